Source: an optimization exercise on an open RTL-to-GDS flow (aim: small area). Production flows keep margins and buffers that such runs may drop. Where RTL was checked, it was by simulation tests only, not by an equivalence proof against the original. The runs stand in the order in which they began. Some may have run side by side, so a run need not build on the results above it, and the first need not be the original design. The series may have gaps, and a smaller design here may also do less where the tests do not look. Only the layout flow was run in runs 1 to 10 and 12 to 16; the RTL was not checked for function there. Power and IR drop assume default switching activity.

$ cat config.mk
export PLATFORM = sky130hd
export DESIGN_NAME = vdx_istore_ecc
export DESIGN_NICKNAME = vdx_istore_ecc
export VERILOG_FILES = /design/flow/design.v
export SDC_FILE = /design/flow/constraint.sdc
export NUM_CORES = 4
export LEC_CHECK = 0
export CAP_MARGIN = 20
export CORE_MARGIN = 2
export CORE_UTILIZATION = 35
export SLEW_MARGIN = 20
$ cat constraint.sdc
create_clock -name core_clock -period 8.0 [get_ports {clk}]
set_input_delay 1.6000 -clock core_clock [delete_from_list [all_inputs] [get_ports {clk}]]
set_output_delay 1.6000 -clock core_clock [all_outputs]
set_load 0.01 [all_outputs]
$ cat design.v
`default_nettype none
module vdx_istore_ecc #(
    parameter LANES = 4
) (
    input  wire                 clk,
    input  wire                 rst,
    input  wire                 wr_valid,
    input  wire [79:0]          wr_data,
    output reg                  enc_valid,
    output reg  [7:0]           enc_chk,
    input  wire [LANES-1:0]     rd_valid,
    input  wire [LANES*88-1:0]  rd_word,
    output reg  [LANES-1:0]     chk_valid,
    output reg  [LANES*2-1:0]   chk_status,
    output reg  [LANES*80-1:0]  chk_data,
    output reg  [LANES-1:0]     wb_valid,
    output reg  [LANES*8-1:0]   wb_chk,
    input  wire                 cnt_clr,
    output reg  [15:0]          ce_cnt
);
    localparam [1:0] ST_OK      = 2'd0;
    localparam [1:0] ST_CORR    = 2'd1;
    localparam [1:0] ST_PONLY   = 2'd2;
    localparam [1:0] ST_UNCORR  = 2'd3;
    wire [7:0] wr_chk;
    vdx_secded_enc u_enc (
        .data (wr_data),
        .chk  (wr_chk)
    );
    always @(posedge clk) begin
        if (rst)
            enc_valid <= 1'b0;
        else
            enc_valid <= wr_valid;
        enc_chk <= wr_chk;
    end
    reg [LANES-1:0]    s1_valid;
    reg [LANES*88-1:0] s1_word;
    always @(posedge clk) begin
        if (rst)
            s1_valid <= {LANES{1'b0}};
        else
            s1_valid <= rd_valid;
        s1_word <= rd_word;
    end
    wire [LANES-1:0]   lane_status_corr;
    wire [LANES-1:0]   lane_status_ponly;
    genvar g;
    generate
        for (g = 0; g < LANES; g = g + 1) begin : g_lane
            wire [1:0]  status;
            wire [79:0] data;
            wire [7:0]  chk;
            vdx_secded_dec u_dec (
                .word    (s1_word[g*88 +: 88]),
                .status  (status),
                .data    (data),
                .wb_chk  (chk)
            );
            assign lane_status_corr[g]  = (status == ST_CORR);
            assign lane_status_ponly[g] = (status == ST_PONLY);
            always @(posedge clk) begin
                if (rst) begin
                    chk_valid[g] <= 1'b0;
                    wb_valid[g]  <= 1'b0;
                end else begin
                    chk_valid[g] <= s1_valid[g];
                    wb_valid[g]  <= s1_valid[g] &&
                                    (status == ST_CORR || status == ST_PONLY);
                end
                chk_status[g*2 +: 2] <= status;
                chk_data[g*80 +: 80] <= data;
                wb_chk[g*8 +: 8]     <= chk;
            end
        end
    endgenerate
    integer i;
    reg [2:0]  n_wb;
    reg [16:0] cnt_sum;
    always @(*) begin
        n_wb = 3'd0;
        for (i = 0; i < LANES; i = i + 1)
            n_wb = n_wb + {2'd0, wb_valid[i]};
        cnt_sum = {1'b0, ce_cnt} + {14'd0, n_wb};
    end
    always @(posedge clk) begin
        if (rst || cnt_clr)
            ce_cnt <= 16'd0;
        else if (cnt_sum[16])
            ce_cnt <= 16'hFFFF;
        else
            ce_cnt <= cnt_sum[15:0];
    end
endmodule
module vdx_secded_enc (
    input  wire [79:0] data,
    output wire [7:0]  chk
);
    wire [6:0] c;
    vdx_secded_syn u_syn (
        .data (data),
        .c    (c)
    );
    assign chk = {(^data) ^ (^c), c};
endmodule
module vdx_secded_syn (
    input  wire [79:0] data,
    output wire [6:0]  c
);
    function automatic [6:0] data_pos(input integer i);
        integer q, n;
        begin
            data_pos = 7'd0;
            n = 0;
            for (q = 1; q < 88; q = q + 1) begin
                if ((q & (q - 1)) != 0) begin
                    if (n == i)
                        data_pos = q[6:0];
                    n = n + 1;
                end
            end
        end
    endfunction
    genvar j, k;
    generate
        for (j = 0; j < 7; j = j + 1) begin : g_c
            wire [79:0] sel;
            for (k = 0; k < 80; k = k + 1) begin : g_bit
                localparam [6:0] POS = data_pos(k);
                assign sel[k] = POS[j] ? data[k] : 1'b0;
            end
            assign c[j] = ^sel;
        end
    endgenerate
endmodule
module vdx_secded_dec (
    input  wire [87:0] word,
    output reg  [1:0]  status,
    output reg  [79:0] data,
    output wire [7:0]  wb_chk
);
    wire [79:0] rd_data = word[79:0];
    wire [6:0]  rd_c    = word[86:80];
    wire [6:0]  calc_c;
    wire [6:0]  syndrome;
    wire        p;
    vdx_secded_syn u_syn (
        .data (rd_data),
        .c    (calc_c)
    );
    assign syndrome = calc_c ^ rd_c;
    assign p        = ^word;
    function automatic [6:0] data_pos(input integer i);
        integer q, n;
        begin
            data_pos = 7'd0;
            n = 0;
            for (q = 1; q < 88; q = q + 1) begin
                if ((q & (q - 1)) != 0) begin
                    if (n == i)
                        data_pos = q[6:0];
                    n = n + 1;
                end
            end
        end
    endfunction
    wire [79:0] flip;
    genvar k;
    generate
        for (k = 0; k < 80; k = k + 1) begin : g_flip
            localparam [6:0] POS = data_pos(k);
            assign flip[k] = (syndrome == POS);
        end
    endgenerate
    always @(*) begin
        data = rd_data;
        if (!p) begin
            status = (syndrome == 7'd0) ? 2'd0 : 2'd3;
        end else if (syndrome == 7'd0) begin
            status = 2'd2;
        end else if (syndrome > 7'd87) begin
            status = 2'd3;
        end else begin
            status = 2'd1;
            data   = rd_data ^ flip;
        end
    end
    vdx_secded_enc u_wb_enc (
        .data (data),
        .chk  (wb_chk)
    );
endmodule
`default_nettype wire
$ cat run.sh
#!/bin/bash
# synth_recipe.tcl (not shown) runs the flow's synth.tcl, then flattens the netlist and writes it again
# the make line also repeats each setting of config.mk as NAME=value (left out here)
make -C /OpenROAD-flow-scripts/flow DESIGN_CONFIG=/design/flow/config.mk WORK_HOME=/design/flow/orfs CLKGATE_MAP_FILE= SYNTH_SCRIPT=/design/flow/synth_recipe.tcl finish
==> results of run 1 <==
==> sequential cells by signal (all words and copies together), names as in the netlist <==
| register | flops |
|---|---|
| enc_valid | 1 |
| chk_data | 320 |
| chk_status | 8 |
| enc_chk | 8 |
| ce_cnt | 16 |
| chk_valid | 4 |
| s1_word | 352 |
| wb_valid | 4 |
| s1_valid | 4 |
| wb_chk | 32 |
==> area by class of cell <==
| cell class | count | share of cell area |
|---|---|---|
| sequential | 749 | 0.295 |
| tap | 1403 | 0.0346 |
| antenna | 6 | 0.000296 |
| inverter | 94 | 0.00695 |
| clock buffer | 116 | 0.0479 |
| clock inverter | 36 | 0.00914 |
| timing repair buffer | 872 | 0.170 |
| multi-input combinational | 2359 | 0.436 |
==> layer usage <==
metal  vias up  global-route usage  share of wire
met5         -                   0        0.00057
met4        14              0.0761          0.025
met3       220              0.0692          0.090
met2      1382               0.464           0.48
met1     13200               0.344           0.41
li1      12400                   -              -
==> power by group through the flow <==
stage	registers (mW)	logic (mW)	clock network, mW
after floorplan	4.91	12.1	0
after global placement	4.83	18.1	0
after detailed placement	4.83	18.0	0
after CTS	4.76	18.1	4.15
after global routing	4.79	19.2	4.28
final	4.76	18.4	4.07
==> per-stage QoR <==
step | hold slack (ns) | power (mW)
after global routing | 0.482 | 28.3
after global placement | 0.454 | 23.0
final | 0.462 | 27.2
after detailed placement | 0.454 | 22.9
after CTS | 0.464 | 27.0
after floorplan | 0.439 | 17.1
==> cell families after synthesis <==
| family | count (synthesis) | synth area share |
|---|---|---|
| AOI/OAI and AO/OA | 138 | 0.0243 |
| xor gates and xnor gates | 1630 | 0.477 |
| adders and majority gates | 4 | 0.00193 |
| buffers and inverters | 178 | 0.0180 |
| DFF | 749 | 0.398 |
| muxes | 14 | 0.00385 |
| and+or+nand+nor | 573 | 0.0770 |
==> cell usage after synthesis, types with 12 or more instances <==
master,n
nand4_1,12
o21ai_0,19
nand2_1,142
dfxtp_1,749
nor2_1,86
xor3_1,39
o211ai_1,22
xnor3_1,218
nand2b_1,14
nand3_1,115
clkbuf_1,72
nor3_1,79
a21oi_1,42
nor2b_1,16
and2_1,16
xor2_1,333
xnor2_1,1030
inv_1,94
nor4_1,19
==> worst paths after layout <==
check                    from           end  slack (ns)  depth (start not counted)
setup reg to reg  s1_word[67]     wb_chk[7]        1.13                         14
hold / removal    s1_valid[2]  chk_valid[2]        0.46                          1
setup / recovery  s1_word[67]     wb_chk[7]        1.13                         14
hold reg to reg   s1_valid[2]  chk_valid[2]        0.46                          1
==> critical path, cell delays in order, from the launching register on <==
cell,delay (ns)
dfxtp_1,0.48
xnor2_1,0.13
xnor2_1,0.56
xnor3_1,0.56
xnor3_1,0.47
xnor2_2,0.86
nand4_1,0.73
or4_1,0.75
xnor2_2,0.47
xnor2_1,0.20
xnor3_1,0.46
xnor3_1,0.45
xnor2_1,0.20
xnor3_1,0.24
xnor3_1,0.18
==> out/qor.csv, run 1 <==
metric;value;unit
status;finished clean;
synth.top_cell.area_share;0.398;
detailedRoute.firstIterationViolations;2339;
grt-ovfl-total;0;
finClkSkew;0.0275;ns
final_util;0.475;
clockRootBuffer;clkbuf_16;
fp.dieW;332;µm
relSlewSlack;0.218;
worst_slack;1.13;ns
fin_crit;6.87;ns
cts_tree;done;
final-max-slew-violation-count;0;
worstSkewPairLatency;0.68;ns
dr.pass1.iters;5;
syn_area;37700;µm²
wl_per_cell;27.5;µm
core_area;107000;µm²
cp_max_fo;18;
final_cell_mix;1026 x xnor2_1, 832 x clkdlybuf4s50_1, 749 x dfxtp_1;
grt_first_pass_wirelength;214;mm
drtAntennaViolNets;0;
stdcell_area;50800;µm²
multi_input_area;22100;µm²
grt_max_degree;22;
critPathKind;flop to flop;
critPathLaunchType;flop;
switching_share;0.453;
tns;0;ns
final_nets;4603;
synth_warnings;2;
wirelength;155;mm
post-place-ws;1.45;ns
combPwrFrac;0.676;
synthesis.nets;3730;
grt_pass1_vias;28100;
seqCellArea;15000;µm²
vias_per_cell;4.85;
grt_usage;0.274;
syn_to_final_growth;34.8;%
async_flop_share;0;
synth_area_leaders;dfxtp_1 40%, xnor2_1 24%, xnor3_1 13%;
p_int;14.9;mW
ir_worst_vdd;0.000416;V
num_vias;27300;
placed_cell_area;47900;µm²
power.density;536;nW/µm²
post-route-period-util;0.859;
ys_seq_area_frac;0.398;
final_cells;5635;
cp.arrival;7.42;ns
fmax;145;MHz
drc;0;
worst_hold_path_type;flop to flop;
io_buffers;832;
finalSetupViolations;0;
start_util;0.352;
antenna_found_initial;23;
cp_data_required_time;8.55;ns
hold_viol;0;
fillCellCount;10000;
synth_ff_type;dfxtp_1;
post-place-cells;5477;
path_clk_slew;0.06;ns
final_common_cell;xnor2_1;
dieArea;110000;µm²
dieHeight;332;µm
synth.avg_cell_area;11.5;µm²
postCtsSetupBuffers;0;
leakage;20.3;nW
worstSetupEndpointType;flop;
io_pins;833;
synth_area_leader_cell;dfxtp_1;
clock_power_share;0.149;
synth-edff-count;0;
globalplace.congestion;0.983;
power.switching;12.3;mW
power_frac_seq;0.175;
clkSinkCount;749;
cts_buffers;83;
cts-resized-gates;0;
drive_gt1_frac;0.0556;
post-dp-hpwl;129;mm
num_rows;120;
ys_ff_latch;749;
cap_viol_max_count;0;
cts_max_level;3;
rsz0062_at_grt;false;
cts_buffer_depth;3;
cts_hold_buf;0;
syn_inst;3286;
ys_types;70;
worst_pin_slew;1.17;ns
==> inputs of run 2 (changes only) <==
==> design.v (replaced) <==
`default_nettype none
module vdx_istore_ecc (
    input  wire          clk,
    input  wire          rst,
    input  wire          wr_valid,
    input  wire [79:0]   wr_data,
    output reg           enc_valid,
    output reg  [7:0]    enc_chk,
    input  wire [3:0]    rd_valid,
    input  wire [351:0]  rd_word,
    output reg  [3:0]    chk_valid,
    output reg  [7:0]    chk_status,
    output reg  [319:0]  chk_data,
    output wire [3:0]    wb_valid,
    output reg  [31:0]   wb_chk,
    input  wire          cnt_clr,
    output reg  [15:0]   ce_cnt
);
    wire [7:0] wr_chk;
    vdx_enc u_enc (.d(wr_data), .c(wr_chk));
    always @(posedge clk) begin
        enc_valid <= wr_valid & ~rst;
        enc_chk   <= wr_chk;
    end
    reg [3:0]   s1_valid;
    reg [351:0] s1_word;
    always @(posedge clk) begin
        s1_valid <= rd_valid & {4{~rst}};
        s1_word  <= rd_word;
    end
    genvar g, k;
    generate
        for (g = 0; g < 4; g = g + 1) begin : g_lane
            wire [87:0] w = s1_word[g*88 +: 88];
            wire [6:0]  s;
            wire        p;
            vdx_syn u_syn (.w(w), .s(s), .p(p));
            wire nz   = |s;
            wire big  = s[6] & (s[5] | (s[4] & s[3]));    
            wire [1:0] status = {(p ^ nz) | (p & big), nz};
            wire [7:0]  lo;
            wire [10:0] hi;
            wire [87:0] hit;
            for (k = 0; k < 8; k = k + 1) begin : g_lo
                assign lo[k] = (s[2:0] == k);
            end
            for (k = 0; k < 11; k = k + 1) begin : g_hi
                assign hi[k] = p & (s[6:3] == k);
            end
            for (k = 0; k < 88; k = k + 1) begin : g_hit
                assign hit[k] = hi[k / 8] & lo[k % 8];
            end
            wire [79:0] data;
            wire [7:0]  chk;
            assign data[0] = w[0] ^ hit[3];
            assign data[1] = w[1] ^ hit[5];
            assign data[2] = w[2] ^ hit[6];
            assign data[3] = w[3] ^ hit[7];
            assign data[4] = w[4] ^ hit[9];
            assign data[5] = w[5] ^ hit[10];
            assign data[6] = w[6] ^ hit[11];
            assign data[7] = w[7] ^ hit[12];
            assign data[8] = w[8] ^ hit[13];
            assign data[9] = w[9] ^ hit[14];
            assign data[10] = w[10] ^ hit[15];
            assign data[11] = w[11] ^ hit[17];
            assign data[12] = w[12] ^ hit[18];
            assign data[13] = w[13] ^ hit[19];
            assign data[14] = w[14] ^ hit[20];
            assign data[15] = w[15] ^ hit[21];
            assign data[16] = w[16] ^ hit[22];
            assign data[17] = w[17] ^ hit[23];
            assign data[18] = w[18] ^ hit[24];
            assign data[19] = w[19] ^ hit[25];
            assign data[20] = w[20] ^ hit[26];
            assign data[21] = w[21] ^ hit[27];
            assign data[22] = w[22] ^ hit[28];
            assign data[23] = w[23] ^ hit[29];
            assign data[24] = w[24] ^ hit[30];
            assign data[25] = w[25] ^ hit[31];
            assign data[26] = w[26] ^ hit[33];
            assign data[27] = w[27] ^ hit[34];
            assign data[28] = w[28] ^ hit[35];
            assign data[29] = w[29] ^ hit[36];
            assign data[30] = w[30] ^ hit[37];
            assign data[31] = w[31] ^ hit[38];
            assign data[32] = w[32] ^ hit[39];
            assign data[33] = w[33] ^ hit[40];
            assign data[34] = w[34] ^ hit[41];
            assign data[35] = w[35] ^ hit[42];
            assign data[36] = w[36] ^ hit[43];
            assign data[37] = w[37] ^ hit[44];
            assign data[38] = w[38] ^ hit[45];
            assign data[39] = w[39] ^ hit[46];
            assign data[40] = w[40] ^ hit[47];
            assign data[41] = w[41] ^ hit[48];
            assign data[42] = w[42] ^ hit[49];
            assign data[43] = w[43] ^ hit[50];
            assign data[44] = w[44] ^ hit[51];
            assign data[45] = w[45] ^ hit[52];
            assign data[46] = w[46] ^ hit[53];
            assign data[47] = w[47] ^ hit[54];
            assign data[48] = w[48] ^ hit[55];
            assign data[49] = w[49] ^ hit[56];
            assign data[50] = w[50] ^ hit[57];
            assign data[51] = w[51] ^ hit[58];
            assign data[52] = w[52] ^ hit[59];
            assign data[53] = w[53] ^ hit[60];
            assign data[54] = w[54] ^ hit[61];
            assign data[55] = w[55] ^ hit[62];
            assign data[56] = w[56] ^ hit[63];
            assign data[57] = w[57] ^ hit[65];
            assign data[58] = w[58] ^ hit[66];
            assign data[59] = w[59] ^ hit[67];
            assign data[60] = w[60] ^ hit[68];
            assign data[61] = w[61] ^ hit[69];
            assign data[62] = w[62] ^ hit[70];
            assign data[63] = w[63] ^ hit[71];
            assign data[64] = w[64] ^ hit[72];
            assign data[65] = w[65] ^ hit[73];
            assign data[66] = w[66] ^ hit[74];
            assign data[67] = w[67] ^ hit[75];
            assign data[68] = w[68] ^ hit[76];
            assign data[69] = w[69] ^ hit[77];
            assign data[70] = w[70] ^ hit[78];
            assign data[71] = w[71] ^ hit[79];
            assign data[72] = w[72] ^ hit[80];
            assign data[73] = w[73] ^ hit[81];
            assign data[74] = w[74] ^ hit[82];
            assign data[75] = w[75] ^ hit[83];
            assign data[76] = w[76] ^ hit[84];
            assign data[77] = w[77] ^ hit[85];
            assign data[78] = w[78] ^ hit[86];
            assign data[79] = w[79] ^ hit[87];
            assign chk = w[87:80] ^ {hit[0], hit[64], hit[32], hit[16],
                                     hit[8], hit[4], hit[2], hit[1]};
            always @(posedge clk) begin
                chk_valid[g]         <= s1_valid[g] & ~rst;
                chk_status[g*2 +: 2] <= status;
                chk_data[g*80 +: 80] <= data;
                wb_chk[g*8 +: 8]     <= chk;
            end
            assign wb_valid[g] = chk_valid[g] &
                                 (chk_status[g*2] ^ chk_status[g*2+1]);
        end
    endgenerate
    wire [2:0]  n_wb = {2'd0, wb_valid[0]} + {2'd0, wb_valid[1]} +
                       {2'd0, wb_valid[2]} + {2'd0, wb_valid[3]};
    wire [16:0] cnt_sum = {1'b0, ce_cnt} + {14'd0, n_wb};
    always @(posedge clk) begin
        if (rst || cnt_clr)
            ce_cnt <= 16'd0;
        else
            ce_cnt <= cnt_sum[15:0] | {16{cnt_sum[16]}};
    end
endmodule
module vdx_syn (
    input  wire [87:0] w,
    output wire [6:0]  s,
    output wire        p
);
    wire x0 = w[87] ^ w[80];
    wire x1 = w[81] ^ w[0];
    wire x2 = w[80] ^ w[0];
    wire x3 = x0 ^ x1;
    wire x4 = w[82] ^ w[1];
    wire x5 = w[2] ^ w[3];
    wire x6 = w[1] ^ w[3];
    wire x7 = x4 ^ x5;
    wire x8 = x2 ^ x6;
    wire x9 = x1 ^ x5;
    wire x10 = x3 ^ x7;
    wire x11 = w[83] ^ w[4];
    wire x12 = w[5] ^ w[6];
    wire x13 = w[4] ^ w[6];
    wire x14 = x11 ^ x12;
    wire x15 = w[7] ^ w[8];
    wire x16 = w[9] ^ w[10];
    wire x17 = w[8] ^ w[10];
    wire x18 = x15 ^ x16;
    wire x19 = x13 ^ x17;
    wire x20 = x12 ^ x16;
    wire x21 = x14 ^ x18;
    wire x22 = x8 ^ x19;
    wire x23 = x9 ^ x20;
    wire x24 = x7 ^ x18;
    wire x25 = x10 ^ x21;
    wire x26 = w[84] ^ w[11];
    wire x27 = w[12] ^ w[13];
    wire x28 = w[11] ^ w[13];
    wire x29 = x26 ^ x27;
    wire x30 = w[14] ^ w[15];
    wire x31 = w[16] ^ w[17];
    wire x32 = w[15] ^ w[17];
    wire x33 = x30 ^ x31;
    wire x34 = x28 ^ x32;
    wire x35 = x27 ^ x31;
    wire x36 = x29 ^ x33;
    wire x37 = w[18] ^ w[19];
    wire x38 = w[20] ^ w[21];
    wire x39 = w[19] ^ w[21];
    wire x40 = x37 ^ x38;
    wire x41 = w[22] ^ w[23];
    wire x42 = w[24] ^ w[25];
    wire x43 = w[23] ^ w[25];
    wire x44 = x41 ^ x42;
    wire x45 = x39 ^ x43;
    wire x46 = x38 ^ x42;
    wire x47 = x40 ^ x44;
    wire x48 = x34 ^ x45;
    wire x49 = x35 ^ x46;
    wire x50 = x33 ^ x44;
    wire x51 = x36 ^ x47;
    wire x52 = x22 ^ x48;
    wire x53 = x23 ^ x49;
    wire x54 = x24 ^ x50;
    wire x55 = x21 ^ x47;
    wire x56 = x25 ^ x51;
    wire x57 = w[85] ^ w[26];
    wire x58 = w[27] ^ w[28];
    wire x59 = w[26] ^ w[28];
    wire x60 = x57 ^ x58;
    wire x61 = w[29] ^ w[30];
    wire x62 = w[31] ^ w[32];
    wire x63 = w[30] ^ w[32];
    wire x64 = x61 ^ x62;
    wire x65 = x59 ^ x63;
    wire x66 = x58 ^ x62;
    wire x67 = x60 ^ x64;
    wire x68 = w[33] ^ w[34];
    wire x69 = w[35] ^ w[36];
    wire x70 = w[34] ^ w[36];
    wire x71 = x68 ^ x69;
    wire x72 = w[37] ^ w[38];
    wire x73 = w[39] ^ w[40];
    wire x74 = w[38] ^ w[40];
    wire x75 = x72 ^ x73;
    wire x76 = x70 ^ x74;
    wire x77 = x69 ^ x73;
    wire x78 = x71 ^ x75;
    wire x79 = x65 ^ x76;
    wire x80 = x66 ^ x77;
    wire x81 = x64 ^ x75;
    wire x82 = x67 ^ x78;
    wire x83 = w[41] ^ w[42];
    wire x84 = w[43] ^ w[44];
    wire x85 = w[42] ^ w[44];
    wire x86 = x83 ^ x84;
    wire x87 = w[45] ^ w[46];
    wire x88 = w[47] ^ w[48];
    wire x89 = w[46] ^ w[48];
    wire x90 = x87 ^ x88;
    wire x91 = x85 ^ x89;
    wire x92 = x84 ^ x88;
    wire x93 = x86 ^ x90;
    wire x94 = w[49] ^ w[50];
    wire x95 = w[51] ^ w[52];
    wire x96 = w[50] ^ w[52];
    wire x97 = x94 ^ x95;
    wire x98 = w[53] ^ w[54];
    wire x99 = w[55] ^ w[56];
    wire x100 = w[54] ^ w[56];
    wire x101 = x98 ^ x99;
    wire x102 = x96 ^ x100;
    wire x103 = x95 ^ x99;
    wire x104 = x97 ^ x101;
    wire x105 = x91 ^ x102;
    wire x106 = x92 ^ x103;
    wire x107 = x90 ^ x101;
    wire x108 = x93 ^ x104;
    wire x109 = x79 ^ x105;
    wire x110 = x80 ^ x106;
    wire x111 = x81 ^ x107;
    wire x112 = x78 ^ x104;
    wire x113 = x82 ^ x108;
    wire x114 = x52 ^ x109;
    wire x115 = x53 ^ x110;
    wire x116 = x54 ^ x111;
    wire x117 = x55 ^ x112;
    wire x118 = x51 ^ x108;
    wire x119 = x56 ^ x113;
    wire x120 = w[86] ^ w[57];
    wire x121 = w[58] ^ w[59];
    wire x122 = w[57] ^ w[59];
    wire x123 = x120 ^ x121;
    wire x124 = w[60] ^ w[61];
    wire x125 = w[62] ^ w[63];
    wire x126 = w[61] ^ w[63];
    wire x127 = x124 ^ x125;
    wire x128 = x122 ^ x126;
    wire x129 = x121 ^ x125;
    wire x130 = x123 ^ x127;
    wire x131 = w[64] ^ w[65];
    wire x132 = w[66] ^ w[67];
    wire x133 = w[65] ^ w[67];
    wire x134 = x131 ^ x132;
    wire x135 = w[68] ^ w[69];
    wire x136 = w[70] ^ w[71];
    wire x137 = w[69] ^ w[71];
    wire x138 = x135 ^ x136;
    wire x139 = x133 ^ x137;
    wire x140 = x132 ^ x136;
    wire x141 = x134 ^ x138;
    wire x142 = x128 ^ x139;
    wire x143 = x129 ^ x140;
    wire x144 = x127 ^ x138;
    wire x145 = x130 ^ x141;
    wire x146 = w[72] ^ w[73];
    wire x147 = w[74] ^ w[75];
    wire x148 = w[73] ^ w[75];
    wire x149 = x146 ^ x147;
    wire x150 = w[76] ^ w[77];
    wire x151 = w[78] ^ w[79];
    wire x152 = w[77] ^ w[79];
    wire x153 = x150 ^ x151;
    wire x154 = x148 ^ x152;
    wire x155 = x147 ^ x151;
    wire x156 = x149 ^ x153;
    wire x157 = x142 ^ x154;
    wire x158 = x143 ^ x155;
    wire x159 = x144 ^ x153;
    wire x160 = x145 ^ x156;
    wire x161 = x114 ^ x157;
    wire x162 = x115 ^ x158;
    wire x163 = x116 ^ x159;
    wire x164 = x117 ^ x141;
    wire x165 = x118 ^ x156;
    wire x166 = x119 ^ x160;
    assign s[0] = x161;
    assign s[1] = x162;
    assign s[2] = x163;
    assign s[3] = x164;
    assign s[4] = x165;
    assign s[5] = x113;
    assign s[6] = x160;
    assign p = x166;
endmodule
module vdx_enc (
    input  wire [79:0] d,
    output wire [7:0]  c
);
    wire e0 = d[2] ^ d[3];
    wire e1 = d[1] ^ d[3];
    wire e2 = d[1] ^ e0;
    wire e3 = d[0] ^ e1;
    wire e4 = d[0] ^ e0;
    wire e5 = d[0] ^ e2;
    wire e6 = d[5] ^ d[6];
    wire e7 = d[4] ^ d[6];
    wire e8 = d[4] ^ e6;
    wire e9 = d[7] ^ d[8];
    wire e10 = d[9] ^ d[10];
    wire e11 = d[8] ^ d[10];
    wire e12 = e9 ^ e10;
    wire e13 = e7 ^ e11;
    wire e14 = e6 ^ e10;
    wire e15 = e8 ^ e12;
    wire e16 = e3 ^ e13;
    wire e17 = e4 ^ e14;
    wire e18 = e2 ^ e12;
    wire e19 = e5 ^ e15;
    wire e20 = d[12] ^ d[13];
    wire e21 = d[11] ^ d[13];
    wire e22 = d[11] ^ e20;
    wire e23 = d[14] ^ d[15];
    wire e24 = d[16] ^ d[17];
    wire e25 = d[15] ^ d[17];
    wire e26 = e23 ^ e24;
    wire e27 = e21 ^ e25;
    wire e28 = e20 ^ e24;
    wire e29 = e22 ^ e26;
    wire e30 = d[18] ^ d[19];
    wire e31 = d[20] ^ d[21];
    wire e32 = d[19] ^ d[21];
    wire e33 = e30 ^ e31;
    wire e34 = d[22] ^ d[23];
    wire e35 = d[24] ^ d[25];
    wire e36 = d[23] ^ d[25];
    wire e37 = e34 ^ e35;
    wire e38 = e32 ^ e36;
    wire e39 = e31 ^ e35;
    wire e40 = e33 ^ e37;
    wire e41 = e27 ^ e38;
    wire e42 = e28 ^ e39;
    wire e43 = e26 ^ e37;
    wire e44 = e29 ^ e40;
    wire e45 = e16 ^ e41;
    wire e46 = e17 ^ e42;
    wire e47 = e18 ^ e43;
    wire e48 = e15 ^ e40;
    wire e49 = e19 ^ e44;
    wire e50 = d[27] ^ d[28];
    wire e51 = d[26] ^ d[28];
    wire e52 = d[26] ^ e50;
    wire e53 = d[29] ^ d[30];
    wire e54 = d[31] ^ d[32];
    wire e55 = d[30] ^ d[32];
    wire e56 = e53 ^ e54;
    wire e57 = e51 ^ e55;
    wire e58 = e50 ^ e54;
    wire e59 = e52 ^ e56;
    wire e60 = d[33] ^ d[34];
    wire e61 = d[35] ^ d[36];
    wire e62 = d[34] ^ d[36];
    wire e63 = e60 ^ e61;
    wire e64 = d[37] ^ d[38];
    wire e65 = d[39] ^ d[40];
    wire e66 = d[38] ^ d[40];
    wire e67 = e64 ^ e65;
    wire e68 = e62 ^ e66;
    wire e69 = e61 ^ e65;
    wire e70 = e63 ^ e67;
    wire e71 = e57 ^ e68;
    wire e72 = e58 ^ e69;
    wire e73 = e56 ^ e67;
    wire e74 = e59 ^ e70;
    wire e75 = d[41] ^ d[42];
    wire e76 = d[43] ^ d[44];
    wire e77 = d[42] ^ d[44];
    wire e78 = e75 ^ e76;
    wire e79 = d[45] ^ d[46];
    wire e80 = d[47] ^ d[48];
    wire e81 = d[46] ^ d[48];
    wire e82 = e79 ^ e80;
    wire e83 = e77 ^ e81;
    wire e84 = e76 ^ e80;
    wire e85 = e78 ^ e82;
    wire e86 = d[49] ^ d[50];
    wire e87 = d[51] ^ d[52];
    wire e88 = d[50] ^ d[52];
    wire e89 = e86 ^ e87;
    wire e90 = d[53] ^ d[54];
    wire e91 = d[55] ^ d[56];
    wire e92 = d[54] ^ d[56];
    wire e93 = e90 ^ e91;
    wire e94 = e88 ^ e92;
    wire e95 = e87 ^ e91;
    wire e96 = e89 ^ e93;
    wire e97 = e83 ^ e94;
    wire e98 = e84 ^ e95;
    wire e99 = e82 ^ e93;
    wire e100 = e85 ^ e96;
    wire e101 = e71 ^ e97;
    wire e102 = e72 ^ e98;
    wire e103 = e73 ^ e99;
    wire e104 = e70 ^ e96;
    wire e105 = e74 ^ e100;
    wire e106 = e45 ^ e101;
    wire e107 = e46 ^ e102;
    wire e108 = e47 ^ e103;
    wire e109 = e48 ^ e104;
    wire e110 = e44 ^ e100;
    wire e111 = e49 ^ e105;
    wire e112 = d[58] ^ d[59];
    wire e113 = d[57] ^ d[59];
    wire e114 = d[57] ^ e112;
    wire e115 = d[60] ^ d[61];
    wire e116 = d[62] ^ d[63];
    wire e117 = d[61] ^ d[63];
    wire e118 = e115 ^ e116;
    wire e119 = e113 ^ e117;
    wire e120 = e112 ^ e116;
    wire e121 = e114 ^ e118;
    wire e122 = d[64] ^ d[65];
    wire e123 = d[66] ^ d[67];
    wire e124 = d[65] ^ d[67];
    wire e125 = e122 ^ e123;
    wire e126 = d[68] ^ d[69];
    wire e127 = d[70] ^ d[71];
    wire e128 = d[69] ^ d[71];
    wire e129 = e126 ^ e127;
    wire e130 = e124 ^ e128;
    wire e131 = e123 ^ e127;
    wire e132 = e125 ^ e129;
    wire e133 = e119 ^ e130;
    wire e134 = e120 ^ e131;
    wire e135 = e118 ^ e129;
    wire e136 = e121 ^ e132;
    wire e137 = d[72] ^ d[73];
    wire e138 = d[74] ^ d[75];
    wire e139 = d[73] ^ d[75];
    wire e140 = e137 ^ e138;
    wire e141 = d[76] ^ d[77];
    wire e142 = d[78] ^ d[79];
    wire e143 = d[77] ^ d[79];
    wire e144 = e141 ^ e142;
    wire e145 = e139 ^ e143;
    wire e146 = e138 ^ e142;
    wire e147 = e140 ^ e144;
    wire e148 = e133 ^ e145;
    wire e149 = e134 ^ e146;
    wire e150 = e135 ^ e144;
    wire e151 = e136 ^ e147;
    wire e152 = e106 ^ e148;
    wire e153 = e107 ^ e149;
    wire e154 = e108 ^ e150;
    wire e155 = e109 ^ e132;
    wire e156 = e110 ^ e147;
    wire e157 = e111 ^ e151;
    wire ep0 = e157 ^ e152;
    wire ep1 = ep0 ^ e153;
    wire ep2 = ep1 ^ e154;
    wire ep3 = ep2 ^ e155;
    wire ep4 = ep3 ^ e156;
    wire ep5 = ep4 ^ e105;
    wire ep6 = ep5 ^ e151;
    assign c[0] = e152;
    assign c[1] = e153;
    assign c[2] = e154;
    assign c[3] = e155;
    assign c[4] = e156;
    assign c[5] = e105;
    assign c[6] = e151;
    assign c[7] = ep6;
endmodule
`default_nettype wire
==> out/qor.csv, run 2 <==
metric;value;unit
status;finished clean;
globalplace.congestion;0.847;
io_pins;833;
regMostFlops;s1_word;
finalSetupViolations;0;
grt-ovfl-total;0;
reg2reg_depth;8;
core_area;83600;µm²
wl_per_cell;22.8;µm
synth_ff_type;dfxtp_1;
critPathKind;input pin to flop;
antenna_found_initial;17;
path_clk_slew;0.06;ns
drive_gt1_frac;0.0642;
ff2ff_setup_slack;4.27;ns
syn_inst;2566;
grt_first_pass_wirelength;145;mm
ys_types;46;
cts_max_level;3;
post-route-period-util;0.481;
timing.hold.ws;0.423;ns
post-place-ws;3.44;ns
grt_pass1_vias;21200;
synth_warnings;1;
dr.pass1.iters;5;
fp.dieW;294;µm
reg2reg_to;chk_status[0];
cts_buffer_depth;3;
cts_tree;done;
ys_seq_area_frac;0.506;
start_util;0.353;
synth_common_cells;998 x xnor2_1, 745 x dfxtp_1, 388 x nand3_1, 103 x xor2_1, 62 x buf_2;
worstHoldStart;s1_valid[0];
cp_max_fo;2;
fin_crit;3.85;ns
num_vias;20800;
ys_ff_latch;745;
clkSinkCount;745;
io_buffers;832;
top_regs;s1_word: 352 flops, chk_data: 320 flops, wb_chk: 32 flops;
grt_max_degree;33;
fmax;260;MHz
whs_path_depth;1;
worstSetupEndpointType;flop;
worst_pin_slew;1.13;ns
synth.top_cell.area_share;0.506;
wirelength;104;mm
syn_to_final_growth;42.0;%
post-dp-hpwl;81.8;mm
syn_area;29500;µm²
r2r-start;s1_word[34];
worst_hold_path_type;flop to flop;
final_nets;3856;
async_flop_share;0;
synth_area_leader_cell;dfxtp_1;
tns;0;ns
vias_per_cell;4.56;
cts-resized-gates;0;
largest_reg_flops;352;
grt_usage;0.232;
synth_most_common_cell;xnor2_1;
finClkSkew;0.0320;ns
cts_hold_buf;0;
dieArea;86600;µm²
clockRootBuffer;clkbuf_16;
synthesis.nets;3010;
detailedRoute.firstIterationViolations;929;
drtAntennaViolNets;0;
leakage;15.2;nW
final_cell_mix;998 x xnor2_1, 832 x clkdlybuf4s50_1, 745 x dfxtp_1;
synth_area_leaders;dfxtp_1 51%, xnor2_1 30%, nand3_1 6.6%;
worstSkewPairLatency;0.63;ns
hold_path_end;chk_valid[0];
synth.avg_cell_area;11.5;µm²
postCtsSetupBuffers;0;
num_rows;106;
relSlewSlack;0.245;
cp.arrival;4.36;ns
hold_viol;0;
final_common_cell;xnor2_1;
cts_buffers;83;
final-max-slew-violation-count;0;
synth-edff-count;0;
ir_worst_vdd;0.000375;V
rsz0062_at_grt;false;
cp_data_required_time;8.51;ns
drc;0;
dieHeight;294;µm
power;17.1;mW
critPathLaunchType;input pin;
power.density;408;nW/µm²
cap_viol_max_count;0;
fillCellCount;7660;
worst_slack;4.15;ns
[run 2: cell count changes after synthesis, moves of 25 or more]
cell | before | now
nor2_1 | 86 | 15
nand3_1 | 115 | 388
nand2_1 | 142 | 11
buf_2 | 8 | 62
nor3_1 | 79 | 2
xnor2_1 | 1030 | 998
clkbuf_1 | 72 | 23
inv_1 | 94 | 12
xnor3_1 | 218 | 36
xor3_1 | 39 | 14
xor2_1 | 333 | 103
[run 2: cell families after synthesis]
kind of cell,count (synthesis),share of synthesized area
buf+inv,119,0.0204
flops,745,0.506
compound gates,59,0.0129
simple gates,473,0.0839
fa+ha+maj,4,0.00246
mux,1,0.000340
xor+xnor,1165,0.374
[run 2: worst max-delay path by stage]
stage	from	end	slack, ns
2_1_floorplan	wr_data[3]	enc_chk[7]	4.50
3_3_place_gp	wr_data[25]	enc_chk[7]	3.45
3_5_place_dp	wr_data[25]	enc_chk[7]	3.44
4_1_cts	wr_data[25]	enc_chk[7]	4.11
5_1_grt	wr_data[25]	enc_chk[7]	3.95
6_report	wr_data[25]	enc_chk[7]	4.15
[run 2: critical path: stages]
cell             delay (ns)
clkdlybuf4s50_1        0.45
xnor2_1                0.43
xnor2_1                0.23
xor2_1                 0.54
xnor2_1                0.21
xnor2_1                0.18
xnor2_1                0.21
xnor2_1                0.17
xnor3_1                0.32
[run 2: area by class of cell]
type,count,area [µm²],share of cell area
inverter,12,45.0,0.00108
sequential,745,14900,0.356
multi-input combinational,1702,14100,0.336
antenna,9,22.5,0.000538
timing repair buffer,868,8600,0.205
tap,1080,1350,0.0323
clock buffer,107,2290,0.0547
clock inverter,41,596,0.0142
[run 2: per-layer routing]
metal  global-route usage  vias up  wire length [µm]
met1                0.278     9919             41500
met2                0.406      813             51600
met4               0.0613       12              2290
li1                     -     9953                 -
met5                    0        -                79
met3               0.0625      131              8410
[run 2: power by group]
group | internal, mW | switching [mW]
Clock | 2.40 | 1.61
Combinational | 3.05 | 5.62
Sequential | 4.15 | 0.280
Total | 9.60 | 7.50
[run 2: metrics by stage]
step,instance area (µm²),instances,util
after global routing,41900,4562,0.501
after CTS,41800,4554,0.501
after detailed placement,39000,4406,0.466
after global placement,39000,4406,0.466
after floorplan,29500,2566,-
final,41900,4564,0.501
==> inputs of run 3 (changes only) <==
--- a/config.mk
+++ b/config.mk
@@ -7,5 +7,6 @@
 export LEC_CHECK = 0
 export CAP_MARGIN = 20
 export CORE_MARGIN = 2
-export CORE_UTILIZATION = 35
+export CORE_UTILIZATION = 55
+export CTS_BUF_LIST = sky130_fd_sc_hd__clkbuf_2 sky130_fd_sc_hd__clkbuf_4
 export SLEW_MARGIN = 20
==> out/qor.csv, run 3 <==
metric;value;unit
grt-ovfl-total;0;
synth_area_leaders;dfxtp_1 51%, xnor2_1 30%, nand3_1 6.6%;
drive_gt1_frac;0.0956;
met1_usage;0.405;
drc;0;
status;finished clean;
grt_pass1_vias;23700;
worst_pin_slew;1.16;ns
path_cells;xor2_1 > nand2_1 > inv_1 > clkdlybuf4s50_1;
grt_max_degree;34;
finClkSkew;0.0657;ns
start_util;0.559;
antenna_found_initial;30;
core_area;52800;µm²
critPathSlowestCell;clkdlybuf4s50_1;
power.density;391;nW/µm²
final_common_cell;xnor2_1;
cp_data_required_time;6.40;ns
post-dp-hpwl;82.8;mm
synth_most_common_cell;xnor2_1;
cts-resized-gates;0;
synth_warnings;1;
async_flop_share;0;
cts_max_level;4;
syn_to_final_growth;38.2;%
post-place-cells;4022;
dr.pass1.iters;7;
grt-busiest-layer;met2;
synth.avg_cell_area;11.5;µm²
worst_hold_path_type;flop to flop;
hold_viol;0;
largest_reg_flops;352;
relSlewSlack;0.225;
cts_tree;done;
synth.top_cell.area_share;0.506;
dieArea;55500;µm²
worstSkewPairLatency;1.06;ns
ys_seq_area_frac;0.506;
syn_area;29500;µm²
ys_types;46;
multi_input_area;14000;µm²
critPathKind;flop to output port;
ir_worst_vdd;0.000500;V
timing.hold.ws;0.424;ns
synth_area_leader_cell;dfxtp_1;
synth_common_cells;998 x xnor2_1, 745 x dfxtp_1, 388 x nand3_1, 103 x xor2_1, 62 x buf_2;
cp.arrival;2.55;ns
finalSetupViolations;0;
seqCellArea;14900;µm²
clockRootBuffer;clkbuf_4;
grt.met3_usage;0.122;
fin_crit;4.15;ns
cap_viol_max_count;0;
grt_first_pass_wirelength;153;mm
fp.dieW;236;µm
postCtsSetupBuffers;0;
final-max-slew-violation-count;0;
final_nets;3965;
fillCellCount;3545;
ys_ff_latch;745;
rsz0062_at_grt;false;
post-route-period-util;0.518;
final_cells;4370;
cts_hold_buf;0;
vias_per_cell;5.18;
max_stage_delay;0.53;ns
wl_per_cell;24.2;µm
leakage;15.2;nW
fmax;241;MHz
stdcell_area;40800;µm²
final_cell_mix;998 x xnor2_1, 832 x clkdlybuf4s50_1, 745 x dfxtp_1;
cts_buffers;185;
detailedRoute.firstIterationViolations;1618;
worstSetupEndpointType;output port;
cp_max_fo;2;
num_rows;84;
num_vias;22600;
synth_ff_type;dfxtp_1;
path_clk_slew;0.06;ns
cts_buffer_depth;3;
synth-edff-count;0;
grt_util_met2;0.633;
critPathLaunchType;flop;
dieHeight;236;µm
io_buffers;832;
grt_usage;0.376;
io_pins;833;
globalplace.congestion;0.922;
tns;0;ns
synthesis.nets;3010;
placed_cell_area;38500;µm²
top_regs;s1_word: 352 flops, chk_data: 320 flops, wb_chk: 32 flops;
clkSinkCount;745;
syn_inst;2566;
wirelength;106;mm
drtAntennaViolNets;0;
regMostFlops;s1_word;
==> run 3: kinds of logic (layout without fill, tap and decap cells) <==
logic type	count (synthesis)	count (layout)	synth area share
xor gates and xnor gates	1165	1165	0.374
DFF	745	745	0.506
and+or+nand+nor	473	473	0.0839
buffers and inverters	119	1203	0.0204
AOI/OAI and AO/OA	59	59	0.0129
adders and majority gates	4	4	0.00246
muxes	1	1	0.000340
other	0	32	0
==> run 3: worst paths after layout <==
| kind | from | end | slack [ns] | depth (start not counted) |
|---|---|---|---|---|
| worst max-delay path | chk_status[5] | wb_valid[2] | 3.85 | 4 |
| worst max register to register | s1_word[214] | chk_data[210] | 4.33 | 9 |
| worst min register to register | s1_valid[1] | chk_valid[1] | 0.42 | 1 |
| worst min-delay path | s1_valid[1] | chk_valid[1] | 0.42 | 1 |
==> run 3: through the flow <==
stage,setup WS (ns),power (mW),utilization
5_1_grt,3.75,16.5,0.772
3_5_place_dp,3.37,12.7,0.729
4_1_cts,3.75,15.8,0.771
6_report,3.85,15.9,0.773
2_1_floorplan,4.50,9.84,-
3_3_place_gp,3.39,12.6,0.729
==> run 3: layout make-up <==
cell class / instances / area share
Clock buffer: 251 / 0.0462
Inverter: 12 / 0.00111
Antenna cell: 32 / 0.00196
Sequential cell: 745 / 0.366
Multi-Input combinational cell: 1702 / 0.344
Timing Repair Buffer: 875 / 0.212
Tap cell: 688 / 0.0211
Clock inverter: 65 / 0.00764
==> run 3: worst max-delay path, delay by kind of cell, from the launching register on <==
| family | cells | cell delay [ns] |
|---|---|---|
| flops | 1 | 0.44 |
| simple gates | 1 | 0.20 |
| buf+inv | 2 | 0.61 |
| xor+xnor | 1 | 0.26 |
==> run 3: report_power, final <==
group	switching, mW	leakage [nW]	internal, mW
Combinational	5.39	7.57	3.08
Sequential	0.285	6.28	4.15
Clock	1.55	1.30	1.49
Total	7.22	15.2	8.72
==> run 3: per-layer routing <==
| metal | vias to the layer above | wire, µm |
|---|---|---|
| met3 | 291 | 10300 |
| met2 | 1225 | 51400 |
| li1 | 10300 | - |
| met4 | 12 | 6930 |
| met1 | 10800 | 37100 |
| met5 | - | 82 |
==> inputs of run 4 (changes only) <==
==> flow/run.sh (new file) <==
#!/bin/bash
# The standard layout (standard.sh, standard synthesis unchanged),
# with two changes:
#  - the port buffers that buffer_ports inserts on every input and output
#    are buf_1 instead of the default cell;
#  - clock tree synthesis uses larger sink clusters of clkbuf_8 and no
#    dummy loads.
set -euo pipefail
CTS="-sink_clustering_enable -repair_clock_nets -dont_use_dummy_load"
CTS="$CTS -buf_list {${CTS_BUFS:-sky130_fd_sc_hd__clkbuf_8}}"
CTS="$CTS -sink_clustering_size ${CTS_SIZE:-20} -sink_clustering_max_diameter ${CTS_DIAM:-60}"
bash standard.sh \
  "BUFFER_PORTS_ARGS=-buffer_cell sky130_fd_sc_hd__buf_1" \
  "CTS_ARGS=$CTS" \
  finish > standard.log 2>&1
==> standard.sh (new file) <==
#!/bin/bash
# synth_recipe.tcl (not shown) runs the flow's synth.tcl, then flattens the netlist and writes it again
# the make line also repeats each setting of config.mk as NAME=value (left out here)
make -C /OpenROAD-flow-scripts/flow DESIGN_CONFIG=/design/flow/config.mk WORK_HOME=/design/flow/orfs CLKGATE_MAP_FILE= SYNTH_SCRIPT=/design/flow/synth_recipe.tcl "${@:-finish}"
==> config.mk (replaced) <==
export PLATFORM = sky130hd
export DESIGN_NAME = vdx_istore_ecc
export DESIGN_NICKNAME = vdx_istore_ecc
export VERILOG_FILES = /design/flow/design.v
export SDC_FILE = /design/flow/constraint.sdc
export NUM_CORES = 4
export LEC_CHECK = 0
export ABC_AREA = 1
export CAP_MARGIN = 20
export CORE_MARGIN = 2
export CORE_UTILIZATION = 60
export SLEW_MARGIN = 20
removed: run.sh
==> out/qor.csv, run 4 <==
metric;value;unit
fin_crit;3.56;ns
status;finished clean;
syn_inst;5326;
worst_slack;4.44;ns
relSlewSlack;0.245;
postCtsSetupBuffers;0;
largest_reg_flops;352;
vias_per_cell;5.05;
reg2reg_to;ce_cnt[9];
cap_viol_max_count;0;
cp.arrival;4.16;ns
worstHoldStart;s1_valid[2];
syn_area;38100;µm²
synth.top_cell.area_share;0.391;
ys_seq_area_frac;0.391;
ir_worst_vdd;0.000185;V
top_regs;s1_word: 352 flops, chk_data: 320 flops, wb_chk: 32 flops;
worstSetupEndpointType;flop;
fp.dieW;256;µm
reg2reg_depth;19;
finClkSkew;0.121;ns
r2r-start;chk_status[2];
dr.pass1.iters;6;
synth_area_leaders;dfxtp_1 39%, nand2_1 26%, xnor2_1 7.7%;
seqCellArea;14900;µm²
detailedRoute.firstIterationViolations;2415;
wirelength;119;mm
cts_hold_buf;0;
cts_max_level;2;
io_pins;833;
fillCellCount;5780;
timing.hold.ws;0.401;ns
synth_most_common_cell;nand2_1;
core_area;63000;µm²
hold_path_end;chk_valid[2];
synth-edff-count;0;
multi_input_area;20900;µm²
synth_area_leader_cell;dfxtp_1;
synthesis.nets;5770;
path_clk_slew;0.11;ns
clkSinkCount;745;
grt_usage;0.353;
final_cells;6945;
whs_path_depth;2;
post-place-cells;6866;
cts-resized-gates;0;
cts_tree;done;
start_util;0.605;
post-dp-hpwl;96.2;mm
leakage;20.2;nW
wl_per_cell;17.2;µm
post-place-ws;4.42;ns
critPathLaunchType;flop;
final_cell_mix;2672 x nand2_1, 832 x buf_1, 745 x dfxtp_1;
clockRootBuffer;clkbuf_8;
final-max-slew-violation-count;0;
drive_gt1_frac;0.0446;
dieArea;65500;µm²
grt-ovfl-total;0;
final_nets;6520;
cp_data_required_time;8.60;ns
rsz0062_at_grt;false;
antenna_found_initial;24;
drtAntennaViolNets;0;
io_buffers;832;
regMostFlops;s1_word;
synth_warnings;1;
async_flop_share;0;
num_vias;35100;
ff2ff_setup_slack;4.44;ns
cts_buffer_depth;3;
cts_buffers;53;
synth.avg_cell_area;7.16;µm²
drc;0;
finalSetupViolations;0;
final_common_cell;nand2_1;
worst_hold_path_type;flop to flop;
tns;0;ns
globalplace.congestion;0.941;
critPathKind;flop to flop;
hold_viol;0;
ys_ff_latch;745;
post-route-period-util;0.445;
cp_max_fo;11;
grt_first_pass_wirelength;180;mm
grt_max_degree;23;
worstSkewPairLatency;0.73;ns
synth_ff_type;dfxtp_1;
num_rows;92;
syn_to_final_growth;10.9;%
power.density;238;nW/µm²
worst_pin_slew;1.13;ns
synth_common_cells;2672 x nand2_1, 745 x dfxtp_1, 337 x xnor2_1, 293 x inv_1, 291 x nand3b_1;
fmax;281;MHz
ys_types;39;
dieHeight;256;µm
grt_pass1_vias;32300;
[run 4: cell types whose count changed after synthesis, moves of 21 or more]
cell      delta
xor2_1     +152
nor2_4      +35
inv_1      +281
buf_2       +36
xnor2_1    -661
o21ai_0     +21
a21oi_1     -21
inv_2       +42
nor2_1      +67
nand3_1    -165
nand3b_1   +291
xnor3_1     -36
nand2_1   +2661
nand2_2     +41
[run 4: kinds of logic (layout without fill, tap and decap cells)]
family,Yosys count,count (layout),share of synthesized area
fa+ha+maj,4,4,0.00190
other cells,0,25,0
simple gates,3424,3424,0.394
flops,745,745,0.391
xor+xnor,618,618,0.148
compound gates,39,39,0.00525
buf+inv,496,1244,0.0595
[run 4: worst max-delay path by stage]
| stage | slack, ns | start | endpoint |
|---|---|---|---|
| after floorplan | 4.72 | chk_status[3] | ce_cnt[15] |
| after global placement | 4.47 | wr_data[44] | enc_chk[7] |
| after detailed placement | 4.42 | wr_data[44] | enc_chk[7] |
| after CTS | 4.42 | chk_status[2] | ce_cnt[9] |
| after global routing | 4.04 | chk_status[2] | ce_cnt[11] |
| final | 4.44 | chk_status[2] | ce_cnt[9] |
[run 4: metal layers]
metal | wire (µm) | global-route usage
met5 | 55 | 0
met1 | 47900 | 0.430
met3 | 9050 | 0.0591
met4 | 6260 | 0.181
met2 | 56100 | 0.601
[run 4: critical path, stage by stage, from the launching register on]
cell      delay (ns)
dfxtp_1         0.34
nand2_1         0.07
nand2_1         0.04
nor2_1          0.16
inv_1           0.10
fa_1            0.49
fa_1            0.37
inv_1           0.09
fa_1            0.20
nand2_1         0.06
nor2_1          0.15
nand3_1         0.12
nand3b_1        0.22
nor3_1          0.25
inv_1           0.07
nor2_1          0.12
nand2_1         0.25
inv_1           0.19
o21ai_0         0.09
inv_1           0.07
[run 4: report_power, final]
part | internal [mW] | switching, mW
Combinational | 1.15 | 2.94
Sequential | 3.98 | 0.246
Clock | 0.591 | 1.16
Total | 5.72 | 4.35
[run 4: final cells by class]
cell class | count | area share
Antenna cell | 25 | 0.00148
Clock buffer | 53 | 0.0173
Inverter | 335 | 0.0297
Timing Repair Buffer | 856 | 0.0782
Multi-Input combinational cell | 4085 | 0.495
Tap cell | 846 | 0.0250
Sequential cell | 745 | 0.353
[run 4: through the flow]
step	utilization	area (µm²)	power [mW]
finish	0.671	42300	10.1
global route	0.671	42300	10.7
CTS	0.670	42200	10.0
detailed placement	0.658	41500	8.31
global placement	0.658	41500	8.23
floorplan	-	38100	7.18
==> inputs of run 5 (changes only) <==
--- a/flow/run.sh
+++ b/flow/run.sh
@@ -7,8 +7,8 @@
 #    dummy loads.
 set -euo pipefail
 CTS="-sink_clustering_enable -repair_clock_nets -dont_use_dummy_load"
-CTS="$CTS -buf_list {${CTS_BUFS:-sky130_fd_sc_hd__clkbuf_8}}"
-CTS="$CTS -sink_clustering_size ${CTS_SIZE:-20} -sink_clustering_max_diameter ${CTS_DIAM:-60}"
+CTS="$CTS -buf_list {${CTS_BUFS:-sky130_fd_sc_hd__clkbuf_4 sky130_fd_sc_hd__clkbuf_8}}"
+CTS="$CTS -sink_clustering_size ${CTS_SIZE:-12} -sink_clustering_max_diameter ${CTS_DIAM:-45}"
 bash standard.sh \
   "BUFFER_PORTS_ARGS=-buffer_cell sky130_fd_sc_hd__buf_1" \
   "CTS_ARGS=$CTS" \
--- a/config.mk
+++ b/config.mk
@@ -5,8 +5,7 @@
 export SDC_FILE = /design/flow/constraint.sdc
 export NUM_CORES = 4
 export LEC_CHECK = 0
-export ABC_AREA = 1
 export CAP_MARGIN = 20
 export CORE_MARGIN = 2
-export CORE_UTILIZATION = 60
+export CORE_UTILIZATION = 65
 export SLEW_MARGIN = 20
==> out/qor.csv, run 5 <==
metric;value;unit
synth_area_leaders;dfxtp_1 51%, xnor2_1 30%, nand3_1 6.6%;
status;did not finish;
synth_ff_type;dfxtp_1;
ys_ff_latch;745;
start_util;0.654;
synth-edff-count;0;
synth_common_cells;998 x xnor2_1, 745 x dfxtp_1, 388 x nand3_1, 103 x xor2_1, 62 x buf_2;
firstError;[ERROR PPL-0024] Number of IO pins (833) exceeds maximum number of available positions (780). Increase the die perimeter from 867.92um to 1132.88um.;
fp.dieW;217;µm
syn_area;29500;µm²
lastStage;I/O pin placement;
synth_area_leader_cell;dfxtp_1;
synth.top_cell.area_share;0.506;
synth_mux_area_frac;0.000339;
synth_comb_area_leader;XOR/XNOR gates;
ys_types;46;
async_flop_share;0;
syn_inst;2566;
synth-simple-area-share;0.0839;
synth_compound_area_frac;0.0129;
synth_adder_area_share;0.00246;
synthesis.nets;3010;
synth_xor_area_frac;0.374;
synth.avg_cell_area;11.5;µm²
num_rows;78;
dieHeight;217;µm
ys_seq_area_frac;0.506;
synth_warnings;1;
synth_most_common_cell;xnor2_1;
==> run 5: changes by cell type after synthesis, moves of 152 or more <==
cell	before	now
nand2_1	2672	11
xnor2_1	337	998
nand3b_1	291	0
inv_1	293	12
nand3_1	223	388
xor2_1	255	103
==> run 5: logic make-up after synthesis <==
kind of cell               Yosys count
AOI/OAI and AO/OA                   59
xor gates and xnor gates          1165
adders and majority gates            4
buffers and inverters              119
DFF                                745
muxes                                1
and+or+nand+nor                    473
==> inputs of run 6 (changes only) <==
--- a/flow/run.sh
+++ b/flow/run.sh
@@ -7,8 +7,8 @@
 #    dummy loads.
 set -euo pipefail
 CTS="-sink_clustering_enable -repair_clock_nets -dont_use_dummy_load"
-CTS="$CTS -buf_list {${CTS_BUFS:-sky130_fd_sc_hd__clkbuf_4 sky130_fd_sc_hd__clkbuf_8}}"
-CTS="$CTS -sink_clustering_size ${CTS_SIZE:-12} -sink_clustering_max_diameter ${CTS_DIAM:-45}"
+CTS="$CTS -buf_list {${CTS_BUFS:-sky130_fd_sc_hd__clkbuf_8}}"
+CTS="$CTS -sink_clustering_size ${CTS_SIZE:-15} -sink_clustering_max_diameter ${CTS_DIAM:-50}"
 bash standard.sh \
   "BUFFER_PORTS_ARGS=-buffer_cell sky130_fd_sc_hd__buf_1" \
   "CTS_ARGS=$CTS" \
--- a/config.mk
+++ b/config.mk
@@ -7,5 +7,5 @@
 export LEC_CHECK = 0
 export CAP_MARGIN = 20
 export CORE_MARGIN = 2
-export CORE_UTILIZATION = 65
+export CORE_UTILIZATION = 60
 export SLEW_MARGIN = 20
==> out/qor.csv, run 6 <==
metric;value;unit
syn_inst;2566;
lastStage;I/O pin placement;
dieHeight;226;µm
synth_common_cells;998 x xnor2_1, 745 x dfxtp_1, 388 x nand3_1, 103 x xor2_1, 62 x buf_2;
ys_ff_latch;745;
num_rows;81;
firstError;[ERROR PPL-0024] Number of IO pins (833) exceeds maximum number of available positions (810). Increase the die perimeter from 902.70um to 1132.88um.;
status;did not finish;
synth_most_common_cell;xnor2_1;
synth_ff_type;dfxtp_1;
synth_area_leader_cell;dfxtp_1;
synth_area_leaders;dfxtp_1 51%, xnor2_1 30%, nand3_1 6.6%;
syn_area;29500;µm²
fp.dieW;226;µm
async_flop_share;0;
synth_warnings;1;
synth.top_cell.area_share;0.506;
synthesis.nets;3010;
synth.avg_cell_area;11.5;µm²
ys_seq_area_frac;0.506;
synth-edff-count;0;
start_util;0.605;
ys_types;46;
[run 6: cell counts after synthesis]
Identical to the previous run, type by type.
[run 6: kinds of logic after synthesis]
| group | Yosys count | share of synthesized area |
|---|---|---|
| flops | 745 | 0.506 |
| fa+ha+maj | 4 | 0.00246 |
| buf+inv | 119 | 0.0204 |
| simple gates | 473 | 0.0839 |
| xor+xnor | 1165 | 0.374 |
| compound gates | 59 | 0.0129 |
| mux | 1 | 0.000340 |
==> inputs of run 7 (changes only) <==
--- a/flow/run.sh
+++ b/flow/run.sh
@@ -7,8 +7,8 @@
 #    dummy loads.
 set -euo pipefail
 CTS="-sink_clustering_enable -repair_clock_nets -dont_use_dummy_load"
-CTS="$CTS -buf_list {${CTS_BUFS:-sky130_fd_sc_hd__clkbuf_8}}"
-CTS="$CTS -sink_clustering_size ${CTS_SIZE:-15} -sink_clustering_max_diameter ${CTS_DIAM:-50}"
+CTS="$CTS -buf_list {${CTS_BUFS:-sky130_fd_sc_hd__clkbuf_4 sky130_fd_sc_hd__clkbuf_8}}"
+CTS="$CTS -sink_clustering_size ${CTS_SIZE:-12} -sink_clustering_max_diameter ${CTS_DIAM:-45}"
 bash standard.sh \
   "BUFFER_PORTS_ARGS=-buffer_cell sky130_fd_sc_hd__buf_1" \
   "CTS_ARGS=$CTS" \
--- a/config.mk
+++ b/config.mk
@@ -6,6 +6,6 @@
 export NUM_CORES = 4
 export LEC_CHECK = 0
 export CAP_MARGIN = 20
-export CORE_MARGIN = 2
-export CORE_UTILIZATION = 60
+export CORE_AREA = 2 2.72 498 109.52
+export DIE_AREA = 0 0 500 112
 export SLEW_MARGIN = 20
==> out/qor.csv, run 7 <==
metric;value;unit
status;finished clean;
finalSetupViolations;0;
synth_most_common_cell;xnor2_1;
clkSinkCount;745;
power;14.2;mW
syn_to_final_growth;16.4;%
drtAntennaViolNets;0;
worstSetupEndpointType;output port;
synth.top_cell.area_share;0.506;
syn_inst;2566;
critPathKind;flop to output port;
synth_xor_area_frac;0.374;
syn_area;29500;µm²
antenna_cells;0;
num_rows;39;
ys_seq_area_frac;0.506;
largest_reg_flops;352;
post-route-period-util;0.483;
dr.pass1.iters;6;
cts-resized-gates;0;
grt_first_pass_wirelength;115;mm
grt_usage;0.269;
final-max-slew-violation-count;0;
leakage;12.1;nW
rsz0062_at_grt;false;
fp.dieW;500;µm
fin_crit;3.86;ns
dieHeight;112;µm
drive_gt1_frac;0.0450;
synth_compound_area_frac;0.0129;
crit_start;chk_status[5];
synth-simple-area-share;0.0839;
worst_pin_slew;1.08;ns
synth_common_cells;998 x xnor2_1, 745 x dfxtp_1, 388 x nand3_1, 103 x xor2_1, 62 x buf_2;
cts_buffer_depth;3;
synth_mux_area_frac;0.000339;
cts_hold_buf;0;
post-place-ws;4.08;ns
worstSkewPairLatency;0.68;ns
antenna_found_initial;0;
wl_per_cell;18.7;µm
synth_ff_type;dfxtp_1;
start_util;0.561;
grt_max_degree;33;
vias_per_cell;4.91;
final_cell_mix;998 x xnor2_1, 832 x buf_1, 745 x dfxtp_1;
grt_pass1_vias;20900;
core_area;52600;µm²
num_vias;20200;
async_flop_share;0;
hold_viol;0;
ir_worst_vdd;0.000380;V
postCtsSetupBuffers;0;
fmax;259;MHz
detailedRoute.firstIterationViolations;1364;
cts_max_level;3;
relSlewSlack;0.283;
grt-ovfl-total;0;
final_nets;3846;
worstHoldStart;s1_valid[1];
power.density;412;nW/µm²
cp_max_fo;2;
cts_tree;done;
tns;0;ns
cts_buffers;72;
synth_comb_area_leader;XOR/XNOR gates;
drc;0;
wirelength;77.0;mm
path_clk_slew;0.08;ns
regMostFlops;s1_word;
post-dp-hpwl;58.7;mm
synth_adder_area_share;0.00246;
cap_viol_max_count;0;
synth_area_leader_cell;dfxtp_1;
synthesis.nets;3010;
cp.arrival;2.26;ns
ys_ff_latch;745;
final_common_cell;xnor2_1;
worst_slack;4.14;ns
synth_warnings;1;
clockRootBuffer;clkbuf_8;
final_util;0.653;
ys_types;46;
r2r-start;s1_word[77];
critPathLaunchType;flop;
synth_area_leaders;dfxtp_1 51%, xnor2_1 30%, nand3_1 6.6%;
top_regs;s1_word: 352 flops, chk_data: 320 flops, wb_chk: 32 flops;
io_pins;833;
synth.avg_cell_area;11.5;µm²
worst_hold_path_type;flop to flop;
fillCellCount;4430;
synth-edff-count;0;
finClkSkew;0.0597;ns
dieArea;56000;µm²
io_buffers;832;
cp_data_required_time;6.40;ns
globalplace.congestion;0.867;
==> run 7: cell counts after synthesis <==
Identical to the previous run, type by type.
==> run 7: layout make-up <==
| class | count | area, µm² | share of cell area |
|---|---|---|---|
| Clock buffer | 72 | 991 | 0.0289 |
| Inverter | 12 | 45.0 | 0.00131 |
| Multi-Input combinational cell | 1702 | 14000 | 0.409 |
| Sequential cell | 745 | 14900 | 0.435 |
| Tap cell | 717 | 897 | 0.0261 |
| Timing Repair Buffer | 869 | 3420 | 0.0998 |
==> run 7: per-layer routing <==
metal  up-vias  share of wire  track usage
met2       494           0.52        0.489
met4         0          0.023       0.0735
met1      9782           0.41        0.329
met3       124          0.047       0.0469
met5         -              0            0
li1       9834              -            -
==> run 7: where the power goes <==
group | switching (mW) | internal [mW] | leakage (nW)
registers | 0.237 | 4.15 | 6.28
clock network | 1.23 | 0.806 | 0.518
logic | 5.19 | 2.54 | 5.30
==> run 7: cells by family (layout without fill, tap and decap cells) <==
group,count (synthesis),after routing
mux,1,1
buf+inv,119,953
simple gates,473,473
xor+xnor,1165,1165
flops,745,745
fa+ha+maj,4,4
compound gates,59,59
==> run 7: final timing paths <==
kind                            slack [ns]            to  cells after the start
worst max register to register        4.18  chk_data[75]                      9
worst min-delay path                  0.45  chk_valid[1]                      1
worst min register to register        0.45  chk_valid[1]                      1
worst max-delay path                  4.14   wb_valid[2]                      4
==> run 7: through the flow <==
| step | hold slack, ns | instances | instance area [µm²] |
|---|---|---|---|
| after detailed placement | 0.437 | 4045 | 33300 |
| after global placement | 0.418 | 4042 | 33300 |
| after global routing | 0.454 | 4117 | 34300 |
| final | 0.445 | 4117 | 34300 |
| after floorplan | 0.414 | 2566 | 29500 |
| after CTS | 0.448 | 4117 | 34300 |
==> run 7: worst max-delay path, cell delays in order (launching register included) <==
cell     delay, ns
dfxtp_1       0.38
xor2_1        0.62
nand2_1       0.33
inv_1         0.11
buf_1         0.15
==> inputs of run 8 (changes only) <==
--- a/flow/run.sh
+++ b/flow/run.sh
@@ -7,8 +7,8 @@
 #    dummy loads.
 set -euo pipefail
 CTS="-sink_clustering_enable -repair_clock_nets -dont_use_dummy_load"
-CTS="$CTS -buf_list {${CTS_BUFS:-sky130_fd_sc_hd__clkbuf_4 sky130_fd_sc_hd__clkbuf_8}}"
-CTS="$CTS -sink_clustering_size ${CTS_SIZE:-12} -sink_clustering_max_diameter ${CTS_DIAM:-45}"
+CTS="$CTS -buf_list {${CTS_BUFS:-sky130_fd_sc_hd__clkbuf_8}}"
+CTS="$CTS -sink_clustering_size ${CTS_SIZE:-15} -sink_clustering_max_diameter ${CTS_DIAM:-50}"
 bash standard.sh \
   "BUFFER_PORTS_ARGS=-buffer_cell sky130_fd_sc_hd__buf_1" \
   "CTS_ARGS=$CTS" \
--- a/config.mk
+++ b/config.mk
@@ -6,6 +6,6 @@
 export NUM_CORES = 4
 export LEC_CHECK = 0
 export CAP_MARGIN = 20
-export CORE_AREA = 2 2.72 498 109.52
-export DIE_AREA = 0 0 500 112
+export CORE_AREA = 2 2.72 438 129.28
+export DIE_AREA = 0 0 440 132
 export SLEW_MARGIN = 20
==> out/qor.csv, run 8 <==
metric;value;unit
ir_worst_vdd;0.000546;V
grt_usage;0.304;
cp.arrival;4.39;ns
async_flop_share;0;
syn_to_final_growth;15.7;%
vias_per_cell;5.01;
final_util;0.626;
top_regs;s1_word: 352 flops, chk_data: 320 flops, wb_chk: 32 flops;
num_vias;20700;
worstSetupEndpointType;flop;
io_pins;833;
final_cell_mix;998 x xnor2_1, 832 x buf_1, 745 x dfxtp_1;
syn_area;29500;µm²
cts_buffers;55;
synth_warnings;1;
synth-edff-count;0;
grt_pass1_vias;20400;
clockRootBuffer;clkbuf_8;
dr.pass1.iters;5;
final_nets;3825;
final_common_cell;xnor2_1;
detailedRoute.firstIterationViolations;1582;
dieArea;58100;µm²
critPathKind;flop to flop;
worst_hold_path_type;flop to flop;
worst_pin_slew;1.15;ns
syn_inst;2566;
fp.dieW;440;µm
rsz0062_at_grt;false;
relSlewSlack;0.234;
post-dp-hpwl;71.8;mm
core_area;54500;µm²
status;finished clean;
drtAntennaViolNets;0;
cts_tree;done;
worstSkewPairLatency;0.69;ns
postCtsSetupBuffers;0;
synthesis.nets;3010;
wirelength;91.1;mm
io_buffers;832;
synth.top_cell.area_share;0.506;
cts_buffer_depth;3;
antenna_found_initial;8;
worst_slack;4.17;ns
combPwrFrac;0.567;
ys_types;46;
clock_power_share;0.126;
cts_hold_buf;0;
final-max-slew-violation-count;0;
fin_crit;3.83;ns
power_frac_seq;0.307;
hold_viol;0;
grt_max_degree;34;
ys_ff_latch;745;
ys_seq_area_frac;0.506;
synth_area_leader_cell;dfxtp_1;
cp_data_required_time;8.56;ns
num_rows;46;
post-place-ws;3.93;ns
leakage;11.9;nW
regMostFlops;s1_word;
clkSinkCount;745;
synth_common_cells;998 x xnor2_1, 745 x dfxtp_1, 388 x nand3_1, 103 x xor2_1, 62 x buf_2;
final_cells;4130;
finClkSkew;0.0250;ns
wl_per_cell;22.1;µm
fmax;261;MHz
drc;0;
cts_max_level;2;
tns;0;ns
cap_viol_max_count;0;
largest_reg_flops;352;
power.switching;7.04;mW
cp_max_fo;7;
post-place-cells;4068;
synth_most_common_cell;xnor2_1;
path_clk_slew;0.11;ns
synth_area_leaders;dfxtp_1 51%, xnor2_1 30%, nand3_1 6.6%;
synth.avg_cell_area;11.5;µm²
dieHeight;132;µm
post-route-period-util;0.479;
finalSetupViolations;0;
drive_gt1_frac;0.0408;
power.density;419;nW/µm²
switching_share;0.492;
grt_first_pass_wirelength;131;mm
critPathLaunchType;flop;
start_util;0.541;
globalplace.congestion;0.939;
synth_ff_type;dfxtp_1;
p_int;7.26;mW
grt-ovfl-total;0;
cts-resized-gates;0;
-- run 8: final cells by class --
type                            instances  area [µm²]
Fill cell                            4803       20400
Sequential cell                       745       14900
Multi-Input combinational cell       1702       14100
Timing Repair Buffer                  865        3380
Tap cell                              744         931
Clock buffer                           55         757
Inverter                               12        45.0
Antenna cell                            7        17.5
-- run 8: cell families after synthesis --
| kind of cell | after synthesis | share of synthesized area |
|---|---|---|
| AOI/OAI and AO/OA | 59 | 0.0129 |
| xor gates and xnor gates | 1165 | 0.374 |
| adders and majority gates | 4 | 0.00246 |
| buffers and inverters | 119 | 0.0204 |
| DFF | 745 | 0.506 |
| muxes | 1 | 0.000340 |
| and+or+nand+nor | 473 | 0.0839 |
-- run 8: worst max-delay path: stages (launching register included) --
cell	delay (ns)
dfxtp_1	0.49
xnor2_1	0.14
xnor2_1	0.47
xnor2_1	0.26
xnor3_1	0.54
xnor2_1	0.26
a21oi_1	0.82
buf_4	0.32
nand2_1	0.08
or3_1	0.33
-- run 8: final timing paths --
kind              cells after the start            end  slack [ns]          from
setup / recovery                      9  chk_status[2]        4.17  s1_word[159]
hold / removal                        1   chk_valid[3]        0.45   s1_valid[3]
setup reg to reg                      9  chk_status[2]        4.17  s1_word[159]
hold reg to reg                       1   chk_valid[3]        0.45   s1_valid[3]
-- run 8: per-layer routing --
| metal | vias up | GRT usage | wire [µm] | share of wire |
|---|---|---|---|---|
| met4 | 0 | 0.0740 | 2000 | 0.022 |
| met5 | - | 0 | 0 | 0 |
| met1 | 10000 | 0.444 | 41900 | 0.46 |
| met3 | 127 | 0.0478 | 6090 | 0.067 |
| li1 | 9812 | - | - | - |
| met2 | 756 | 0.471 | 41100 | 0.45 |
-- run 8: power groups by stage --
stage          clock network, mW  logic [mW]  registers [mW]
3_5_place_dp                   0        7.92            4.47
3_3_place_gp                   0        7.80            4.47
5_1_grt                     1.98        8.54            4.43
6_report                    1.80        8.10            4.39
4_1_cts                     1.83        7.94            4.39
2_1_floorplan                  0        5.26            4.58
-- run 8: stage by stage --
stage / total power, mW / instance area, µm² / hold WS, ns
after global placement: 12.3 / 33300 / 0.416
after detailed placement: 12.4 / 33300 / 0.424
after global routing: 15.0 / 34100 / 0.467
after floorplan: 9.84 / 29500 / 0.414
after CTS: 14.2 / 34100 / 0.449
final: 14.3 / 34100 / 0.448
==> inputs of run 9 (changes only) <==
==> design.v (replaced) <==
`default_nettype none
module vdx_istore_ecc (
    input  wire          clk,
    input  wire          rst,
    input  wire          wr_valid,
    input  wire [79:0]   wr_data,
    output reg           enc_valid,
    output reg  [7:0]    enc_chk,
    input  wire [3:0]    rd_valid,
    input  wire [351:0]  rd_word,
    output reg  [3:0]    chk_valid,
    output reg  [7:0]    chk_status,
    output reg  [319:0]  chk_data,
    output wire [3:0]    wb_valid,
    output reg  [31:0]   wb_chk,
    input  wire          cnt_clr,
    output reg  [15:0]   ce_cnt
);
    wire [7:0] wr_chk;
    vdx_enc u_enc (.d(wr_data), .c(wr_chk));
    always @(posedge clk) begin
        enc_valid <= wr_valid & ~rst;
        enc_chk   <= wr_chk;
    end
    reg [3:0]   s1_valid;
    reg [351:0] s1_word;
    always @(posedge clk) begin
        s1_valid <= rd_valid & {4{~rst}};
        s1_word  <= rd_word;
    end
    genvar g, k;
    generate
        for (g = 0; g < 4; g = g + 1) begin : g_lane
            wire [87:0] w = s1_word[g*88 +: 88];
            wire [6:0]  s;
            wire        p;
            vdx_syn u_syn (.w(w), .s(s), .p(p));
            wire nz   = |s;
            wire big  = s[6] & (s[5] | (s[4] & s[3]));    
            wire [1:0] status = {(p ^ nz) | (p & big), nz};
            wire [7:0]  lo;
            wire [10:0] hi;
            for (k = 0; k < 8; k = k + 1) begin : g_lo
                assign lo[k] = (s[2:0] == k);
            end
            for (k = 0; k < 11; k = k + 1) begin : g_hi
                assign hi[k] = p & (s[6:3] == k);
            end
            wire [79:0] data;
            wire [7:0]  chk;
            vdx_fix u_fix0 (.d(w[0]), .h(hi[0]), .l(lo[3]), .y(data[0]));
            vdx_fix u_fix1 (.d(w[1]), .h(hi[0]), .l(lo[5]), .y(data[1]));
            vdx_fix u_fix2 (.d(w[2]), .h(hi[0]), .l(lo[6]), .y(data[2]));
            vdx_fix u_fix3 (.d(w[3]), .h(hi[0]), .l(lo[7]), .y(data[3]));
            vdx_fix u_fix4 (.d(w[4]), .h(hi[1]), .l(lo[1]), .y(data[4]));
            vdx_fix u_fix5 (.d(w[5]), .h(hi[1]), .l(lo[2]), .y(data[5]));
            vdx_fix u_fix6 (.d(w[6]), .h(hi[1]), .l(lo[3]), .y(data[6]));
            vdx_fix u_fix7 (.d(w[7]), .h(hi[1]), .l(lo[4]), .y(data[7]));
            vdx_fix u_fix8 (.d(w[8]), .h(hi[1]), .l(lo[5]), .y(data[8]));
            vdx_fix u_fix9 (.d(w[9]), .h(hi[1]), .l(lo[6]), .y(data[9]));
            vdx_fix u_fix10 (.d(w[10]), .h(hi[1]), .l(lo[7]), .y(data[10]));
            vdx_fix u_fix11 (.d(w[11]), .h(hi[2]), .l(lo[1]), .y(data[11]));
            vdx_fix u_fix12 (.d(w[12]), .h(hi[2]), .l(lo[2]), .y(data[12]));
            vdx_fix u_fix13 (.d(w[13]), .h(hi[2]), .l(lo[3]), .y(data[13]));
            vdx_fix u_fix14 (.d(w[14]), .h(hi[2]), .l(lo[4]), .y(data[14]));
            vdx_fix u_fix15 (.d(w[15]), .h(hi[2]), .l(lo[5]), .y(data[15]));
            vdx_fix u_fix16 (.d(w[16]), .h(hi[2]), .l(lo[6]), .y(data[16]));
            vdx_fix u_fix17 (.d(w[17]), .h(hi[2]), .l(lo[7]), .y(data[17]));
            vdx_fix u_fix18 (.d(w[18]), .h(hi[3]), .l(lo[0]), .y(data[18]));
            vdx_fix u_fix19 (.d(w[19]), .h(hi[3]), .l(lo[1]), .y(data[19]));
            vdx_fix u_fix20 (.d(w[20]), .h(hi[3]), .l(lo[2]), .y(data[20]));
            vdx_fix u_fix21 (.d(w[21]), .h(hi[3]), .l(lo[3]), .y(data[21]));
            vdx_fix u_fix22 (.d(w[22]), .h(hi[3]), .l(lo[4]), .y(data[22]));
            vdx_fix u_fix23 (.d(w[23]), .h(hi[3]), .l(lo[5]), .y(data[23]));
            vdx_fix u_fix24 (.d(w[24]), .h(hi[3]), .l(lo[6]), .y(data[24]));
            vdx_fix u_fix25 (.d(w[25]), .h(hi[3]), .l(lo[7]), .y(data[25]));
            vdx_fix u_fix26 (.d(w[26]), .h(hi[4]), .l(lo[1]), .y(data[26]));
            vdx_fix u_fix27 (.d(w[27]), .h(hi[4]), .l(lo[2]), .y(data[27]));
            vdx_fix u_fix28 (.d(w[28]), .h(hi[4]), .l(lo[3]), .y(data[28]));
            vdx_fix u_fix29 (.d(w[29]), .h(hi[4]), .l(lo[4]), .y(data[29]));
            vdx_fix u_fix30 (.d(w[30]), .h(hi[4]), .l(lo[5]), .y(data[30]));
            vdx_fix u_fix31 (.d(w[31]), .h(hi[4]), .l(lo[6]), .y(data[31]));
            vdx_fix u_fix32 (.d(w[32]), .h(hi[4]), .l(lo[7]), .y(data[32]));
            vdx_fix u_fix33 (.d(w[33]), .h(hi[5]), .l(lo[0]), .y(data[33]));
            vdx_fix u_fix34 (.d(w[34]), .h(hi[5]), .l(lo[1]), .y(data[34]));
            vdx_fix u_fix35 (.d(w[35]), .h(hi[5]), .l(lo[2]), .y(data[35]));
            vdx_fix u_fix36 (.d(w[36]), .h(hi[5]), .l(lo[3]), .y(data[36]));
            vdx_fix u_fix37 (.d(w[37]), .h(hi[5]), .l(lo[4]), .y(data[37]));
            vdx_fix u_fix38 (.d(w[38]), .h(hi[5]), .l(lo[5]), .y(data[38]));
            vdx_fix u_fix39 (.d(w[39]), .h(hi[5]), .l(lo[6]), .y(data[39]));
            vdx_fix u_fix40 (.d(w[40]), .h(hi[5]), .l(lo[7]), .y(data[40]));
            vdx_fix u_fix41 (.d(w[41]), .h(hi[6]), .l(lo[0]), .y(data[41]));
            vdx_fix u_fix42 (.d(w[42]), .h(hi[6]), .l(lo[1]), .y(data[42]));
            vdx_fix u_fix43 (.d(w[43]), .h(hi[6]), .l(lo[2]), .y(data[43]));
            vdx_fix u_fix44 (.d(w[44]), .h(hi[6]), .l(lo[3]), .y(data[44]));
            vdx_fix u_fix45 (.d(w[45]), .h(hi[6]), .l(lo[4]), .y(data[45]));
            vdx_fix u_fix46 (.d(w[46]), .h(hi[6]), .l(lo[5]), .y(data[46]));
            vdx_fix u_fix47 (.d(w[47]), .h(hi[6]), .l(lo[6]), .y(data[47]));
            vdx_fix u_fix48 (.d(w[48]), .h(hi[6]), .l(lo[7]), .y(data[48]));
            vdx_fix u_fix49 (.d(w[49]), .h(hi[7]), .l(lo[0]), .y(data[49]));
            vdx_fix u_fix50 (.d(w[50]), .h(hi[7]), .l(lo[1]), .y(data[50]));
            vdx_fix u_fix51 (.d(w[51]), .h(hi[7]), .l(lo[2]), .y(data[51]));
            vdx_fix u_fix52 (.d(w[52]), .h(hi[7]), .l(lo[3]), .y(data[52]));
            vdx_fix u_fix53 (.d(w[53]), .h(hi[7]), .l(lo[4]), .y(data[53]));
            vdx_fix u_fix54 (.d(w[54]), .h(hi[7]), .l(lo[5]), .y(data[54]));
            vdx_fix u_fix55 (.d(w[55]), .h(hi[7]), .l(lo[6]), .y(data[55]));
            vdx_fix u_fix56 (.d(w[56]), .h(hi[7]), .l(lo[7]), .y(data[56]));
            vdx_fix u_fix57 (.d(w[57]), .h(hi[8]), .l(lo[1]), .y(data[57]));
            vdx_fix u_fix58 (.d(w[58]), .h(hi[8]), .l(lo[2]), .y(data[58]));
            vdx_fix u_fix59 (.d(w[59]), .h(hi[8]), .l(lo[3]), .y(data[59]));
            vdx_fix u_fix60 (.d(w[60]), .h(hi[8]), .l(lo[4]), .y(data[60]));
            vdx_fix u_fix61 (.d(w[61]), .h(hi[8]), .l(lo[5]), .y(data[61]));
            vdx_fix u_fix62 (.d(w[62]), .h(hi[8]), .l(lo[6]), .y(data[62]));
            vdx_fix u_fix63 (.d(w[63]), .h(hi[8]), .l(lo[7]), .y(data[63]));
            vdx_fix u_fix64 (.d(w[64]), .h(hi[9]), .l(lo[0]), .y(data[64]));
            vdx_fix u_fix65 (.d(w[65]), .h(hi[9]), .l(lo[1]), .y(data[65]));
            vdx_fix u_fix66 (.d(w[66]), .h(hi[9]), .l(lo[2]), .y(data[66]));
            vdx_fix u_fix67 (.d(w[67]), .h(hi[9]), .l(lo[3]), .y(data[67]));
            vdx_fix u_fix68 (.d(w[68]), .h(hi[9]), .l(lo[4]), .y(data[68]));
            vdx_fix u_fix69 (.d(w[69]), .h(hi[9]), .l(lo[5]), .y(data[69]));
            vdx_fix u_fix70 (.d(w[70]), .h(hi[9]), .l(lo[6]), .y(data[70]));
            vdx_fix u_fix71 (.d(w[71]), .h(hi[9]), .l(lo[7]), .y(data[71]));
            vdx_fix u_fix72 (.d(w[72]), .h(hi[10]), .l(lo[0]), .y(data[72]));
            vdx_fix u_fix73 (.d(w[73]), .h(hi[10]), .l(lo[1]), .y(data[73]));
            vdx_fix u_fix74 (.d(w[74]), .h(hi[10]), .l(lo[2]), .y(data[74]));
            vdx_fix u_fix75 (.d(w[75]), .h(hi[10]), .l(lo[3]), .y(data[75]));
            vdx_fix u_fix76 (.d(w[76]), .h(hi[10]), .l(lo[4]), .y(data[76]));
            vdx_fix u_fix77 (.d(w[77]), .h(hi[10]), .l(lo[5]), .y(data[77]));
            vdx_fix u_fix78 (.d(w[78]), .h(hi[10]), .l(lo[6]), .y(data[78]));
            vdx_fix u_fix79 (.d(w[79]), .h(hi[10]), .l(lo[7]), .y(data[79]));
            vdx_fix u_fixc0 (.d(w[80]), .h(hi[0]), .l(lo[1]), .y(chk[0]));
            vdx_fix u_fixc1 (.d(w[81]), .h(hi[0]), .l(lo[2]), .y(chk[1]));
            vdx_fix u_fixc2 (.d(w[82]), .h(hi[0]), .l(lo[4]), .y(chk[2]));
            vdx_fix u_fixc3 (.d(w[83]), .h(hi[1]), .l(lo[0]), .y(chk[3]));
            vdx_fix u_fixc4 (.d(w[84]), .h(hi[2]), .l(lo[0]), .y(chk[4]));
            vdx_fix u_fixc5 (.d(w[85]), .h(hi[4]), .l(lo[0]), .y(chk[5]));
            vdx_fix u_fixc6 (.d(w[86]), .h(hi[8]), .l(lo[0]), .y(chk[6]));
            vdx_fix u_fixc7 (.d(w[87]), .h(hi[0]), .l(lo[0]), .y(chk[7]));
            always @(posedge clk) begin
                chk_valid[g]         <= s1_valid[g] & ~rst;
                chk_status[g*2 +: 2] <= status;
                chk_data[g*80 +: 80] <= data;
                wb_chk[g*8 +: 8]     <= chk;
            end
            assign wb_valid[g] = chk_valid[g] &
                                 (chk_status[g*2] ^ chk_status[g*2+1]);
        end
    endgenerate
    wire [2:0]  n_wb = {2'd0, wb_valid[0]} + {2'd0, wb_valid[1]} +
                       {2'd0, wb_valid[2]} + {2'd0, wb_valid[3]};
    wire [16:0] cnt_sum = {1'b0, ce_cnt} + {14'd0, n_wb};
    always @(posedge clk) begin
        if (rst || cnt_clr)
            ce_cnt <= 16'd0;
        else
            ce_cnt <= cnt_sum[15:0] | {16{cnt_sum[16]}};
    end
endmodule
module vdx_syn (
    input  wire [87:0] w,
    output wire [6:0]  s,
    output wire        p
);
    wire x0;
    vdx_xor u_x0 (.a(w[87]), .b(w[80]), .y(x0));
    wire x1;
    vdx_xor u_x1 (.a(w[81]), .b(w[0]), .y(x1));
    wire x2;
    vdx_xor u_x2 (.a(w[80]), .b(w[0]), .y(x2));
    wire x3;
    vdx_xor u_x3 (.a(x0), .b(x1), .y(x3));
    wire x4;
    vdx_xor u_x4 (.a(w[82]), .b(w[1]), .y(x4));
    wire x5;
    vdx_xor u_x5 (.a(w[2]), .b(w[3]), .y(x5));
    wire x6;
    vdx_xor u_x6 (.a(w[1]), .b(w[3]), .y(x6));
    wire x7;
    vdx_xor u_x7 (.a(x4), .b(x5), .y(x7));
    wire x8;
    vdx_xor u_x8 (.a(x2), .b(x6), .y(x8));
    wire x9;
    vdx_xor u_x9 (.a(x1), .b(x5), .y(x9));
    wire x10;
    vdx_xor u_x10 (.a(x3), .b(x7), .y(x10));
    wire x11;
    vdx_xor u_x11 (.a(w[83]), .b(w[4]), .y(x11));
    wire x12;
    vdx_xor u_x12 (.a(w[5]), .b(w[6]), .y(x12));
    wire x13;
    vdx_xor u_x13 (.a(w[4]), .b(w[6]), .y(x13));
    wire x14;
    vdx_xor u_x14 (.a(x11), .b(x12), .y(x14));
    wire x15;
    vdx_xor u_x15 (.a(w[7]), .b(w[8]), .y(x15));
    wire x16;
    vdx_xor u_x16 (.a(w[9]), .b(w[10]), .y(x16));
    wire x17;
    vdx_xor u_x17 (.a(w[8]), .b(w[10]), .y(x17));
    wire x18;
    vdx_xor u_x18 (.a(x15), .b(x16), .y(x18));
    wire x19;
    vdx_xor u_x19 (.a(x13), .b(x17), .y(x19));
    wire x20;
    vdx_xor u_x20 (.a(x12), .b(x16), .y(x20));
    wire x21;
    vdx_xor u_x21 (.a(x14), .b(x18), .y(x21));
    wire x22;
    vdx_xor u_x22 (.a(x8), .b(x19), .y(x22));
    wire x23;
    vdx_xor u_x23 (.a(x9), .b(x20), .y(x23));
    wire x24;
    vdx_xor u_x24 (.a(x7), .b(x18), .y(x24));
    wire x25;
    vdx_xor u_x25 (.a(x10), .b(x21), .y(x25));
    wire x26;
    vdx_xor u_x26 (.a(w[84]), .b(w[11]), .y(x26));
    wire x27;
    vdx_xor u_x27 (.a(w[12]), .b(w[13]), .y(x27));
    wire x28;
    vdx_xor u_x28 (.a(w[11]), .b(w[13]), .y(x28));
    wire x29;
    vdx_xor u_x29 (.a(x26), .b(x27), .y(x29));
    wire x30;
    vdx_xor u_x30 (.a(w[14]), .b(w[15]), .y(x30));
    wire x31;
    vdx_xor u_x31 (.a(w[16]), .b(w[17]), .y(x31));
    wire x32;
    vdx_xor u_x32 (.a(w[15]), .b(w[17]), .y(x32));
    wire x33;
    vdx_xor u_x33 (.a(x30), .b(x31), .y(x33));
    wire x34;
    vdx_xor u_x34 (.a(x28), .b(x32), .y(x34));
    wire x35;
    vdx_xor u_x35 (.a(x27), .b(x31), .y(x35));
    wire x36;
    vdx_xor u_x36 (.a(x29), .b(x33), .y(x36));
    wire x37;
    vdx_xor u_x37 (.a(w[18]), .b(w[19]), .y(x37));
    wire x38;
    vdx_xor u_x38 (.a(w[20]), .b(w[21]), .y(x38));
    wire x39;
    vdx_xor u_x39 (.a(w[19]), .b(w[21]), .y(x39));
    wire x40;
    vdx_xor u_x40 (.a(x37), .b(x38), .y(x40));
    wire x41;
    vdx_xor u_x41 (.a(w[22]), .b(w[23]), .y(x41));
    wire x42;
    vdx_xor u_x42 (.a(w[24]), .b(w[25]), .y(x42));
    wire x43;
    vdx_xor u_x43 (.a(w[23]), .b(w[25]), .y(x43));
    wire x44;
    vdx_xor u_x44 (.a(x41), .b(x42), .y(x44));
    wire x45;
    vdx_xor u_x45 (.a(x39), .b(x43), .y(x45));
    wire x46;
    vdx_xor u_x46 (.a(x38), .b(x42), .y(x46));
    wire x47;
    vdx_xor u_x47 (.a(x40), .b(x44), .y(x47));
    wire x48;
    vdx_xor u_x48 (.a(x34), .b(x45), .y(x48));
    wire x49;
    vdx_xor u_x49 (.a(x35), .b(x46), .y(x49));
    wire x50;
    vdx_xor u_x50 (.a(x33), .b(x44), .y(x50));
    wire x51;
    vdx_xor u_x51 (.a(x36), .b(x47), .y(x51));
    wire x52;
    vdx_xor u_x52 (.a(x22), .b(x48), .y(x52));
    wire x53;
    vdx_xor u_x53 (.a(x23), .b(x49), .y(x53));
    wire x54;
    vdx_xor u_x54 (.a(x24), .b(x50), .y(x54));
    wire x55;
    vdx_xor u_x55 (.a(x21), .b(x47), .y(x55));
    wire x56;
    vdx_xor u_x56 (.a(x25), .b(x51), .y(x56));
    wire x57;
    vdx_xor u_x57 (.a(w[85]), .b(w[26]), .y(x57));
    wire x58;
    vdx_xor u_x58 (.a(w[27]), .b(w[28]), .y(x58));
    wire x59;
    vdx_xor u_x59 (.a(w[26]), .b(w[28]), .y(x59));
    wire x60;
    vdx_xor u_x60 (.a(x57), .b(x58), .y(x60));
    wire x61;
    vdx_xor u_x61 (.a(w[29]), .b(w[30]), .y(x61));
    wire x62;
    vdx_xor u_x62 (.a(w[31]), .b(w[32]), .y(x62));
    wire x63;
    vdx_xor u_x63 (.a(w[30]), .b(w[32]), .y(x63));
    wire x64;
    vdx_xor u_x64 (.a(x61), .b(x62), .y(x64));
    wire x65;
    vdx_xor u_x65 (.a(x59), .b(x63), .y(x65));
    wire x66;
    vdx_xor u_x66 (.a(x58), .b(x62), .y(x66));
    wire x67;
    vdx_xor u_x67 (.a(x60), .b(x64), .y(x67));
    wire x68;
    vdx_xor u_x68 (.a(w[33]), .b(w[34]), .y(x68));
    wire x69;
    vdx_xor u_x69 (.a(w[35]), .b(w[36]), .y(x69));
    wire x70;
    vdx_xor u_x70 (.a(w[34]), .b(w[36]), .y(x70));
    wire x71;
    vdx_xor u_x71 (.a(x68), .b(x69), .y(x71));
    wire x72;
    vdx_xor u_x72 (.a(w[37]), .b(w[38]), .y(x72));
    wire x73;
    vdx_xor u_x73 (.a(w[39]), .b(w[40]), .y(x73));
    wire x74;
    vdx_xor u_x74 (.a(w[38]), .b(w[40]), .y(x74));
    wire x75;
    vdx_xor u_x75 (.a(x72), .b(x73), .y(x75));
    wire x76;
    vdx_xor u_x76 (.a(x70), .b(x74), .y(x76));
    wire x77;
    vdx_xor u_x77 (.a(x69), .b(x73), .y(x77));
    wire x78;
    vdx_xor u_x78 (.a(x71), .b(x75), .y(x78));
    wire x79;
    vdx_xor u_x79 (.a(x65), .b(x76), .y(x79));
    wire x80;
    vdx_xor u_x80 (.a(x66), .b(x77), .y(x80));
    wire x81;
    vdx_xor u_x81 (.a(x64), .b(x75), .y(x81));
    wire x82;
    vdx_xor u_x82 (.a(x67), .b(x78), .y(x82));
    wire x83;
    vdx_xor u_x83 (.a(w[41]), .b(w[42]), .y(x83));
    wire x84;
    vdx_xor u_x84 (.a(w[43]), .b(w[44]), .y(x84));
    wire x85;
    vdx_xor u_x85 (.a(w[42]), .b(w[44]), .y(x85));
    wire x86;
    vdx_xor u_x86 (.a(x83), .b(x84), .y(x86));
    wire x87;
    vdx_xor u_x87 (.a(w[45]), .b(w[46]), .y(x87));
    wire x88;
    vdx_xor u_x88 (.a(w[47]), .b(w[48]), .y(x88));
    wire x89;
    vdx_xor u_x89 (.a(w[46]), .b(w[48]), .y(x89));
    wire x90;
    vdx_xor u_x90 (.a(x87), .b(x88), .y(x90));
    wire x91;
    vdx_xor u_x91 (.a(x85), .b(x89), .y(x91));
    wire x92;
    vdx_xor u_x92 (.a(x84), .b(x88), .y(x92));
    wire x93;
    vdx_xor u_x93 (.a(x86), .b(x90), .y(x93));
    wire x94;
    vdx_xor u_x94 (.a(w[49]), .b(w[50]), .y(x94));
    wire x95;
    vdx_xor u_x95 (.a(w[51]), .b(w[52]), .y(x95));
    wire x96;
    vdx_xor u_x96 (.a(w[50]), .b(w[52]), .y(x96));
    wire x97;
    vdx_xor u_x97 (.a(x94), .b(x95), .y(x97));
    wire x98;
    vdx_xor u_x98 (.a(w[53]), .b(w[54]), .y(x98));
    wire x99;
    vdx_xor u_x99 (.a(w[55]), .b(w[56]), .y(x99));
    wire x100;
    vdx_xor u_x100 (.a(w[54]), .b(w[56]), .y(x100));
    wire x101;
    vdx_xor u_x101 (.a(x98), .b(x99), .y(x101));
    wire x102;
    vdx_xor u_x102 (.a(x96), .b(x100), .y(x102));
    wire x103;
    vdx_xor u_x103 (.a(x95), .b(x99), .y(x103));
    wire x104;
    vdx_xor u_x104 (.a(x97), .b(x101), .y(x104));
    wire x105;
    vdx_xor u_x105 (.a(x91), .b(x102), .y(x105));
    wire x106;
    vdx_xor u_x106 (.a(x92), .b(x103), .y(x106));
    wire x107;
    vdx_xor u_x107 (.a(x90), .b(x101), .y(x107));
    wire x108;
    vdx_xor u_x108 (.a(x93), .b(x104), .y(x108));
    wire x109;
    vdx_xor u_x109 (.a(x79), .b(x105), .y(x109));
    wire x110;
    vdx_xor u_x110 (.a(x80), .b(x106), .y(x110));
    wire x111;
    vdx_xor u_x111 (.a(x81), .b(x107), .y(x111));
    wire x112;
    vdx_xor u_x112 (.a(x78), .b(x104), .y(x112));
    wire x113;
    vdx_xor u_x113 (.a(x82), .b(x108), .y(x113));
    wire x114;
    vdx_xor u_x114 (.a(x52), .b(x109), .y(x114));
    wire x115;
    vdx_xor u_x115 (.a(x53), .b(x110), .y(x115));
    wire x116;
    vdx_xor u_x116 (.a(x54), .b(x111), .y(x116));
    wire x117;
    vdx_xor u_x117 (.a(x55), .b(x112), .y(x117));
    wire x118;
    vdx_xor u_x118 (.a(x51), .b(x108), .y(x118));
    wire x119;
    vdx_xor u_x119 (.a(x56), .b(x113), .y(x119));
    wire x120;
    vdx_xor u_x120 (.a(w[86]), .b(w[57]), .y(x120));
    wire x121;
    vdx_xor u_x121 (.a(w[58]), .b(w[59]), .y(x121));
    wire x122;
    vdx_xor u_x122 (.a(w[57]), .b(w[59]), .y(x122));
    wire x123;
    vdx_xor u_x123 (.a(x120), .b(x121), .y(x123));
    wire x124;
    vdx_xor u_x124 (.a(w[60]), .b(w[61]), .y(x124));
    wire x125;
    vdx_xor u_x125 (.a(w[62]), .b(w[63]), .y(x125));
    wire x126;
    vdx_xor u_x126 (.a(w[61]), .b(w[63]), .y(x126));
    wire x127;
    vdx_xor u_x127 (.a(x124), .b(x125), .y(x127));
    wire x128;
    vdx_xor u_x128 (.a(x122), .b(x126), .y(x128));
    wire x129;
    vdx_xor u_x129 (.a(x121), .b(x125), .y(x129));
    wire x130;
    vdx_xor u_x130 (.a(x123), .b(x127), .y(x130));
    wire x131;
    vdx_xor u_x131 (.a(w[64]), .b(w[65]), .y(x131));
    wire x132;
    vdx_xor u_x132 (.a(w[66]), .b(w[67]), .y(x132));
    wire x133;
    vdx_xor u_x133 (.a(w[65]), .b(w[67]), .y(x133));
    wire x134;
    vdx_xor u_x134 (.a(x131), .b(x132), .y(x134));
    wire x135;
    vdx_xor u_x135 (.a(w[68]), .b(w[69]), .y(x135));
    wire x136;
    vdx_xor u_x136 (.a(w[70]), .b(w[71]), .y(x136));
    wire x137;
    vdx_xor u_x137 (.a(w[69]), .b(w[71]), .y(x137));
    wire x138;
    vdx_xor u_x138 (.a(x135), .b(x136), .y(x138));
    wire x139;
    vdx_xor u_x139 (.a(x133), .b(x137), .y(x139));
    wire x140;
    vdx_xor u_x140 (.a(x132), .b(x136), .y(x140));
    wire x141;
    vdx_xor u_x141 (.a(x134), .b(x138), .y(x141));
    wire x142;
    vdx_xor u_x142 (.a(x128), .b(x139), .y(x142));
    wire x143;
    vdx_xor u_x143 (.a(x129), .b(x140), .y(x143));
    wire x144;
    vdx_xor u_x144 (.a(x127), .b(x138), .y(x144));
    wire x145;
    vdx_xor u_x145 (.a(x130), .b(x141), .y(x145));
    wire x146;
    vdx_xor u_x146 (.a(w[72]), .b(w[73]), .y(x146));
    wire x147;
    vdx_xor u_x147 (.a(w[74]), .b(w[75]), .y(x147));
    wire x148;
    vdx_xor u_x148 (.a(w[73]), .b(w[75]), .y(x148));
    wire x149;
    vdx_xor u_x149 (.a(x146), .b(x147), .y(x149));
    wire x150;
    vdx_xor u_x150 (.a(w[76]), .b(w[77]), .y(x150));
    wire x151;
    vdx_xor u_x151 (.a(w[78]), .b(w[79]), .y(x151));
    wire x152;
    vdx_xor u_x152 (.a(w[77]), .b(w[79]), .y(x152));
    wire x153;
    vdx_xor u_x153 (.a(x150), .b(x151), .y(x153));
    wire x154;
    vdx_xor u_x154 (.a(x148), .b(x152), .y(x154));
    wire x155;
    vdx_xor u_x155 (.a(x147), .b(x151), .y(x155));
    wire x156;
    vdx_xor u_x156 (.a(x149), .b(x153), .y(x156));
    wire x157;
    vdx_xor u_x157 (.a(x142), .b(x154), .y(x157));
    wire x158;
    vdx_xor u_x158 (.a(x143), .b(x155), .y(x158));
    wire x159;
    vdx_xor u_x159 (.a(x144), .b(x153), .y(x159));
    wire x160;
    vdx_xor u_x160 (.a(x145), .b(x156), .y(x160));
    wire x161;
    vdx_xor u_x161 (.a(x114), .b(x157), .y(x161));
    wire x162;
    vdx_xor u_x162 (.a(x115), .b(x158), .y(x162));
    wire x163;
    vdx_xor u_x163 (.a(x116), .b(x159), .y(x163));
    wire x164;
    vdx_xor u_x164 (.a(x117), .b(x141), .y(x164));
    wire x165;
    vdx_xor u_x165 (.a(x118), .b(x156), .y(x165));
    wire x166;
    vdx_xor u_x166 (.a(x119), .b(x160), .y(x166));
    assign s[0] = x161;
    assign s[1] = x162;
    assign s[2] = x163;
    assign s[3] = x164;
    assign s[4] = x165;
    assign s[5] = x113;
    assign s[6] = x160;
    assign p = x166;
endmodule
module vdx_enc (
    input  wire [79:0] d,
    output wire [7:0]  c
);
    wire e0;
    vdx_xor u_e0 (.a(d[2]), .b(d[3]), .y(e0));
    wire e1;
    vdx_xor u_e1 (.a(d[1]), .b(d[3]), .y(e1));
    wire e2;
    vdx_xor u_e2 (.a(d[1]), .b(e0), .y(e2));
    wire e3;
    vdx_xor u_e3 (.a(d[0]), .b(e1), .y(e3));
    wire e4;
    vdx_xor u_e4 (.a(d[0]), .b(e0), .y(e4));
    wire e5;
    vdx_xor u_e5 (.a(d[0]), .b(e2), .y(e5));
    wire e6;
    vdx_xor u_e6 (.a(d[5]), .b(d[6]), .y(e6));
    wire e7;
    vdx_xor u_e7 (.a(d[4]), .b(d[6]), .y(e7));
    wire e8;
    vdx_xor u_e8 (.a(d[4]), .b(e6), .y(e8));
    wire e9;
    vdx_xor u_e9 (.a(d[7]), .b(d[8]), .y(e9));
    wire e10;
    vdx_xor u_e10 (.a(d[9]), .b(d[10]), .y(e10));
    wire e11;
    vdx_xor u_e11 (.a(d[8]), .b(d[10]), .y(e11));
    wire e12;
    vdx_xor u_e12 (.a(e9), .b(e10), .y(e12));
    wire e13;
    vdx_xor u_e13 (.a(e7), .b(e11), .y(e13));
    wire e14;
    vdx_xor u_e14 (.a(e6), .b(e10), .y(e14));
    wire e15;
    vdx_xor u_e15 (.a(e8), .b(e12), .y(e15));
    wire e16;
    vdx_xor u_e16 (.a(e3), .b(e13), .y(e16));
    wire e17;
    vdx_xor u_e17 (.a(e4), .b(e14), .y(e17));
    wire e18;
    vdx_xor u_e18 (.a(e2), .b(e12), .y(e18));
    wire e19;
    vdx_xor u_e19 (.a(e5), .b(e15), .y(e19));
    wire e20;
    vdx_xor u_e20 (.a(d[12]), .b(d[13]), .y(e20));
    wire e21;
    vdx_xor u_e21 (.a(d[11]), .b(d[13]), .y(e21));
    wire e22;
    vdx_xor u_e22 (.a(d[11]), .b(e20), .y(e22));
    wire e23;
    vdx_xor u_e23 (.a(d[14]), .b(d[15]), .y(e23));
    wire e24;
    vdx_xor u_e24 (.a(d[16]), .b(d[17]), .y(e24));
    wire e25;
    vdx_xor u_e25 (.a(d[15]), .b(d[17]), .y(e25));
    wire e26;
    vdx_xor u_e26 (.a(e23), .b(e24), .y(e26));
    wire e27;
    vdx_xor u_e27 (.a(e21), .b(e25), .y(e27));
    wire e28;
    vdx_xor u_e28 (.a(e20), .b(e24), .y(e28));
    wire e29;
    vdx_xor u_e29 (.a(e22), .b(e26), .y(e29));
    wire e30;
    vdx_xor u_e30 (.a(d[18]), .b(d[19]), .y(e30));
    wire e31;
    vdx_xor u_e31 (.a(d[20]), .b(d[21]), .y(e31));
    wire e32;
    vdx_xor u_e32 (.a(d[19]), .b(d[21]), .y(e32));
    wire e33;
    vdx_xor u_e33 (.a(e30), .b(e31), .y(e33));
    wire e34;
    vdx_xor u_e34 (.a(d[22]), .b(d[23]), .y(e34));
    wire e35;
    vdx_xor u_e35 (.a(d[24]), .b(d[25]), .y(e35));
    wire e36;
    vdx_xor u_e36 (.a(d[23]), .b(d[25]), .y(e36));
    wire e37;
    vdx_xor u_e37 (.a(e34), .b(e35), .y(e37));
    wire e38;
    vdx_xor u_e38 (.a(e32), .b(e36), .y(e38));
    wire e39;
    vdx_xor u_e39 (.a(e31), .b(e35), .y(e39));
    wire e40;
    vdx_xor u_e40 (.a(e33), .b(e37), .y(e40));
    wire e41;
    vdx_xor u_e41 (.a(e27), .b(e38), .y(e41));
    wire e42;
    vdx_xor u_e42 (.a(e28), .b(e39), .y(e42));
    wire e43;
    vdx_xor u_e43 (.a(e26), .b(e37), .y(e43));
    wire e44;
    vdx_xor u_e44 (.a(e29), .b(e40), .y(e44));
    wire e45;
    vdx_xor u_e45 (.a(e16), .b(e41), .y(e45));
    wire e46;
    vdx_xor u_e46 (.a(e17), .b(e42), .y(e46));
    wire e47;
    vdx_xor u_e47 (.a(e18), .b(e43), .y(e47));
    wire e48;
    vdx_xor u_e48 (.a(e15), .b(e40), .y(e48));
    wire e49;
    vdx_xor u_e49 (.a(e19), .b(e44), .y(e49));
    wire e50;
    vdx_xor u_e50 (.a(d[27]), .b(d[28]), .y(e50));
    wire e51;
    vdx_xor u_e51 (.a(d[26]), .b(d[28]), .y(e51));
    wire e52;
    vdx_xor u_e52 (.a(d[26]), .b(e50), .y(e52));
    wire e53;
    vdx_xor u_e53 (.a(d[29]), .b(d[30]), .y(e53));
    wire e54;
    vdx_xor u_e54 (.a(d[31]), .b(d[32]), .y(e54));
    wire e55;
    vdx_xor u_e55 (.a(d[30]), .b(d[32]), .y(e55));
    wire e56;
    vdx_xor u_e56 (.a(e53), .b(e54), .y(e56));
    wire e57;
    vdx_xor u_e57 (.a(e51), .b(e55), .y(e57));
    wire e58;
    vdx_xor u_e58 (.a(e50), .b(e54), .y(e58));
    wire e59;
    vdx_xor u_e59 (.a(e52), .b(e56), .y(e59));
    wire e60;
    vdx_xor u_e60 (.a(d[33]), .b(d[34]), .y(e60));
    wire e61;
    vdx_xor u_e61 (.a(d[35]), .b(d[36]), .y(e61));
    wire e62;
    vdx_xor u_e62 (.a(d[34]), .b(d[36]), .y(e62));
    wire e63;
    vdx_xor u_e63 (.a(e60), .b(e61), .y(e63));
    wire e64;
    vdx_xor u_e64 (.a(d[37]), .b(d[38]), .y(e64));
    wire e65;
    vdx_xor u_e65 (.a(d[39]), .b(d[40]), .y(e65));
    wire e66;
    vdx_xor u_e66 (.a(d[38]), .b(d[40]), .y(e66));
    wire e67;
    vdx_xor u_e67 (.a(e64), .b(e65), .y(e67));
    wire e68;
    vdx_xor u_e68 (.a(e62), .b(e66), .y(e68));
    wire e69;
    vdx_xor u_e69 (.a(e61), .b(e65), .y(e69));
    wire e70;
    vdx_xor u_e70 (.a(e63), .b(e67), .y(e70));
    wire e71;
    vdx_xor u_e71 (.a(e57), .b(e68), .y(e71));
    wire e72;
    vdx_xor u_e72 (.a(e58), .b(e69), .y(e72));
    wire e73;
    vdx_xor u_e73 (.a(e56), .b(e67), .y(e73));
    wire e74;
    vdx_xor u_e74 (.a(e59), .b(e70), .y(e74));
    wire e75;
    vdx_xor u_e75 (.a(d[41]), .b(d[42]), .y(e75));
    wire e76;
    vdx_xor u_e76 (.a(d[43]), .b(d[44]), .y(e76));
    wire e77;
    vdx_xor u_e77 (.a(d[42]), .b(d[44]), .y(e77));
    wire e78;
    vdx_xor u_e78 (.a(e75), .b(e76), .y(e78));
    wire e79;
    vdx_xor u_e79 (.a(d[45]), .b(d[46]), .y(e79));
    wire e80;
    vdx_xor u_e80 (.a(d[47]), .b(d[48]), .y(e80));
    wire e81;
    vdx_xor u_e81 (.a(d[46]), .b(d[48]), .y(e81));
    wire e82;
    vdx_xor u_e82 (.a(e79), .b(e80), .y(e82));
    wire e83;
    vdx_xor u_e83 (.a(e77), .b(e81), .y(e83));
    wire e84;
    vdx_xor u_e84 (.a(e76), .b(e80), .y(e84));
    wire e85;
    vdx_xor u_e85 (.a(e78), .b(e82), .y(e85));
    wire e86;
    vdx_xor u_e86 (.a(d[49]), .b(d[50]), .y(e86));
    wire e87;
    vdx_xor u_e87 (.a(d[51]), .b(d[52]), .y(e87));
    wire e88;
    vdx_xor u_e88 (.a(d[50]), .b(d[52]), .y(e88));
    wire e89;
    vdx_xor u_e89 (.a(e86), .b(e87), .y(e89));
    wire e90;
    vdx_xor u_e90 (.a(d[53]), .b(d[54]), .y(e90));
    wire e91;
    vdx_xor u_e91 (.a(d[55]), .b(d[56]), .y(e91));
    wire e92;
    vdx_xor u_e92 (.a(d[54]), .b(d[56]), .y(e92));
    wire e93;
    vdx_xor u_e93 (.a(e90), .b(e91), .y(e93));
    wire e94;
    vdx_xor u_e94 (.a(e88), .b(e92), .y(e94));
    wire e95;
    vdx_xor u_e95 (.a(e87), .b(e91), .y(e95));
    wire e96;
    vdx_xor u_e96 (.a(e89), .b(e93), .y(e96));
    wire e97;
    vdx_xor u_e97 (.a(e83), .b(e94), .y(e97));
    wire e98;
    vdx_xor u_e98 (.a(e84), .b(e95), .y(e98));
    wire e99;
    vdx_xor u_e99 (.a(e82), .b(e93), .y(e99));
    wire e100;
    vdx_xor u_e100 (.a(e85), .b(e96), .y(e100));
    wire e101;
    vdx_xor u_e101 (.a(e71), .b(e97), .y(e101));
    wire e102;
    vdx_xor u_e102 (.a(e72), .b(e98), .y(e102));
    wire e103;
    vdx_xor u_e103 (.a(e73), .b(e99), .y(e103));
    wire e104;
    vdx_xor u_e104 (.a(e70), .b(e96), .y(e104));
    wire e105;
    vdx_xor u_e105 (.a(e74), .b(e100), .y(e105));
    wire e106;
    vdx_xor u_e106 (.a(e45), .b(e101), .y(e106));
    wire e107;
    vdx_xor u_e107 (.a(e46), .b(e102), .y(e107));
    wire e108;
    vdx_xor u_e108 (.a(e47), .b(e103), .y(e108));
    wire e109;
    vdx_xor u_e109 (.a(e48), .b(e104), .y(e109));
    wire e110;
    vdx_xor u_e110 (.a(e44), .b(e100), .y(e110));
    wire e111;
    vdx_xor u_e111 (.a(e49), .b(e105), .y(e111));
    wire e112;
    vdx_xor u_e112 (.a(d[58]), .b(d[59]), .y(e112));
    wire e113;
    vdx_xor u_e113 (.a(d[57]), .b(d[59]), .y(e113));
    wire e114;
    vdx_xor u_e114 (.a(d[57]), .b(e112), .y(e114));
    wire e115;
    vdx_xor u_e115 (.a(d[60]), .b(d[61]), .y(e115));
    wire e116;
    vdx_xor u_e116 (.a(d[62]), .b(d[63]), .y(e116));
    wire e117;
    vdx_xor u_e117 (.a(d[61]), .b(d[63]), .y(e117));
    wire e118;
    vdx_xor u_e118 (.a(e115), .b(e116), .y(e118));
    wire e119;
    vdx_xor u_e119 (.a(e113), .b(e117), .y(e119));
    wire e120;
    vdx_xor u_e120 (.a(e112), .b(e116), .y(e120));
    wire e121;
    vdx_xor u_e121 (.a(e114), .b(e118), .y(e121));
    wire e122;
    vdx_xor u_e122 (.a(d[64]), .b(d[65]), .y(e122));
    wire e123;
    vdx_xor u_e123 (.a(d[66]), .b(d[67]), .y(e123));
    wire e124;
    vdx_xor u_e124 (.a(d[65]), .b(d[67]), .y(e124));
    wire e125;
    vdx_xor u_e125 (.a(e122), .b(e123), .y(e125));
    wire e126;
    vdx_xor u_e126 (.a(d[68]), .b(d[69]), .y(e126));
    wire e127;
    vdx_xor u_e127 (.a(d[70]), .b(d[71]), .y(e127));
    wire e128;
    vdx_xor u_e128 (.a(d[69]), .b(d[71]), .y(e128));
    wire e129;
    vdx_xor u_e129 (.a(e126), .b(e127), .y(e129));
    wire e130;
    vdx_xor u_e130 (.a(e124), .b(e128), .y(e130));
    wire e131;
    vdx_xor u_e131 (.a(e123), .b(e127), .y(e131));
    wire e132;
    vdx_xor u_e132 (.a(e125), .b(e129), .y(e132));
    wire e133;
    vdx_xor u_e133 (.a(e119), .b(e130), .y(e133));
    wire e134;
    vdx_xor u_e134 (.a(e120), .b(e131), .y(e134));
    wire e135;
    vdx_xor u_e135 (.a(e118), .b(e129), .y(e135));
    wire e136;
    vdx_xor u_e136 (.a(e121), .b(e132), .y(e136));
    wire e137;
    vdx_xor u_e137 (.a(d[72]), .b(d[73]), .y(e137));
    wire e138;
    vdx_xor u_e138 (.a(d[74]), .b(d[75]), .y(e138));
    wire e139;
    vdx_xor u_e139 (.a(d[73]), .b(d[75]), .y(e139));
    wire e140;
    vdx_xor u_e140 (.a(e137), .b(e138), .y(e140));
    wire e141;
    vdx_xor u_e141 (.a(d[76]), .b(d[77]), .y(e141));
    wire e142;
    vdx_xor u_e142 (.a(d[78]), .b(d[79]), .y(e142));
    wire e143;
    vdx_xor u_e143 (.a(d[77]), .b(d[79]), .y(e143));
    wire e144;
    vdx_xor u_e144 (.a(e141), .b(e142), .y(e144));
    wire e145;
    vdx_xor u_e145 (.a(e139), .b(e143), .y(e145));
    wire e146;
    vdx_xor u_e146 (.a(e138), .b(e142), .y(e146));
    wire e147;
    vdx_xor u_e147 (.a(e140), .b(e144), .y(e147));
    wire e148;
    vdx_xor u_e148 (.a(e133), .b(e145), .y(e148));
    wire e149;
    vdx_xor u_e149 (.a(e134), .b(e146), .y(e149));
    wire e150;
    vdx_xor u_e150 (.a(e135), .b(e144), .y(e150));
    wire e151;
    vdx_xor u_e151 (.a(e136), .b(e147), .y(e151));
    wire e152;
    vdx_xor u_e152 (.a(e106), .b(e148), .y(e152));
    wire e153;
    vdx_xor u_e153 (.a(e107), .b(e149), .y(e153));
    wire e154;
    vdx_xor u_e154 (.a(e108), .b(e150), .y(e154));
    wire e155;
    vdx_xor u_e155 (.a(e109), .b(e132), .y(e155));
    wire e156;
    vdx_xor u_e156 (.a(e110), .b(e147), .y(e156));
    wire e157;
    vdx_xor u_e157 (.a(e111), .b(e151), .y(e157));
    wire ep0;
    vdx_xor u_ep0 (.a(e157), .b(e152), .y(ep0));
    wire ep1;
    vdx_xor u_ep1 (.a(ep0), .b(e153), .y(ep1));
    wire ep2;
    vdx_xor u_ep2 (.a(ep1), .b(e154), .y(ep2));
    wire ep3;
    vdx_xor u_ep3 (.a(ep2), .b(e155), .y(ep3));
    wire ep4;
    vdx_xor u_ep4 (.a(ep3), .b(e156), .y(ep4));
    wire ep5;
    vdx_xor u_ep5 (.a(ep4), .b(e105), .y(ep5));
    wire ep6;
    vdx_xor u_ep6 (.a(ep5), .b(e151), .y(ep6));
    assign c[0] = e152;
    assign c[1] = e153;
    assign c[2] = e154;
    assign c[3] = e155;
    assign c[4] = e156;
    assign c[5] = e105;
    assign c[6] = e151;
    assign c[7] = ep6;
endmodule
module vdx_xor (
    input  wire a,
    input  wire b,
    output wire y
);
    assign y = a ^ b;
endmodule
module vdx_fix (
    input  wire d,
    input  wire h,
    input  wire l,
    output wire y
);
    assign y = d ^ (h & l);
endmodule
`default_nettype wire
--- a/flow/run.sh
+++ b/flow/run.sh
@@ -7,8 +7,8 @@
 #    dummy loads.
 set -euo pipefail
 CTS="-sink_clustering_enable -repair_clock_nets -dont_use_dummy_load"
-CTS="$CTS -buf_list {${CTS_BUFS:-sky130_fd_sc_hd__clkbuf_8}}"
-CTS="$CTS -sink_clustering_size ${CTS_SIZE:-15} -sink_clustering_max_diameter ${CTS_DIAM:-50}"
+CTS="$CTS -buf_list {${CTS_BUFS:-sky130_fd_sc_hd__clkbuf_4 sky130_fd_sc_hd__clkbuf_8}}"
+CTS="$CTS -sink_clustering_size ${CTS_SIZE:-12} -sink_clustering_max_diameter ${CTS_DIAM:-45}"
 bash standard.sh \
   "BUFFER_PORTS_ARGS=-buffer_cell sky130_fd_sc_hd__buf_1" \
   "CTS_ARGS=$CTS" \
--- a/config.mk
+++ b/config.mk
@@ -6,6 +6,8 @@
 export NUM_CORES = 4
 export LEC_CHECK = 0
 export CAP_MARGIN = 20
-export CORE_AREA = 2 2.72 438 129.28
-export DIE_AREA = 0 0 440 132
+export CORE_AREA = 2 2.72 498 109.52
+export DIE_AREA = 0 0 500 112
 export SLEW_MARGIN = 20
+export SYNTH_HIERARCHICAL = 1
+export SYNTH_MINIMUM_KEEP_SIZE = 0
==> out/qor.csv, run 9 <==
metric;value;unit
synthesis.nets;3012;
globalplace.congestion;0.878;
ys_types;43;
clockRootBuffer;clkbuf_8;
synth_ff_type;dfxtp_1;
synth_area_leader_cell;dfxtp_1;
path_clk_slew;0.08;ns
ys_ff_latch;745;
finClkSkew;0.0598;ns
wirelength;69.5;mm
grt_pass1_vias;19800;
async_flop_share;0;
finalSetupViolations;0;
status;finished clean;
vias_per_cell;4.61;
ff2ff_setup_slack;3.57;ns
met2WireLength;37.3;mm
cts_buffer_depth;3;
critPathKind;flop to flop;
cp.arrival;4.98;ns
reg2reg_depth;12;
synth_warnings;7;
syn_inst;2568;
cts_max_level;3;
cp_data_required_time;8.55;ns
postCtsSetupBuffers;0;
reg2reg_to;wb_chk[16];
start_util;0.541;
placed_cell_area;32300;µm²
critPathCapture;wb_chk[16];
detailedRoute.firstIterationViolations;827;
ir_worst_vdd;0.000364;V
num_vias;19100;
cts-resized-gates;0;
core_area;52600;µm²
drive_gt1_frac;0.0343;
grt_max_degree;17;
stdcell_area;33300;µm²
cts_tree;done;
worst_pin_slew;1.10;ns
crit_start;s1_word[232];
wl_per_cell;16.7;µm
top_layer;met4;
final-max-slew-violation-count;0;
antenna_found_initial;0;
cts_hold_buf;0;
top_regs;s1_word: 352 flops, chk_data: 320 flops, wb_chk: 32 flops;
r2r-start;s1_word[232];
critPathLaunchType;flop;
dr.pass1.iters;5;
final_cells;4155;
drtAntennaViolNets;0;
met1Wirelength;27.7;mm
post-dp-hpwl;52.7;mm
leakage;12.9;nW
grt_first_pass_wirelength;104;mm
final_common_cell;xor2_1;
fin_crit;4.43;ns
io_pins;833;
ys_seq_area_frac;0.525;
num_rows;39;
final_nets;3883;
worstHoldStart;s1_valid[2];
cap_viol_max_count;0;
seqCellArea;14900;µm²
tns;0;ns
drc;0;
syn_area;28400;µm²
io_buffers;832;
synth-edff-count;0;
largest_reg_flops;352;
multi_input_area;13200;µm²
synth.top_cell.area_share;0.525;
synth_common_cells;840 x xor2_1, 745 x dfxtp_1, 376 x nand2_1, 358 x xnor2_1, 36 x buf_4;
power.density;401;nW/µm²
regMostFlops;s1_word;
fmax;226;MHz
rsz0062_at_grt;false;
grt_usage;0.241;
final_cell_mix;840 x xor2_1, 832 x buf_1, 745 x dfxtp_1;
post-place-cells;4082;
hold_viol;0;
dieHeight;112;µm
grt-ovfl-total;0;
fillCellCount;4586;
relSlewSlack;0.263;
synth.avg_cell_area;11.1;µm²
worstSkewPairLatency;0.71;ns
post-route-period-util;0.553;
met3_length;2.76;mm
cts_buffers;72;
syn_to_final_growth;17.1;%
worstSetupEndpointType;flop;
synth_most_common_cell;xor2_1;
clkSinkCount;745;
dieArea;56000;µm²
worst_hold_path_type;flop to flop;
fp.dieW;500;µm
synth_area_leaders;dfxtp_1 52%, xor2_1 26%, xnor2_1 11%;
cp_max_fo;9;
[run 9: cell count changes after synthesis, moves of 13 or more]
cell,delta
nand2b_1,+13
xor2_1,+737
buf_4,+16
nand2_1,+365
xnor3_1,-36
nand3_1,-385
xnor2_1,-640
nor3_1,+25
clkbuf_1,-14
nor2_1,+13
xor3_1,-14
a21oi_1,-15
buf_2,-61
[run 9: worst min path at each step]
stage / end / slack (ns) / cells after the start
3_3_place_gp: chk_valid[2] / 0.42 / 1
2_1_floorplan: chk_valid[0] / 0.41 / 1
4_1_cts: chk_data[131] / 0.44 / 1
5_1_grt: chk_valid[1] / 0.46 / 1
6_report: chk_valid[2] / 0.44 / 1
3_5_place_dp: chk_valid[1] / 0.43 / 1
[run 9: layout make-up]
| cell class | instances | area share |
|---|---|---|
| sequential | 745 | 0.448 |
| antenna | 1 | 0.0000752 |
| multi-input combinational | 1762 | 0.397 |
| timing repair buffer | 844 | 0.0965 |
| tap | 717 | 0.0269 |
| inverter | 14 | 0.00158 |
| clock buffer | 72 | 0.0298 |
[run 9: metrics by stage]
step,util,setup WS (ns),hold WS (ns),power [mW]
after floorplan,-,3.39,0.414,9.46
after global placement,0.614,3.08,0.420,11.2
after detailed placement,0.614,2.99,0.427,11.4
after CTS,0.633,3.59,0.442,13.4
after global routing,0.633,3.18,0.462,14.2
final,0.634,3.57,0.443,13.3
[run 9: Yosys stat by module (local to each module, per instance)]
| module | cells inside | flip-flops and latches | copies in the design | area [µm²] |
|---|---|---|---|---|
| vdx_xor | 1 | 0 | 833 | 8.76 |
| vdx_syn | 7 | 0 | 4 | 52.6 |
| vdx_fix | 2 | 0 | 352 | 12.5 |
| vdx_istore_ecc | 995 | 745 | 1 | 16500 |
| vdx_enc | 8 | 0 | 1 | 60.1 |
[run 9: kinds of logic after synthesis]
kind of cell | share of synthesized area
xor+xnor | 0.369
flops | 0.525
simple gates | 0.0791
buf+inv | 0.0131
compound gates | 0.0117
fa+ha+maj | 0.00255
[run 9: layer usage]
layer / global-route usage / vias to the layer above
met1: 0.270 / 9044
met4: 0.0780 / 0
li1: - / 9590
met3: 0.0480 / 127
met2: 0.460 / 384
met5: 0 / -
[run 9: report_power, final]
part	switching (mW)	total, mW	internal (mW)	leakage (nW)
clock	1.22	2.03	0.806	0.518
sequential	0.232	4.46	4.23	6.28
combinational	4.82	6.86	2.04	6.13
total	6.27	13.3	7.07	12.9
[run 9: worst max-delay path, cell delays in order (launching register included)]
cell and delay, ns:
dfxtp_1 0.41, xor2_1 0.28, xor2_1 0.30, xor2_1 0.28
xor2_1 0.30, xor2_1 0.60, xor2_1 0.23, xor2_1 0.32
nor2b_1 0.29, nand2b_1 0.14, nor3_1 0.80, nand2_1 0.19
xnor2_1 0.17
==> inputs of run 10 (changes only) <==
--- a/config.mk
+++ b/config.mk
@@ -8,6 +8,7 @@
 export CAP_MARGIN = 20
 export CORE_AREA = 2 2.72 498 109.52
 export DIE_AREA = 0 0 500 112
+export GPL_TIMING_DRIVEN = 0
 export SLEW_MARGIN = 20
 export SYNTH_HIERARCHICAL = 1
 export SYNTH_MINIMUM_KEEP_SIZE = 0
==> out/qor.csv, run 10 <==
metric;value;unit
path_clk_slew;0.08;ns
power_frac_seq;0.315;
drc;0;
post-dp-hpwl;53.1;mm
synth_common_cells;840 x xor2_1, 745 x dfxtp_1, 376 x nand2_1, 358 x xnor2_1, 36 x buf_4;
final_util;0.641;
met1_usage;0.273;
wl_per_cell;16.6;µm
fillCellCount;4548;
synth_most_common_cell;xor2_1;
whs_path_depth;1;
syn_to_final_growth;18.4;%
finClkSkew;0.0667;ns
grt_usage;0.244;
ys_types;43;
synth.avg_cell_area;11.1;µm²
reg2reg_depth;12;
final_cell_mix;840 x xor2_1, 832 x buf_1, 745 x dfxtp_1;
worstSkewPairLatency;0.69;ns
final_common_cell;xor2_1;
final-max-slew-violation-count;0;
switching_share;0.456;
critical_path_buf_inv_count;2;
post-place-cells;4129;
hold_path_end;chk_data[127];
fin_crit;4.53;ns
critPathKind;input pin to flop;
drive_gt1_frac;0.0465;
reg2reg_to;wb_chk[17];
synth_ff_type;dfxtp_1;
fmax;221;MHz
post-route-period-util;0.567;
ys_seq_area_frac;0.525;
placed_cell_area;32700;µm²
rsz0062_at_grt;false;
power;14.1;mW
power.switching;6.44;mW
io_buffers;832;
regMostFlops;s1_word;
final_cells;4203;
ff2ff_setup_slack;3.85;ns
grt_first_pass_wirelength;105;mm
critPathLaunchType;input pin;
path_cells;buf_1 > xor2_1 > xor2_1 > xor2_1 > xor2_1 > xor2_1 > xor2_1 > xor2_1 > xor2_1 > xor2_1 > xor2_1 > xor2_1 > xor2_1 > xor2_1 > xor2_1 > buf_4;
combPwrFrac;0.541;
worstHoldStart;s1_word[135];
grt-busiest-layer;met2;
worst_hold_path_type;flop to flop;
hold_viol;0;
power.density;419;nW/µm²
syn_area;28400;µm²
core_area;52600;µm²
grt_pass1_vias;19700;
finalSetupViolations;0;
fp.dieW;500;µm
grt-ovfl-total;0;
drtAntennaViolNets;0;
num_vias;19100;
ir_worst_vdd;0.000379;V
cts_buffers;72;
tns;0;ns
clockRootBuffer;clkbuf_8;
io_pins;833;
globalplace.congestion;0.856;
cts-resized-gates;0;
async_flop_share;0;
cpMostUsedCell;xor2_1;
grt_util_met2;0.462;
synth.top_cell.area_share;0.525;
antenna_found_initial;2;
synthesis.nets;3012;
clkSinkCount;745;
worst_pin_slew;1.00;ns
stdcell_area;33700;µm²
final_nets;3930;
synth_area_leader_cell;dfxtp_1;
start_util;0.541;
cap_viol_max_count;0;
critPathSlowestCell;xor2_1;
max_stage_delay;0.38;ns
path_delay_family;XOR/XNOR gates;
cts_hold_buf;0;
relSlewSlack;0.328;
synth-edff-count;0;
cp_max_fo;3;
syn_inst;2568;
synth_warnings;7;
cts_buffer_depth;3;
wirelength;69.9;mm
dieArea;56000;µm²
postCtsSetupBuffers;0;
status;finished clean;
grt.met3_usage;0.0497;
cts_max_level;3;
dieHeight;112;µm
worstSetupEndpointType;flop;
ys_ff_latch;745;
detailedRoute.firstIterationViolations;767;
synth_area_leaders;dfxtp_1 52%, xor2_1 26%, xnor2_1 11%;
cts_tree;done;
grt_max_degree;13;
top_regs;s1_word: 352 flops, chk_data: 320 flops, wb_chk: 32 flops;
vias_per_cell;4.55;
num_rows;39;
cp.arrival;5.14;ns
leakage;13.1;nW
cp_data_required_time;8.61;ns
r2r-start;s1_word[201];
dr.pass1.iters;5;
clock_power_share;0.144;
p_int;7.69;mW
largest_reg_flops;352;
[run 10: changes by cell type in the layout (fill, tap and decap cells not counted), sizes merged]
cell    previous run  this run
buf              844       882
clkbuf            72        81
diode              1         2
[run 10: area by class of cell]
type	instances	area [µm²]	share of cell area
antenna	2	5.00	0.000149
buffer	47	320	0.00951
clock buffer	72	991	0.0294
inverter	14	52.6	0.00156
multi-input combinational	1762	13200	0.393
sequential	745	14900	0.443
tap	717	897	0.0266
timing repair buffer	844	3260	0.0967
[run 10: worst max path at each step]
stage | from | end | slack (ns) | cells after the start
floorplan | wr_data[56] | enc_chk[7] | 3.39 | 15
global placement | wr_data[56] | enc_chk[7] | 2.85 | 16
detailed placement | wr_data[56] | enc_chk[7] | 2.86 | 16
CTS | wr_data[56] | enc_chk[7] | 3.56 | 16
global route | wr_data[48] | enc_chk[7] | 3.21 | 16
finish | wr_data[56] | enc_chk[7] | 3.47 | 16
[run 10: power groups by stage]
stage	combinational (mW)	sequential (mW)	clock, mW
after detailed placement	7.65	4.55	0
after global placement	7.12	4.54	0
after floorplan	4.75	4.71	0
after CTS	7.68	4.46	2.11
final	7.64	4.46	2.03
after global routing	8.28	4.50	2.27
[run 10: layer usage]
metal	part of all wire	routed length [µm]
met5	0	0
met4	0.027	1910
met3	0.040	2770
met2	0.53	37100
met1	0.40	28100
[run 10: kinds of logic after synthesis]
| logic type | after synthesis | share of synthesized area |
|---|---|---|
| AO/OA/AOI/OAI | 44 | 0.0117 |
| XOR/XNOR | 1198 | 0.369 |
| adder cells (fa/ha/maj) | 4 | 0.00255 |
| buffers and inverters | 61 | 0.0131 |
| flip-flops | 745 | 0.525 |
| AND/OR/NAND/NOR | 516 | 0.0791 |
[run 10: worst reg2reg max path: stages (launching register included)]
cell and delay [ns]:
dfxtp_1 0.40, xor2_1 0.28, xor2_1 0.27, xor2_1 0.29, xor2_1 0.39, xor2_1 0.27, xor2_1 0.26, xor2_1 0.34
nor2b_1 0.29, nand2b_1 0.15, nor3_1 0.77, nand2_1 0.17, xnor2_1 0.16
[run 10: per-module statistics from Yosys, one instance, submodules excluded]
| module | flops+latches | copies in the design |
|---|---|---|
| vdx_istore_ecc | 745 | 1 |
| vdx_enc | 0 | 1 |
| vdx_syn | 0 | 4 |
| vdx_fix | 0 | 352 |
| vdx_xor | 0 | 833 |
[run 10: through the flow]
stage,hold WS [ns],setup WS [ns]
floorplan,0.414,3.39
global placement,0.418,2.85
detailed placement,0.441,2.86
CTS,0.432,3.56
global route,0.463,3.21
finish,0.450,3.47
==> inputs of run 11 (changes only) <==
--- a/design.v
+++ b/design.v
@@ -146,14 +146,27 @@
                                  (chk_status[g*2] ^ chk_status[g*2+1]);
         end
     endgenerate
-    wire [2:0]  n_wb = {2'd0, wb_valid[0]} + {2'd0, wb_valid[1]} +
-                       {2'd0, wb_valid[2]} + {2'd0, wb_valid[3]};
-    wire [16:0] cnt_sum = {1'b0, ce_cnt} + {14'd0, n_wb};
+    wire a0, a1, n0, b1, n1, n2;
+    vdx_fa u_pc0 (.a(wb_valid[0]), .b(wb_valid[1]), .c(wb_valid[2]), .s(a0), .co(a1));
+    vdx_ha u_pc1 (.a(a0), .b(wb_valid[3]), .s(n0), .co(b1));
+    vdx_ha u_pc2 (.a(a1), .b(b1), .s(n1), .co(n2));
+    wire [16:0] c;
+    wire [15:0] sum;
+    assign c[0] = 1'b0;
+    vdx_ha u_s0 (.a(ce_cnt[0]), .b(n0), .s(sum[0]), .co(c[1]));
+    vdx_fa u_s1 (.a(ce_cnt[1]), .b(n1), .c(c[1]), .s(sum[1]), .co(c[2]));
+    vdx_fa u_s2 (.a(ce_cnt[2]), .b(n2), .c(c[2]), .s(sum[2]), .co(c[3]));
+    genvar i;
+    generate
+        for (i = 3; i < 16; i = i + 1) begin : g_inc
+            vdx_ha u_s (.a(ce_cnt[i]), .b(c[i]), .s(sum[i]), .co(c[i+1]));
+        end
+    endgenerate
     always @(posedge clk) begin
         if (rst || cnt_clr)
             ce_cnt <= 16'd0;
         else
-            ce_cnt <= cnt_sum[15:0] | {16{cnt_sum[16]}};
+            ce_cnt <= sum | {16{c[16]}};
     end
 endmodule
 module vdx_syn (
@@ -862,4 +875,21 @@
 );
     assign y = d ^ (h & l);
 endmodule
+module vdx_ha (
+    input  wire a,
+    input  wire b,
+    output wire s,
+    output wire co
+);
+    assign {co, s} = a + b;
+endmodule
+module vdx_fa (
+    input  wire a,
+    input  wire b,
+    input  wire c,
+    output wire s,
+    output wire co
+);
+    assign {co, s} = a + b + c;
+endmodule
 `default_nettype wire
--- a/flow/run.sh
+++ b/flow/run.sh
@@ -7,8 +7,8 @@
 #    dummy loads.
 set -euo pipefail
 CTS="-sink_clustering_enable -repair_clock_nets -dont_use_dummy_load"
-CTS="$CTS -buf_list {${CTS_BUFS:-sky130_fd_sc_hd__clkbuf_4 sky130_fd_sc_hd__clkbuf_8}}"
-CTS="$CTS -sink_clustering_size ${CTS_SIZE:-12} -sink_clustering_max_diameter ${CTS_DIAM:-45}"
+CTS="$CTS -buf_list {${CTS_BUFS:-sky130_fd_sc_hd__clkbuf_8}}"
+CTS="$CTS -sink_clustering_size ${CTS_SIZE:-15} -sink_clustering_max_diameter ${CTS_DIAM:-50}"
 bash standard.sh \
   "BUFFER_PORTS_ARGS=-buffer_cell sky130_fd_sc_hd__buf_1" \
   "CTS_ARGS=$CTS" \
--- a/config.mk
+++ b/config.mk
@@ -8,7 +8,6 @@
 export CAP_MARGIN = 20
 export CORE_AREA = 2 2.72 498 109.52
 export DIE_AREA = 0 0 500 112
-export GPL_TIMING_DRIVEN = 0
 export SLEW_MARGIN = 20
 export SYNTH_HIERARCHICAL = 1
 export SYNTH_MINIMUM_KEEP_SIZE = 0
==> out/qor.csv, run 11 <==
metric;value;unit
fmax;182;MHz
ir_worst_vdd;0.000359;V
synth_ff_type;dfxtp_1;
detailedRoute.firstIterationViolations;816;
wirelength;68.1;mm
final_cell_mix;837 x xor2_1, 832 x buf_1, 745 x dfxtp_1;
reg2reg_depth;21;
ys_types;24;
tns;0;ns
antenna_found_initial;2;
seqCellArea;14900;µm²
io_pins;833;
synth_area_leader_cell;dfxtp_1;
critPathSlowestCell;fa_1;
synth.top_cell.area_share;0.529;
grt_max_degree;17;
start_util;0.537;
post-route-period-util;0.688;
syn_inst;2520;
power.density;401;nW/µm²
cp.arrival;6.06;ns
finClkSkew;0.0520;ns
final_nets;3835;
postCtsSetupBuffers;0;
grt_usage;0.237;
ys_seq_area_frac;0.529;
num_rows;39;
critPathLaunchType;flop;
final_common_cell;xor2_1;
max_stage_delay;0.41;ns
drc;0;
globalplace.congestion;0.872;
whs_path_depth;1;
cts_buffer_depth;3;
top_regs;s1_word: 352 flops, chk_data: 320 flops, wb_chk: 32 flops;
synth_area_leaders;dfxtp_1 53%, xor2_1 26%, xnor2_1 11%;
final_cells;4094;
grt-ovfl-total;0;
cts_buffers;55;
synth_xor_area_frac;0.369;
timing.hold.ws;0.443;ns
synth_mux_area_frac;0;
finalSetupViolations;0;
cap_viol_max_count;0;
async_flop_share;0;
critPathKind;flop to flop;
post-dp-hpwl;52.5;mm
core_area;52600;µm²
hold_viol;0;
synth_comb_area_leader;XOR/XNOR gates;
synth_compound_area_frac;0.00816;
worst_pin_slew;1.13;ns
worst_hold_path_type;flop to flop;
cts-resized-gates;0;
relSlewSlack;0.242;
synth_adder_area_share;0.00922;
fillCellCount;4584;
vias_per_cell;4.58;
cpMostUsedCell;ha_1;
dieHeight;112;µm
dr.pass1.iters;5;
cp_data_required_time;8.56;ns
syn_to_final_growth;16.6;%
status;finished clean;
synthesis.nets;2979;
cp_max_fo;16;
fp.dieW;500;µm
largest_reg_flops;352;
final-max-slew-violation-count;0;
dieArea;56000;µm²
clockRootBuffer;clkbuf_8;
syn_area;28200;µm²
wl_per_cell;16.6;µm
synth_common_cells;837 x xor2_1, 745 x dfxtp_1, 366 x nand2_1, 352 x xnor2_1, 36 x buf_4;
grt_first_pass_wirelength;102;mm
synth.avg_cell_area;11.2;µm²
clkSinkCount;745;
leakage;12.9;nW
multi_input_area;13100;µm²
path_cells;xor2_1 > and2_1 > fa_1 > ha_1 > ha_1 > fa_1 > fa_1 > ha_1 > ha_1 > ha_1 > ha_1 > ha_1 > ha_1 > ha_1 > ha_1 > ha_1 > ha_1 > ha_1 > ha_1 > ha_1 > o21a_1;
path_clk_slew;0.10;ns
post-place-cells;4036;
grt_pass1_vias;19500;
cts_max_level;2;
num_vias;18700;
synth-edff-count;0;
rsz0062_at_grt;false;
drtAntennaViolNets;0;
drive_gt1_frac;0.0261;
ys_ff_latch;745;
io_buffers;832;
synth_most_common_cell;xor2_1;
worstSetupEndpointType;flop;
synth-simple-area-share;0.0740;
synth_warnings;7;
regMostFlops;s1_word;
worstSkewPairLatency;0.70;ns
cts_tree;done;
cts_hold_buf;0;
fin_crit;5.50;ns
[run 11: metal layers]
metal	wire length, µm	track usage	up-vias
met5	0	0	-
met4	1600	0.0651	0
met3	2990	0.0513	113
met2	36700	0.460	332
met1	26800	0.262	8884
li1	-	-	9411
[run 11: kinds of logic (layout without fill, tap and decap cells)]
family	count (synthesis)	count (layout)
flip-flops	745	745
AO/OA/AOI/OAI	32	32
adder cells (fa/ha/maj)	19	19
other	0	3
buffers and inverters	47	901
AND/OR/NAND/NOR	488	488
XOR/XNOR	1189	1189
[run 11: power by group]
part,switching (mW),internal (mW)
sequential,0.227,4.23
combinational,4.92,2.06
clock,1.15,0.616
total,6.29,6.90
[run 11: final cells by class]
cell class / instances / share of cell area
Antenna cell: 3 / 0.000228
Clock buffer: 55 / 0.0230
Multi-Input combinational cell: 1728 / 0.398
Sequential cell: 745 / 0.453
Tap cell: 717 / 0.0273
Timing Repair Buffer: 846 / 0.0981
[run 11: Yosys stat by module, one instance, submodules excluded]
module	area, µm²	flip-flops and latches	cells inside
vdx_istore_ecc	16000	745	928
vdx_enc	60.1	0	8
vdx_syn	52.6	0	7
vdx_fa	20.0	0	1
vdx_fix	12.5	0	2
vdx_ha	12.5	0	1
vdx_xor	8.76	0	1
[run 11: critical path: cells and delay by family, from the launching register on]
family | cells | cell delay [ns]
compound gates | 1 | 0.27
simple gates | 1 | 0.22
xor+xnor | 1 | 0.30
fa+ha+maj | 18 | 4.26
flops | 1 | 0.36
[run 11: path summary, 6_finish.rpt]
path,start,end,slack [ns]
worst max-delay path,chk_status[0],ce_cnt[13],2.50
worst min-delay path,s1_valid[0],chk_valid[0],0.44
worst max register to register,chk_status[0],ce_cnt[13],2.50
worst min register to register,s1_valid[0],chk_valid[0],0.44
[run 11: through the flow]
step                utilization  cell area [µm²]  total power, mW  setup slack [ns]
floorplan                     -            28200             9.41              2.69
global placement          0.611            32100             11.3              2.65
detailed placement        0.611            32100             11.5              2.56
CTS                       0.626            32900             13.3              2.52
global route              0.626            32900             14.1              2.20
finish                    0.626            32900             13.2              2.50
==> inputs of run 12 (changes only) <==
--- a/design.v
+++ b/design.v
@@ -522,343 +522,331 @@
     output wire [7:0]  c
 );
     wire e0;
-    vdx_xor u_e0 (.a(d[2]), .b(d[3]), .y(e0));
+    vdx_xor u_e0 (.a(d[56]), .b(d[25]), .y(e0));
     wire e1;
-    vdx_xor u_e1 (.a(d[1]), .b(d[3]), .y(e1));
+    vdx_xor u_e1 (.a(d[40]), .b(d[71]), .y(e1));
     wire e2;
-    vdx_xor u_e2 (.a(d[1]), .b(e0), .y(e2));
+    vdx_xor u_e2 (.a(d[10]), .b(e0), .y(e2));
     wire e3;
-    vdx_xor u_e3 (.a(d[0]), .b(e1), .y(e3));
+    vdx_xor u_e3 (.a(e1), .b(e2), .y(e3));
     wire e4;
-    vdx_xor u_e4 (.a(d[0]), .b(e0), .y(e4));
+    vdx_xor u_e4 (.a(d[48]), .b(d[79]), .y(e4));
     wire e5;
-    vdx_xor u_e5 (.a(d[0]), .b(e2), .y(e5));
+    vdx_xor u_e5 (.a(d[17]), .b(e4), .y(e5));
     wire e6;
-    vdx_xor u_e6 (.a(d[5]), .b(d[6]), .y(e6));
+    vdx_xor u_e6 (.a(d[32]), .b(d[63]), .y(e6));
     wire e7;
-    vdx_xor u_e7 (.a(d[4]), .b(d[6]), .y(e7));
+    vdx_xor u_e7 (.a(d[3]), .b(e6), .y(e7));
     wire e8;
-    vdx_xor u_e8 (.a(d[4]), .b(e6), .y(e8));
+    vdx_xor u_e8 (.a(e5), .b(e7), .y(e8));
     wire e9;
-    vdx_xor u_e9 (.a(d[7]), .b(d[8]), .y(e9));
+    vdx_xor u_e9 (.a(e3), .b(e8), .y(e9));
     wire e10;
-    vdx_xor u_e10 (.a(d[9]), .b(d[10]), .y(e10));
+    vdx_xor u_e10 (.a(d[52]), .b(d[21]), .y(e10));
     wire e11;
-    vdx_xor u_e11 (.a(d[8]), .b(d[10]), .y(e11));
+    vdx_xor u_e11 (.a(d[36]), .b(d[67]), .y(e11));
     wire e12;
-    vdx_xor u_e12 (.a(e9), .b(e10), .y(e12));
+    vdx_xor u_e12 (.a(d[6]), .b(e10), .y(e12));
     wire e13;
-    vdx_xor u_e13 (.a(e7), .b(e11), .y(e13));
+    vdx_xor u_e13 (.a(e11), .b(e12), .y(e13));
     wire e14;
-    vdx_xor u_e14 (.a(e6), .b(e10), .y(e14));
+    vdx_xor u_e14 (.a(d[44]), .b(d[75]), .y(e14));
     wire e15;
-    vdx_xor u_e15 (.a(e8), .b(e12), .y(e15));
+    vdx_xor u_e15 (.a(d[13]), .b(e14), .y(e15));
     wire e16;
-    vdx_xor u_e16 (.a(e3), .b(e13), .y(e16));
+    vdx_xor u_e16 (.a(d[28]), .b(d[59]), .y(e16));
     wire e17;
-    vdx_xor u_e17 (.a(e4), .b(e14), .y(e17));
+    vdx_xor u_e17 (.a(d[0]), .b(e16), .y(e17));
     wire e18;
-    vdx_xor u_e18 (.a(e2), .b(e12), .y(e18));
+    vdx_xor u_e18 (.a(e15), .b(e17), .y(e18));
     wire e19;
-    vdx_xor u_e19 (.a(e5), .b(e15), .y(e19));
+    vdx_xor u_e19 (.a(e13), .b(e18), .y(e19));
     wire e20;
-    vdx_xor u_e20 (.a(d[12]), .b(d[13]), .y(e20));
+    vdx_xor u_e20 (.a(e9), .b(e19), .y(e20));
     wire e21;
-    vdx_xor u_e21 (.a(d[11]), .b(d[13]), .y(e21));
+    vdx_xor u_e21 (.a(d[54]), .b(d[23]), .y(e21));
     wire e22;
-    vdx_xor u_e22 (.a(d[11]), .b(e20), .y(e22));
+    vdx_xor u_e22 (.a(d[38]), .b(d[69]), .y(e22));
     wire e23;
-    vdx_xor u_e23 (.a(d[14]), .b(d[15]), .y(e23));
+    vdx_xor u_e23 (.a(d[8]), .b(e21), .y(e23));
     wire e24;
-    vdx_xor u_e24 (.a(d[16]), .b(d[17]), .y(e24));
+    vdx_xor u_e24 (.a(e22), .b(e23), .y(e24));
     wire e25;
-    vdx_xor u_e25 (.a(d[15]), .b(d[17]), .y(e25));
+    vdx_xor u_e25 (.a(d[46]), .b(d[77]), .y(e25));
     wire e26;
-    vdx_xor u_e26 (.a(e23), .b(e24), .y(e26));
+    vdx_xor u_e26 (.a(d[15]), .b(e25), .y(e26));
     wire e27;
-    vdx_xor u_e27 (.a(e21), .b(e25), .y(e27));
+    vdx_xor u_e27 (.a(d[30]), .b(d[61]), .y(e27));
     wire e28;
-    vdx_xor u_e28 (.a(e20), .b(e24), .y(e28));
+    vdx_xor u_e28 (.a(d[1]), .b(e27), .y(e28));
     wire e29;
-    vdx_xor u_e29 (.a(e22), .b(e26), .y(e29));
+    vdx_xor u_e29 (.a(e26), .b(e28), .y(e29));
     wire e30;
-    vdx_xor u_e30 (.a(d[18]), .b(d[19]), .y(e30));
+    vdx_xor u_e30 (.a(e24), .b(e29), .y(e30));
     wire e31;
-    vdx_xor u_e31 (.a(d[20]), .b(d[21]), .y(e31));
+    vdx_xor u_e31 (.a(d[50]), .b(d[19]), .y(e31));
     wire e32;
-    vdx_xor u_e32 (.a(d[19]), .b(d[21]), .y(e32));
+    vdx_xor u_e32 (.a(d[34]), .b(d[65]), .y(e32));
     wire e33;
-    vdx_xor u_e33 (.a(e30), .b(e31), .y(e33));
+    vdx_xor u_e33 (.a(d[4]), .b(e31), .y(e33));
     wire e34;
-    vdx_xor u_e34 (.a(d[22]), .b(d[23]), .y(e34));
+    vdx_xor u_e34 (.a(e32), .b(e33), .y(e34));
     wire e35;
-    vdx_xor u_e35 (.a(d[24]), .b(d[25]), .y(e35));
+    vdx_xor u_e35 (.a(d[42]), .b(d[73]), .y(e35));
     wire e36;
-    vdx_xor u_e36 (.a(d[23]), .b(d[25]), .y(e36));
+    vdx_xor u_e36 (.a(d[11]), .b(e35), .y(e36));
     wire e37;
-    vdx_xor u_e37 (.a(e34), .b(e35), .y(e37));
+    vdx_xor u_e37 (.a(d[26]), .b(d[57]), .y(e37));
     wire e38;
-    vdx_xor u_e38 (.a(e32), .b(e36), .y(e38));
+    vdx_xor u_e38 (.a(e37), .b(e36), .y(e38));
     wire e39;
-    vdx_xor u_e39 (.a(e31), .b(e35), .y(e39));
+    vdx_xor u_e39 (.a(e34), .b(e38), .y(e39));
     wire e40;
-    vdx_xor u_e40 (.a(e33), .b(e37), .y(e40));
+    vdx_xor u_e40 (.a(e30), .b(e39), .y(e40));
     wire e41;
-    vdx_xor u_e41 (.a(e27), .b(e38), .y(e41));
+    vdx_xor u_e41 (.a(e20), .b(e40), .y(e41));
     wire e42;
-    vdx_xor u_e42 (.a(e28), .b(e39), .y(e42));
+    vdx_xor u_e42 (.a(d[55]), .b(d[24]), .y(e42));
     wire e43;
-    vdx_xor u_e43 (.a(e26), .b(e37), .y(e43));
+    vdx_xor u_e43 (.a(d[39]), .b(d[70]), .y(e43));
     wire e44;
-    vdx_xor u_e44 (.a(e29), .b(e40), .y(e44));
+    vdx_xor u_e44 (.a(d[9]), .b(e42), .y(e44));
     wire e45;
-    vdx_xor u_e45 (.a(e16), .b(e41), .y(e45));
+    vdx_xor u_e45 (.a(e43), .b(e44), .y(e45));
     wire e46;
-    vdx_xor u_e46 (.a(e17), .b(e42), .y(e46));
+    vdx_xor u_e46 (.a(d[47]), .b(d[78]), .y(e46));
     wire e47;
-    vdx_xor u_e47 (.a(e18), .b(e43), .y(e47));
+    vdx_xor u_e47 (.a(d[16]), .b(e46), .y(e47));
     wire e48;
-    vdx_xor u_e48 (.a(e15), .b(e40), .y(e48));
+    vdx_xor u_e48 (.a(d[31]), .b(d[62]), .y(e48));
     wire e49;
-    vdx_xor u_e49 (.a(e19), .b(e44), .y(e49));
+    vdx_xor u_e49 (.a(d[2]), .b(e48), .y(e49));
     wire e50;
-    vdx_xor u_e50 (.a(d[27]), .b(d[28]), .y(e50));
+    vdx_xor u_e50 (.a(e47), .b(e49), .y(e50));
     wire e51;
-    vdx_xor u_e51 (.a(d[26]), .b(d[28]), .y(e51));
+    vdx_xor u_e51 (.a(e45), .b(e50), .y(e51));
     wire e52;
-    vdx_xor u_e52 (.a(d[26]), .b(e50), .y(e52));
+    vdx_xor u_e52 (.a(d[51]), .b(d[20]), .y(e52));
     wire e53;
-    vdx_xor u_e53 (.a(d[29]), .b(d[30]), .y(e53));
+    vdx_xor u_e53 (.a(d[35]), .b(d[66]), .y(e53));
     wire e54;
-    vdx_xor u_e54 (.a(d[31]), .b(d[32]), .y(e54));
+    vdx_xor u_e54 (.a(d[5]), .b(e52), .y(e54));
     wire e55;
-    vdx_xor u_e55 (.a(d[30]), .b(d[32]), .y(e55));
+    vdx_xor u_e55 (.a(e53), .b(e54), .y(e55));
     wire e56;
-    vdx_xor u_e56 (.a(e53), .b(e54), .y(e56));
+    vdx_xor u_e56 (.a(d[43]), .b(d[74]), .y(e56));
     wire e57;
-    vdx_xor u_e57 (.a(e51), .b(e55), .y(e57));
+    vdx_xor u_e57 (.a(d[12]), .b(e56), .y(e57));
     wire e58;
-    vdx_xor u_e58 (.a(e50), .b(e54), .y(e58));
+    vdx_xor u_e58 (.a(d[27]), .b(d[58]), .y(e58));
     wire e59;
-    vdx_xor u_e59 (.a(e52), .b(e56), .y(e59));
+    vdx_xor u_e59 (.a(e58), .b(e57), .y(e59));
     wire e60;
-    vdx_xor u_e60 (.a(d[33]), .b(d[34]), .y(e60));
+    vdx_xor u_e60 (.a(e55), .b(e59), .y(e60));
     wire e61;
-    vdx_xor u_e61 (.a(d[35]), .b(d[36]), .y(e61));
+    vdx_xor u_e61 (.a(e51), .b(e60), .y(e61));
     wire e62;
-    vdx_xor u_e62 (.a(d[34]), .b(d[36]), .y(e62));
+    vdx_xor u_e62 (.a(e61), .b(e20), .y(e62));
     wire e63;
-    vdx_xor u_e63 (.a(e60), .b(e61), .y(e63));
+    vdx_xor u_e63 (.a(d[53]), .b(d[22]), .y(e63));
     wire e64;
-    vdx_xor u_e64 (.a(d[37]), .b(d[38]), .y(e64));
+    vdx_xor u_e64 (.a(d[37]), .b(d[68]), .y(e64));
     wire e65;
-    vdx_xor u_e65 (.a(d[39]), .b(d[40]), .y(e65));
+    vdx_xor u_e65 (.a(d[7]), .b(e63), .y(e65));
     wire e66;
-    vdx_xor u_e66 (.a(d[38]), .b(d[40]), .y(e66));
+    vdx_xor u_e66 (.a(e64), .b(e65), .y(e66));
     wire e67;
-    vdx_xor u_e67 (.a(e64), .b(e65), .y(e67));
+    vdx_xor u_e67 (.a(d[45]), .b(d[76]), .y(e67));
     wire e68;
-    vdx_xor u_e68 (.a(e62), .b(e66), .y(e68));
+    vdx_xor u_e68 (.a(d[14]), .b(e67), .y(e68));
     wire e69;
-    vdx_xor u_e69 (.a(e61), .b(e65), .y(e69));
+    vdx_xor u_e69 (.a(d[29]), .b(d[60]), .y(e69));
     wire e70;
-    vdx_xor u_e70 (.a(e63), .b(e67), .y(e70));
+    vdx_xor u_e70 (.a(e69), .b(e68), .y(e70));
     wire e71;
-    vdx_xor u_e71 (.a(e57), .b(e68), .y(e71));
+    vdx_xor u_e71 (.a(e66), .b(e70), .y(e71));
     wire e72;
-    vdx_xor u_e72 (.a(e58), .b(e69), .y(e72));
+    vdx_xor u_e72 (.a(e9), .b(e71), .y(e72));
     wire e73;
-    vdx_xor u_e73 (.a(e56), .b(e67), .y(e73));
+    vdx_xor u_e73 (.a(e30), .b(e51), .y(e73));
     wire e74;
-    vdx_xor u_e74 (.a(e59), .b(e70), .y(e74));
+    vdx_xor u_e74 (.a(e72), .b(e73), .y(e74));
     wire e75;
-    vdx_xor u_e75 (.a(d[41]), .b(d[42]), .y(e75));
+    vdx_xor u_e75 (.a(d[49]), .b(d[18]), .y(e75));
     wire e76;
-    vdx_xor u_e76 (.a(d[43]), .b(d[44]), .y(e76));
+    vdx_xor u_e76 (.a(d[33]), .b(d[64]), .y(e76));
     wire e77;
-    vdx_xor u_e77 (.a(d[42]), .b(d[44]), .y(e77));
+    vdx_xor u_e77 (.a(e75), .b(e76), .y(e77));
     wire e78;
-    vdx_xor u_e78 (.a(e75), .b(e76), .y(e78));
+    vdx_xor u_e78 (.a(e77), .b(e13), .y(e78));
     wire e79;
-    vdx_xor u_e79 (.a(d[45]), .b(d[46]), .y(e79));
+    vdx_xor u_e79 (.a(e24), .b(e45), .y(e79));
     wire e80;
-    vdx_xor u_e80 (.a(d[47]), .b(d[48]), .y(e80));
+    vdx_xor u_e80 (.a(e3), .b(e78), .y(e80));
     wire e81;
-    vdx_xor u_e81 (.a(d[46]), .b(d[48]), .y(e81));
+    vdx_xor u_e81 (.a(e79), .b(e80), .y(e81));
     wire e82;
-    vdx_xor u_e82 (.a(e79), .b(e80), .y(e82));
+    vdx_xor u_e82 (.a(e34), .b(e55), .y(e82));
     wire e83;
-    vdx_xor u_e83 (.a(e77), .b(e81), .y(e83));
+    vdx_xor u_e83 (.a(e66), .b(e82), .y(e83));
     wire e84;
-    vdx_xor u_e84 (.a(e76), .b(e80), .y(e84));
+    vdx_xor u_e84 (.a(e83), .b(e81), .y(e84));
     wire e85;
-    vdx_xor u_e85 (.a(e78), .b(e82), .y(e85));
+    vdx_xor u_e85 (.a(d[41]), .b(d[72]), .y(e85));
     wire e86;
-    vdx_xor u_e86 (.a(d[49]), .b(d[50]), .y(e86));
+    vdx_xor u_e86 (.a(e31), .b(e52), .y(e86));
     wire e87;
-    vdx_xor u_e87 (.a(d[51]), .b(d[52]), .y(e87));
+    vdx_xor u_e87 (.a(e63), .b(e10), .y(e87));
     wire e88;
-    vdx_xor u_e88 (.a(d[50]), .b(d[52]), .y(e88));
+    vdx_xor u_e88 (.a(e21), .b(e42), .y(e88));
     wire e89;
-    vdx_xor u_e89 (.a(e86), .b(e87), .y(e89));
+    vdx_xor u_e89 (.a(e0), .b(e85), .y(e89));
     wire e90;
-    vdx_xor u_e90 (.a(d[53]), .b(d[54]), .y(e90));
+    vdx_xor u_e90 (.a(e15), .b(e26), .y(e90));
     wire e91;
-    vdx_xor u_e91 (.a(d[55]), .b(d[56]), .y(e91));
+    vdx_xor u_e91 (.a(e47), .b(e5), .y(e91));
     wire e92;
-    vdx_xor u_e92 (.a(d[54]), .b(d[56]), .y(e92));
+    vdx_xor u_e92 (.a(e86), .b(e87), .y(e92));
     wire e93;
-    vdx_xor u_e93 (.a(e90), .b(e91), .y(e93));
+    vdx_xor u_e93 (.a(e88), .b(e89), .y(e93));
     wire e94;
-    vdx_xor u_e94 (.a(e88), .b(e92), .y(e94));
+    vdx_xor u_e94 (.a(e90), .b(e91), .y(e94));
     wire e95;
-    vdx_xor u_e95 (.a(e87), .b(e91), .y(e95));
+    vdx_xor u_e95 (.a(e92), .b(e93), .y(e95));
     wire e96;
-    vdx_xor u_e96 (.a(e89), .b(e93), .y(e96));
+    vdx_xor u_e96 (.a(e94), .b(e95), .y(e96));
     wire e97;
-    vdx_xor u_e97 (.a(e83), .b(e94), .y(e97));
+    vdx_xor u_e97 (.a(e75), .b(e36), .y(e97));
     wire e98;
-    vdx_xor u_e98 (.a(e84), .b(e95), .y(e98));
+    vdx_xor u_e98 (.a(e57), .b(e68), .y(e98));
     wire e99;
-    vdx_xor u_e99 (.a(e82), .b(e93), .y(e99));
+    vdx_xor u_e99 (.a(e97), .b(e98), .y(e99));
     wire e100;
-    vdx_xor u_e100 (.a(e85), .b(e96), .y(e100));
+    vdx_xor u_e100 (.a(e99), .b(e96), .y(e100));
     wire e101;
-    vdx_xor u_e101 (.a(e71), .b(e97), .y(e101));
+    vdx_xor u_e101 (.a(d[28]), .b(d[30]), .y(e101));
     wire e102;
-    vdx_xor u_e102 (.a(e72), .b(e98), .y(e102));
+    vdx_xor u_e102 (.a(d[31]), .b(d[34]), .y(e102));
     wire e103;
-    vdx_xor u_e103 (.a(e73), .b(e99), .y(e103));
+    vdx_xor u_e103 (.a(d[35]), .b(d[37]), .y(e103));
     wire e104;
-    vdx_xor u_e104 (.a(e70), .b(e96), .y(e104));
+    vdx_xor u_e104 (.a(d[42]), .b(d[43]), .y(e104));
     wire e105;
-    vdx_xor u_e105 (.a(e74), .b(e100), .y(e105));
+    vdx_xor u_e105 (.a(d[45]), .b(d[49]), .y(e105));
     wire e106;
-    vdx_xor u_e106 (.a(e45), .b(e101), .y(e106));
+    vdx_xor u_e106 (.a(d[32]), .b(d[36]), .y(e106));
     wire e107;
-    vdx_xor u_e107 (.a(e46), .b(e102), .y(e107));
+    vdx_xor u_e107 (.a(d[38]), .b(d[39]), .y(e107));
     wire e108;
-    vdx_xor u_e108 (.a(e47), .b(e103), .y(e108));
+    vdx_xor u_e108 (.a(d[44]), .b(d[46]), .y(e108));
     wire e109;
-    vdx_xor u_e109 (.a(e48), .b(e104), .y(e109));
+    vdx_xor u_e109 (.a(d[47]), .b(d[50]), .y(e109));
     wire e110;
-    vdx_xor u_e110 (.a(e44), .b(e100), .y(e110));
+    vdx_xor u_e110 (.a(d[51]), .b(d[53]), .y(e110));
     wire e111;
-    vdx_xor u_e111 (.a(e49), .b(e105), .y(e111));
+    vdx_xor u_e111 (.a(d[40]), .b(d[48]), .y(e111));
     wire e112;
-    vdx_xor u_e112 (.a(d[58]), .b(d[59]), .y(e112));
+    vdx_xor u_e112 (.a(d[52]), .b(d[54]), .y(e112));
     wire e113;
-    vdx_xor u_e113 (.a(d[57]), .b(d[59]), .y(e113));
+    vdx_xor u_e113 (.a(d[55]), .b(d[56]), .y(e113));
     wire e114;
-    vdx_xor u_e114 (.a(d[57]), .b(e112), .y(e114));
+    vdx_xor u_e114 (.a(e101), .b(e102), .y(e114));
     wire e115;
-    vdx_xor u_e115 (.a(d[60]), .b(d[61]), .y(e115));
+    vdx_xor u_e115 (.a(e103), .b(e104), .y(e115));
     wire e116;
-    vdx_xor u_e116 (.a(d[62]), .b(d[63]), .y(e116));
+    vdx_xor u_e116 (.a(e105), .b(e106), .y(e116));
     wire e117;
-    vdx_xor u_e117 (.a(d[61]), .b(d[63]), .y(e117));
+    vdx_xor u_e117 (.a(e107), .b(e108), .y(e117));
     wire e118;
-    vdx_xor u_e118 (.a(e115), .b(e116), .y(e118));
+    vdx_xor u_e118 (.a(e109), .b(e110), .y(e118));
     wire e119;
-    vdx_xor u_e119 (.a(e113), .b(e117), .y(e119));
+    vdx_xor u_e119 (.a(e111), .b(e112), .y(e119));
     wire e120;
-    vdx_xor u_e120 (.a(e112), .b(e116), .y(e120));
+    vdx_xor u_e120 (.a(e113), .b(e114), .y(e120));
     wire e121;
-    vdx_xor u_e121 (.a(e114), .b(e118), .y(e121));
+    vdx_xor u_e121 (.a(e115), .b(e116), .y(e121));
     wire e122;
-    vdx_xor u_e122 (.a(d[64]), .b(d[65]), .y(e122));
+    vdx_xor u_e122 (.a(e117), .b(e118), .y(e122));
     wire e123;
-    vdx_xor u_e123 (.a(d[66]), .b(d[67]), .y(e123));
+    vdx_xor u_e123 (.a(e119), .b(e120), .y(e123));
     wire e124;
-    vdx_xor u_e124 (.a(d[65]), .b(d[67]), .y(e124));
+    vdx_xor u_e124 (.a(e121), .b(e122), .y(e124));
     wire e125;
-    vdx_xor u_e125 (.a(e122), .b(e123), .y(e125));
+    vdx_xor u_e125 (.a(e123), .b(e124), .y(e125));
     wire e126;
-    vdx_xor u_e126 (.a(d[68]), .b(d[69]), .y(e126));
+    vdx_xor u_e126 (.a(d[26]), .b(d[27]), .y(e126));
     wire e127;
-    vdx_xor u_e127 (.a(d[70]), .b(d[71]), .y(e127));
+    vdx_xor u_e127 (.a(d[29]), .b(d[33]), .y(e127));
     wire e128;
-    vdx_xor u_e128 (.a(d[69]), .b(d[71]), .y(e128));
+    vdx_xor u_e128 (.a(d[41]), .b(e126), .y(e128));
     wire e129;
-    vdx_xor u_e129 (.a(e126), .b(e127), .y(e129));
+    vdx_xor u_e129 (.a(e127), .b(e128), .y(e129));
     wire e130;
-    vdx_xor u_e130 (.a(e124), .b(e128), .y(e130));
+    vdx_xor u_e130 (.a(e129), .b(e125), .y(e130));
     wire e131;
-    vdx_xor u_e131 (.a(e123), .b(e127), .y(e131));
+    vdx_xor u_e131 (.a(d[59]), .b(d[61]), .y(e131));
     wire e132;
-    vdx_xor u_e132 (.a(e125), .b(e129), .y(e132));
+    vdx_xor u_e132 (.a(d[62]), .b(d[65]), .y(e132));
     wire e133;
-    vdx_xor u_e133 (.a(e119), .b(e130), .y(e133));
+    vdx_xor u_e133 (.a(d[66]), .b(d[68]), .y(e133));
     wire e134;
-    vdx_xor u_e134 (.a(e120), .b(e131), .y(e134));
+    vdx_xor u_e134 (.a(d[73]), .b(d[74]), .y(e134));
     wire e135;
-    vdx_xor u_e135 (.a(e118), .b(e129), .y(e135));
+    vdx_xor u_e135 (.a(d[76]), .b(d[63]), .y(e135));
     wire e136;
-    vdx_xor u_e136 (.a(e121), .b(e132), .y(e136));
+    vdx_xor u_e136 (.a(d[67]), .b(d[69]), .y(e136));
     wire e137;
-    vdx_xor u_e137 (.a(d[72]), .b(d[73]), .y(e137));
+    vdx_xor u_e137 (.a(d[70]), .b(d[75]), .y(e137));
     wire e138;
-    vdx_xor u_e138 (.a(d[74]), .b(d[75]), .y(e138));
+    vdx_xor u_e138 (.a(d[77]), .b(d[78]), .y(e138));
     wire e139;
-    vdx_xor u_e139 (.a(d[73]), .b(d[75]), .y(e139));
+    vdx_xor u_e139 (.a(d[71]), .b(d[79]), .y(e139));
     wire e140;
-    vdx_xor u_e140 (.a(e137), .b(e138), .y(e140));
+    vdx_xor u_e140 (.a(e131), .b(e132), .y(e140));
     wire e141;
-    vdx_xor u_e141 (.a(d[76]), .b(d[77]), .y(e141));
+    vdx_xor u_e141 (.a(e133), .b(e134), .y(e141));
     wire e142;
-    vdx_xor u_e142 (.a(d[78]), .b(d[79]), .y(e142));
+    vdx_xor u_e142 (.a(e135), .b(e136), .y(e142));
     wire e143;
-    vdx_xor u_e143 (.a(d[77]), .b(d[79]), .y(e143));
+    vdx_xor u_e143 (.a(e137), .b(e138), .y(e143));
     wire e144;
-    vdx_xor u_e144 (.a(e141), .b(e142), .y(e144));
+    vdx_xor u_e144 (.a(e139), .b(e140), .y(e144));
     wire e145;
-    vdx_xor u_e145 (.a(e139), .b(e143), .y(e145));
+    vdx_xor u_e145 (.a(e141), .b(e142), .y(e145));
     wire e146;
-    vdx_xor u_e146 (.a(e138), .b(e142), .y(e146));
+    vdx_xor u_e146 (.a(e143), .b(e144), .y(e146));
     wire e147;
-    vdx_xor u_e147 (.a(e140), .b(e144), .y(e147));
+    vdx_xor u_e147 (.a(e145), .b(e146), .y(e147));
     wire e148;
-    vdx_xor u_e148 (.a(e133), .b(e145), .y(e148));
+    vdx_xor u_e148 (.a(d[57]), .b(d[58]), .y(e148));
     wire e149;
-    vdx_xor u_e149 (.a(e134), .b(e146), .y(e149));
+    vdx_xor u_e149 (.a(d[60]), .b(d[64]), .y(e149));
     wire e150;
-    vdx_xor u_e150 (.a(e135), .b(e144), .y(e150));
+    vdx_xor u_e150 (.a(d[72]), .b(e148), .y(e150));
     wire e151;
-    vdx_xor u_e151 (.a(e136), .b(e147), .y(e151));
+    vdx_xor u_e151 (.a(e149), .b(e150), .y(e151));
     wire e152;
-    vdx_xor u_e152 (.a(e106), .b(e148), .y(e152));
+    vdx_xor u_e152 (.a(e151), .b(e147), .y(e152));
     wire e153;
-    vdx_xor u_e153 (.a(e107), .b(e149), .y(e153));
+    vdx_xor u_e153 (.a(e61), .b(e72), .y(e153));
     wire e154;
-    vdx_xor u_e154 (.a(e108), .b(e150), .y(e154));
+    vdx_xor u_e154 (.a(e96), .b(e125), .y(e154));
     wire e155;
-    vdx_xor u_e155 (.a(e109), .b(e132), .y(e155));
+    vdx_xor u_e155 (.a(e147), .b(e41), .y(e155));
     wire e156;
-    vdx_xor u_e156 (.a(e110), .b(e147), .y(e156));
+    vdx_xor u_e156 (.a(e81), .b(e153), .y(e156));
     wire e157;
-    vdx_xor u_e157 (.a(e111), .b(e151), .y(e157));
-    wire ep0;
-    vdx_xor u_ep0 (.a(e157), .b(e152), .y(ep0));
-    wire ep1;
-    vdx_xor u_ep1 (.a(ep0), .b(e153), .y(ep1));
-    wire ep2;
-    vdx_xor u_ep2 (.a(ep1), .b(e154), .y(ep2));
-    wire ep3;
-    vdx_xor u_ep3 (.a(ep2), .b(e155), .y(ep3));
-    wire ep4;
-    vdx_xor u_ep4 (.a(ep3), .b(e156), .y(ep4));
-    wire ep5;
-    vdx_xor u_ep5 (.a(ep4), .b(e105), .y(ep5));
-    wire ep6;
-    vdx_xor u_ep6 (.a(ep5), .b(e151), .y(ep6));
-    assign c[0] = e152;
-    assign c[1] = e153;
-    assign c[2] = e154;
-    assign c[3] = e155;
-    assign c[4] = e156;
-    assign c[5] = e105;
-    assign c[6] = e151;
-    assign c[7] = ep6;
+    vdx_xor u_e157 (.a(e154), .b(e155), .y(e157));
+    wire e158;
+    vdx_xor u_e158 (.a(e156), .b(e157), .y(e158));
+    assign c[0] = e41;
+    assign c[1] = e62;
+    assign c[2] = e74;
+    assign c[3] = e84;
+    assign c[4] = e100;
+    assign c[5] = e130;
+    assign c[6] = e152;
+    assign c[7] = e158;
 endmodule
 module vdx_xor (
     input  wire a,
==> out/qor.csv, run 12 <==
metric;value;unit
status;finished clean;
cts_hold_buf;0;
power.density;397;nW/µm²
cts_tree;done;
worst_hold_path_type;flop to flop;
num_rows;39;
post-dp-hpwl;54.4;mm
path_cells;xor2_1 > and2_1 > fa_1 > ha_1 > ha_1 > fa_1 > fa_1 > ha_1 > ha_1 > ha_1 > ha_1 > ha_1 > ha_1 > ha_1 > ha_1 > ha_1 > ha_1 > ha_1 > ha_1 > ha_1 > o21a_1;
stdcell_area;32900;µm²
final_common_cell;buf_1;
power;13.1;mW
worstSetupEndpointType;flop;
wl_per_cell;17.2;µm
worstHoldStart;s1_word[297];
regMostFlops;s1_word;
max_stage_delay;0.50;ns
syn_to_final_growth;16.7;%
synth.top_cell.area_share;0.529;
grt_util_met2;0.455;
cp_max_fo;16;
finClkSkew;0.0525;ns
combPwrFrac;0.522;
synthesis.nets;2973;
synth_area_leaders;dfxtp_1 53%, xor2_1 26%, xnor2_1 11%;
grt_max_degree;17;
largest_reg_flops;352;
post-place-cells;4028;
fin_crit;5.46;ns
num_vias;18700;
power.switching;6.24;mW
ff2ff_setup_slack;2.54;ns
cts_max_level;2;
dieArea;56000;µm²
antenna_found_initial;6;
p_int;6.82;mW
path_clk_slew;0.10;ns
final-max-slew-violation-count;0;
synth_common_cells;831 x xor2_1, 745 x dfxtp_1, 366 x nand2_1, 352 x xnor2_1, 36 x buf_4;
dieHeight;112;µm
worstSkewPairLatency;0.70;ns
cp_data_required_time;8.59;ns
wirelength;70.3;mm
tns;0;ns
post-place-ws;2.58;ns
crit_start;chk_status[1];
grt_pass1_vias;19500;
grt_first_pass_wirelength;106;mm
drive_gt1_frac;0.0258;
detailedRoute.firstIterationViolations;856;
switching_share;0.478;
fp.dieW;500;µm
ir_worst_vdd;0.000362;V
clock_power_share;0.136;
grt-ovfl-total;0;
core_area;52600;µm²
synth_warnings;7;
io_buffers;832;
grt_usage;0.246;
grt-busiest-layer;met2;
ys_types;24;
cts_buffers;55;
r2r-start;chk_status[1];
cts-resized-gates;0;
final_nets;3828;
critPathLaunchType;flop;
async_flop_share;0;
power_frac_seq;0.341;
clockRootBuffer;clkbuf_8;
clkSinkCount;745;
finalSetupViolations;0;
synth_area_leader_cell;dfxtp_1;
drtAntennaViolNets;0;
leakage;12.9;nW
cpMostUsedCell;ha_1;
cts_buffer_depth;3;
critPathSlowestCell;fa_1;
ys_seq_area_frac;0.529;
post-route-period-util;0.682;
met1_usage;0.288;
dr.pass1.iters;7;
vias_per_cell;4.58;
top_regs;s1_word: 352 flops, chk_data: 320 flops, wb_chk: 32 flops;
io_pins;833;
final_cells;4089;
synth-edff-count;0;
synth_most_common_cell;xor2_1;
syn_area;28200;µm²
syn_inst;2514;
start_util;0.536;
path_delay_family;adder cells;
worst_pin_slew;1.15;ns
synth.avg_cell_area;11.2;µm²
worst_slack;2.54;ns
critical_path_buf_inv_count;0;
drc;0;
critPathKind;flop to flop;
cp.arrival;6.05;ns
synth_ff_type;dfxtp_1;
cap_viol_max_count;0;
fmax;183;MHz
rsz0062_at_grt;false;
hold_viol;0;
globalplace.congestion;0.852;
ys_ff_latch;745;
grt.met3_usage;0.0483;
postCtsSetupBuffers;0;
placed_cell_area;32100;µm²
final_cell_mix;832 x buf_1, 831 x xor2_1, 745 x dfxtp_1;
relSlewSlack;0.232;
-- run 12: cell type report --
type / count / area [µm²]
Clock buffer: 55 / 757
Tap cell: 717 / 897
Antenna cell: 5 / 12.5
Fill cell: 4477 / 19700
Timing Repair Buffer: 845 / 3220
Multi-Input combinational cell: 1722 / 13100
Sequential cell: 745 / 14900
-- run 12: worst paths after layout --
kind / endpoint / cells past startpoint
max: ce_cnt[3] / 21
min: chk_data[273] / 1
max reg2reg: ce_cnt[3] / 21
min reg2reg: chk_data[273] / 1
-- run 12: layer usage --
metal  wire length, µm  vias up
met4              1820        0
met2             36600      388
met1             28800     8855
met3              3160      125
met5                 0        -
li1                  -     9379
-- run 12: power by group through the flow --
stage / registers, mW / logic, mW / clock network (mW)
after floorplan: 4.71 / 4.39 / 0
after global placement: 4.54 / 6.53 / 0
after detailed placement: 4.55 / 6.69 / 0
after CTS: 4.46 / 6.73 / 1.85
after global routing: 4.50 / 7.33 / 2.00
final: 4.45 / 6.82 / 1.78
-- run 12: worst reg2reg max path, cell delays in order, from the launching register on --
cell and delay [ns]:
dfxtp_1 0.33, xor2_1 0.16, and2_1 0.19, fa_1 0.50, ha_1 0.22, ha_1 0.29, fa_1 0.41, fa_1 0.38
ha_1 0.19, ha_1 0.18, ha_1 0.18, ha_1 0.21, ha_1 0.21, ha_1 0.19, ha_1 0.18, ha_1 0.18
ha_1 0.18, ha_1 0.18, ha_1 0.18, ha_1 0.17, ha_1 0.38, o21a_1 0.27
-- run 12: kinds of logic after synthesis --
group | count (synthesis) | synth area share
xor gates and xnor gates | 1183 | 0.368
DFF | 745 | 0.529
and+or+nand+nor | 488 | 0.0742
buffers and inverters | 47 | 0.0111
AOI/OAI and AO/OA | 32 | 0.00817
adders and majority gates | 19 | 0.00924
-- run 12: metrics by stage --
step	util	hold WS [ns]
floorplan	-	0.414
global placement	0.610	0.428
detailed placement	0.610	0.433
CTS	0.625	0.449
global route	0.626	0.476
finish	0.626	0.444
-- run 12: per-module statistics from Yosys (local to each module, per instance) --
module / times used / cell area, µm²
vdx_istore_ecc: 1 / 16000
vdx_enc: 1 / 60.1
vdx_syn: 4 / 52.6
vdx_fa: 3 / 20.0
vdx_fix: 352 / 12.5
vdx_ha: 16 / 12.5
vdx_xor: 827 / 8.76
==> inputs of run 13 (changes only) <==
--- a/flow/run.sh
+++ b/flow/run.sh
@@ -3,13 +3,16 @@
 # with two changes:
 #  - the port buffers that buffer_ports inserts on every input and output
 #    are buf_1 instead of the default cell;
+#  - after floorplan, cells that synthesis upsized go back to drive 1;
 #  - clock tree synthesis uses larger sink clusters of clkbuf_8 and no
 #    dummy loads.
 set -euo pipefail
 CTS="-sink_clustering_enable -repair_clock_nets -dont_use_dummy_load"
 CTS="$CTS -buf_list {${CTS_BUFS:-sky130_fd_sc_hd__clkbuf_8}}"
 CTS="$CTS -sink_clustering_size ${CTS_SIZE:-15} -sink_clustering_max_diameter ${CTS_DIAM:-50}"
+here=$(cd "$(dirname "$0")" && pwd)
 bash standard.sh \
+  "POST_FLOORPLAN_TCL=$here/downsize.tcl" \
   "BUFFER_PORTS_ARGS=-buffer_cell sky130_fd_sc_hd__buf_1" \
   "CTS_ARGS=$CTS" \
   finish > standard.log 2>&1
==> flow/downsize.tcl (new file) <==
# Sourced after floorplan (POST_FLOORPLAN_TCL): set every combinational cell
# that synthesis upsized back to its drive-1 variant. The placement and
# later repair steps fix any slew or capacitance this leaves.
set n 0
foreach inst [get_cells *] {
  set ref [get_property $inst ref_name]
  if {[regexp {^(sky130_fd_sc_hd__(?:a|o|nand|nor|and|or|xor|xnor|inv|mux)[0-9a-z_]*?)_([2-9]|1[0-9])$} $ref -> base d]} {
    if {[string match "*df*" $ref] || [string match "*clk*" $ref]} { continue }
    set target ${base}_1
    set lc [get_lib_cells -quiet */$target]
    if {$lc != ""} {
      replace_cell $inst [lindex $lc 0]
      incr n
    }
  }
}
puts "downsize.tcl: $n cells set to drive 1"
--- a/config.mk
+++ b/config.mk
@@ -5,9 +5,9 @@
 export SDC_FILE = /design/flow/constraint.sdc
 export NUM_CORES = 4
 export LEC_CHECK = 0
-export CAP_MARGIN = 20
+export CAP_MARGIN = 0
 export CORE_AREA = 2 2.72 498 109.52
 export DIE_AREA = 0 0 500 112
-export SLEW_MARGIN = 20
+export SLEW_MARGIN = 0
 export SYNTH_HIERARCHICAL = 1
 export SYNTH_MINIMUM_KEEP_SIZE = 0
==> out/qor.csv, run 13 <==
metric;value;unit
power.density;392;nW/µm²
top_regs;s1_word: 352 flops, chk_data: 320 flops, wb_chk: 32 flops;
final-max-slew-violation-count;0;
grt_util_met2;0.456;
post-place-cells;4028;
drtAntennaViolNets;0;
final_util;0.624;
post-route-period-util;0.681;
core_area;52600;µm²
hold_viol;0;
cts-resized-gates;0;
worst_hold_path_type;flop to flop;
grt_max_degree;17;
whs_path_depth;1;
cts_tree;done;
ff2ff_setup_slack;2.55;ns
vias_per_cell;4.55;
synth_area_leaders;dfxtp_1 53%, xor2_1 26%, xnor2_1 11%;
synth_adder_area_share;0.00924;
final_cell_mix;832 x buf_1, 831 x xor2_1, 745 x dfxtp_1;
fp.dieW;500;µm
finalSetupViolations;0;
leakage;12.9;nW
fin_crit;5.45;ns
grt.met3_usage;0.0425;
grt-busiest-layer;met2;
antenna_found_initial;4;
dr.pass1.iters;5;
cts_buffers;55;
worst_pin_slew;1.33;ns
postCtsSetupBuffers;0;
wirelength;70.4;mm
dieHeight;112;µm
ir_worst_vdd;0.000371;V
synth_common_cells;831 x xor2_1, 745 x dfxtp_1, 366 x nand2_1, 352 x xnor2_1, 36 x buf_4;
synth_ff_type;dfxtp_1;
fmax;184;MHz
relSlewSlack;0.106;
synth-edff-count;0;
final_nets;3828;
reg2reg_to;ce_cnt[2];
num_rows;39;
async_flop_share;0;
grt_pass1_vias;19400;
ys_seq_area_frac;0.529;
grt_first_pass_wirelength;105;mm
synth-simple-area-share;0.0742;
met1_usage;0.292;
start_util;0.536;
synth_most_common_cell;xor2_1;
cts_max_level;2;
wl_per_cell;17.2;µm
syn_to_final_growth;16.5;%
worstSkewPairLatency;0.69;ns
hold_path_end;chk_valid[1];
dieArea;56000;µm²
cp.arrival;6.03;ns
cp_data_required_time;8.58;ns
synth_compound_area_frac;0.00817;
final_cells;4088;
clkSinkCount;745;
critPathKind;flop to flop;
path_clk_slew;0.10;ns
post-dp-hpwl;54.3;mm
r2r-start;chk_status[1];
cts_hold_buf;0;
status;finished clean;
globalplace.congestion;0.852;
grt-ovfl-total;0;
synth_warnings;7;
syn_area;28200;µm²
reg2reg_depth;21;
synth_mux_area_frac;0;
worstHoldStart;s1_valid[1];
synth.top_cell.area_share;0.529;
ys_ff_latch;745;
detailedRoute.firstIterationViolations;788;
tns;0;ns
cap_viol_max_count;0;
clockRootBuffer;clkbuf_8;
synthesis.nets;2973;
io_pins;833;
grt_usage;0.244;
regMostFlops;s1_word;
syn_inst;2514;
cts_buffer_depth;3;
ys_types;24;
synth_area_leader_cell;dfxtp_1;
io_buffers;832;
num_vias;18600;
largest_reg_flops;352;
drive_gt1_frac;0.0249;
worstSetupEndpointType;flop;
synth_xor_area_frac;0.368;
rsz0062_at_grt;false;
synth.avg_cell_area;11.2;µm²
synth_comb_area_leader;XOR/XNOR gates;
cp_max_fo;16;
finClkSkew;0.0755;ns
critPathLaunchType;flop;
final_common_cell;buf_1;
drc;0;
[run 13: cell counts after synthesis]
No cell type changed its count.
[run 13: logic make-up after synthesis]
logic type      after synthesis
simple gates                488
fa+ha+maj                    19
flops                       745
xor+xnor                   1183
compound gates               32
buf+inv                      47
[run 13: area by class of cell]
cell class                 instances  area [µm²]
timing repair buffer             845        3220
antenna                            4        10.0
tap                              717         897
fill                            4578       19700
multi-input combinational       1722       13000
clock buffer                      55         757
sequential                       745       14900
[run 13: critical path: stages (launching register included)]
cell     delay, ns
dfxtp_1       0.34
xor2_1        0.15
and2_1        0.19
fa_1          0.50
ha_1          0.21
ha_1          0.29
fa_1          0.41
fa_1          0.38
ha_1          0.20
ha_1          0.18
ha_1          0.18
ha_1          0.21
ha_1          0.20
ha_1          0.19
ha_1          0.18
ha_1          0.18
ha_1          0.18
ha_1          0.18
ha_1          0.18
ha_1          0.18
ha_1          0.38
o21a_1        0.26
[run 13: through the flow]
stage          total power [mW]  setup slack, ns  hold slack (ns)  instance area [µm²]
6_report                   12.9             2.55            0.440                32800
3_3_place_gp               11.1             2.69            0.428                32000
5_1_grt                    13.7             2.30            0.473                32800
2_1_floorplan              9.09             2.69            0.414                28200
3_5_place_dp               11.1             2.58            0.432                32000
4_1_cts                    12.9             2.54            0.448                32800
[run 13: Yosys stat by module, one instance, submodules excluded]
module / times used / cell area, µm² / flip-flops and latches / cells inside
vdx_xor: 827 / 8.76 / 0 / 1
vdx_ha: 16 / 12.5 / 0 / 1
vdx_fa: 3 / 20.0 / 0 / 1
vdx_fix: 352 / 12.5 / 0 / 2
vdx_istore_ecc: 1 / 16000 / 745 / 928
vdx_syn: 4 / 52.6 / 0 / 7
vdx_enc: 1 / 60.1 / 0 / 8
[run 13: report_power, final]
part           total (mW)  switching [mW]  leakage (nW)  internal (mW)
Combinational        6.64            4.74          6.19           1.91
Clock                1.78            1.16         0.395          0.615
Sequential           4.46           0.233          6.28           4.22
Total                12.9            6.13          12.9           6.74
[run 13: worst max-delay path by stage]
stage	start	to	cells past startpoint
final	chk_status[1]	ce_cnt[2]	21
after detailed placement	chk_status[1]	ce_cnt[3]	21
after global placement	chk_status[1]	ce_cnt[0]	21
after CTS	chk_status[1]	ce_cnt[15]	21
after floorplan	chk_status[1]	ce_cnt[10]	23
after global routing	chk_status[1]	ce_cnt[15]	21
[run 13: per-layer routing]
metal,share of wire,vias to the layer above
li1,-,9373
met1,0.42,8765
met2,0.52,353
met3,0.039,114
met4,0.023,0
met5,0,-
==> inputs of run 14 (changes only) <==
--- a/design.v
+++ b/design.v
@@ -9,10 +9,10 @@
     input  wire [3:0]    rd_valid,
     input  wire [351:0]  rd_word,
     output reg  [3:0]    chk_valid,
-    output reg  [7:0]    chk_status,
-    output reg  [319:0]  chk_data,
+    output wire [7:0]    chk_status,
+    output wire [319:0]  chk_data,
     output wire [3:0]    wb_valid,
-    output reg  [31:0]   wb_chk,
+    output wire [31:0]   wb_chk,
     input  wire          cnt_clr,
     output reg  [15:0]   ce_cnt
 );
@@ -24,14 +24,17 @@
     end
     reg [3:0]   s1_valid;
     reg [351:0] s1_word;
+    reg [351:0] s2_word;
     always @(posedge clk) begin
-        s1_valid <= rd_valid & {4{~rst}};
-        s1_word  <= rd_word;
+        s1_valid  <= rd_valid & {4{~rst}};
+        s1_word   <= rd_word;
+        chk_valid <= s1_valid & {4{~rst}};
+        s2_word   <= s1_word;
     end
     genvar g, k;
     generate
         for (g = 0; g < 4; g = g + 1) begin : g_lane
-            wire [87:0] w = s1_word[g*88 +: 88];
+            wire [87:0] w = s2_word[g*88 +: 88];
             wire [6:0]  s;
             wire        p;
             vdx_syn u_syn (.w(w), .s(s), .p(p));
@@ -136,14 +139,10 @@
             vdx_fix u_fixc5 (.d(w[85]), .h(hi[4]), .l(lo[0]), .y(chk[5]));
             vdx_fix u_fixc6 (.d(w[86]), .h(hi[8]), .l(lo[0]), .y(chk[6]));
             vdx_fix u_fixc7 (.d(w[87]), .h(hi[0]), .l(lo[0]), .y(chk[7]));
-            always @(posedge clk) begin
-                chk_valid[g]         <= s1_valid[g] & ~rst;
-                chk_status[g*2 +: 2] <= status;
-                chk_data[g*80 +: 80] <= data;
-                wb_chk[g*8 +: 8]     <= chk;
-            end
-            assign wb_valid[g] = chk_valid[g] &
-                                 (chk_status[g*2] ^ chk_status[g*2+1]);
+            assign chk_status[g*2 +: 2] = status;
+            assign chk_data[g*80 +: 80] = data;
+            assign wb_chk[g*8 +: 8]     = chk;
+            assign wb_valid[g]          = chk_valid[g] & (status[0] ^ status[1]);
         end
     endgenerate
     wire a0, a1, n0, b1, n1, n2;
==> flow/run.sh (replaced) <==
#!/bin/bash
# The standard layout (standard.sh, standard synthesis unchanged),
# with these changes:
#  - the port buffers that buffer_ports inserts on every input and output
#    are buf_1 instead of the default cell;
#  - clock tree synthesis uses larger sink clusters of clkbuf_8 and no
#    dummy loads.
set -euo pipefail
CTS="-sink_clustering_enable -repair_clock_nets -dont_use_dummy_load"
CTS="$CTS -buf_list {${CTS_BUFS:-sky130_fd_sc_hd__clkbuf_8}}"
CTS="$CTS -sink_clustering_size ${CTS_SIZE:-15} -sink_clustering_max_diameter ${CTS_DIAM:-50}"
bash standard.sh \
  "BUFFER_PORTS_ARGS=-buffer_cell sky130_fd_sc_hd__buf_1" \
  "CTS_ARGS=$CTS" \
  finish > standard.log 2>&1
removed: flow/downsize.tcl
==> out/qor.csv, run 14 <==
metric;value;unit
status;finished clean;
synthesis.nets;2972;
dieArea;56000;µm²
worst_pin_slew;1.28;ns
core_area;52600;µm²
cts_max_level;2;
ys_ff_latch;737;
worst_hold_path_type;flop to flop;
syn_to_final_growth;16.7;%
path_delay_family;adder cells;
synth_area_leader_cell;dfxtp_1;
cts_tree;done;
seqCellArea;14800;µm²
multi_input_area;13100;µm²
leakage;12.9;nW
fmax;133;MHz
final_nets;3835;
synth_area_leaders;dfxtp_1 52%, xor2_1 26%, xnor2_1 11%;
cts_buffers;55;
path_clk_slew;0.11;ns
critPathKind;flop to flop;
post-place-cells;4036;
grt-ovfl-total;0;
syn_area;28200;µm²
drtAntennaViolNets;0;
drive_gt1_frac;0.0350;
synth.top_cell.area_share;0.524;
grt_usage;0.241;
relSlewSlack;0.145;
synth_warnings;7;
antenna_found_initial;3;
power.density;395;nW/µm²
cp.arrival;8.04;ns
cap_viol_max_count;0;
cp_data_required_time;8.53;ns
fillCellCount;4610;
ys_seq_area_frac;0.524;
finClkSkew;0.0759;ns
timing.hold.ws;0.301;ns
start_util;0.536;
synth-edff-count;0;
post-dp-hpwl;53.5;mm
placed_cell_area;32100;µm²
vias_per_cell;4.54;
cp_max_fo;16;
drc;0;
detailedRoute.firstIterationViolations;790;
io_buffers;832;
worstSkewPairLatency;0.69;ns
tns;0;ns
globalplace.congestion;0.886;
final_cells;4094;
worstSetupEndpointType;flop;
critPathSlowestCell;fa_1;
cts_buffer_depth;3;
clkSinkCount;737;
synth_ff_type;dfxtp_1;
dr.pass1.iters;4;
grt_max_degree;17;
hold_viol;0;
final_common_cell;buf_1;
io_pins;833;
final-max-slew-violation-count;0;
synth_most_common_cell;xor2_1;
final_cell_mix;832 x buf_1, 823 x xor2_1, 737 x dfxtp_1;
dieHeight;112;µm
grt_first_pass_wirelength;103;mm
cts_hold_buf;0;
critPathLaunchType;flop;
max_stage_delay;0.44;ns
grt_pass1_vias;19400;
finalSetupViolations;0;
critical_path_buf_inv_count;1;
clockRootBuffer;clkbuf_8;
fp.dieW;500;µm
wirelength;69.5;mm
ir_worst_vdd;0.000288;V
cpMostUsedCell;ha_1;
final_util;0.626;
synth.avg_cell_area;11.2;µm²
stdcell_area;32900;µm²
wl_per_cell;17.0;µm
synth_common_cells;827 x xor2_1, 737 x dfxtp_1, 373 x nand2_1, 352 x xnor2_1, 40 x buf_4;
syn_inst;2513;
num_rows;39;
ys_types;28;
post-route-period-util;0.940;
fin_crit;7.52;ns
num_vias;18600;
top_regs;s1_word: 352 flops, s2_word: 352 flops, ce_cnt: 16 flops;
async_flop_share;0;
run 14: cell count changes after synthesis, moves of 7 or more:
cell	change
nand2_1	+7
nor3_1	-8
nand2b_1	-8
nand3_1	+12
buf_2	+9
dfxtp_1	-8
or4_1	-8
clkbuf_1	-8
run 14: path summary, 6_finish.rpt:
check / depth (start not counted) / end / startpoint / slack [ns]
setup reg to reg: 29 / ce_cnt[11] / s2_word[232] / 0.48
setup / recovery: 29 / ce_cnt[11] / s2_word[232] / 0.48
hold reg to reg: 0 / s2_word[271] / s1_word[271] / 0.30
hold / removal: 0 / s2_word[271] / s1_word[271] / 0.30
run 14: power breakdown:
group / internal [mW] / leakage (nW) / switching [mW]
Combinational: 2.15 / 6.30 / 5.04
Sequential: 3.89 / 6.21 / 0.128
Clock: 0.614 / 0.395 / 1.14
run 14: cell families (layout without fill, tap and decap cells):
logic type / Yosys count / in the layout / share of synthesized area
XOR/XNOR: 1179 / 1179 / 0.366
flip-flops: 737 / 737 / 0.524
AND/OR/NAND/NOR: 495 / 495 / 0.0784
buffers and inverters: 55 / 916 / 0.0141
AO/OA/AOI/OAI: 24 / 24 / 0.00604
adder cells (fa/ha/maj): 19 / 19 / 0.00924
multiplexers: 4 / 4 / 0.00213
other: 0 / 3 / 0
run 14: timing repair:
item | 4_1_cts | 5_1_grt
setup buffers | 0 | 0
resized for setup | 0 | 5
endpoints found under the setup margin | 0 | 16
run 14: routing by layer:
| layer | track usage | wire length [µm] | up-vias |
|---|---|---|---|
| met2 | 0.463 | 36900 | 355 |
| li1 | - | - | 9400 |
| met3 | 0.0463 | 2830 | 120 |
| met4 | 0.0683 | 1820 | 0 |
| met1 | 0.273 | 28000 | 8711 |
| met5 | 0 | 0 | - |
run 14: area by class of cell:
| type | instances | area share |
|---|---|---|
| antenna | 3 | 0.000228 |
| sequential | 737 | 0.449 |
| tap | 717 | 0.0273 |
| timing repair buffer | 861 | 0.102 |
| clock buffer | 55 | 0.0230 |
| multi-input combinational | 1721 | 0.399 |
run 14: metrics by stage:
step	power [mW]	setup WS, ns
after global routing	13.8	-0.0190
after global placement	11.1	0.574
after floorplan	9.16	0.893
after detailed placement	11.2	0.449
after CTS	13.0	0.379
final	13.0	0.483
run 14: Yosys stat by module (local to each module, per instance):
module	copies in the design	flip-flops and latches	area (µm²)	cells
vdx_enc	1	0	60.1	8
vdx_fa	3	0	20.0	1
vdx_fix	352	0	12.5	2
vdx_ha	16	0	12.5	1
vdx_istore_ecc	1	737	16000	927
vdx_syn	4	0	52.6	7
vdx_xor	827	0	8.76	1
==> inputs of run 15 (changes only) <==
--- a/design.v
+++ b/design.v
@@ -9,10 +9,10 @@
     input  wire [3:0]    rd_valid,
     input  wire [351:0]  rd_word,
     output reg  [3:0]    chk_valid,
-    output wire [7:0]    chk_status,
-    output wire [319:0]  chk_data,
+    output reg  [7:0]    chk_status,
+    output reg  [319:0]  chk_data,
     output wire [3:0]    wb_valid,
-    output wire [31:0]   wb_chk,
+    output reg  [31:0]   wb_chk,
     input  wire          cnt_clr,
     output reg  [15:0]   ce_cnt
 );
@@ -24,17 +24,14 @@
     end
     reg [3:0]   s1_valid;
     reg [351:0] s1_word;
-    reg [351:0] s2_word;
     always @(posedge clk) begin
-        s1_valid  <= rd_valid & {4{~rst}};
-        s1_word   <= rd_word;
-        chk_valid <= s1_valid & {4{~rst}};
-        s2_word   <= s1_word;
+        s1_valid <= rd_valid & {4{~rst}};
+        s1_word  <= rd_word;
     end
     genvar g, k;
     generate
         for (g = 0; g < 4; g = g + 1) begin : g_lane
-            wire [87:0] w = s2_word[g*88 +: 88];
+            wire [87:0] w = s1_word[g*88 +: 88];
             wire [6:0]  s;
             wire        p;
             vdx_syn u_syn (.w(w), .s(s), .p(p));
@@ -139,10 +136,14 @@
             vdx_fix u_fixc5 (.d(w[85]), .h(hi[4]), .l(lo[0]), .y(chk[5]));
             vdx_fix u_fixc6 (.d(w[86]), .h(hi[8]), .l(lo[0]), .y(chk[6]));
             vdx_fix u_fixc7 (.d(w[87]), .h(hi[0]), .l(lo[0]), .y(chk[7]));
-            assign chk_status[g*2 +: 2] = status;
-            assign chk_data[g*80 +: 80] = data;
-            assign wb_chk[g*8 +: 8]     = chk;
-            assign wb_valid[g]          = chk_valid[g] & (status[0] ^ status[1]);
+            always @(posedge clk) begin
+                chk_valid[g]         <= s1_valid[g] & ~rst;
+                chk_status[g*2 +: 2] <= status;
+                chk_data[g*80 +: 80] <= data;
+                wb_chk[g*8 +: 8]     <= chk;
+            end
+            assign wb_valid[g] = chk_valid[g] &
+                                 (chk_status[g*2] ^ chk_status[g*2+1]);
         end
     endgenerate
     wire a0, a1, n0, b1, n1, n2;
--- a/config.mk
+++ b/config.mk
@@ -6,8 +6,8 @@
 export NUM_CORES = 4
 export LEC_CHECK = 0
 export CAP_MARGIN = 0
-export CORE_AREA = 2 2.72 498 109.52
-export DIE_AREA = 0 0 500 112
+export CORE_AREA = 2 2.72 498 101.28
+export DIE_AREA = 0 0 500 104
 export SLEW_MARGIN = 0
 export SYNTH_HIERARCHICAL = 1
 export SYNTH_MINIMUM_KEEP_SIZE = 0
==> out/qor.csv, run 15 <==
metric;value;unit
status;finished clean;
synth.top_cell.area_share;0.529;
detailedRoute.firstIterationViolations;876;
worstSkewPairLatency;0.68;ns
grt_usage;0.255;
antenna_found_initial;4;
cts_tree;done;
drtAntennaViolNets;0;
leakage;12.9;nW
synth_ff_type;dfxtp_1;
hold_viol;0;
grt_pass1_vias;19200;
worst_hold_path_type;flop to flop;
globalplace.congestion;0.898;
fp.dieW;500;µm
synthesis.nets;2973;
worst_pin_slew;1.21;ns
final_util;0.675;
io_buffers;832;
final_cell_mix;832 x buf_1, 831 x xor2_1, 745 x dfxtp_1;
cp.arrival;6.02;ns
max_stage_delay;0.51;ns
grt_first_pass_wirelength;103;mm
cts_buffer_depth;3;
path_cells;xor2_1 > and2_1 > fa_1 > ha_1 > ha_1 > fa_1 > fa_1 > ha_1 > ha_1 > ha_1 > ha_1 > ha_1 > ha_1 > ha_1 > ha_1 > ha_1 > ha_1 > ha_1 > ha_1 > ha_1 > o21a_1;
cts_max_level;2;
cts_hold_buf;0;
power.density;394;nW/µm²
cap_viol_max_count;0;
rsz0062_at_grt;false;
num_rows;36;
ys_types;24;
num_vias;18700;
post-dp-hpwl;52.7;mm
cp_max_fo;16;
finClkSkew;0.0556;ns
grt_max_degree;17;
io_pins;833;
dr.pass1.iters;4;
fillCellCount;3941;
syn_inst;2514;
synth_common_cells;831 x xor2_1, 745 x dfxtp_1, 366 x nand2_1, 352 x xnor2_1, 36 x buf_4;
multi_input_area;13000;µm²
dieArea;52000;µm²
cts-resized-gates;0;
wl_per_cell;17.0;µm
postCtsSetupBuffers;0;
critPathLaunchType;flop;
cpMostUsedCell;ha_1;
vias_per_cell;4.63;
finalSetupViolations;0;
fin_crit;5.45;ns
cp_data_required_time;8.57;ns
async_flop_share;0;
fmax;183;MHz
wirelength;68.8;mm
ys_ff_latch;745;
synth_area_leaders;dfxtp_1 53%, xor2_1 26%, xnor2_1 11%;
tns;0;ns
ir_worst_vdd;0.000337;V
ys_seq_area_frac;0.529;
top_regs;s1_word: 352 flops, chk_data: 320 flops, wb_chk: 32 flops;
final_nets;3828;
final-max-slew-violation-count;0;
grt-ovfl-total;0;
clockRootBuffer;clkbuf_8;
path_clk_slew;0.11;ns
synth_most_common_cell;xor2_1;
relSlewSlack;0.191;
synth_area_leader_cell;dfxtp_1;
post-route-period-util;0.681;
critPathSlowestCell;fa_1;
synth.avg_cell_area;11.2;µm²
synth-edff-count;0;
syn_to_final_growth;16.3;%
drive_gt1_frac;0.0249;
drc;0;
largest_reg_flops;352;
cts_buffers;55;
syn_area;28200;µm²
seqCellArea;14900;µm²
start_util;0.581;
final_common_cell;buf_1;
worstSetupEndpointType;flop;
clkSinkCount;745;
core_area;48500;µm²
critPathKind;flop to flop;
regMostFlops;s1_word;
dieHeight;104;µm
synth_warnings;7;
## run 15: cell count changes after synthesis, sizes merged, moves of 8 or more
cell,delta
nand2,-11
dfxtp,+8
nand3,-12
nand2b,+8
buf,-16
nor4,-8
or4,+8
clkbuf,+8
## run 15: power breakdown
group | total, mW | internal [mW] | switching, mW
clock | 1.77 | 0.615 | 1.16
sequential | 4.45 | 4.22 | 0.228
combinational | 6.67 | 1.91 | 4.76
total | 12.9 | 6.74 | 6.15
## run 15: final cells by class
type,count,share of cell area
Sequential cell,745,0.455
Clock buffer,55,0.0231
Timing Repair Buffer,845,0.0983
Tap cell,665,0.0254
Antenna cell,2,0.000153
Multi-Input combinational cell,1722,0.398
## run 15: kinds of logic after synthesis
logic type | after synthesis | share of synthesized area
compound gates | 32 | 0.00817
buf+inv | 47 | 0.0111
fa+ha+maj | 19 | 0.00924
simple gates | 488 | 0.0742
flops | 745 | 0.529
xor+xnor | 1183 | 0.368
## run 15: per-module statistics from Yosys (local to each module, per instance)
module,cell area (µm²),flops+latches,cells inside
vdx_fix,12.5,0,2
vdx_syn,52.6,0,7
vdx_enc,60.1,0,8
vdx_ha,12.5,0,1
vdx_xor,8.76,0,1
vdx_fa,20.0,0,1
vdx_istore_ecc,16000,745,928
## run 15: stage by stage
step                setup slack [ns]  cell area [µm²]  cells  hold WS, ns  power (mW)
global placement                2.65            32000   3976        0.420        11.0
global route                    2.34            32700   4034        0.463        13.6
CTS                             2.53            32700   4031        0.447        12.9
detailed placement              2.58            32000   3976        0.424        11.1
floorplan                       2.69            28200   2514        0.414        9.09
finish                          2.55            32700   4034        0.446        12.9
## run 15: worst max-delay path: cells and delay by family (launching register included)
kind,cells,cell delay (ns)
fa+ha+maj,18,4.38
flops,1,0.33
xor+xnor,1,0.15
compound gates,1,0.26
simple gates,1,0.20
## run 15: routing by layer
layer  wire (µm)  GRT usage
met2       35300      0.476
met5           8          0
met1       28400      0.299
met3        3340     0.0533
met4        1710     0.0643
## run 15: worst paths after layout
kind	cells after the start	startpoint	slack [ns]	to
worst max-delay path	21	chk_status[1]	2.55	ce_cnt[11]
worst min-delay path	1	s1_word[125]	0.45	chk_data[117]
worst max register to register	21	chk_status[1]	2.55	ce_cnt[11]
worst min register to register	1	s1_word[125]	0.45	chk_data[117]
==> inputs of run 16 (changes only) <==
--- a/design.v
+++ b/design.v
@@ -9,10 +9,10 @@
     input  wire [3:0]    rd_valid,
     input  wire [351:0]  rd_word,
     output reg  [3:0]    chk_valid,
-    output reg  [7:0]    chk_status,
-    output reg  [319:0]  chk_data,
+    output wire [7:0]    chk_status,
+    output wire [319:0]  chk_data,
     output wire [3:0]    wb_valid,
-    output reg  [31:0]   wb_chk,
+    output wire [31:0]   wb_chk,
     input  wire          cnt_clr,
     output reg  [15:0]   ce_cnt
 );
@@ -24,14 +24,17 @@
     end
     reg [3:0]   s1_valid;
     reg [351:0] s1_word;
+    reg [351:0] s2_word;
     always @(posedge clk) begin
-        s1_valid <= rd_valid & {4{~rst}};
-        s1_word  <= rd_word;
+        s1_valid  <= rd_valid & {4{~rst}};
+        s1_word   <= rd_word;
+        chk_valid <= s1_valid & {4{~rst}};
+        s2_word   <= s1_word;
     end
     genvar g, k;
     generate
         for (g = 0; g < 4; g = g + 1) begin : g_lane
-            wire [87:0] w = s1_word[g*88 +: 88];
+            wire [87:0] w = s2_word[g*88 +: 88];
             wire [6:0]  s;
             wire        p;
             vdx_syn u_syn (.w(w), .s(s), .p(p));
@@ -136,14 +139,10 @@
             vdx_fix u_fixc5 (.d(w[85]), .h(hi[4]), .l(lo[0]), .y(chk[5]));
             vdx_fix u_fixc6 (.d(w[86]), .h(hi[8]), .l(lo[0]), .y(chk[6]));
             vdx_fix u_fixc7 (.d(w[87]), .h(hi[0]), .l(lo[0]), .y(chk[7]));
-            always @(posedge clk) begin
-                chk_valid[g]         <= s1_valid[g] & ~rst;
-                chk_status[g*2 +: 2] <= status;
-                chk_data[g*80 +: 80] <= data;
-                wb_chk[g*8 +: 8]     <= chk;
-            end
-            assign wb_valid[g] = chk_valid[g] &
-                                 (chk_status[g*2] ^ chk_status[g*2+1]);
+            assign chk_status[g*2 +: 2] = status;
+            assign chk_data[g*80 +: 80] = data;
+            assign wb_chk[g*8 +: 8]     = chk;
+            assign wb_valid[g]          = chk_valid[g] & (status[0] ^ status[1]);
         end
     endgenerate
     wire a0, a1, n0, b1, n1, n2;
@@ -152,14 +151,18 @@
     vdx_ha u_pc2 (.a(a1), .b(b1), .s(n1), .co(n2));
     wire [16:0] c;
     wire [15:0] sum;
+    wire [16:3] ones;      
     assign c[0] = 1'b0;
     vdx_ha u_s0 (.a(ce_cnt[0]), .b(n0), .s(sum[0]), .co(c[1]));
     vdx_fa u_s1 (.a(ce_cnt[1]), .b(n1), .c(c[1]), .s(sum[1]), .co(c[2]));
     vdx_fa u_s2 (.a(ce_cnt[2]), .b(n2), .c(c[2]), .s(sum[2]), .co(c[3]));
+    assign ones[3] = 1'b1;
     genvar i;
     generate
         for (i = 3; i < 16; i = i + 1) begin : g_inc
-            vdx_ha u_s (.a(ce_cnt[i]), .b(c[i]), .s(sum[i]), .co(c[i+1]));
+            assign ones[i+1] = ones[i] & ce_cnt[i];
+            vdx_fix u_s (.d(ce_cnt[i]), .h(c[3]), .l(ones[i]), .y(sum[i]));
+            assign c[i+1] = c[3] & ones[i+1];
         end
     endgenerate
     always @(posedge clk) begin
--- a/config.mk
+++ b/config.mk
@@ -6,8 +6,8 @@
 export NUM_CORES = 4
 export LEC_CHECK = 0
 export CAP_MARGIN = 0
-export CORE_AREA = 2 2.72 498 101.28
-export DIE_AREA = 0 0 500 104
+export CORE_AREA = 2 2.72 498 109.52
+export DIE_AREA = 0 0 500 112
 export SLEW_MARGIN = 0
 export SYNTH_HIERARCHICAL = 1
 export SYNTH_MINIMUM_KEEP_SIZE = 0
==> out/qor.csv, run 16 <==
metric;value;unit
status;finished clean;
rsz0062_at_grt;false;
cp.arrival;5.40;ns
num_rows;39;
critPathLaunchType;flop;
dieHeight;112;µm
synth.avg_cell_area;11.0;µm²
postCtsSetupBuffers;0;
ir_worst_vdd;0.000365;V
final_util;0.624;
grt_pass1_vias;19200;
top_layer;met4;
globalplace.congestion;0.872;
detailedRoute.firstIterationViolations;879;
grt_usage;0.241;
final_cell_mix;832 x buf_1, 827 x xor2_1, 737 x dfxtp_1;
synth_ff_type;dfxtp_1;
drtAntennaViolNets;0;
post-route-period-util;0.875;
io_pins;833;
path_clk_slew;0.10;ns
final-max-slew-violation-count;0;
cts_hold_buf;0;
met1Wirelength;28.5;mm
cp_data_required_time;6.40;ns
ys_ff_latch;737;
vias_per_cell;4.56;
cts_tree;done;
grt_max_degree;17;
placed_cell_area;32000;µm²
synth_area_leaders;dfxtp_1 52%, xor2_1 26%, xnor2_1 11%;
dr.pass1.iters;5;
synthesis.nets;3004;
critPathKind;flop to output port;
fillCellCount;4530;
worstSkewPairLatency;0.71;ns
cts_buffer_depth;3;
final_nets;3854;
syn_area;28100;µm²
synth.top_cell.area_share;0.524;
final_common_cell;buf_1;
start_util;0.536;
synth_most_common_cell;xor2_1;
syn_to_final_growth;16.5;%
worst_hold_path_type;flop to flop;
cp_max_fo;11;
post-dp-hpwl;53.9;mm
ys_types;36;
wl_per_cell;17.0;µm
max_stage_delay;1.02;ns
synth_common_cells;827 x xor2_1, 737 x dfxtp_1, 418 x nand2_1, 365 x xnor2_1, 41 x buf_4;
async_flop_share;0;
fin_crit;7.00;ns
stdcell_area;32800;µm²
antenna_found_initial;4;
wirelength;70.0;mm
met2WireLength;37.0;mm
power.density;384;nW/µm²
fp.dieW;500;µm
cpMostUsedCell;xor2_1;
top_regs;s1_word: 352 flops, s2_word: 352 flops, ce_cnt: 16 flops;
core_area;52600;µm²
worstSetupEndpointType;output port;
finalSetupViolations;0;
io_buffers;832;
drive_gt1_frac;0.0279;
drc;0;
cts-resized-gates;0;
timing.hold.ws;0.258;ns
cts_buffers;55;
synth_area_leader_cell;dfxtp_1;
dieArea;56000;µm²
cap_viol_max_count;0;
clockRootBuffer;clkbuf_8;
leakage;12.9;nW
grt_first_pass_wirelength;103;mm
ys_seq_area_frac;0.524;
synth_warnings;7;
relSlewSlack;0.106;
met3_length;2.71;mm
finClkSkew;0.0926;ns
grt-ovfl-total;0;
worst_pin_slew;1.33;ns
synth-edff-count;0;
num_vias;18800;
clkSinkCount;737;
hold_viol;0;
path_cells;xor2_1 > xor2_1 > xor2_1 > xor2_1 > xor2_1 > xor2_1 > xor2_1 > nand3b_1 > nor3b_1 > nand2_1 > xnor2_1 > buf_1;
critPathSlowestCell;nor3b_1;
fmax;143;MHz
syn_inst;2558;
cts_max_level;2;
tns;0;ns
## run 16: changes by cell type after synthesis, moves of 7 or more
cell,before,now
nand2_1,366,418
o21a_1,16,0
ha_1,16,3
xnor2_1,352,365
nand2b_1,16,6
nand3_1,0,10
dfxtp_1,745,737
and3_1,4,11
or4_1,8,1
## run 16: kinds of logic (layout without fill, tap and decap cells)
logic type / Yosys count / count (layout) / synth area share
xor gates and xnor gates: 1192 / 1192 / 0.371
DFF: 737 / 737 / 0.524
and+or+nand+nor: 556 / 556 / 0.0855
buffers and inverters: 55 / 903 / 0.0128
AOI/OAI and AO/OA: 9 / 9 / 0.00218
adders and majority gates: 6 / 6 / 0.00347
muxes: 2 / 2 / 0.000800
other: 1 / 7 / 0.000133
## run 16: critical path, delay by kind of cell, from the launching register on
family	cells	cell delay [ns]
buffers and inverters	1	0.21
and+or+nand+nor	3	1.38
xor gates and xnor gates	8	2.68
DFF	1	0.41
## run 16: final cells by class
cell class	count	area (µm²)	area share
flip-flops and latches	737	14800	0.450
multi-input cells	1766	13100	0.400
repair buffers	847	3240	0.0987
well taps	717	897	0.0274
clock buffers	55	757	0.0231
diodes	6	15.0	0.000458
inverters	1	3.75	0.000115
## run 16: path summary, 6_finish.rpt
path,from,endpoint,slack (ns),depth (start not counted)
setup / recovery,s2_word[232],chk_data[235],1.00,12
setup reg to reg,s2_word[232],ce_cnt[14],1.62,17
hold / removal,s1_word[142],s2_word[142],0.26,0
hold reg to reg,s1_word[142],s2_word[142],0.26,0
## run 16: layer usage
layer,vias to the layer above,GRT usage
met3,126,0.0460
met5,-,0
met4,0,0.0711
met2,375,0.457
li1,9493,-
met1,8820,0.276
## run 16: power breakdown
| part | total [mW] | internal (mW) | switching [mW] |
|---|---|---|---|
| logic | 6.78 | 1.93 | 4.85 |
| clock network | 1.77 | 0.615 | 1.16 |
| registers | 4.02 | 3.89 | 0.132 |
## run 16: per-stage QoR
stage | setup slack (ns) | total power, mW | instances
after floorplan | 2.81 | 8.79 | 2558
after global placement | 1.90 | 10.7 | 4068
after detailed placement | 1.65 | 10.8 | 4068
after CTS | 0.835 | 12.6 | 4123
after global routing | 0.553 | 13.3 | 4128
final | 1.00 | 12.6 | 4129
## run 16: Yosys stat by module (local to each module, per instance)
module / flops+latches / cell area (µm²) / times used / cells inside
vdx_ha: 0 / 12.5 / 3 / 1
vdx_syn: 0 / 52.6 / 4 / 7
vdx_xor: 0 / 8.76 / 827 / 1
vdx_enc: 0 / 60.1 / 1 / 8
vdx_fa: 0 / 20.0 / 3 / 1
vdx_fix: 0 / 12.5 / 365 / 2
vdx_istore_ecc: 737 / 16000 / 1 / 959
==> inputs of run 17 (changes only) <==
--- a/design.v
+++ b/design.v
@@ -44,10 +44,10 @@
             wire [7:0]  lo;
             wire [10:0] hi;
             for (k = 0; k < 8; k = k + 1) begin : g_lo
-                assign lo[k] = (s[2:0] == k);
+                assign lo[k] = p & (s[2:0] == k);
             end
             for (k = 0; k < 11; k = k + 1) begin : g_hi
-                assign hi[k] = p & (s[6:3] == k);
+                assign hi[k] = (s[6:3] == k);
             end
             wire [79:0] data;
             wire [7:0]  chk;
==> flow/run.sh (replaced) <==
#!/bin/bash
# The standard layout (standard.sh, standard synthesis unchanged),
# with these changes:
#  - the port buffers that buffer_ports inserts on every input and output
#    are buf_1 instead of the default cell;
#  - clock tree synthesis uses larger sink clusters of clkbuf_16 and no
#    dummy loads.
set -euo pipefail
CTS="-sink_clustering_enable -repair_clock_nets -dont_use_dummy_load"
CTS="$CTS -buf_list {${CTS_BUFS:-sky130_fd_sc_hd__clkbuf_16}}"
CTS="$CTS -sink_clustering_size ${CTS_SIZE:-28} -sink_clustering_max_diameter ${CTS_DIAM:-70}"
bash standard.sh \
  "BUFFER_PORTS_ARGS=-buffer_cell sky130_fd_sc_hd__buf_1" \
  "CTS_ARGS=$CTS" \
  finish > standard.log 2>&1
==> out/qor.csv, run 17 <==
metric;value;unit
num_vias;18600;
cap_viol_max_count;0;
ff2ff_setup_slack;1.59;ns
timing.hold.ws;0.279;ns
cts_buffer_depth;3;
wl_per_cell;16.9;µm
antenna_found_initial;3;
whs_path_depth;0;
dr.pass1.iters;5;
cp_max_fo;11;
core_area;52600;µm²
synth_area_leaders;dfxtp_1 53%, xor2_1 26%, xnor2_1 11%;
hold_path_end;s2_word[222];
clkSinkCount;737;
detailedRoute.firstIterationViolations;947;
path_cells;xor2_1 > xor2_1 > xor2_1 > xor2_1 > xor2_1 > xor2_1 > xor2_1 > nand2b_1 > nor2_1 > nand2_1 > xnor2_1 > buf_1;
worstSetupEndpointType;output port;
cpMostUsedCell;xor2_1;
max_stage_delay;1.02;ns
synth_warnings;7;
num_rows;39;
rsz0062_at_grt;false;
io_buffers;832;
drtAntennaViolNets;0;
status;finished clean;
synth_most_common_cell;xor2_1;
final_nets;3839;
fp.dieW;500;µm
synth-edff-count;0;
fmax;149;MHz
fillCellCount;4580;
post-dp-hpwl;54.6;mm
drive_gt1_frac;0.0186;
ys_seq_area_frac;0.526;
cts_hold_buf;0;
dieArea;56000;µm²
worstHoldStart;s1_word[222];
finalSetupViolations;0;
worst_pin_slew;1.30;ns
clockRootBuffer;clkbuf_16;
post-place-cells;4078;
synthesis.nets;3003;
synth_ff_type;dfxtp_1;
reg2reg_to;ce_cnt[1];
final_common_cell;buf_1;
finClkSkew;0.0438;ns
drc;0;
fin_crit;6.69;ns
power.density;375;nW/µm²
grt_pass1_vias;19300;
synth.top_cell.area_share;0.526;
critical_path_buf_inv_count;1;
top_regs;s1_word: 352 flops, s2_word: 352 flops, ce_cnt: 16 flops;
grt-ovfl-total;0;
final_cells;4114;
leakage;12.7;nW
worstSkewPairLatency;0.65;ns
syn_inst;2557;
multi_input_area;13000;µm²
cts_max_level;1;
hold_viol;0;
async_flop_share;0;
cts_tree;done;
cts_buffers;30;
synth.avg_cell_area;11.0;µm²
tns;0;ns
io_pins;833;
path_clk_slew;0.11;ns
wirelength;69.4;mm
ys_ff_latch;737;
final_cell_mix;832 x buf_1, 827 x xor2_1, 737 x dfxtp_1;
critPathKind;flop to output port;
seqCellArea;14800;µm²
ys_types;32;
syn_to_final_growth;16.5;%
synth_common_cells;827 x xor2_1, 737 x dfxtp_1, 404 x nand2_1, 365 x xnor2_1, 47 x nor2_1;
synth_area_leader_cell;dfxtp_1;
critPathLaunchType;flop;
ir_worst_vdd;0.000318;V
relSlewSlack;0.128;
grt_usage;0.239;
post-route-period-util;0.837;
start_util;0.534;
grt_max_degree;29;
dieHeight;112;µm
reg2reg_depth;17;
r2r-start;s2_word[232];
path_delay_family;XOR/XNOR gates;
cp.arrival;5.09;ns
cp_data_required_time;6.40;ns
syn_area;28100;µm²
cts-resized-gates;0;
worst_hold_path_type;flop to flop;
postCtsSetupBuffers;0;
globalplace.congestion;0.850;
critPathSlowestCell;nor2_1;
vias_per_cell;4.53;
grt_first_pass_wirelength;103;mm
final-max-slew-violation-count;0;
run 17: cell count changes after synthesis, moves of 7 or more:
cell	previous run	this run
clkbuf_1	13	1
nor3b_1	16	0
nand2_1	418	404
nand2b_1	6	28
o21ai_0	0	8
nand3_1	10	1
and3b_1	7	0
nor3_1	20	33
o21ai_1	0	7
nor2_1	26	47
and3_1	11	2
run 17: power by group:
part | total (mW) | switching (mW) | internal, mW
registers | 4.02 | 0.129 | 3.89
logic | 6.44 | 4.61 | 1.83
clock network | 1.78 | 1.11 | 0.674
run 17: metrics by stage:
step                      cell area [µm²]  total power, mW  worst slack, ns  utilization
after detailed placement            31900             10.5             1.59        0.607
after global routing                32700             13.0            0.833        0.622
after CTS                           32700             12.3             1.21        0.622
final                               32700             12.2             1.31        0.622
after floorplan                     28100             8.63             3.03            -
after global placement              31900             10.4             1.82        0.607
run 17: worst max-delay path by stage:
| stage | startpoint | endpoint | slack (ns) | cells past startpoint |
|---|---|---|---|---|
| finish | s2_word[144] | chk_data[142] | 1.31 | 12 |
| global route | s2_word[144] | chk_data[142] | 0.83 | 12 |
| CTS | s2_word[144] | chk_data[142] | 1.21 | 12 |
| detailed placement | s2_word[232] | ce_cnt[1] | 1.59 | 17 |
| global placement | s2_word[232] | ce_cnt[5] | 1.82 | 17 |
| floorplan | s2_word[144] | ce_cnt[5] | 3.03 | 19 |
run 17: cell families after synthesis:
group                      count (synthesis)  synth area share
AOI/OAI and AO/OA                         32           0.00691
and+or+nand+nor                          536            0.0782
buffers and inverters                     53            0.0136
DFF                                      737             0.526
xor gates and xnor gates                1192             0.372
adders and majority gates                  6           0.00348
other                                      1          0.000134
run 17: per-layer routing:
layer  routed length, µm  global-route usage  vias up
met5                   0                   0        -
met4                1680              0.0628        0
met3                2510              0.0391      103
met2               37000               0.459      332
li1                    -                   -     9433
met1               28300               0.277     8766
run 17: modules after synthesis (local to each module, per instance):
module	cells	flip-flops and latches	cell area, µm²
vdx_ha	1	0	12.5
vdx_syn	7	0	52.6
vdx_istore_ecc	958	737	15900
vdx_xor	1	0	8.76
vdx_fix	2	0	12.5
vdx_enc	8	0	60.1
vdx_fa	1	0	20.0
run 17: layout make-up:
cell class / count / area share
inverters: 6 / 0.000689
flip-flops and latches: 737 / 0.451
repair buffers: 851 / 0.0999
multi-input cells: 1767 / 0.397
clock buffers: 30 / 0.0230
diodes: 6 / 0.000459
well taps: 717 / 0.0274
==> inputs of run 18 (changes only) <==
==> flow/run.sh (replaced) <==
#!/bin/bash
# The standard layout (standard.sh, standard synthesis unchanged),
# with these changes:
#  - the port buffers that buffer_ports inserts on every input and output
#    are buf_1 instead of the default cell;
#  - clock tree synthesis uses larger sink clusters of clkbuf_8 and no
#    dummy loads.
set -euo pipefail
CTS="-sink_clustering_enable -repair_clock_nets -dont_use_dummy_load"
CTS="$CTS -buf_list {${CTS_BUFS:-sky130_fd_sc_hd__clkbuf_8}}"
CTS="$CTS -sink_clustering_size ${CTS_SIZE:-15} -sink_clustering_max_diameter ${CTS_DIAM:-50}"
bash standard.sh \
  "BUFFER_PORTS_ARGS=-buffer_cell sky130_fd_sc_hd__buf_1" \
  "CTS_ARGS=$CTS" \
  finish > standard.log 2>&1
==> out/qor.csv, run 18 <==
metric;value;unit
synth.top_cell.area_share;0.526;
core_area;52600;µm²
drive_gt1_frac;0.0258;
grt-ovfl-total;0;
cp_data_required_time;6.40;ns
critPathKind;flop to output port;
path_clk_slew;0.11;ns
synth_ff_type;dfxtp_1;
cap_viol_max_count;0;
final_cell_mix;832 x buf_1, 827 x xor2_1, 737 x dfxtp_1;
dieArea;56000;µm²
dieHeight;112;µm
ys_ff_latch;737;
synth-edff-count;0;
clockRootBuffer;clkbuf_8;
globalplace.congestion;0.850;
cts_max_level;2;
vias_per_cell;4.54;
syn_to_final_growth;16.5;%
final_common_cell;buf_1;
hold_viol;0;
detailedRoute.firstIterationViolations;1008;
multi_input_area;13000;µm²
finClkSkew;0.0697;ns
worst_pin_slew;1.34;ns
worstSetupEndpointType;output port;
post-route-period-util;0.848;
synthesis.nets;3003;
cts-resized-gates;0;
cts_hold_buf;0;
wl_per_cell;16.9;µm
status;finished clean;
cts_buffer_depth;3;
clkSinkCount;737;
grt_usage;0.242;
cp_max_fo;11;
critPathLaunchType;flop;
power.density;374;nW/µm²
grt_max_degree;19;
fp.dieW;500;µm
final_cells;4138;
drtAntennaViolNets;0;
cts_buffers;55;
async_flop_share;0;
relSlewSlack;0.103;
syn_area;28100;µm²
finalSetupViolations;0;
grt_first_pass_wirelength;104;mm
worstSkewPairLatency;0.70;ns
drc;0;
io_buffers;832;
cts_tree;done;
leakage;12.7;nW
fin_crit;6.78;ns
synth_most_common_cell;xor2_1;
antenna_found_initial;4;
io_pins;833;
ir_worst_vdd;0.000328;V
num_vias;18800;
dr.pass1.iters;7;
fillCellCount;4588;
num_rows;39;
synth_warnings;7;
rsz0062_at_grt;false;
seqCellArea;14800;µm²
cp.arrival;5.18;ns
synth.avg_cell_area;11.0;µm²
worst_hold_path_type;flop to flop;
ys_seq_area_frac;0.526;
ys_types;32;
final_nets;3864;
wirelength;70.0;mm
start_util;0.534;
synth_area_leaders;dfxtp_1 53%, xor2_1 26%, xnor2_1 11%;
tns;0;ns
post-place-cells;4078;
post-dp-hpwl;54.6;mm
postCtsSetupBuffers;0;
synth_common_cells;827 x xor2_1, 737 x dfxtp_1, 404 x nand2_1, 365 x xnor2_1, 47 x nor2_1;
grt_pass1_vias;19500;
synth_area_leader_cell;dfxtp_1;
fmax;147;MHz
final-max-slew-violation-count;0;
syn_inst;2557;
top_regs;s1_word: 352 flops, s2_word: 352 flops, ce_cnt: 16 flops;
run 18: cell count changes in the layout (fill, tap and decap cells not counted), sizes merged:
cell / previous run / this run
clkbuf: 30 / 55
diode: 6 / 5
run 18: layout make-up:
| type | instances | area share |
|---|---|---|
| timing repair buffer | 851 | 0.0999 |
| inverter | 6 | 0.000689 |
| multi-input combinational | 1767 | 0.397 |
| sequential | 737 | 0.451 |
| clock buffer | 55 | 0.0232 |
| antenna | 5 | 0.000383 |
| tap | 717 | 0.0274 |
run 18: kinds of logic (layout without fill, tap and decap cells):
| group | after synthesis | after routing | share of synthesized area |
|---|---|---|---|
| compound gates | 32 | 32 | 0.00691 |
| xor+xnor | 1192 | 1192 | 0.372 |
| fa+ha+maj | 6 | 6 | 0.00348 |
| buf+inv | 53 | 912 | 0.0136 |
| flops | 737 | 737 | 0.526 |
| other cells | 1 | 6 | 0.000134 |
| simple gates | 536 | 536 | 0.0782 |
run 18: report_power, final:
part           switching, mW  internal [mW]  leakage [nW]
combinational           4.61           1.83          6.09
sequential             0.129           3.89          6.21
clock                   1.14          0.615         0.395
run 18: stage by stage:
stage          utilization  hold slack (ns)  instance area (µm²)  power, mW  worst slack, ns
2_1_floorplan            -            0.310                28100       8.63             3.03
3_3_place_gp         0.607            0.310                31900       10.4             1.82
3_5_place_dp         0.607            0.312                31900       10.5             1.59
4_1_cts              0.622            0.279                32700       12.3             1.18
5_1_grt              0.622            0.293                32700       13.0            0.811
6_report             0.622            0.294                32700       12.2             1.22
run 18: metal layers:
layer,share of wire,global-route usage
met4,0.023,0.0689
met3,0.041,0.0453
met2,0.53,0.459
met5,0,0
met1,0.41,0.279
run 18: path summary, 6_finish.rpt:
kind | start | end | slack [ns] | cells after the start
worst max-delay path | s2_word[144] | chk_data[142] | 1.22 | 12
worst min-delay path | s1_word[29] | s2_word[29] | 0.29 | 0
worst max register to register | s2_word[231] | ce_cnt[1] | 1.61 | 17
worst min register to register | s1_word[29] | s2_word[29] | 0.29 | 0
run 18: Yosys stat by module (local to each module, per instance):
module | copies in the design | cells inside | flip-flops and latches
vdx_ha | 3 | 1 | 0
vdx_syn | 4 | 7 | 0
vdx_enc | 1 | 8 | 0
vdx_xor | 827 | 1 | 0
vdx_fix | 365 | 2 | 0
vdx_fa | 3 | 1 | 0
vdx_istore_ecc | 1 | 958 | 737
run 18: worst max-delay path: stages, from the launching register on:
cell and delay (ns):
dfxtp_1 0.40, xor2_1 0.26, xor2_1 0.28, xor2_1 0.30
xor2_1 0.31, xor2_1 0.53, xor2_1 0.22, xor2_1 0.39
nand2b_1 0.19, nor2_1 1.05, nand2_1 0.15, xnor2_1 0.29
buf_1 0.18
==> inputs of run 19 (changes only) <==
--- a/config.mk
+++ b/config.mk
@@ -8,6 +8,7 @@
 export CAP_MARGIN = 0
 export CORE_AREA = 2 2.72 498 109.52
 export DIE_AREA = 0 0 500 112
+export PLACE_DENSITY = 0.8
 export SLEW_MARGIN = 0
 export SYNTH_HIERARCHICAL = 1
 export SYNTH_MINIMUM_KEEP_SIZE = 0
==> out/qor.csv, run 19 <==
metric;value;unit
status;finished clean;
worst_pin_slew;1.31;ns
cts_buffer_depth;3;
globalplace.congestion;0.904;
synth_most_common_cell;xor2_1;
cts_hold_buf;0;
top_regs;s1_word: 352 flops, s2_word: 352 flops, ce_cnt: 16 flops;
critPathKind;flop to output port;
clockRootBuffer;clkbuf_8;
synth.avg_cell_area;11.0;µm²
num_rows;39;
finClkSkew;0.0763;ns
grt_pass1_vias;19500;
synth-edff-count;0;
grt_usage;0.244;
io_pins;833;
synth_area_leaders;dfxtp_1 53%, xor2_1 26%, xnor2_1 11%;
hold_viol;0;
final-max-slew-violation-count;0;
cp_data_required_time;6.40;ns
ir_worst_vdd;0.000376;V
tns;0;ns
grt_max_degree;19;
cap_viol_max_count;0;
grt_first_pass_wirelength;105;mm
rsz0062_at_grt;false;
drc;0;
critPathLaunchType;flop;
relSlewSlack;0.121;
drtAntennaViolNets;0;
ys_types;32;
drive_gt1_frac;0.0246;
timing.hold.ws;0.259;ns
core_area;52600;µm²
power.density;371;nW/µm²
syn_to_final_growth;16.4;%
stdcell_area;32700;µm²
synthesis.nets;3003;
final_cell_mix;832 x buf_1, 827 x xor2_1, 737 x dfxtp_1;
cts_tree;done;
start_util;0.534;
placed_cell_area;31900;µm²
io_buffers;832;
synth_area_leader_cell;dfxtp_1;
final_util;0.621;
fmax;150;MHz
cp_max_fo;11;
cts_buffers;55;
fp.dieW;500;µm
antenna_found_initial;2;
syn_area;28100;µm²
ys_seq_area_frac;0.526;
post-place-ws;1.85;ns
worst_hold_path_type;flop to flop;
synth_warnings;7;
grt-ovfl-total;0;
async_flop_share;0;
synth.top_cell.area_share;0.526;
dieArea;56000;µm²
seqCellArea;14800;µm²
finalSetupViolations;0;
worstHoldStart;s1_word[219];
syn_inst;2557;
multi_input_area;13000;µm²
fin_crit;6.65;ns
detailedRoute.firstIterationViolations;935;
worstSkewPairLatency;0.65;ns
post-route-period-util;0.832;
leakage;12.7;nW
path_clk_slew;0.10;ns
clkSinkCount;737;
wl_per_cell;17.0;µm
r2r-start;s2_word[144];
worst_slack;1.35;ns
final_common_cell;buf_1;
final_nets;3864;
wirelength;70.3;mm
synth_common_cells;827 x xor2_1, 737 x dfxtp_1, 404 x nand2_1, 365 x xnor2_1, 47 x nor2_1;
dr.pass1.iters;6;
vias_per_cell;4.60;
cts_max_level;2;
cp.arrival;5.05;ns
synth_ff_type;dfxtp_1;
worstSetupEndpointType;output port;
fillCellCount;4365;
dieHeight;112;µm
post-dp-hpwl;55.2;mm
num_vias;19000;
ys_ff_latch;737;
crit_start;s2_word[144];
cts-resized-gates;0;
postCtsSetupBuffers;0;
run 19: path summary, 6_finish.rpt:
path / endpoint / cells after the start / slack [ns]
worst max register to register: ce_cnt[3] / 17 / 1.67
worst max-delay path: chk_data[142] / 12 / 1.35
worst min register to register: s2_word[219] / 0 / 0.26
worst min-delay path: s2_word[219] / 0 / 0.26
run 19: report_power, final:
part | leakage, nW | internal [mW] | switching (mW)
Clock | 0.395 | 0.615 | 1.14
Sequential | 6.21 | 3.89 | 0.128
Combinational | 6.09 | 1.82 | 4.53
Total | 12.7 | 6.33 | 5.80
run 19: area by class of cell:
| class | instances | share of cell area |
|---|---|---|
| sequential | 737 | 0.452 |
| multi-input combinational | 1767 | 0.397 |
| tap | 717 | 0.0275 |
| antenna | 2 | 0.000153 |
| clock buffer | 55 | 0.0232 |
| inverter | 6 | 0.000690 |
| timing repair buffer | 851 | 0.100 |
run 19: Yosys stat by module (local to each module, per instance):
module          cells inside  cell area, µm²  flip-flops and latches
vdx_enc                    8            60.1                       0
vdx_ha                     1            12.5                       0
vdx_xor                    1            8.76                       0
vdx_syn                    7            52.6                       0
vdx_fix                    2            12.5                       0
vdx_istore_ecc           958           15900                     737
vdx_fa                     1            20.0                       0
run 19: cells by family after synthesis:
family | after synthesis | share of synthesized area
and+or+nand+nor | 536 | 0.0782
other | 1 | 0.000134
DFF | 737 | 0.526
AOI/OAI and AO/OA | 32 | 0.00691
adders and majority gates | 6 | 0.00348
buffers and inverters | 53 | 0.0136
xor gates and xnor gates | 1192 | 0.372
run 19: critical path: stages (launching register included):
cell and delay (ns):
dfxtp_1 0.40, xor2_1 0.27, xor2_1 0.30, xor2_1 0.32
xor2_1 0.35, xor2_1 0.54, xor2_1 0.24, xor2_1 0.28
nand2b_1 0.17, nor2_1 0.95, nand2_1 0.17, xnor2_1 0.25
buf_1 0.18
run 19: routing by layer:
| layer | wire [µm] | share of wire | vias up | GRT usage |
|---|---|---|---|---|
| li1 | - | - | 9483 | - |
| met1 | 27100 | 0.39 | 8960 | 0.265 |
| met2 | 38000 | 0.54 | 391 | 0.477 |
| met3 | 2550 | 0.036 | 173 | 0.0399 |
| met4 | 2610 | 0.037 | 0 | 0.0907 |
| met5 | 0 | 0 | - | 0 |
run 19: stage by stage:
stage,total power [mW],instances
after floorplan,8.63,2557
after global placement,10.3,4078
after detailed placement,10.4,4078
after CTS,12.1,4133
after global routing,12.8,4135
final,12.1,4135
==> inputs of run 20 (changes only) <==
--- a/flow/run.sh
+++ b/flow/run.sh
@@ -3,13 +3,17 @@
 # with these changes:
 #  - the port buffers that buffer_ports inserts on every input and output
 #    are buf_1 instead of the default cell;
+#  - global placement is not timing driven, and the synthesis buffers are
+#    removed before it as the timing-driven flow does;
 #  - clock tree synthesis uses larger sink clusters of clkbuf_8 and no
 #    dummy loads.
 set -euo pipefail
 CTS="-sink_clustering_enable -repair_clock_nets -dont_use_dummy_load"
 CTS="$CTS -buf_list {${CTS_BUFS:-sky130_fd_sc_hd__clkbuf_8}}"
 CTS="$CTS -sink_clustering_size ${CTS_SIZE:-15} -sink_clustering_max_diameter ${CTS_DIAM:-50}"
+here=$(cd "$(dirname "$0")" && pwd)
 bash standard.sh \
+  "PRE_GLOBAL_PLACE_TCL=$here/pre_gpl.tcl" \
   "BUFFER_PORTS_ARGS=-buffer_cell sky130_fd_sc_hd__buf_1" \
   "CTS_ARGS=$CTS" \
   finish > standard.log 2>&1
==> flow/pre_gpl.tcl (new file) <==
# Sourced before global placement (PRE_GLOBAL_PLACE_TCL). Placement here is
# not timing driven (GPL_TIMING_DRIVEN 0), and the flow removes the
# synthesis buffers only for timing-driven placement, so remove them here.
remove_buffers
--- a/config.mk
+++ b/config.mk
@@ -8,7 +8,7 @@
 export CAP_MARGIN = 0
 export CORE_AREA = 2 2.72 498 109.52
 export DIE_AREA = 0 0 500 112
-export PLACE_DENSITY = 0.8
+export GPL_TIMING_DRIVEN = 0
 export SLEW_MARGIN = 0
 export SYNTH_HIERARCHICAL = 1
 export SYNTH_MINIMUM_KEEP_SIZE = 0
==> out/qor.csv, run 20 <==
metric;value;unit
cp_data_required_time;6.40;ns
power.density;374;nW/µm²
relSlewSlack;0.0376;
synth_ff_type;dfxtp_1;
worst_slack;1.12;ns
synth.top_cell.area_share;0.526;
io_pins;833;
syn_area;28100;µm²
cts_buffers;55;
p_int;6.31;mW
clkSinkCount;737;
cts_buffer_depth;3;
start_util;0.534;
num_vias;18700;
finClkSkew;0.0636;ns
max_stage_delay;1.05;ns
num_rows;39;
drive_gt1_frac;0.0238;
timing.hold.ws;0.259;ns
synth_area_leaders;dfxtp_1 53%, xor2_1 26%, xnor2_1 11%;
multi_input_area;13000;µm²
critPathLaunchType;flop;
fin_crit;6.88;ns
drc;0;
seqCellArea;14800;µm²
detailedRoute.firstIterationViolations;795;
vias_per_cell;4.53;
final-max-slew-violation-count;0;
ys_types;32;
ys_ff_latch;737;
placed_cell_area;31900;µm²
postCtsSetupBuffers;0;
wirelength;69.4;mm
tns;0;ns
synth_common_cells;827 x xor2_1, 737 x dfxtp_1, 404 x nand2_1, 365 x xnor2_1, 47 x nor2_1;
worstSkewPairLatency;0.70;ns
core_area;52600;µm²
io_buffers;832;
synthesis.nets;3003;
cp_max_fo;11;
switching_share;0.483;
syn_inst;2557;
final_cells;4128;
async_flop_share;0;
path_cells;xor2_1 > xor2_1 > xor2_1 > xor2_1 > xor2_1 > xor2_1 > xor2_1 > nand2_1 > nor2_1 > nand2_1 > xnor2_1 > buf_1;
antenna_found_initial;4;
critPathKind;flop to output port;
grt_max_degree;19;
path_clk_slew;0.10;ns
power.switching;5.90;mW
cts_tree;done;
top_regs;s1_word: 352 flops, s2_word: 352 flops, ce_cnt: 16 flops;
synth_area_leader_cell;dfxtp_1;
cpMostUsedCell;xor2_1;
rsz0062_at_grt;false;
leakage;12.7;nW
path_delay_family;XOR/XNOR gates;
cp.arrival;5.28;ns
grt_usage;0.241;
final_cell_mix;832 x buf_1, 827 x xor2_1, 737 x dfxtp_1;
power;12.2;mW
synth-edff-count;0;
drtAntennaViolNets;0;
globalplace.congestion;0.848;
status;finished clean;
dr.pass1.iters;5;
clock_power_share;0.144;
dieHeight;112;µm
post-place-ws;1.53;ns
finalSetupViolations;0;
final_util;0.622;
worstSetupEndpointType;output port;
critPathSlowestCell;nor2_1;
grt_first_pass_wirelength;103;mm
grt_pass1_vias;19600;
clockRootBuffer;clkbuf_8;
post-route-period-util;0.860;
worst_pin_slew;1.44;ns
fmax;145;MHz
ys_seq_area_frac;0.526;
stdcell_area;32700;µm²
cts_hold_buf;0;
cts_max_level;2;
final_common_cell;buf_1;
wl_per_cell;16.8;µm
hold_viol;0;
cts-resized-gates;0;
grt-ovfl-total;0;
power_frac_seq;0.329;
post-place-cells;4068;
final_nets;3855;
synth_most_common_cell;xor2_1;
synth_warnings;7;
ir_worst_vdd;0.000302;V
fp.dieW;500;µm
combPwrFrac;0.527;
worst_hold_path_type;flop to flop;
post-dp-hpwl;53.6;mm
cap_viol_max_count;0;
fillCellCount;4601;
synth.avg_cell_area;11.0;µm²
dieArea;56000;µm²
critical_path_buf_inv_count;1;
syn_to_final_growth;16.4;%
-- run 20: logic make-up (layout without fill, tap and decap cells) --
group	Yosys count	count (layout)	synth area share
xor+xnor	1192	1192	0.372
flops	737	737	0.526
simple gates	536	536	0.0782
buf+inv	53	903	0.0136
compound gates	32	32	0.00691
fa+ha+maj	6	6	0.00348
other cells	1	5	0.000134
-- run 20: power by group through the flow --
stage,Combinational [mW],Sequential (mW),Clock (mW)
after floorplan,4.53,4.09,0
after global placement,6.07,4.10,0
after detailed placement,6.38,4.11,0
after CTS,6.41,4.02,1.83
after global routing,6.95,4.04,1.98
final,6.43,4.02,1.76
-- run 20: cell type report --
cell class,instances,share of cell area
inverter,6,0.000689
multi-input combinational,1767,0.398
antenna,4,0.000306
timing repair buffer,842,0.0990
tap,717,0.0275
clock buffer,55,0.0232
sequential,737,0.452
-- run 20: per-module statistics from Yosys, one instance, submodules excluded --
module	area, µm²	cells inside	flip-flops and latches
vdx_fix	12.5	2	0
vdx_xor	8.76	1	0
vdx_istore_ecc	15900	958	737
vdx_enc	60.1	8	0
vdx_ha	12.5	1	0
vdx_fa	20.0	1	0
vdx_syn	52.6	7	0
-- run 20: final timing paths --
kind                              startpoint  slack (ns)            to  cells past startpoint
worst max-delay path             s2_word[56]        1.12  chk_data[75]                     12
worst min-delay path            s1_word[223]        0.26  s2_word[223]                      0
worst max register to register  s2_word[232]        1.45     ce_cnt[1]                     17
worst min register to register  s1_word[223]        0.26  s2_word[223]                      0
-- run 20: metal layers --
layer  wire length (µm)  vias to the layer above  track usage
met5                  0                        -            0
met4               1860                        0       0.0733
met3               2790                      129       0.0451
met2              36700                      378        0.456
met1              28100                     8712        0.276
li1                   -                     9464            -
==> inputs of run 21 (changes only) <==
--- a/config.mk
+++ b/config.mk
@@ -9,6 +9,7 @@
 export CORE_AREA = 2 2.72 498 109.52
 export DIE_AREA = 0 0 500 112
 export GPL_TIMING_DRIVEN = 0
+export PLACE_DENSITY = 0.8
 export SLEW_MARGIN = 0
 export SYNTH_HIERARCHICAL = 1
 export SYNTH_MINIMUM_KEEP_SIZE = 0
==> out/qor.csv, run 21 <==
metric;value;unit
finClkSkew;0.0750;ns
synth.avg_cell_area;11.0;µm²
power.switching;5.84;mW
cts_tree;done;
final_nets;3856;
top_regs;s1_word: 352 flops, s2_word: 352 flops, ce_cnt: 16 flops;
hold_viol;0;
cp_max_fo;11;
critPathLaunchType;flop;
worst_pin_slew;1.39;ns
drive_gt1_frac;0.0235;
cts-resized-gates;0;
synth-edff-count;0;
synth_most_common_cell;xor2_1;
p_int;6.30;mW
syn_area;28100;µm²
drtAntennaViolNets;0;
grt_pass1_vias;19400;
synthesis.nets;3003;
timing.hold.ws;0.308;ns
synth_adder_area_share;0.00348;
cap_viol_max_count;0;
cp_data_required_time;6.40;ns
ir_worst_vdd;0.000381;V
num_rows;39;
synth.top_cell.area_share;0.526;
synth_xor_area_frac;0.372;
io_pins;833;
syn_to_final_growth;16.3;%
wirelength;69.8;mm
reg2reg_depth;17;
clockRootBuffer;clkbuf_8;
dieHeight;112;µm
grt_first_pass_wirelength;104;mm
io_buffers;832;
synth_area_leaders;dfxtp_1 53%, xor2_1 26%, xnor2_1 11%;
post-route-period-util;0.855;
clkSinkCount;737;
synth_compound_area_frac;0.00691;
synth_ff_type;dfxtp_1;
drc;0;
antenna_found_initial;3;
switching_share;0.481;
final_common_cell;buf_1;
vias_per_cell;4.59;
synth_area_leader_cell;dfxtp_1;
worst_hold_path_type;flop to flop;
placed_cell_area;31900;µm²
postCtsSetupBuffers;0;
finalSetupViolations;0;
dieArea;56000;µm²
post-dp-hpwl;54.1;mm
critPathKind;flop to output port;
fmax;146;MHz
fillCellCount;4293;
detailedRoute.firstIterationViolations;832;
final_cell_mix;832 x buf_1, 827 x xor2_1, 737 x dfxtp_1;
async_flop_share;0;
synth-simple-area-share;0.0782;
cts_max_level;2;
path_clk_slew;0.11;ns
ys_types;32;
syn_inst;2557;
cp.arrival;5.24;ns
worstSetupEndpointType;output port;
cts_buffers;55;
clock_power_share;0.146;
wl_per_cell;16.9;µm
cts_buffer_depth;3;
dr.pass1.iters;5;
stdcell_area;32700;µm²
final-max-slew-violation-count;0;
grt_max_degree;19;
core_area;52600;µm²
multi_input_area;13000;µm²
cts_hold_buf;0;
ys_ff_latch;737;
power.density;372;nW/µm²
synth_common_cells;827 x xor2_1, 737 x dfxtp_1, 404 x nand2_1, 365 x xnor2_1, 47 x nor2_1;
status;finished clean;
num_vias;18900;
grt_usage;0.241;
seqCellArea;14800;µm²
rsz0062_at_grt;false;
combPwrFrac;0.523;
fp.dieW;500;µm
whs_path_depth;0;
ys_seq_area_frac;0.526;
start_util;0.534;
leakage;12.7;nW
synth_comb_area_leader;XOR/XNOR gates;
globalplace.congestion;0.872;
grt-ovfl-total;0;
fin_crit;6.84;ns
relSlewSlack;0.0672;
synth_warnings;7;
tns;0;ns
power;12.1;mW
synth_mux_area_frac;0;
power_frac_seq;0.331;
worstSkewPairLatency;0.65;ns
run 21: cell counts after synthesis:
No cell type changed its count.
run 21: worst paths after layout:
path / slack (ns) / to / startpoint
max: 1.16 / wb_chk[9] / s2_word[144]
min reg2reg: 0.31 / s2_word[159] / s1_word[159]
max reg2reg: 1.65 / ce_cnt[3] / s2_word[144]
min: 0.31 / s2_word[159] / s1_word[159]
run 21: power by group through the flow:
stage	Clock [mW]	Sequential, mW	Combinational (mW)
after floorplan	0	4.09	4.53
after global placement	0	4.10	5.97
after detailed placement	0	4.11	6.30
after CTS	1.81	4.02	6.33
after global routing	1.97	4.05	6.86
final	1.77	4.02	6.35
run 21: cell families (layout without fill, tap and decap cells):
group                      count (synthesis)  in the layout
other                                      1              5
and+or+nand+nor                          536            536
AOI/OAI and AO/OA                         32             32
xor gates and xnor gates                1192           1192
adders and majority gates                  6              6
DFF                                      737            737
buffers and inverters                     53            904
run 21: layout make-up:
class | instances | area share
Inverter | 6 | 0.000690
Multi-Input combinational cell | 1767 | 0.398
Clock buffer | 55 | 0.0232
Tap cell | 717 | 0.0275
Sequential cell | 737 | 0.452
Timing Repair Buffer | 843 | 0.0989
Antenna cell | 4 | 0.000307
run 21: modules after synthesis, one instance, submodules excluded:
module	flip-flops and latches	copies in the design
vdx_syn	0	4
vdx_fa	0	3
vdx_enc	0	1
vdx_fix	0	365
vdx_ha	0	3
vdx_istore_ecc	737	1
vdx_xor	0	827
run 21: routing by layer:
layer / vias to the layer above / track usage / part of all wire
met1: 8858 / 0.261 / 0.38
met4: 0 / 0.107 / 0.042
li1: 9488 / - / -
met2: 394 / 0.467 / 0.54
met5: - / 0 / 0
met3: 201 / 0.0391 / 0.036
run 21: worst max-delay path, stage by stage, from the launching register on:
cell	delay (ns)
dfxtp_1	0.40
xor2_1	0.28
xor2_1	0.29
xor2_1	0.33
xor2_1	0.33
xor2_1	0.56
xor2_1	0.23
xor2_1	0.30
nand2b_1	0.18
nor2_1	1.05
nand2_1	0.20
xnor2_1	0.21
buf_1	0.22
run 21: stage by stage:
step / util / std cells / worst slack (ns)
finish: 0.621 / 4129 / 1.16
global route: 0.621 / 4128 / 0.784
CTS: 0.621 / 4125 / 1.13
detailed placement: 0.607 / 4070 / 1.71
global placement: 0.604 / 4059 / 1.43
floorplan: - / 2557 / 3.03

==> static timing again, ports no longer ideal <==
The flow's constraints put no driver on any port. The routed layouts listed below were extracted and timed again, unchanged, in two steps.
Step 1, drivers: a clkbuf_16 drives clk and a buf_2 each remaining input, both assumed.
Step 2 moves the port delays by t, midway between the first and last clock arrival at a register: inputs arrive t later, outputs are due t later. That takes back most of the time a late clock gives input paths.
Slacks: ideal / step 1 / step 2; pairs: ideal / step 1.
| run | t, ns | setup WS [ns] | hold slack, ns | cell pins on the clock port's net |
|---|---|---|---|---|
| run 1 | 0.738 | 1.126 / 1.126 / 1.126 | 0.462 / 0.462 / 0.462 | 1 |
| run 2 | 0.686 | 4.151 / 4.196 / 3.510 | 0.423 / 0.423 / 0.423 | 1 |
| run 3 | 1.091 | 3.854 / 3.795 / 3.356 | 0.424 / 0.424 / 0.424 | 1 |
| run 4 | 0.736 | 4.437 / 4.437 / 4.296 | 0.401 / 0.401 / 0.401 | 1 |
| run 7 | 0.720 | 4.138 / 4.071 / 4.036 | 0.445 / 0.445 / 0.445 | 1 |
| run 8 | 0.746 | 4.168 / 4.168 / 3.876 | 0.448 / 0.448 / 0.448 | 1 |
| run 9 | 0.740 | 3.572 / 3.572 / 2.933 | 0.443 / 0.443 / 0.443 | 1 |
| run 10 | 0.723 | 3.467 / 3.514 / 2.791 | 0.450 / 0.450 / 0.450 | 1 |
| run 11 | 0.726 | 2.496 / 2.496 / 2.496 | 0.443 / 0.443 / 0.443 | 1 |
| run 12 | 0.743 | 2.543 / 2.543 / 2.543 | 0.444 / 0.444 / 0.444 | 1 |
| run 13 | 0.717 | 2.551 / 2.551 / 2.551 | 0.440 / 0.440 / 0.440 | 1 |
| run 14 | 0.725 | 0.483 / 0.483 / 0.483 | 0.301 / 0.301 / 0.301 | 1 |
| run 15 | 0.722 | 2.550 / 2.550 / 2.550 | 0.446 / 0.446 / 0.446 | 1 |
| run 16 | 0.740 | 1.002 / 0.930 / 1.619 | 0.258 / 0.258 / 0.258 | 1 |
| run 17 | 0.706 | 1.307 / 1.227 / 1.592 | 0.279 / 0.279 / 0.279 | 1 |
| run 18 | 0.732 | 1.219 / 1.147 / 1.611 | 0.294 / 0.294 / 0.294 | 1 |
| run 19 | 0.669 | 1.346 / 1.294 / 1.674 | 0.259 / 0.259 / 0.259 | 1 |
| run 20 | 0.730 | 1.120 / 1.051 / 1.445 | 0.259 / 0.259 / 0.259 | 1 |
| run 21 | 0.672 | 1.162 / 1.109 / 1.649 | 0.308 / 0.308 / 0.308 | 1 |
After both steps every run listed still meets setup and hold. The setup slack of run 10, which loses most, moves by +0.047 ns with the drivers and by -0.676 ns with both steps.
